Background: an optimization exercise with open tools, aiming at small area, a short achievable clock period and few clock cycles. Do not read the settings as production practice. Where RTL was checked, it was by simulation tests only, not by an equivalence proof against the original. The runs stand in the order in which they began. Some may have run side by side, so a run need not build on the results above it, and the first need not be the original design. Some runs may be left out. An edit can pass the tests and still lose a function that they never use. For run 2, only the layout was checked, not whether the RTL still works. Power is estimated from default activity; no workload was simulated.

## flow/config.mk

```make
export PLATFORM = sky130hd
export DESIGN_NAME = frb_coder
export DESIGN_NICKNAME = frb_coder
export VERILOG_FILES = /design/flow/design.v
export SDC_FILE = /design/flow/constraint.sdc
export NUM_CORES = 4
export LEC_CHECK = 0
export CAP_MARGIN = 20
export CORE_MARGIN = 2
export CORE_UTILIZATION = 45
export SLEW_MARGIN = 20
export SYNTH_MEMORY_MAX_BITS = 65536
```

## flow/constraint.sdc

```tcl
create_clock -name core_clock -period 45.0 [get_ports {clk}]
set_input_delay 9.0000 -clock core_clock [delete_from_list [all_inputs] [get_ports {clk}]]
set_output_delay 9.0000 -clock core_clock [all_outputs]
set_load 0.01 [all_outputs]
```

## flow/design.v

```verilog
module frb_tot_hi (input wire [15:0] tot, output wire [6:0] chi);
  wire w1 = 1'b0 | (tot[1] & tot[0]);
  wire w2 = tot[1] & 1'b1;
  wire w3 = 1'b0 | (tot[3] & 1'b0);
  wire w4 = tot[3] & tot[2];
  wire w5 = w3 | (w4 & w1);
  wire w6 = w4 & w2;
  wire w7 = tot[5] | (1'b1 & tot[4]);
  wire w8 = 1'b1 & 1'b1;
  wire w9 = tot[7] | (1'b1 & 1'b0);
  wire w10 = 1'b1 & tot[6];
  wire w11 = w9 | (w10 & w7);
  wire w12 = w10 & w8;
  wire w13 = w11 | (w12 & w5);
  wire w14 = w12 & w6;
  wire w15 = 1'b0 | (tot[9] & 1'b0);
  wire w16 = tot[9] & tot[8];
  wire w17 = tot[11] | (1'b1 & 1'b0);
  wire w18 = 1'b1 & tot[10];
  wire w19 = w17 | (w18 & w15);
  wire w20 = w18 & w16;
  wire w21 = tot[13] | (1'b1 & tot[12]);
  wire w22 = 1'b1 & 1'b1;
  wire w23 = tot[15] | (1'b1 & tot[14]);
  wire w24 = 1'b1 & 1'b1;
  wire w25 = w23 | (w24 & w21);
  wire w26 = w24 & w22;
  wire w27 = w25 | (w26 & w19);
  wire w28 = w26 & w20;
  wire w29 = w27 | (w28 & w13);
  wire w30 = w28 & w14;
  wire w31 = w29 | w30;
  wire w32 = 1'b0 | (tot[1] & tot[0]);
  wire w33 = tot[1] & 1'b1;
  wire w34 = 1'b0 | (tot[3] & tot[2]);
  wire w35 = tot[3] & 1'b1;
  wire w36 = w34 | (w35 & w32);
  wire w37 = w35 & w33;
  wire w38 = 1'b0 | (tot[5] & 1'b0);
  wire w39 = tot[5] & tot[4];
  wire w40 = tot[7] | (1'b1 & tot[6]);
  wire w41 = 1'b1 & 1'b1;
  wire w42 = w40 | (w41 & w38);
  wire w43 = w41 & w39;
  wire w44 = w42 | (w43 & w36);
  wire w45 = w43 & w37;
  wire w46 = tot[9] | (1'b1 & 1'b0);
  wire w47 = 1'b1 & tot[8];
  wire w48 = tot[11] | (1'b1 & tot[10]);
  wire w49 = 1'b1 & 1'b1;
  wire w50 = w48 | (w49 & w46);
  wire w51 = w49 & w47;
  wire w52 = tot[13] | (1'b1 & tot[12]);
  wire w53 = 1'b1 & 1'b1;
  wire w54 = tot[15] | (1'b1 & tot[14]);
  wire w55 = 1'b1 & 1'b1;
  wire w56 = w54 | (w55 & w52);
  wire w57 = w55 & w53;
  wire w58 = w56 | (w57 & w50);
  wire w59 = w57 & w51;
  wire w60 = w58 | (w59 & w44);
  wire w61 = w59 & w45;
  wire w62 = w60 | w61;
  wire w63 = 1'b0 | (tot[1] & tot[0]);
  wire w64 = tot[1] & 1'b1;
  wire w65 = 1'b0 | (tot[3] & 1'b0);
  wire w66 = tot[3] & tot[2];
  wire w67 = w65 | (w66 & w63);
  wire w68 = w66 & w64;
  wire w69 = tot[5] | (1'b1 & tot[4]);
  wire w70 = 1'b1 & 1'b1;
  wire w71 = 1'b0 | (tot[7] & tot[6]);
  wire w72 = tot[7] & 1'b1;
  wire w73 = w71 | (w72 & w69);
  wire w74 = w72 & w70;
  wire w75 = w73 | (w74 & w67);
  wire w76 = w74 & w68;
  wire w77 = 1'b0 | (tot[9] & 1'b0);
  wire w78 = tot[9] & tot[8];
  wire w79 = 1'b0 | (tot[11] & tot[10]);
  wire w80 = tot[11] & 1'b1;
  wire w81 = w79 | (w80 & w77);
  wire w82 = w80 & w78;
  wire w83 = 1'b0 | (tot[13] & tot[12]);
  wire w84 = tot[13] & 1'b1;
  wire w85 = tot[15] | (1'b1 & tot[14]);
  wire w86 = 1'b1 & 1'b1;
  wire w87 = w85 | (w86 & w83);
  wire w88 = w86 & w84;
  wire w89 = w87 | (w88 & w81);
  wire w90 = w88 & w82;
  wire w91 = w89 | (w90 & w75);
  wire w92 = w90 & w76;
  wire w93 = w91 | w92;
  wire w94 = w31 ? w93 : w62;
  wire [33:0] w95_tab = {
    17'd4566, 17'd128};
  wire [16:0] w95 = w95_tab[{w31}*17 +: 17];
  wire w96 = tot[0] & ~w95[0];
  wire w97 = tot[0] | ~w95[0];
  wire w98 = tot[1] & ~w95[1];
  wire w99 = tot[1] | ~w95[1];
  wire w100 = tot[2] & ~w95[2];
  wire w101 = tot[2] | ~w95[2];
  wire w102 = tot[3] & ~w95[3];
  wire w103 = tot[3] | ~w95[3];
  wire w104 = tot[4] & ~w95[4];
  wire w105 = tot[4] | ~w95[4];
  wire w106 = tot[5] & ~w95[5];
  wire w107 = tot[5] | ~w95[5];
  wire w108 = tot[6] & ~w95[6];
  wire w109 = tot[6] | ~w95[6];
  wire w110 = tot[7] & ~w95[7];
  wire w111 = tot[7] | ~w95[7];
  wire w112 = tot[8] & ~w95[8];
  wire w113 = tot[8] | ~w95[8];
  wire w114 = tot[9] & ~w95[9];
  wire w115 = tot[9] | ~w95[9];
  wire w116 = tot[10] & ~w95[10];
  wire w117 = tot[10] | ~w95[10];
  wire w118 = tot[11] & ~w95[11];
  wire w119 = tot[11] | ~w95[11];
  wire w120 = tot[12] & ~w95[12];
  wire w121 = tot[12] | ~w95[12];
  wire w122 = tot[13] & ~w95[13];
  wire w123 = tot[13] | ~w95[13];
  wire w124 = tot[14] & ~w95[14];
  wire w125 = tot[14] | ~w95[14];
  wire w126 = tot[15] & ~w95[15];
  wire w127 = tot[15] | ~w95[15];
  wire w128 = w98 | (w99 & w96);
  wire w129 = w99 & w97;
  wire w130 = w102 | (w103 & w100);
  wire w131 = w103 & w101;
  wire w132 = w130 | (w131 & w128);
  wire w133 = w131 & w129;
  wire w134 = w106 | (w107 & w104);
  wire w135 = w107 & w105;
  wire w136 = w110 | (w111 & w108);
  wire w137 = w111 & w109;
  wire w138 = w136 | (w137 & w134);
  wire w139 = w137 & w135;
  wire w140 = w138 | (w139 & w132);
  wire w141 = w139 & w133;
  wire w142 = w114 | (w115 & w112);
  wire w143 = w115 & w113;
  wire w144 = w118 | (w119 & w116);
  wire w145 = w119 & w117;
  wire w146 = w144 | (w145 & w142);
  wire w147 = w145 & w143;
  wire w148 = w122 | (w123 & w120);
  wire w149 = w123 & w121;
  wire w150 = w126 | (w127 & w124);
  wire w151 = w127 & w125;
  wire w152 = w150 | (w151 & w148);
  wire w153 = w151 & w149;
  wire w154 = w152 | (w153 & w146);
  wire w155 = w153 & w147;
  wire w156 = w154 | (w155 & w140);
  wire w157 = w155 & w141;
  wire w158 = w156 | w157;
  wire w159 = w158 & ~w95[16];
  wire [33:0] w160_tab = {
    17'd27229, 17'd766};
  wire [16:0] w160 = w160_tab[{w31}*17 +: 17];
  wire w161 = tot[0] & ~w160[0];
  wire w162 = tot[0] | ~w160[0];
  wire w163 = tot[1] & ~w160[1];
  wire w164 = tot[1] | ~w160[1];
  wire w165 = tot[2] & ~w160[2];
  wire w166 = tot[2] | ~w160[2];
  wire w167 = tot[3] & ~w160[3];
  wire w168 = tot[3] | ~w160[3];
  wire w169 = tot[4] & ~w160[4];
  wire w170 = tot[4] | ~w160[4];
  wire w171 = tot[5] & ~w160[5];
  wire w172 = tot[5] | ~w160[5];
  wire w173 = tot[6] & ~w160[6];
  wire w174 = tot[6] | ~w160[6];
  wire w175 = tot[7] & ~w160[7];
  wire w176 = tot[7] | ~w160[7];
  wire w177 = tot[8] & ~w160[8];
  wire w178 = tot[8] | ~w160[8];
  wire w179 = tot[9] & ~w160[9];
  wire w180 = tot[9] | ~w160[9];
  wire w181 = tot[10] & ~w160[10];
  wire w182 = tot[10] | ~w160[10];
  wire w183 = tot[11] & ~w160[11];
  wire w184 = tot[11] | ~w160[11];
  wire w185 = tot[12] & ~w160[12];
  wire w186 = tot[12] | ~w160[12];
  wire w187 = tot[13] & ~w160[13];
  wire w188 = tot[13] | ~w160[13];
  wire w189 = tot[14] & ~w160[14];
  wire w190 = tot[14] | ~w160[14];
  wire w191 = tot[15] & ~w160[15];
  wire w192 = tot[15] | ~w160[15];
  wire w193 = w163 | (w164 & w161);
  wire w194 = w164 & w162;
  wire w195 = w167 | (w168 & w165);
  wire w196 = w168 & w166;
  wire w197 = w195 | (w196 & w193);
  wire w198 = w196 & w194;
  wire w199 = w171 | (w172 & w169);
  wire w200 = w172 & w170;
  wire w201 = w175 | (w176 & w173);
  wire w202 = w176 & w174;
  wire w203 = w201 | (w202 & w199);
  wire w204 = w202 & w200;
  wire w205 = w203 | (w204 & w197);
  wire w206 = w204 & w198;
  wire w207 = w179 | (w180 & w177);
  wire w208 = w180 & w178;
  wire w209 = w183 | (w184 & w181);
  wire w210 = w184 & w182;
  wire w211 = w209 | (w210 & w207);
  wire w212 = w210 & w208;
  wire w213 = w187 | (w188 & w185);
  wire w214 = w188 & w186;
  wire w215 = w191 | (w192 & w189);
  wire w216 = w192 & w190;
  wire w217 = w215 | (w216 & w213);
  wire w218 = w216 & w214;
  wire w219 = w217 | (w218 & w211);
  wire w220 = w218 & w212;
  wire w221 = w219 | (w220 & w205);
  wire w222 = w220 & w206;
  wire w223 = w221 | w222;
  wire w224 = w223 & ~w160[16];
  wire w225 = w94 ? w224 : w159;
  wire [63:0] w226_tab = {
    16'd17424, 16'd2922, 16'd491, 16'd64};
  wire [15:0] w226 = w226_tab[{w31,w94}*16 +: 16];
  wire w227 = tot[0] & ~w226[0];
  wire w228 = tot[0] | ~w226[0];
  wire w229 = tot[1] & ~w226[1];
  wire w230 = tot[1] | ~w226[1];
  wire w231 = tot[2] & ~w226[2];
  wire w232 = tot[2] | ~w226[2];
  wire w233 = tot[3] & ~w226[3];
  wire w234 = tot[3] | ~w226[3];
  wire w235 = tot[4] & ~w226[4];
  wire w236 = tot[4] | ~w226[4];
  wire w237 = tot[5] & ~w226[5];
  wire w238 = tot[5] | ~w226[5];
  wire w239 = tot[6] & ~w226[6];
  wire w240 = tot[6] | ~w226[6];
  wire w241 = tot[7] & ~w226[7];
  wire w242 = tot[7] | ~w226[7];
  wire w243 = tot[8] & ~w226[8];
  wire w244 = tot[8] | ~w226[8];
  wire w245 = tot[9] & ~w226[9];
  wire w246 = tot[9] | ~w226[9];
  wire w247 = tot[10] & ~w226[10];
  wire w248 = tot[10] | ~w226[10];
  wire w249 = tot[11] & ~w226[11];
  wire w250 = tot[11] | ~w226[11];
  wire w251 = tot[12] & ~w226[12];
  wire w252 = tot[12] | ~w226[12];
  wire w253 = tot[13] & ~w226[13];
  wire w254 = tot[13] | ~w226[13];
  wire w255 = tot[14] & ~w226[14];
  wire w256 = tot[14] | ~w226[14];
  wire w257 = w231 | (w232 & w229);
  wire w258 = w232 & w230;
  wire w259 = w257 | (w258 & w227);
  wire w260 = w258 & w228;
  wire w261 = w235 | (w236 & w233);
  wire w262 = w236 & w234;
  wire w263 = w239 | (w240 & w237);
  wire w264 = w240 & w238;
  wire w265 = w263 | (w264 & w261);
  wire w266 = w264 & w262;
  wire w267 = w265 | (w266 & w259);
  wire w268 = w266 & w260;
  wire w269 = w243 | (w244 & w241);
  wire w270 = w244 & w242;
  wire w271 = w247 | (w248 & w245);
  wire w272 = w248 & w246;
  wire w273 = w271 | (w272 & w269);
  wire w274 = w272 & w270;
  wire w275 = w251 | (w252 & w249);
  wire w276 = w252 & w250;
  wire w277 = w255 | (w256 & w253);
  wire w278 = w256 & w254;
  wire w279 = w277 | (w278 & w275);
  wire w280 = w278 & w276;
  wire w281 = w279 | (w280 & w273);
  wire w282 = w280 & w274;
  wire w283 = w281 | (w282 & w267);
  wire w284 = w282 & w268;
  wire w285 = w283 | w284;
  wire w286 = ~(tot[15] ^ w226[15] ^ ~w285);
  wire [63:0] w287_tab = {
    16'd42551, 16'd7135, 16'd1197, 16'd201};
  wire [15:0] w287 = w287_tab[{w31,w94}*16 +: 16];
  wire w288 = tot[0] & ~w287[0];
  wire w289 = tot[0] | ~w287[0];
  wire w290 = tot[1] & ~w287[1];
  wire w291 = tot[1] | ~w287[1];
  wire w292 = tot[2] & ~w287[2];
  wire w293 = tot[2] | ~w287[2];
  wire w294 = tot[3] & ~w287[3];
  wire w295 = tot[3] | ~w287[3];
  wire w296 = tot[4] & ~w287[4];
  wire w297 = tot[4] | ~w287[4];
  wire w298 = tot[5] & ~w287[5];
  wire w299 = tot[5] | ~w287[5];
  wire w300 = tot[6] & ~w287[6];
  wire w301 = tot[6] | ~w287[6];
  wire w302 = tot[7] & ~w287[7];
  wire w303 = tot[7] | ~w287[7];
  wire w304 = tot[8] & ~w287[8];
  wire w305 = tot[8] | ~w287[8];
  wire w306 = tot[9] & ~w287[9];
  wire w307 = tot[9] | ~w287[9];
  wire w308 = tot[10] & ~w287[10];
  wire w309 = tot[10] | ~w287[10];
  wire w310 = tot[11] & ~w287[11];
  wire w311 = tot[11] | ~w287[11];
  wire w312 = tot[12] & ~w287[12];
  wire w313 = tot[12] | ~w287[12];
  wire w314 = tot[13] & ~w287[13];
  wire w315 = tot[13] | ~w287[13];
  wire w316 = tot[14] & ~w287[14];
  wire w317 = tot[14] | ~w287[14];
  wire w318 = w292 | (w293 & w290);
  wire w319 = w293 & w291;
  wire w320 = w318 | (w319 & w288);
  wire w321 = w319 & w289;
  wire w322 = w296 | (w297 & w294);
  wire w323 = w297 & w295;
  wire w324 = w300 | (w301 & w298);
  wire w325 = w301 & w299;
  wire w326 = w324 | (w325 & w322);
  wire w327 = w325 & w323;
  wire w328 = w326 | (w327 & w320);
  wire w329 = w327 & w321;
  wire w330 = w304 | (w305 & w302);
  wire w331 = w305 & w303;
  wire w332 = w308 | (w309 & w306);
  wire w333 = w309 & w307;
  wire w334 = w332 | (w333 & w330);
  wire w335 = w333 & w331;
  wire w336 = w312 | (w313 & w310);
  wire w337 = w313 & w311;
  wire w338 = w316 | (w317 & w314);
  wire w339 = w317 & w315;
  wire w340 = w338 | (w339 & w336);
  wire w341 = w339 & w337;
  wire w342 = w340 | (w341 & w334);
  wire w343 = w341 & w335;
  wire w344 = w342 | (w343 & w328);
  wire w345 = w343 & w329;
  wire w346 = w344 | w345;
  wire w347 = ~(tot[15] ^ w287[15] ^ ~w346);
  wire w348 = w225 ? w347 : w286;
  wire [119:0] w349_tab = {
    15'd1270, 15'd13938, 15'd5708, 15'd2338, 15'd958, 15'd392, 15'd161, 15'd32};
  wire [14:0] w349 = w349_tab[{w31,w94,w225}*15 +: 15];
  wire w350 = tot[0] & ~w349[0];
  wire w351 = tot[0] | ~w349[0];
  wire w352 = tot[1] & ~w349[1];
  wire w353 = tot[1] | ~w349[1];
  wire w354 = tot[2] & ~w349[2];
  wire w355 = tot[2] | ~w349[2];
  wire w356 = tot[3] & ~w349[3];
  wire w357 = tot[3] | ~w349[3];
  wire w358 = tot[4] & ~w349[4];
  wire w359 = tot[4] | ~w349[4];
  wire w360 = tot[5] & ~w349[5];
  wire w361 = tot[5] | ~w349[5];
  wire w362 = tot[6] & ~w349[6];
  wire w363 = tot[6] | ~w349[6];
  wire w364 = tot[7] & ~w349[7];
  wire w365 = tot[7] | ~w349[7];
  wire w366 = tot[8] & ~w349[8];
  wire w367 = tot[8] | ~w349[8];
  wire w368 = tot[9] & ~w349[9];
  wire w369 = tot[9] | ~w349[9];
  wire w370 = tot[10] & ~w349[10];
  wire w371 = tot[10] | ~w349[10];
  wire w372 = tot[11] & ~w349[11];
  wire w373 = tot[11] | ~w349[11];
  wire w374 = tot[12] & ~w349[12];
  wire w375 = tot[12] | ~w349[12];
  wire w376 = tot[13] & ~w349[13];
  wire w377 = tot[13] | ~w349[13];
  wire w378 = w354 | (w355 & w352);
  wire w379 = w355 & w353;
  wire w380 = w378 | (w379 & w350);
  wire w381 = w379 & w351;
  wire w382 = w358 | (w359 & w356);
  wire w383 = w359 & w357;
  wire w384 = w362 | (w363 & w360);
  wire w385 = w363 & w361;
  wire w386 = w384 | (w385 & w382);
  wire w387 = w385 & w383;
  wire w388 = w386 | (w387 & w380);
  wire w389 = w387 & w381;
  wire w390 = w368 | (w369 & w366);
  wire w391 = w369 & w367;
  wire w392 = w390 | (w391 & w364);
  wire w393 = w391 & w365;
  wire w394 = w372 | (w373 & w370);
  wire w395 = w373 & w371;
  wire w396 = w376 | (w377 & w374);
  wire w397 = w377 & w375;
  wire w398 = w396 | (w397 & w394);
  wire w399 = w397 & w395;
  wire w400 = w398 | (w399 & w392);
  wire w401 = w399 & w393;
  wire w402 = w400 | (w401 & w388);
  wire w403 = w401 & w389;
  wire w404 = w402 | w403;
  wire w405 = ~(tot[14] ^ w349[14] ^ ~w404);
  wire [119:0] w406_tab = {
    15'd20424, 15'd21782, 15'd8920, 15'd3653, 15'd1496, 15'd613, 15'd252, 15'd96};
  wire [14:0] w406 = w406_tab[{w31,w94,w225}*15 +: 15];
  wire w407 = tot[0] & ~w406[0];
  wire w408 = tot[0] | ~w406[0];
  wire w409 = tot[1] & ~w406[1];
  wire w410 = tot[1] | ~w406[1];
  wire w411 = tot[2] & ~w406[2];
  wire w412 = tot[2] | ~w406[2];
  wire w413 = tot[3] & ~w406[3];
  wire w414 = tot[3] | ~w406[3];
  wire w415 = tot[4] & ~w406[4];
  wire w416 = tot[4] | ~w406[4];
  wire w417 = tot[5] & ~w406[5];
  wire w418 = tot[5] | ~w406[5];
  wire w419 = tot[6] & ~w406[6];
  wire w420 = tot[6] | ~w406[6];
  wire w421 = tot[7] & ~w406[7];
  wire w422 = tot[7] | ~w406[7];
  wire w423 = tot[8] & ~w406[8];
  wire w424 = tot[8] | ~w406[8];
  wire w425 = tot[9] & ~w406[9];
  wire w426 = tot[9] | ~w406[9];
  wire w427 = tot[10] & ~w406[10];
  wire w428 = tot[10] | ~w406[10];
  wire w429 = tot[11] & ~w406[11];
  wire w430 = tot[11] | ~w406[11];
  wire w431 = tot[12] & ~w406[12];
  wire w432 = tot[12] | ~w406[12];
  wire w433 = tot[13] & ~w406[13];
  wire w434 = tot[13] | ~w406[13];
  wire w435 = w411 | (w412 & w409);
  wire w436 = w412 & w410;
  wire w437 = w435 | (w436 & w407);
  wire w438 = w436 & w408;
  wire w439 = w415 | (w416 & w413);
  wire w440 = w416 & w414;
  wire w441 = w419 | (w420 & w417);
  wire w442 = w420 & w418;
  wire w443 = w441 | (w442 & w439);
  wire w444 = w442 & w440;
  wire w445 = w443 | (w444 & w437);
  wire w446 = w444 & w438;
  wire w447 = w425 | (w426 & w423);
  wire w448 = w426 & w424;
  wire w449 = w447 | (w448 & w421);
  wire w450 = w448 & w422;
  wire w451 = w429 | (w430 & w427);
  wire w452 = w430 & w428;
  wire w453 = w433 | (w434 & w431);
  wire w454 = w434 & w432;
  wire w455 = w453 | (w454 & w451);
  wire w456 = w454 & w452;
  wire w457 = w455 | (w456 & w449);
  wire w458 = w456 & w450;
  wire w459 = w457 | (w458 & w445);
  wire w460 = w458 & w446;
  wire w461 = w459 | w460;
  wire w462 = ~(tot[14] ^ w406[14] ^ ~w461);
  wire w463 = w348 ? w462 : w405;
  wire [223:0] w464_tab = {
    14'd14807, 14'd14060, 14'd3097, 14'd12466, 14'd7978, 14'd5105, 14'd3267, 14'd2091,
    14'd1338, 14'd857, 14'd549, 14'd351, 14'd225, 14'd144, 14'd80, 14'd16};
  wire [13:0] w464 = w464_tab[{w31,w94,w225,w348}*14 +: 14];
  wire w465 = tot[0] & ~w464[0];
  wire w466 = tot[0] | ~w464[0];
  wire w467 = tot[1] & ~w464[1];
  wire w468 = tot[1] | ~w464[1];
  wire w469 = tot[2] & ~w464[2];
  wire w470 = tot[2] | ~w464[2];
  wire w471 = tot[3] & ~w464[3];
  wire w472 = tot[3] | ~w464[3];
  wire w473 = tot[4] & ~w464[4];
  wire w474 = tot[4] | ~w464[4];
  wire w475 = tot[5] & ~w464[5];
  wire w476 = tot[5] | ~w464[5];
  wire w477 = tot[6] & ~w464[6];
  wire w478 = tot[6] | ~w464[6];
  wire w479 = tot[7] & ~w464[7];
  wire w480 = tot[7] | ~w464[7];
  wire w481 = tot[8] & ~w464[8];
  wire w482 = tot[8] | ~w464[8];
  wire w483 = tot[9] & ~w464[9];
  wire w484 = tot[9] | ~w464[9];
  wire w485 = tot[10] & ~w464[10];
  wire w486 = tot[10] | ~w464[10];
  wire w487 = tot[11] & ~w464[11];
  wire w488 = tot[11] | ~w464[11];
  wire w489 = tot[12] & ~w464[12];
  wire w490 = tot[12] | ~w464[12];
  wire w491 = w469 | (w470 & w467);
  wire w492 = w470 & w468;
  wire w493 = w491 | (w492 & w465);
  wire w494 = w492 & w466;
  wire w495 = w475 | (w476 & w473);
  wire w496 = w476 & w474;
  wire w497 = w495 | (w496 & w471);
  wire w498 = w496 & w472;
  wire w499 = w497 | (w498 & w493);
  wire w500 = w498 & w494;
  wire w501 = w481 | (w482 & w479);
  wire w502 = w482 & w480;
  wire w503 = w501 | (w502 & w477);
  wire w504 = w502 & w478;
  wire w505 = w485 | (w486 & w483);
  wire w506 = w486 & w484;
  wire w507 = w489 | (w490 & w487);
  wire w508 = w490 & w488;
  wire w509 = w507 | (w508 & w505);
  wire w510 = w508 & w506;
  wire w511 = w509 | (w510 & w503);
  wire w512 = w510 & w504;
  wire w513 = w511 | (w512 & w499);
  wire w514 = w512 & w500;
  wire w515 = w513 | w514;
  wire w516 = ~(tot[13] ^ w464[13] ^ ~w515);
  wire [223:0] w517_tab = {
    14'd10321, 14'd5289, 14'd7969, 14'd15584, 14'd9973, 14'd6382, 14'd4084, 14'd2614,
    14'd1673, 14'd1071, 14'd685, 14'd439, 14'd281, 14'd180, 14'd112, 14'd48};
  wire [13:0] w517 = w517_tab[{w31,w94,w225,w348}*14 +: 14];
  wire w518 = tot[0] & ~w517[0];
  wire w519 = tot[0] | ~w517[0];
  wire w520 = tot[1] & ~w517[1];
  wire w521 = tot[1] | ~w517[1];
  wire w522 = tot[2] & ~w517[2];
  wire w523 = tot[2] | ~w517[2];
  wire w524 = tot[3] & ~w517[3];
  wire w525 = tot[3] | ~w517[3];
  wire w526 = tot[4] & ~w517[4];
  wire w527 = tot[4] | ~w517[4];
  wire w528 = tot[5] & ~w517[5];
  wire w529 = tot[5] | ~w517[5];
  wire w530 = tot[6] & ~w517[6];
  wire w531 = tot[6] | ~w517[6];
  wire w532 = tot[7] & ~w517[7];
  wire w533 = tot[7] | ~w517[7];
  wire w534 = tot[8] & ~w517[8];
  wire w535 = tot[8] | ~w517[8];
  wire w536 = tot[9] & ~w517[9];
  wire w537 = tot[9] | ~w517[9];
  wire w538 = tot[10] & ~w517[10];
  wire w539 = tot[10] | ~w517[10];
  wire w540 = tot[11] & ~w517[11];
  wire w541 = tot[11] | ~w517[11];
  wire w542 = tot[12] & ~w517[12];
  wire w543 = tot[12] | ~w517[12];
  wire w544 = w522 | (w523 & w520);
  wire w545 = w523 & w521;
  wire w546 = w544 | (w545 & w518);
  wire w547 = w545 & w519;
  wire w548 = w528 | (w529 & w526);
  wire w549 = w529 & w527;
  wire w550 = w548 | (w549 & w524);
  wire w551 = w549 & w525;
  wire w552 = w550 | (w551 & w546);
  wire w553 = w551 & w547;
  wire w554 = w534 | (w535 & w532);
  wire w555 = w535 & w533;
  wire w556 = w554 | (w555 & w530);
  wire w557 = w555 & w531;
  wire w558 = w538 | (w539 & w536);
  wire w559 = w539 & w537;
  wire w560 = w542 | (w543 & w540);
  wire w561 = w543 & w541;
  wire w562 = w560 | (w561 & w558);
  wire w563 = w561 & w559;
  wire w564 = w562 | (w563 & w556);
  wire w565 = w563 & w557;
  wire w566 = w564 | (w565 & w552);
  wire w567 = w565 & w553;
  wire w568 = w566 | w567;
  wire w569 = ~(tot[13] ^ w517[13] ^ ~w568);
  wire w570 = w463 ? w569 : w516;
  wire [415:0] w571_tab = {
    13'd7093, 13'd4033, 13'd3224, 13'd4215, 13'd6647, 13'd2040, 13'd6546, 13'd3598,
    13'd1239, 13'd7545, 13'd6036, 13'd4828, 13'd3862, 13'd3090, 13'd2472, 13'd1978,
    13'd1582, 13'd1265, 13'd1012, 13'd810, 13'd648, 13'd519, 13'd415, 13'd332,
    13'd266, 13'd213, 13'd170, 13'd136, 13'd104, 13'd72, 13'd40, 13'd8};
  wire [12:0] w571 = w571_tab[{w31,w94,w225,w348,w463}*13 +: 13];
  wire w572 = tot[0] & ~w571[0];
  wire w573 = tot[0] | ~w571[0];
  wire w574 = tot[1] & ~w571[1];
  wire w575 = tot[1] | ~w571[1];
  wire w576 = tot[2] & ~w571[2];
  wire w577 = tot[2] | ~w571[2];
  wire w578 = tot[3] & ~w571[3];
  wire w579 = tot[3] | ~w571[3];
  wire w580 = tot[4] & ~w571[4];
  wire w581 = tot[4] | ~w571[4];
  wire w582 = tot[5] & ~w571[5];
  wire w583 = tot[5] | ~w571[5];
  wire w584 = tot[6] & ~w571[6];
  wire w585 = tot[6] | ~w571[6];
  wire w586 = tot[7] & ~w571[7];
  wire w587 = tot[7] | ~w571[7];
  wire w588 = tot[8] & ~w571[8];
  wire w589 = tot[8] | ~w571[8];
  wire w590 = tot[9] & ~w571[9];
  wire w591 = tot[9] | ~w571[9];
  wire w592 = tot[10] & ~w571[10];
  wire w593 = tot[10] | ~w571[10];
  wire w594 = tot[11] & ~w571[11];
  wire w595 = tot[11] | ~w571[11];
  wire w596 = w576 | (w577 & w574);
  wire w597 = w577 & w575;
  wire w598 = w596 | (w597 & w572);
  wire w599 = w597 & w573;
  wire w600 = w582 | (w583 & w580);
  wire w601 = w583 & w581;
  wire w602 = w600 | (w601 & w578);
  wire w603 = w601 & w579;
  wire w604 = w602 | (w603 & w598);
  wire w605 = w603 & w599;
  wire w606 = w588 | (w589 & w586);
  wire w607 = w589 & w587;
  wire w608 = w606 | (w607 & w584);
  wire w609 = w607 & w585;
  wire w610 = w594 | (w595 & w592);
  wire w611 = w595 & w593;
  wire w612 = w610 | (w611 & w590);
  wire w613 = w611 & w591;
  wire w614 = w612 | (w613 & w608);
  wire w615 = w613 & w609;
  wire w616 = w614 | (w615 & w604);
  wire w617 = w615 & w605;
  wire w618 = w616 | w617;
  wire w619 = ~(tot[12] ^ w571[12] ^ ~w618);
  wire [415:0] w620_tab = {
    13'd5542, 13'd1153, 13'd7473, 13'd7615, 13'd1175, 13'd4215, 13'd94, 13'd4990,
    13'd2353, 13'd243, 13'd6748, 13'd5398, 13'd4318, 13'd3455, 13'd2763, 13'd2211,
    13'd1769, 13'd1415, 13'd1132, 13'd906, 13'd724, 13'd580, 13'd464, 13'd371,
    13'd297, 13'd238, 13'd190, 13'd152, 13'd120, 13'd88, 13'd56, 13'd24};
  wire [12:0] w620 = w620_tab[{w31,w94,w225,w348,w463}*13 +: 13];
  wire w621 = tot[0] & ~w620[0];
  wire w622 = tot[0] | ~w620[0];
  wire w623 = tot[1] & ~w620[1];
  wire w624 = tot[1] | ~w620[1];
  wire w625 = tot[2] & ~w620[2];
  wire w626 = tot[2] | ~w620[2];
  wire w627 = tot[3] & ~w620[3];
  wire w628 = tot[3] | ~w620[3];
  wire w629 = tot[4] & ~w620[4];
  wire w630 = tot[4] | ~w620[4];
  wire w631 = tot[5] & ~w620[5];
  wire w632 = tot[5] | ~w620[5];
  wire w633 = tot[6] & ~w620[6];
  wire w634 = tot[6] | ~w620[6];
  wire w635 = tot[7] & ~w620[7];
  wire w636 = tot[7] | ~w620[7];
  wire w637 = tot[8] & ~w620[8];
  wire w638 = tot[8] | ~w620[8];
  wire w639 = tot[9] & ~w620[9];
  wire w640 = tot[9] | ~w620[9];
  wire w641 = tot[10] & ~w620[10];
  wire w642 = tot[10] | ~w620[10];
  wire w643 = tot[11] & ~w620[11];
  wire w644 = tot[11] | ~w620[11];
  wire w645 = w625 | (w626 & w623);
  wire w646 = w626 & w624;
  wire w647 = w645 | (w646 & w621);
  wire w648 = w646 & w622;
  wire w649 = w631 | (w632 & w629);
  wire w650 = w632 & w630;
  wire w651 = w649 | (w650 & w627);
  wire w652 = w650 & w628;
  wire w653 = w651 | (w652 & w647);
  wire w654 = w652 & w648;
  wire w655 = w637 | (w638 & w635);
  wire w656 = w638 & w636;
  wire w657 = w655 | (w656 & w633);
  wire w658 = w656 & w634;
  wire w659 = w643 | (w644 & w641);
  wire w660 = w644 & w642;
  wire w661 = w659 | (w660 & w639);
  wire w662 = w660 & w640;
  wire w663 = w661 | (w662 & w657);
  wire w664 = w662 & w658;
  wire w665 = w663 | (w664 & w653);
  wire w666 = w664 & w654;
  wire w667 = w665 | w666;
  wire w668 = ~(tot[12] ^ w620[12] ^ ~w667);
  wire w669 = w570 ? w668 : w619;
  assign chi = {w31,w94,w225,w348,w463,w570,w669};
endmodule
module frb_tot_lo (input wire [15:0] tot, input wire [6:0] chi, output wire [9:0] code);
  wire [767:0] w670_tab = {
    12'd3812, 12'd1450, 12'd3865, 12'd2795, 12'd2270, 12'd2234, 12'd2633, 12'd3423,
    12'd466, 12'd1918, 12'd3649, 12'd1533, 12'd3737, 12'd2045, 12'd531, 12'd3274,
    12'd2063, 12'd980, 12'd11, 12'd3241, 12'd2466, 12'd1773, 12'd1153, 12'd599,
    12'd103, 12'd3756, 12'd3359, 12'd3005, 12'd2687, 12'd2404, 12'd2150, 12'd1923,
    12'd1720, 12'd1538, 12'd1376, 12'd1231, 12'd1101, 12'd985, 12'd881, 12'd788,
    12'd705, 12'd630, 12'd564, 12'd504, 12'd451, 12'd404, 12'd361, 12'd323,
    12'd289, 12'd259, 12'd231, 12'd207, 12'd185, 12'd166, 12'd148, 12'd132,
    12'd116, 12'd100, 12'd84, 12'd68, 12'd52, 12'd36, 12'd20, 12'd4};
  wire [11:0] w670 = w670_tab[{chi[6],chi[5],chi[4],chi[3],chi[2],chi[1]}*12 +: 12];
  wire w671 = tot[0] & ~w670[0];
  wire w672 = tot[0] | ~w670[0];
  wire w673 = tot[1] & ~w670[1];
  wire w674 = tot[1] | ~w670[1];
  wire w675 = tot[2] & ~w670[2];
  wire w676 = tot[2] | ~w670[2];
  wire w677 = tot[3] & ~w670[3];
  wire w678 = tot[3] | ~w670[3];
  wire w679 = tot[4] & ~w670[4];
  wire w680 = tot[4] | ~w670[4];
  wire w681 = tot[5] & ~w670[5];
  wire w682 = tot[5] | ~w670[5];
  wire w683 = tot[6] & ~w670[6];
  wire w684 = tot[6] | ~w670[6];
  wire w685 = tot[7] & ~w670[7];
  wire w686 = tot[7] | ~w670[7];
  wire w687 = tot[8] & ~w670[8];
  wire w688 = tot[8] | ~w670[8];
  wire w689 = tot[9] & ~w670[9];
  wire w690 = tot[9] | ~w670[9];
  wire w691 = tot[10] & ~w670[10];
  wire w692 = tot[10] | ~w670[10];
  wire w693 = w673 | (w674 & w671);
  wire w694 = w674 & w672;
  wire w695 = w679 | (w680 & w677);
  wire w696 = w680 & w678;
  wire w697 = w695 | (w696 & w675);
  wire w698 = w696 & w676;
  wire w699 = w697 | (w698 & w693);
  wire w700 = w698 & w694;
  wire w701 = w685 | (w686 & w683);
  wire w702 = w686 & w684;
  wire w703 = w701 | (w702 & w681);
  wire w704 = w702 & w682;
  wire w705 = w691 | (w692 & w689);
  wire w706 = w692 & w690;
  wire w707 = w705 | (w706 & w687);
  wire w708 = w706 & w688;
  wire w709 = w707 | (w708 & w703);
  wire w710 = w708 & w704;
  wire w711 = w709 | (w710 & w699);
  wire w712 = w710 & w700;
  wire w713 = w711 | w712;
  wire w714 = ~(tot[11] ^ w670[11] ^ ~w713);
  wire [767:0] w715_tab = {
    12'd3226, 12'd493, 12'd2577, 12'd1210, 12'd420, 12'd146, 12'd333, 12'd934,
    12'd1903, 12'd3203, 12'd702, 12'd2561, 12'd561, 12'd2867, 12'd1267, 12'd3931,
    12'd2651, 12'd1506, 12'd482, 12'd3662, 12'd2843, 12'd2110, 12'd1455, 12'd869,
    12'd344, 12'd3972, 12'd3552, 12'd3177, 12'd2842, 12'd2542, 12'd2274, 12'd2034,
    12'd1819, 12'd1627, 12'd1455, 12'd1301, 12'd1164, 12'd1041, 12'd931, 12'd833,
    12'd745, 12'd666, 12'd596, 12'd533, 12'd477, 12'd427, 12'd382, 12'd342,
    12'd306, 12'd274, 12'd245, 12'd219, 12'd196, 12'd175, 12'd157, 12'd140,
    12'd124, 12'd108, 12'd92, 12'd76, 12'd60, 12'd44, 12'd28, 12'd12};
  wire [11:0] w715 = w715_tab[{chi[6],chi[5],chi[4],chi[3],chi[2],chi[1]}*12 +: 12];
  wire w716 = tot[0] & ~w715[0];
  wire w717 = tot[0] | ~w715[0];
  wire w718 = tot[1] & ~w715[1];
  wire w719 = tot[1] | ~w715[1];
  wire w720 = tot[2] & ~w715[2];
  wire w721 = tot[2] | ~w715[2];
  wire w722 = tot[3] & ~w715[3];
  wire w723 = tot[3] | ~w715[3];
  wire w724 = tot[4] & ~w715[4];
  wire w725 = tot[4] | ~w715[4];
  wire w726 = tot[5] & ~w715[5];
  wire w727 = tot[5] | ~w715[5];
  wire w728 = tot[6] & ~w715[6];
  wire w729 = tot[6] | ~w715[6];
  wire w730 = tot[7] & ~w715[7];
  wire w731 = tot[7] | ~w715[7];
  wire w732 = tot[8] & ~w715[8];
  wire w733 = tot[8] | ~w715[8];
  wire w734 = tot[9] & ~w715[9];
  wire w735 = tot[9] | ~w715[9];
  wire w736 = tot[10] & ~w715[10];
  wire w737 = tot[10] | ~w715[10];
  wire w738 = w718 | (w719 & w716);
  wire w739 = w719 & w717;
  wire w740 = w724 | (w725 & w722);
  wire w741 = w725 & w723;
  wire w742 = w740 | (w741 & w720);
  wire w743 = w741 & w721;
  wire w744 = w742 | (w743 & w738);
  wire w745 = w743 & w739;
  wire w746 = w730 | (w731 & w728);
  wire w747 = w731 & w729;
  wire w748 = w746 | (w747 & w726);
  wire w749 = w747 & w727;
  wire w750 = w736 | (w737 & w734);
  wire w751 = w737 & w735;
  wire w752 = w750 | (w751 & w732);
  wire w753 = w751 & w733;
  wire w754 = w752 | (w753 & w748);
  wire w755 = w753 & w749;
  wire w756 = w754 | (w755 & w744);
  wire w757 = w755 & w745;
  wire w758 = w756 | w757;
  wire w759 = ~(tot[11] ^ w715[11] ^ ~w758);
  wire w760 = chi[0] ? w759 : w714;
  wire [1407:0] w761_tab = {
    11'd282, 11'd917, 11'd1740, 11'd692, 11'd1860, 11'd1139, 11'd569, 11'd140,
    11'd1895, 11'd1728, 11'd1681, 11'd1748, 11'd1923, 11'd151, 11'd524, 11'd987,
    11'd1537, 11'd120, 11'd827, 11'd1608, 11'd409, 11'd1323, 11'd251, 11'd1285,
    11'd326, 11'd1467, 11'd609, 11'd1846, 11'd1079, 11'd354, 11'd1715, 11'd1066,
    11'd453, 11'd1921, 11'd1372, 11'd853, 11'd362, 11'd1946, 11'd1507, 11'd1091,
    11'd699, 11'd327, 11'd2024, 11'd1692, 11'd1378, 11'd1081, 11'd800, 11'd534,
    11'd283, 11'd45, 11'd1868, 11'd1656, 11'd1455, 11'd1265, 11'd1085, 11'd915,
    11'd754, 11'd602, 11'd458, 11'd322, 11'd194, 11'd72, 11'd2005, 11'd1896,
    11'd1794, 11'd1696, 11'd1604, 11'd1517, 11'd1435, 11'd1357, 11'd1283, 11'd1214,
    11'd1148, 11'd1086, 11'd1027, 11'd971, 11'd918, 11'd869, 11'd822, 11'd777,
    11'd735, 11'd695, 11'd657, 11'd622, 11'd588, 11'd556, 11'd526, 11'd497,
    11'd470, 11'd445, 11'd421, 11'd398, 11'd376, 11'd356, 11'd337, 11'd319,
    11'd302, 11'd285, 11'd270, 11'd255, 11'd241, 11'd228, 11'd216, 11'd204,
    11'd193, 11'd183, 11'd173, 11'd163, 11'd154, 11'd146, 11'd138, 11'd130,
    11'd122, 11'd114, 11'd106, 11'd98, 11'd90, 11'd82, 11'd74, 11'd66,
    11'd58, 11'd50, 11'd42, 11'd34, 11'd26, 11'd18, 11'd10, 11'd2};
  wire [10:0] w761 = w761_tab[{chi[6],chi[5],chi[4],chi[3],chi[2],chi[1],chi[0]}*11 +: 11];
  wire w762 = tot[0] & ~w761[0];
  wire w763 = tot[0] | ~w761[0];
  wire w764 = tot[1] & ~w761[1];
  wire w765 = tot[1] | ~w761[1];
  wire w766 = tot[2] & ~w761[2];
  wire w767 = tot[2] | ~w761[2];
  wire w768 = tot[3] & ~w761[3];
  wire w769 = tot[3] | ~w761[3];
  wire w770 = tot[4] & ~w761[4];
  wire w771 = tot[4] | ~w761[4];
  wire w772 = tot[5] & ~w761[5];
  wire w773 = tot[5] | ~w761[5];
  wire w774 = tot[6] & ~w761[6];
  wire w775 = tot[6] | ~w761[6];
  wire w776 = tot[7] & ~w761[7];
  wire w777 = tot[7] | ~w761[7];
  wire w778 = tot[8] & ~w761[8];
  wire w779 = tot[8] | ~w761[8];
  wire w780 = tot[9] & ~w761[9];
  wire w781 = tot[9] | ~w761[9];
  wire w782 = w764 | (w765 & w762);
  wire w783 = w765 & w763;
  wire w784 = w770 | (w771 & w768);
  wire w785 = w771 & w769;
  wire w786 = w784 | (w785 & w766);
  wire w787 = w785 & w767;
  wire w788 = w786 | (w787 & w782);
  wire w789 = w787 & w783;
  wire w790 = w774 | (w775 & w772);
  wire w791 = w775 & w773;
  wire w792 = w780 | (w781 & w778);
  wire w793 = w781 & w779;
  wire w794 = w792 | (w793 & w776);
  wire w795 = w793 & w777;
  wire w796 = w794 | (w795 & w790);
  wire w797 = w795 & w791;
  wire w798 = w796 | (w797 & w788);
  wire w799 = w797 & w789;
  wire w800 = w798 | w799;
  wire w801 = ~(tot[10] ^ w761[10] ^ ~w800);
  wire [1407:0] w802_tab = {
    11'd1952, 11'd575, 11'd1305, 11'd170, 11'd1256, 11'd457, 11'd1860, 11'd1362,
    11'd1001, 11'd772, 11'd666, 11'd677, 11'd799, 11'd1025, 11'd1350, 11'd1769,
    11'd227, 11'd818, 11'd1488, 11'd184, 11'd1000, 11'd1882, 11'd780, 11'd1785,
    11'd799, 11'd1914, 11'd1032, 11'd198, 11'd1457, 11'd711, 11'd6, 11'd1386,
    11'd755, 11'd159, 11'd1642, 11'd1108, 11'd604, 11'd127, 11'd1723, 11'd1296,
    11'd892, 11'd510, 11'd149, 11'd1856, 11'd1533, 11'd1227, 11'd938, 11'd665,
    11'd407, 11'd163, 11'd1980, 11'd1761, 11'd1554, 11'd1359, 11'd1174, 11'd999,
    11'd834, 11'd677, 11'd530, 11'd389, 11'd257, 11'd132, 11'd14, 11'd1950,
    11'd1844, 11'd1744, 11'd1650, 11'd1560, 11'd1476, 11'd1396, 11'd1320, 11'd1248,
    11'd1181, 11'd1117, 11'd1056, 11'd998, 11'd944, 11'd893, 11'd845, 11'd799,
    11'd755, 11'd714, 11'd676, 11'd639, 11'd605, 11'd572, 11'd541, 11'd512,
    11'd484, 11'd457, 11'd433, 11'd409, 11'd387, 11'd366, 11'd346, 11'd328,
    11'd310, 11'd293, 11'd277, 11'd262, 11'd248, 11'd235, 11'd222, 11'd210,
    11'd198, 11'd188, 11'd178, 11'd168, 11'd159, 11'd150, 11'd142, 11'd134,
    11'd126, 11'd118, 11'd110, 11'd102, 11'd94, 11'd86, 11'd78, 11'd70,
    11'd62, 11'd54, 11'd46, 11'd38, 11'd30, 11'd22, 11'd14, 11'd6};
  wire [10:0] w802 = w802_tab[{chi[6],chi[5],chi[4],chi[3],chi[2],chi[1],chi[0]}*11 +: 11];
  wire w803 = tot[0] & ~w802[0];
  wire w804 = tot[0] | ~w802[0];
  wire w805 = tot[1] & ~w802[1];
  wire w806 = tot[1] | ~w802[1];
  wire w807 = tot[2] & ~w802[2];
  wire w808 = tot[2] | ~w802[2];
  wire w809 = tot[3] & ~w802[3];
  wire w810 = tot[3] | ~w802[3];
  wire w811 = tot[4] & ~w802[4];
  wire w812 = tot[4] | ~w802[4];
  wire w813 = tot[5] & ~w802[5];
  wire w814 = tot[5] | ~w802[5];
  wire w815 = tot[6] & ~w802[6];
  wire w816 = tot[6] | ~w802[6];
  wire w817 = tot[7] & ~w802[7];
  wire w818 = tot[7] | ~w802[7];
  wire w819 = tot[8] & ~w802[8];
  wire w820 = tot[8] | ~w802[8];
  wire w821 = tot[9] & ~w802[9];
  wire w822 = tot[9] | ~w802[9];
  wire w823 = w805 | (w806 & w803);
  wire w824 = w806 & w804;
  wire w825 = w811 | (w812 & w809);
  wire w826 = w812 & w810;
  wire w827 = w825 | (w826 & w807);
  wire w828 = w826 & w808;
  wire w829 = w827 | (w828 & w823);
  wire w830 = w828 & w824;
  wire w831 = w815 | (w816 & w813);
  wire w832 = w816 & w814;
  wire w833 = w821 | (w822 & w819);
  wire w834 = w822 & w820;
  wire w835 = w833 | (w834 & w817);
  wire w836 = w834 & w818;
  wire w837 = w835 | (w836 & w831);
  wire w838 = w836 & w832;
  wire w839 = w837 | (w838 & w829);
  wire w840 = w838 & w830;
  wire w841 = w839 | w840;
  wire w842 = ~(tot[10] ^ w802[10] ^ ~w841);
  wire w843 = w760 ? w842 : w801;
  wire [2559:0] w844_tab = {
    10'd607, 10'd863, 10'd144, 10'd498, 10'd898, 10'd319, 10'd809, 10'd317,
    10'd891, 10'd482, 10'd112, 10'd804, 10'd510, 10'd252, 10'd29, 10'd865,
    10'd710, 10'd587, 10'd496, 10'd436, 10'd405, 10'd404, 10'd431, 10'd484,
    10'd565, 10'd672, 10'd804, 10'd961, 10'd117, 10'd321, 10'd547, 10'd795,
    10'd41, 10'd331, 10'd642, 10'd972, 10'd297, 10'd665, 10'd26, 10'd430,
    10'd850, 10'd263, 10'd717, 10'd161, 10'd646, 10'd121, 10'd635, 10'd138,
    10'd679, 10'd210, 10'd777, 10'd333, 10'd925, 10'd505, 10'd97, 10'd724,
    10'd338, 10'd986, 10'd621, 10'd266, 10'd944, 10'd608, 10'd282, 10'd988,
    10'd679, 10'd379, 10'd87, 10'd827, 10'd550, 10'd281, 10'd20, 10'd790,
    10'd543, 10'd302, 10'd69, 10'd866, 10'd644, 10'd429, 10'd220, 10'd17,
    10'd843, 10'd651, 10'd464, 10'd282, 10'd106, 10'd958, 10'd790, 10'd628,
    10'd469, 10'd316, 10'd166, 10'd21, 10'd903, 10'd766, 10'd632, 10'd502,
    10'd375, 10'd253, 10'd133, 10'd16, 10'd928, 10'd817, 10'd710, 10'd606,
    10'd505, 10'd407, 10'd311, 10'd218, 10'd128, 10'd39, 10'd978, 10'd895,
    10'd814, 10'd735, 10'd658, 10'd584, 10'd512, 10'd441, 10'd372, 10'd306,
    10'd241, 10'd178, 10'd117, 10'd57, 10'd0, 10'd967, 10'd912, 10'd859,
    10'd807, 10'd757, 10'd708, 10'd661, 10'd614, 10'd569, 10'd525, 10'd483,
    10'd441, 10'd401, 10'd362, 10'd324, 10'd286, 10'd250, 10'd215, 10'd181,
    10'd148, 10'd116, 10'd85, 10'd54, 10'd24, 10'd1019, 10'd991, 10'd964,
    10'd938, 10'd912, 10'd887, 10'd863, 10'd839, 10'd816, 10'd793, 10'd772,
    10'd750, 10'd730, 10'd709, 10'd690, 10'd671, 10'd653, 10'd635, 10'd617,
    10'd601, 10'd584, 10'd568, 10'd552, 10'd537, 10'd522, 10'd508, 10'd494,
    10'd480, 10'd467, 10'd454, 10'd442, 10'd430, 10'd418, 10'd406, 10'd395,
    10'd384, 10'd374, 10'd364, 10'd354, 10'd344, 10'd335, 10'd325, 10'd317,
    10'd308, 10'd299, 10'd291, 10'd283, 10'd275, 10'd268, 10'd261, 10'd253,
    10'd246, 10'd240, 10'd233, 10'd227, 10'd220, 10'd214, 10'd208, 10'd203,
    10'd197, 10'd192, 10'd186, 10'd181, 10'd176, 10'd171, 10'd167, 10'd162,
    10'd158, 10'd153, 10'd149, 10'd145, 10'd141, 10'd137, 10'd133, 10'd129,
    10'd125, 10'd121, 10'd117, 10'd113, 10'd109, 10'd105, 10'd101, 10'd97,
    10'd93, 10'd89, 10'd85, 10'd81, 10'd77, 10'd73, 10'd69, 10'd65,
    10'd61, 10'd57, 10'd53, 10'd49, 10'd45, 10'd41, 10'd37, 10'd33,
    10'd29, 10'd25, 10'd21, 10'd17, 10'd13, 10'd9, 10'd5, 10'd1};
  wire [9:0] w844 = w844_tab[{chi[6],chi[5],chi[4],chi[3],chi[2],chi[1],chi[0],w760}*10 +: 10];
  wire w845 = tot[0] & ~w844[0];
  wire w846 = tot[0] | ~w844[0];
  wire w847 = tot[1] & ~w844[1];
  wire w848 = tot[1] | ~w844[1];
  wire w849 = tot[2] & ~w844[2];
  wire w850 = tot[2] | ~w844[2];
  wire w851 = tot[3] & ~w844[3];
  wire w852 = tot[3] | ~w844[3];
  wire w853 = tot[4] & ~w844[4];
  wire w854 = tot[4] | ~w844[4];
  wire w855 = tot[5] & ~w844[5];
  wire w856 = tot[5] | ~w844[5];
  wire w857 = tot[6] & ~w844[6];
  wire w858 = tot[6] | ~w844[6];
  wire w859 = tot[7] & ~w844[7];
  wire w860 = tot[7] | ~w844[7];
  wire w861 = tot[8] & ~w844[8];
  wire w862 = tot[8] | ~w844[8];
  wire w863 = w847 | (w848 & w845);
  wire w864 = w848 & w846;
  wire w865 = w851 | (w852 & w849);
  wire w866 = w852 & w850;
  wire w867 = w865 | (w866 & w863);
  wire w868 = w866 & w864;
  wire w869 = w855 | (w856 & w853);
  wire w870 = w856 & w854;
  wire w871 = w861 | (w862 & w859);
  wire w872 = w862 & w860;
  wire w873 = w871 | (w872 & w857);
  wire w874 = w872 & w858;
  wire w875 = w873 | (w874 & w869);
  wire w876 = w874 & w870;
  wire w877 = w875 | (w876 & w867);
  wire w878 = w876 & w868;
  wire w879 = w877 | w878;
  wire w880 = ~(tot[9] ^ w844[9] ^ ~w879);
  wire [2559:0] w881_tab = {
    10'd1023, 10'd729, 10'd1009, 10'd315, 10'd692, 10'd91, 10'd558, 10'd45,
    10'd599, 10'd169, 10'd804, 10'd453, 10'd140, 10'd888, 10'd648, 10'd443,
    10'd271, 10'd132, 10'd26, 10'd974, 10'd929, 10'd913, 10'd925, 10'd966,
    10'd10, 10'd103, 10'd223, 10'd367, 10'd536, 10'd728, 10'd943, 10'd157,
    10'd415, 10'd695, 10'd996, 10'd292, 10'd632, 10'd991, 10'd343, 10'd738,
    10'd126, 10'd555, 10'd1000, 10'd437, 10'd914, 10'd381, 10'd888, 10'd385,
    10'd919, 10'd443, 10'd1004, 10'd553, 10'd116, 10'd714, 10'd300, 10'd921,
    10'd529, 10'd149, 10'd802, 10'd442, 10'd92, 10'd775, 10'd444, 10'd122,
    10'd832, 10'd528, 10'd231, 10'd967, 10'd687, 10'd415, 10'd150, 10'd916,
    10'd666, 10'd422, 10'd185, 10'd978, 10'd754, 10'd536, 10'd324, 10'd118,
    10'd942, 10'd747, 10'd557, 10'd373, 10'd193, 10'd19, 10'd874, 10'd708,
    10'd548, 10'd392, 10'd240, 10'd93, 10'd974, 10'd834, 10'd698, 10'd567,
    10'd438, 10'd313, 10'd192, 10'd74, 10'd984, 10'd872, 10'd763, 10'd658,
    10'd555, 10'd455, 10'd359, 10'd264, 10'd172, 10'd83, 10'd1020, 10'd936,
    10'd854, 10'd774, 10'd696, 10'd621, 10'd548, 10'd476, 10'd406, 10'd339,
    10'd274, 10'd210, 10'd147, 10'd87, 10'd28, 10'd995, 10'd940, 10'd886,
    10'd833, 10'd782, 10'd733, 10'd684, 10'd637, 10'd591, 10'd547, 10'd504,
    10'd462, 10'd421, 10'd381, 10'd343, 10'd305, 10'd268, 10'd233, 10'd198,
    10'd165, 10'd132, 10'd100, 10'd69, 10'd39, 10'd10, 10'd1005, 10'd978,
    10'd951, 10'd925, 10'd900, 10'd875, 10'd851, 10'd827, 10'd805, 10'd782,
    10'd761, 10'd740, 10'd719, 10'd700, 10'd680, 10'd662, 10'd644, 10'd626,
    10'd609, 10'd592, 10'd576, 10'd560, 10'd545, 10'd530, 10'd515, 10'd501,
    10'd487, 10'd474, 10'd461, 10'd448, 10'd436, 10'd424, 10'd412, 10'd401,
    10'd390, 10'd379, 10'd369, 10'd359, 10'd349, 10'd339, 10'd330, 10'd321,
    10'd312, 10'd304, 10'd295, 10'd287, 10'd279, 10'd272, 10'd264, 10'd257,
    10'd250, 10'd243, 10'd236, 10'd230, 10'd223, 10'd217, 10'd211, 10'd206,
    10'd200, 10'd194, 10'd189, 10'd184, 10'd179, 10'd174, 10'd169, 10'd164,
    10'd160, 10'd155, 10'd151, 10'd147, 10'd143, 10'd139, 10'd135, 10'd131,
    10'd127, 10'd123, 10'd119, 10'd115, 10'd111, 10'd107, 10'd103, 10'd99,
    10'd95, 10'd91, 10'd87, 10'd83, 10'd79, 10'd75, 10'd71, 10'd67,
    10'd63, 10'd59, 10'd55, 10'd51, 10'd47, 10'd43, 10'd39, 10'd35,
    10'd31, 10'd27, 10'd23, 10'd19, 10'd15, 10'd11, 10'd7, 10'd3};
  wire [9:0] w881 = w881_tab[{chi[6],chi[5],chi[4],chi[3],chi[2],chi[1],chi[0],w760}*10 +: 10];
  wire w882 = tot[0] & ~w881[0];
  wire w883 = tot[0] | ~w881[0];
  wire w884 = tot[1] & ~w881[1];
  wire w885 = tot[1] | ~w881[1];
  wire w886 = tot[2] & ~w881[2];
  wire w887 = tot[2] | ~w881[2];
  wire w888 = tot[3] & ~w881[3];
  wire w889 = tot[3] | ~w881[3];
  wire w890 = tot[4] & ~w881[4];
  wire w891 = tot[4] | ~w881[4];
  wire w892 = tot[5] & ~w881[5];
  wire w893 = tot[5] | ~w881[5];
  wire w894 = tot[6] & ~w881[6];
  wire w895 = tot[6] | ~w881[6];
  wire w896 = tot[7] & ~w881[7];
  wire w897 = tot[7] | ~w881[7];
  wire w898 = tot[8] & ~w881[8];
  wire w899 = tot[8] | ~w881[8];
  wire w900 = w884 | (w885 & w882);
  wire w901 = w885 & w883;
  wire w902 = w888 | (w889 & w886);
  wire w903 = w889 & w887;
  wire w904 = w902 | (w903 & w900);
  wire w905 = w903 & w901;
  wire w906 = w892 | (w893 & w890);
  wire w907 = w893 & w891;
  wire w908 = w898 | (w899 & w896);
  wire w909 = w899 & w897;
  wire w910 = w908 | (w909 & w894);
  wire w911 = w909 & w895;
  wire w912 = w910 | (w911 & w906);
  wire w913 = w911 & w907;
  wire w914 = w912 | (w913 & w904);
  wire w915 = w913 & w905;
  wire w916 = w914 | w915;
  wire w917 = ~(tot[9] ^ w881[9] ^ ~w916);
  wire w918 = w843 ? w917 : w880;
  assign code = {chi[6],chi[5],chi[4],chi[3],chi[2],chi[1],chi[0],w760,w843,w918};
endmodule
module frb_tot_code (input wire [15:0] tot, output wire [9:0] code);
  wire [6:0] chi;
  frb_tot_hi u_hi (.tot(tot), .chi(chi));
  frb_tot_lo u_lo (.tot(tot), .chi(chi), .code(code));
endmodule
module frb_coder (
    input  wire        clk,
    input  wire        rst,
    input  wire        cmd_valid,
    output wire        cmd_ready,
    input  wire        cmd_mode,       
    input  wire [12:0] cmd_nwords,     
    input  wire        in_valid,
    output wire        in_ready,
    input  wire [63:0] in_data,
    output wire        out_valid,
    input  wire        out_ready,
    output wire [63:0] out_data,
    output wire        out_last
);
  reg         mode40;
  reg  [12:0] nwords;
  reg  [12:0] acnt;         
  reg         wl;           
  reg         in_rdy, cmd_rdy;
  reg         d_v, d_chan, d_m40, d_hdr, d_last;
  reg  [59:0] d_d;          
  reg         c_v, c_m40, c_hdr, c_last, c_ehit;
  reg  [47:0] c_code;       
  reg  [15:0] c_tot;
  reg  [6:0]  c_chi;        
  reg  [2:0]  po;           
  reg  [55:0] pa;           
  reg         fl;           
  reg         o_v, o_l, o2_v, o2_l;
  reg  [63:0] o_w, o2_w;
  wire [2:0] c_w8   = c_m40 ? 3'd5 : 3'd6;
  wire [3:0] po_sum = {1'b0, po} + {1'b0, c_w8};
  wire       c_cmp  = po_sum[3];                  
  wire       c_need = c_hdr | c_cmp;              
  wire       c_go   = c_v & ~fl & (~c_need | ~o2_v);
  wire       f_go   = fl & ~o2_v;
  wire       push   = f_go | (c_go & c_need);
  wire [9:0]  tot_c;
  frb_tot_lo u_tot_lo (.tot(c_tot), .chi(c_chi), .code(tot_c));
  wire [9:0]  tc     = c_ehit ? tot_c : 10'd0;
  wire [47:0] c_full = c_code | (c_m40 ? {24'd0, tc, 14'd0} : {31'd0, tc, 7'd0});
  wire [63:0]  c64 = {c_full, 16'd0};
  wire [127:0] c2  = {c64, c64} >> {po, 3'd0};
  wire [63:0]  rot = c2[63:0];
  wire [63:0]  msk = ~(64'hFFFF_FFFF_FFFF_FFFF >> {po, 3'd0});
  wire [63:0]  pa64 = {pa, 8'd0};
  wire [6:0]  blk    = acnt[12:6];
  wire [6:0]  bcount = (nwords[12:6] != blk) ? 7'd64 : {1'b0, nwords[5:0]};
  wire [63:0] header = {(c_m40 ? 2'b10 : 2'b01), bcount, blk, blk, 6'd0, 35'd0};
  wire [63:0] nw   = fl    ? pa64
                   : c_hdr ? header
                   :         (pa64 | (rot & ~msk));
  wire        nw_l = fl | (c_last & (po_sum[2:0] == 3'd0));
  wire [2:0]  po_n = c_go ? (c_hdr ? c_w8 : po_sum[2:0]) : f_go ? 3'd0 : po;
  wire        fl_n = c_go ? (c_last & (po_sum[2:0] != 3'd0)) : f_go ? 1'b0 : fl;
  wire [15:0] ctx   = d_d[59:44];
  wire [11:0] hits  = d_d[11:0];
  wire [29:0] t30   = d_d[53:24];
  wire [15:0] d_tot = d_d[23:8];
  wire [5:0]  d_fc  = {d_d[6], d_d[4:0]};
  wire [6:0] d_chi;
  frb_tot_hi u_tot_hi (.tot(d_tot), .chi(d_chi));
  wire [47:0] code48 = d_chan ? {1'b1, ctx, hits, 19'd0}
                              : {1'b0, t30, 10'd0, d_fc, 1'b0};
  wire [47:0] code40 = d_chan ? {1'b1, ctx, hits, 11'd0, 8'd0}
                              : {1'b0, t30[24:2], 10'd0, d_fc, 8'd0};
  wire c_free = ~c_v | c_go;
  wire d_go   = d_v & c_free;
  wire d_free = ~d_v | d_go;                
  assign in_ready  = in_rdy;
  assign cmd_ready = cmd_rdy;
  wire   in_fire   = in_valid & in_rdy;
  wire   cmd_fire  = cmd_valid & cmd_rdy;
  wire [12:0] acnt_n = acnt + 13'd1;
  wire        a_last = (acnt_n == nwords);    
  assign out_valid = o_v;
  assign out_data  = o_w;
  assign out_last  = o_l;
  wire   o_take    = out_ready;
  wire d_hdr_n = d_free ? (acnt[5:0] == 6'd0) : d_hdr;
  wire c_v_n   = c_free ? d_v : c_v;
  wire c_hdr_n = c_free ? d_hdr : c_hdr;
  wire c_m40_n = c_free ? d_m40 : c_m40;
  wire [3:0] po_sum_n = {1'b0, po_n} + (c_m40_n ? 4'd5 : 4'd6);
  wire c_need_n = c_hdr_n | po_sum_n[3];
  wire d_v_keep = d_v & ~d_go;
  function [1:0] rdy_n;     
    input iv, cv, orr;
    reg ifire, cfire, dv, o2v, wln, cgo;
    begin
      ifire = iv & in_rdy;
      cfire = cv & cmd_rdy;
      dv    = ifire | d_v_keep;
      o2v   = ~orr & (o2_v | push);
      wln   = cfire | (wl & ~(ifire & a_last));
      cgo   = c_v_n & ~fl_n & (~c_need_n | ~o2v);
      rdy_n = {wln & (~dv | ~c_v_n | cgo),
               ~wln & ~(dv & d_hdr_n) & ~(c_v_n & c_hdr_n)};
    end
  endfunction
  wire [1:0] r000 = rdy_n(1'b0, 1'b0, 1'b0);
  wire [1:0] r001 = rdy_n(1'b0, 1'b0, 1'b1);
  wire [1:0] r010 = rdy_n(1'b0, 1'b1, 1'b0);
  wire [1:0] r011 = rdy_n(1'b0, 1'b1, 1'b1);
  wire [1:0] r100 = rdy_n(1'b1, 1'b0, 1'b0);
  wire [1:0] r101 = rdy_n(1'b1, 1'b0, 1'b1);
  wire [1:0] r110 = rdy_n(1'b1, 1'b1, 1'b0);
  wire [1:0] r111 = rdy_n(1'b1, 1'b1, 1'b1);
  wire [1:0] r_n  = in_valid ? (cmd_valid ? (out_ready ? r111 : r110) : (out_ready ? r101 : r100))
                             : (cmd_valid ? (out_ready ? r011 : r010) : (out_ready ? r001 : r000));
  wire in_rdy_n  = r_n[1];
  wire cmd_rdy_n = r_n[0];
  wire d_v_n     = in_fire | d_v_keep;
  wire o2_v_n    = ~o_take & (o2_v | push);
  wire wl_n      = cmd_fire | (wl & ~(in_fire & a_last));
  always @(posedge clk) begin
    if (d_free) begin
      d_chan <= (in_data[63:60] == 4'h8);
      d_m40  <= mode40;
      d_hdr  <= (acnt[5:0] == 6'd0);
      d_last <= a_last;
      d_d    <= in_data[59:0];
    end
    if (c_free) begin
      c_m40  <= d_m40;
      c_hdr  <= d_hdr;
      c_last <= d_last;
      c_ehit <= ~d_chan;
      c_code <= d_m40 ? code40 : code48;
      c_tot  <= d_tot;
      c_chi  <= d_chi;
    end
    if (c_go)
      pa <= c_hdr ? c64[63:8] : c_cmp ? (rot[63:8] & msk[63:8]) : (pa | rot[63:8]);
    if (push) begin
      o2_w <= nw;
      o2_l <= nw_l;
    end
    if (o_take) begin
      o_w <= o2_v ? o2_w : nw;
      o_l <= o2_v ? o2_l : nw_l;
    end
    if (rst) begin
      mode40  <= 1'b0;
      nwords  <= 13'd0;
      acnt    <= 13'd0;
      wl      <= 1'b0;
      in_rdy  <= 1'b0;
      cmd_rdy <= 1'b1;
      d_v     <= 1'b0;
      c_v     <= 1'b0;
      po      <= 3'd0;
      fl      <= 1'b0;
      o_v     <= 1'b0;
      o2_v    <= 1'b0;
    end else begin
      if (cmd_fire) begin
        mode40 <= cmd_mode;
        nwords <= cmd_nwords;
        acnt   <= 13'd0;
      end else if (in_fire) begin
        acnt   <= acnt_n;
      end
      wl      <= wl_n;
      in_rdy  <= in_rdy_n;
      cmd_rdy <= cmd_rdy_n;
      d_v     <= d_v_n;
      c_v     <= c_v_n;
      po      <= po_n;
      fl      <= fl_n;
      o_v     <= o_take ? (o2_v | push) : o_v;
      o2_v    <= o2_v_n;
    end
  end
endmodule
```

## flow/run.sh

```bash
#!/bin/bash
# synth_recipe.tcl (not shown) runs the flow's synth.tcl, then flattens the netlist and writes it again
# the make line also repeats each setting of config.mk as NAME=value (left out here)
make -C /OpenROAD-flow-scripts/flow DESIGN_CONFIG=/design/flow/config.mk WORK_HOME=/design/flow/orfs CLKGATE_MAP_FILE= SYNTH_SCRIPT=/design/flow/synth_recipe.tcl finish
```

==> results by group, run 1 <==
Run status
  – Run status: complete, no violations

Logic synthesis
  – Total number of yosys warnings: 1
  – Flops & latches, synth: roughly 350
  – Dominant cell type by area after synthesis: sky130_fd_sc_hd__edfxtp_1
  – Largest cells by area after synthesis: sky130_fd_sc_hd__edfxtp_1, sky130_fd_sc_hd__nand2_1, sky130_fd_sc_hd__o21ai_0, sky130_fd_sc_hd__a21oi_1, sky130_fd_sc_hd__nor2_1
  – Mean instance size in the synthesized netlist: 7.85 um^2
  – Post-synthesis instance area: ~32000 um^2
  – Post-Synthesis Net Count: between 4000 and 5000
  – Synth cell types: approximately 110
  – Share of the synthesized area in the top cell type: 28.9%
  – Count of flip-flops with a built-in enable after synthesis: around 310
  – Async SR Flop Fraction: 0%
  – Dominant register cell in the synthesized netlist: sky130_fd_sc_hd__edfxtp_1
  – Synthesized netlist cell count: 4138
  – Sequential fraction of the synthesis area: 31.5%

Timing
  – Number of failing setup endpoints in the final timing report: 0
  – Post-route setup slack: 34310 ps
  – Fraction of the cycle the final worst path needs: a little under a quarter
  – Final-report hold violation count: 0
  – Headroom to the max-slew limit: between 10% and 20%
  – Final critical path time including I/O delays and setup: 10690 ps
  – Worst-margin pin slew: 1300 ps
  – Clk_skew: ~41 ps
  – Max Clk Rate: 0.0935 GHz
  – Setup repair after global routing missed its margin: false
  – Final max-slew violation count: 0
  – Total Negative Setup Slacks: 0 ps

Route
  – Remaining antenna violation count: 0
  – Wire per inst: around 36 um
  – Number of DRC markers in iteration 0: between 7000 and 8000
  – Routed wire length: roughly 180000 um
  – Vias per cell: ~7.6
  – DR vias: 38410
  – Total iterations of the first detailed-routing run: 11
  – Number of remaining DRC errors: 0

Setup path
  – Critical path required time: approximately 45000 ps
  – Critical path capture point type: flip-flop
  – Crit path DAT: 11120 ps
  – Highest fanout seen on the critical path: between 100 and 150
  – Critical Path Max Stage Delay: around 1200 ps
  – Path type of the worst setup path: reg2reg
  – Crit path from: c_chi[3]
  – Slowest stage cell on the critical path: sky130_fd_sc_hd__nor2b_2
  – Type of element launching the critical path: flip-flop
  – Reg-to-Reg Start: c_chi[3]

Floorplan
  – Starting utilization of the core area: 45.4%
  – Width of the die: around 270 um
  – Count of boundary I/O pins: around 150
  – Site row count: 98
  – Core footprint: 71500 um^2
  – Overall die area: 74300 um^2
  – Height of the die: 273 um

Finish
  – Layout cell share with drive strength beyond 1: under 10%
  – Net count, final: approximately 4200
  – Fill cells: 6952
  – Layout overhead on the synthesized area: 11.7%
  – Post-route insts no fill: between 5000 and 6000
  – Most frequent standard cell in the layout excluding fill and tap cells: sky130_fd_sc_hd__nand2_1
  – Most frequent cells in the layout: sky130_fd_sc_hd__nand2_1, sky130_fd_sc_hd__nor2_1, sky130_fd_sc_hd__o21ai_0

Placement
  – Post-place setup slack: roughly 34000 ps
  – Number of port buffers: 150
  – Half-perimeter wire length after detailed placement: between 100000 and 150000 um
  – Final Wtd Congestion: 1.12
  – Cell count after placement: roughly 5000

Power
  – Leakage power total: 0.0126 uW
  – Maximum VDD drop: ~54 uV
  – P per Cell Area: 64.1 nW/um^2
  – Total power: ~2300 uW

Clock tree
  – Post-CTS sizing: 0
  – Number of buffers inserted by hold repair at cts: 0
  – H-tree level count: 2
  – Worst skew pair latency: 600 ps
  – Clock sink count: between 300 and 400
  – Setup Fix Bufs, Post-CTS: 0
  – Total CTS buffers: 40
  – Cell at the root of the clock tree: sky130_fd_sc_hd__clkbuf_16
  – Clock tree from TritonCTS: built
  – Maximum root-to-sink buffer count: 3
  – Clock slew at the register clock pins of the worst setup and hold paths: 60 ps

Hold path
  – Class of the most critical hold timing path: reg2reg
  – Hold path startpoint: d_last

GRT
  – Initial antenna violation count: 19
  – Pin count of the biggest net entering global routing: about 130
  – Global-route usage over all layers: 47.6%
  – First-pass GRT wire length: 259000 um
  – Vias in the first global route: 34960
  – Remaining Overflow, GRT: 0

Run
  – Count of max-cap constraint violations: 0
==> where the power goes <==
group / internal, uW / switching [uW] / leakage [uW]
clock network: 184 / 144 / 0.000631
logic: 421 / 1160 / 0.00850
registers: 385 / 25.9 / 0.00347
==> per-stage QoR <==
step                      util, %  area, um^2  hold slack [ps]
after detailed placement     48.8       34900              406
final                        50.7       36300              424
after global routing         50.7       36200              426
after global placement       48.8       34900              402
after floorplan                 -       32500              400
after CTS                    50.6       36200              417
==> cell usage after synthesis, types with 46 or more instances <==
| cell | count |
|---|---|
| sky130_fd_sc_hd__mux2i_1 | 59 |
| sky130_fd_sc_hd__and2_1 | 51 |
| sky130_fd_sc_hd__o22ai_1 | 57 |
| sky130_fd_sc_hd__a21oi_1 | 345 |
| sky130_fd_sc_hd__clkbuf_1 | 299 |
| sky130_fd_sc_hd__o21ai_0 | 366 |
| sky130_fd_sc_hd__o211ai_1 | 66 |
| sky130_fd_sc_hd__ha_1 | 55 |
| sky130_fd_sc_hd__edfxtp_1 | 313 |
| sky130_fd_sc_hd__nor3_1 | 100 |
| sky130_fd_sc_hd__buf_2 | 53 |
| sky130_fd_sc_hd__nand2_1 | 499 |
| sky130_fd_sc_hd__o31ai_1 | 79 |
| sky130_fd_sc_hd__a211oi_1 | 69 |
| sky130_fd_sc_hd__nor2b_1 | 46 |
| sky130_fd_sc_hd__nand3_1 | 116 |
| sky130_fd_sc_hd__nand2b_1 | 56 |
| sky130_fd_sc_hd__nor2_1 | 402 |
| sky130_fd_sc_hd__mux2_2 | 59 |
| sky130_fd_sc_hd__a31oi_1 | 92 |
| sky130_fd_sc_hd__inv_1 | 63 |
==> path summary, 6_finish.rpt <==
kind	end	slack [ps]	cells past startpoint
max	o2_w[22]	34310	30
min	c_last	420	0
max reg2reg	o2_w[22]	34310	30
min reg2reg	c_last	420	0
==> per-layer routing <==
layer / GRT usage, % / wire length [um] / part of all wire (%)
met5: 0 / 190 / 0.10
met4: 29.7 / 14700 / 8.1
met3: 23.1 / 28900 / 16
met2: 63.2 / 70300 / 39
met1: 61.3 / 68000 / 37
==> cell type report <==
| cell class | instances | area [um^2] | share of cell area [%] |
|---|---|---|---|
| antenna | 11 | 27.5 | 0.0759 |
| clock buffer | 48 | 1030 | 2.84 |
| clock inverter | 22 | 270 | 0.745 |
| inverter | 71 | 267 | 0.735 |
| multi-input combinational | 3310 | 20500 | 56.5 |
| sequential | 354 | 10200 | 28.2 |
| tap | 950 | 1190 | 3.28 |
| timing repair buffer | 313 | 2780 | 7.67 |
==> flip-flops by register name (all words and copies together) (netlist names), 3 cells and up <==
register / count
o2_w: 64
o_w: 64
d_d: 60
pa: 56
c_code: 43
acnt: 13
nwords: 13
c_tot: 12
c_chi: 7
po: 3
==> worst max-delay path: cells and delay by family (launching register included) <==
family / cells / cell delay (ps)
compound gates: 15 / 4100
buf+inv: 6 / 2240
simple gates: 7 / 2120
fa+ha+maj: 1 / 920
flops: 1 / 520
mux: 1 / 350
==> cell families (layout without fill, tap and decap cells) <==
| group | after synthesis | count (layout) | synth area share (%) |
|---|---|---|---|
| muxes | 129 | 129 | 4.49 |
| and+or+nand+nor | 1447 | 1447 | 20.5 |
| xor gates and xnor gates | 56 | 56 | 1.51 |
| AOI/OAI and AO/OA | 1593 | 1593 | 33.1 |
| other | 0 | 11 | 0 |
| DFF | 354 | 354 | 31.5 |
| buffers and inverters | 474 | 454 | 5.90 |
| adders and majority gates | 85 | 85 | 3.07 |
Testbench counts, summed over its fixed seeds: cycles 62,280.
==> run 2: changes to the inputs <==
--- a/flow/design.v
+++ b/flow/design.v
@@ -701,12 +701,20 @@
 module frb_tot_lo (input wire [15:0] tot, input wire [6:0] chi, output wire [9:0] code);
-  wire [767:0] w670_tab = {
-    12'd3812, 12'd1450, 12'd3865, 12'd2795, 12'd2270, 12'd2234, 12'd2633, 12'd3423,
-    12'd466, 12'd1918, 12'd3649, 12'd1533, 12'd3737, 12'd2045, 12'd531, 12'd3274,
-    12'd2063, 12'd980, 12'd11, 12'd3241, 12'd2466, 12'd1773, 12'd1153, 12'd599,
-    12'd103, 12'd3756, 12'd3359, 12'd3005, 12'd2687, 12'd2404, 12'd2150, 12'd1923,
-    12'd1720, 12'd1538, 12'd1376, 12'd1231, 12'd1101, 12'd985, 12'd881, 12'd788,
-    12'd705, 12'd630, 12'd564, 12'd504, 12'd451, 12'd404, 12'd361, 12'd323,
-    12'd289, 12'd259, 12'd231, 12'd207, 12'd185, 12'd166, 12'd148, 12'd132,
-    12'd116, 12'd100, 12'd84, 12'd68, 12'd52, 12'd36, 12'd20, 12'd4};
-  wire [11:0] w670 = w670_tab[{chi[6],chi[5],chi[4],chi[3],chi[2],chi[1]}*12 +: 12];
+  wire [1535:0] w670_tab = {
+    12'd3226, 12'd3812, 12'd493, 12'd1450, 12'd2577, 12'd3865, 12'd1210, 12'd2795,
+    12'd420, 12'd2270, 12'd146, 12'd2234, 12'd333, 12'd2633, 12'd934, 12'd3423,
+    12'd1903, 12'd466, 12'd3203, 12'd1918, 12'd702, 12'd3649, 12'd2561, 12'd1533,
+    12'd561, 12'd3737, 12'd2867, 12'd2045, 12'd1267, 12'd531, 12'd3931, 12'd3274,
+    12'd2651, 12'd2063, 12'd1506, 12'd980, 12'd482, 12'd11, 12'd3662, 12'd3241,
+    12'd2843, 12'd2466, 12'd2110, 12'd1773, 12'd1455, 12'd1153, 12'd869, 12'd599,
+    12'd344, 12'd103, 12'd3972, 12'd3756, 12'd3552, 12'd3359, 12'd3177, 12'd3005,
+    12'd2842, 12'd2687, 12'd2542, 12'd2404, 12'd2274, 12'd2150, 12'd2034, 12'd1923,
+    12'd1819, 12'd1720, 12'd1627, 12'd1538, 12'd1455, 12'd1376, 12'd1301, 12'd1231,
+    12'd1164, 12'd1101, 12'd1041, 12'd985, 12'd931, 12'd881, 12'd833, 12'd788,
+    12'd745, 12'd705, 12'd666, 12'd630, 12'd596, 12'd564, 12'd533, 12'd504,
+    12'd477, 12'd451, 12'd427, 12'd404, 12'd382, 12'd361, 12'd342, 12'd323,
+    12'd306, 12'd289, 12'd274, 12'd259, 12'd245, 12'd231, 12'd219, 12'd207,
+    12'd196, 12'd185, 12'd175, 12'd166, 12'd157, 12'd148, 12'd140, 12'd132,
+    12'd124, 12'd116, 12'd108, 12'd100, 12'd92, 12'd84, 12'd76, 12'd68,
+    12'd60, 12'd52, 12'd44, 12'd36, 12'd28, 12'd20, 12'd12, 12'd4};
+  wire [11:0] w670 = w670_tab[{chi[6],chi[5],chi[4],chi[3],chi[2],chi[1],chi[0]}*12 +: 12];
   wire w671 = tot[0] & ~w670[0];
@@ -755,12 +763,20 @@
   wire w714 = ~(tot[11] ^ w670[11] ^ ~w713);
-  wire [767:0] w715_tab = {
-    12'd3226, 12'd493, 12'd2577, 12'd1210, 12'd420, 12'd146, 12'd333, 12'd934,
-    12'd1903, 12'd3203, 12'd702, 12'd2561, 12'd561, 12'd2867, 12'd1267, 12'd3931,
-    12'd2651, 12'd1506, 12'd482, 12'd3662, 12'd2843, 12'd2110, 12'd1455, 12'd869,
-    12'd344, 12'd3972, 12'd3552, 12'd3177, 12'd2842, 12'd2542, 12'd2274, 12'd2034,
-    12'd1819, 12'd1627, 12'd1455, 12'd1301, 12'd1164, 12'd1041, 12'd931, 12'd833,
-    12'd745, 12'd666, 12'd596, 12'd533, 12'd477, 12'd427, 12'd382, 12'd342,
-    12'd306, 12'd274, 12'd245, 12'd219, 12'd196, 12'd175, 12'd157, 12'd140,
-    12'd124, 12'd108, 12'd92, 12'd76, 12'd60, 12'd44, 12'd28, 12'd12};
-  wire [11:0] w715 = w715_tab[{chi[6],chi[5],chi[4],chi[3],chi[2],chi[1]}*12 +: 12];
+  wire [1407:0] w715_tab = {
+    11'd282, 11'd917, 11'd1740, 11'd692, 11'd1860, 11'd1139, 11'd569, 11'd140,
+    11'd1895, 11'd1728, 11'd1681, 11'd1748, 11'd1923, 11'd151, 11'd524, 11'd987,
+    11'd1537, 11'd120, 11'd827, 11'd1608, 11'd409, 11'd1323, 11'd251, 11'd1285,
+    11'd326, 11'd1467, 11'd609, 11'd1846, 11'd1079, 11'd354, 11'd1715, 11'd1066,
+    11'd453, 11'd1921, 11'd1372, 11'd853, 11'd362, 11'd1946, 11'd1507, 11'd1091,
+    11'd699, 11'd327, 11'd2024, 11'd1692, 11'd1378, 11'd1081, 11'd800, 11'd534,
+    11'd283, 11'd45, 11'd1868, 11'd1656, 11'd1455, 11'd1265, 11'd1085, 11'd915,
+    11'd754, 11'd602, 11'd458, 11'd322, 11'd194, 11'd72, 11'd2005, 11'd1896,
+    11'd1794, 11'd1696, 11'd1604, 11'd1517, 11'd1435, 11'd1357, 11'd1283, 11'd1214,
+    11'd1148, 11'd1086, 11'd1027, 11'd971, 11'd918, 11'd869, 11'd822, 11'd777,
+    11'd735, 11'd695, 11'd657, 11'd622, 11'd588, 11'd556, 11'd526, 11'd497,
+    11'd470, 11'd445, 11'd421, 11'd398, 11'd376, 11'd356, 11'd337, 11'd319,
+    11'd302, 11'd285, 11'd270, 11'd255, 11'd241, 11'd228, 11'd216, 11'd204,
+    11'd193, 11'd183, 11'd173, 11'd163, 11'd154, 11'd146, 11'd138, 11'd130,
+    11'd122, 11'd114, 11'd106, 11'd98, 11'd90, 11'd82, 11'd74, 11'd66,
+    11'd58, 11'd50, 11'd42, 11'd34, 11'd26, 11'd18, 11'd10, 11'd2};
+  wire [10:0] w715 = w715_tab[{chi[6],chi[5],chi[4],chi[3],chi[2],chi[1],chi[0]}*11 +: 11];
   wire w716 = tot[0] & ~w715[0];
@@ -785,86 +801,23 @@
   wire w735 = tot[9] | ~w715[9];
-  wire w736 = tot[10] & ~w715[10];
-  wire w737 = tot[10] | ~w715[10];
-  wire w738 = w718 | (w719 & w716);
-  wire w739 = w719 & w717;
-  wire w740 = w724 | (w725 & w722);
-  wire w741 = w725 & w723;
-  wire w742 = w740 | (w741 & w720);
-  wire w743 = w741 & w721;
-  wire w744 = w742 | (w743 & w738);
-  wire w745 = w743 & w739;
-  wire w746 = w730 | (w731 & w728);
-  wire w747 = w731 & w729;
-  wire w748 = w746 | (w747 & w726);
-  wire w749 = w747 & w727;
-  wire w750 = w736 | (w737 & w734);
-  wire w751 = w737 & w735;
-  wire w752 = w750 | (w751 & w732);
-  wire w753 = w751 & w733;
-  wire w754 = w752 | (w753 & w748);
-  wire w755 = w753 & w749;
-  wire w756 = w754 | (w755 & w744);
-  wire w757 = w755 & w745;
-  wire w758 = w756 | w757;
-  wire w759 = ~(tot[11] ^ w715[11] ^ ~w758);
-  wire w760 = chi[0] ? w759 : w714;
-  wire [1407:0] w761_tab = {
-    11'd282, 11'd917, 11'd1740, 11'd692, 11'd1860, 11'd1139, 11'd569, 11'd140,
-    11'd1895, 11'd1728, 11'd1681, 11'd1748, 11'd1923, 11'd151, 11'd524, 11'd987,
-    11'd1537, 11'd120, 11'd827, 11'd1608, 11'd409, 11'd1323, 11'd251, 11'd1285,
-    11'd326, 11'd1467, 11'd609, 11'd1846, 11'd1079, 11'd354, 11'd1715, 11'd1066,
-    11'd453, 11'd1921, 11'd1372, 11'd853, 11'd362, 11'd1946, 11'd1507, 11'd1091,
-    11'd699, 11'd327, 11'd2024, 11'd1692, 11'd1378, 11'd1081, 11'd800, 11'd534,
-    11'd283, 11'd45, 11'd1868, 11'd1656, 11'd1455, 11'd1265, 11'd1085, 11'd915,
-    11'd754, 11'd602, 11'd458, 11'd322, 11'd194, 11'd72, 11'd2005, 11'd1896,
-    11'd1794, 11'd1696, 11'd1604, 11'd1517, 11'd1435, 11'd1357, 11'd1283, 11'd1214,
-    11'd1148, 11'd1086, 11'd1027, 11'd971, 11'd918, 11'd869, 11'd822, 11'd777,
-    11'd735, 11'd695, 11'd657, 11'd622, 11'd588, 11'd556, 11'd526, 11'd497,
-    11'd470, 11'd445, 11'd421, 11'd398, 11'd376, 11'd356, 11'd337, 11'd319,
-    11'd302, 11'd285, 11'd270, 11'd255, 11'd241, 11'd228, 11'd216, 11'd204,
-    11'd193, 11'd183, 11'd173, 11'd163, 11'd154, 11'd146, 11'd138, 11'd130,
-    11'd122, 11'd114, 11'd106, 11'd98, 11'd90, 11'd82, 11'd74, 11'd66,
-    11'd58, 11'd50, 11'd42, 11'd34, 11'd26, 11'd18, 11'd10, 11'd2};
-  wire [10:0] w761 = w761_tab[{chi[6],chi[5],chi[4],chi[3],chi[2],chi[1],chi[0]}*11 +: 11];
-  wire w762 = tot[0] & ~w761[0];
-  wire w763 = tot[0] | ~w761[0];
-  wire w764 = tot[1] & ~w761[1];
-  wire w765 = tot[1] | ~w761[1];
-  wire w766 = tot[2] & ~w761[2];
-  wire w767 = tot[2] | ~w761[2];
-  wire w768 = tot[3] & ~w761[3];
-  wire w769 = tot[3] | ~w761[3];
-  wire w770 = tot[4] & ~w761[4];
-  wire w771 = tot[4] | ~w761[4];
-  wire w772 = tot[5] & ~w761[5];
-  wire w773 = tot[5] | ~w761[5];
-  wire w774 = tot[6] & ~w761[6];
-  wire w775 = tot[6] | ~w761[6];
-  wire w776 = tot[7] & ~w761[7];
-  wire w777 = tot[7] | ~w761[7];
-  wire w778 = tot[8] & ~w761[8];
-  wire w779 = tot[8] | ~w761[8];
-  wire w780 = tot[9] & ~w761[9];
-  wire w781 = tot[9] | ~w761[9];
-  wire w782 = w764 | (w765 & w762);
-  wire w783 = w765 & w763;
-  wire w784 = w770 | (w771 & w768);
-  wire w785 = w771 & w769;
-  wire w786 = w784 | (w785 & w766);
-  wire w787 = w785 & w767;
-  wire w788 = w786 | (w787 & w782);
-  wire w789 = w787 & w783;
-  wire w790 = w774 | (w775 & w772);
-  wire w791 = w775 & w773;
-  wire w792 = w780 | (w781 & w778);
-  wire w793 = w781 & w779;
-  wire w794 = w792 | (w793 & w776);
-  wire w795 = w793 & w777;
-  wire w796 = w794 | (w795 & w790);
-  wire w797 = w795 & w791;
-  wire w798 = w796 | (w797 & w788);
-  wire w799 = w797 & w789;
-  wire w800 = w798 | w799;
-  wire w801 = ~(tot[10] ^ w761[10] ^ ~w800);
-  wire [1407:0] w802_tab = {
+  wire w736 = w718 | (w719 & w716);
+  wire w737 = w719 & w717;
+  wire w738 = w724 | (w725 & w722);
+  wire w739 = w725 & w723;
+  wire w740 = w738 | (w739 & w720);
+  wire w741 = w739 & w721;
+  wire w742 = w740 | (w741 & w736);
+  wire w743 = w741 & w737;
+  wire w744 = w728 | (w729 & w726);
+  wire w745 = w729 & w727;
+  wire w746 = w734 | (w735 & w732);
+  wire w747 = w735 & w733;
+  wire w748 = w746 | (w747 & w730);
+  wire w749 = w747 & w731;
+  wire w750 = w748 | (w749 & w744);
+  wire w751 = w749 & w745;
+  wire w752 = w750 | (w751 & w742);
+  wire w753 = w751 & w743;
+  wire w754 = w752 | w753;
+  wire w755 = ~(tot[10] ^ w715[10] ^ ~w754);
+  wire [1407:0] w756_tab = {
     11'd1952, 11'd575, 11'd1305, 11'd170, 11'd1256, 11'd457, 11'd1860, 11'd1362,
@@ -885,45 +838,45 @@
     11'd62, 11'd54, 11'd46, 11'd38, 11'd30, 11'd22, 11'd14, 11'd6};
-  wire [10:0] w802 = w802_tab[{chi[6],chi[5],chi[4],chi[3],chi[2],chi[1],chi[0]}*11 +: 11];
-  wire w803 = tot[0] & ~w802[0];
-  wire w804 = tot[0] | ~w802[0];
-  wire w805 = tot[1] & ~w802[1];
-  wire w806 = tot[1] | ~w802[1];
-  wire w807 = tot[2] & ~w802[2];
-  wire w808 = tot[2] | ~w802[2];
-  wire w809 = tot[3] & ~w802[3];
-  wire w810 = tot[3] | ~w802[3];
-  wire w811 = tot[4] & ~w802[4];
-  wire w812 = tot[4] | ~w802[4];
-  wire w813 = tot[5] & ~w802[5];
-  wire w814 = tot[5] | ~w802[5];
-  wire w815 = tot[6] & ~w802[6];
-  wire w816 = tot[6] | ~w802[6];
-  wire w817 = tot[7] & ~w802[7];
-  wire w818 = tot[7] | ~w802[7];
-  wire w819 = tot[8] & ~w802[8];
-  wire w820 = tot[8] | ~w802[8];
-  wire w821 = tot[9] & ~w802[9];
-  wire w822 = tot[9] | ~w802[9];
-  wire w823 = w805 | (w806 & w803);
-  wire w824 = w806 & w804;
-  wire w825 = w811 | (w812 & w809);
-  wire w826 = w812 & w810;
-  wire w827 = w825 | (w826 & w807);
-  wire w828 = w826 & w808;
-  wire w829 = w827 | (w828 & w823);
-  wire w830 = w828 & w824;
-  wire w831 = w815 | (w816 & w813);
-  wire w832 = w816 & w814;
-  wire w833 = w821 | (w822 & w819);
-  wire w834 = w822 & w820;
-  wire w835 = w833 | (w834 & w817);
-  wire w836 = w834 & w818;
-  wire w837 = w835 | (w836 & w831);
-  wire w838 = w836 & w832;
-  wire w839 = w837 | (w838 & w829);
-  wire w840 = w838 & w830;
-  wire w841 = w839 | w840;
-  wire w842 = ~(tot[10] ^ w802[10] ^ ~w841);
-  wire w843 = w760 ? w842 : w801;
-  wire [2559:0] w844_tab = {
+  wire [10:0] w756 = w756_tab[{chi[6],chi[5],chi[4],chi[3],chi[2],chi[1],chi[0]}*11 +: 11];
+  wire w757 = tot[0] & ~w756[0];
+  wire w758 = tot[0] | ~w756[0];
+  wire w759 = tot[1] & ~w756[1];
+  wire w760 = tot[1] | ~w756[1];
+  wire w761 = tot[2] & ~w756[2];
+  wire w762 = tot[2] | ~w756[2];
+  wire w763 = tot[3] & ~w756[3];
+  wire w764 = tot[3] | ~w756[3];
+  wire w765 = tot[4] & ~w756[4];
+  wire w766 = tot[4] | ~w756[4];
+  wire w767 = tot[5] & ~w756[5];
+  wire w768 = tot[5] | ~w756[5];
+  wire w769 = tot[6] & ~w756[6];
+  wire w770 = tot[6] | ~w756[6];
+  wire w771 = tot[7] & ~w756[7];
+  wire w772 = tot[7] | ~w756[7];
+  wire w773 = tot[8] & ~w756[8];
+  wire w774 = tot[8] | ~w756[8];
+  wire w775 = tot[9] & ~w756[9];
+  wire w776 = tot[9] | ~w756[9];
+  wire w777 = w759 | (w760 & w757);
+  wire w778 = w760 & w758;
+  wire w779 = w765 | (w766 & w763);
+  wire w780 = w766 & w764;
+  wire w781 = w779 | (w780 & w761);
+  wire w782 = w780 & w762;
+  wire w783 = w781 | (w782 & w777);
+  wire w784 = w782 & w778;
+  wire w785 = w769 | (w770 & w767);
+  wire w786 = w770 & w768;
+  wire w787 = w775 | (w776 & w773);
+  wire w788 = w776 & w774;
+  wire w789 = w787 | (w788 & w771);
+  wire w790 = w788 & w772;
+  wire w791 = w789 | (w790 & w785);
+  wire w792 = w790 & w786;
+  wire w793 = w791 | (w792 & w783);
+  wire w794 = w792 & w784;
+  wire w795 = w793 | w794;
+  wire w796 = ~(tot[10] ^ w756[10] ^ ~w795);
+  wire w797 = w714 ? w796 : w755;
+  wire [2559:0] w798_tab = {
     10'd607, 10'd863, 10'd144, 10'd498, 10'd898, 10'd319, 10'd809, 10'd317,
@@ -960,40 +913,40 @@
     10'd29, 10'd25, 10'd21, 10'd17, 10'd13, 10'd9, 10'd5, 10'd1};
-  wire [9:0] w844 = w844_tab[{chi[6],chi[5],chi[4],chi[3],chi[2],chi[1],chi[0],w760}*10 +: 10];
-  wire w845 = tot[0] & ~w844[0];
-  wire w846 = tot[0] | ~w844[0];
-  wire w847 = tot[1] & ~w844[1];
-  wire w848 = tot[1] | ~w844[1];
-  wire w849 = tot[2] & ~w844[2];
-  wire w850 = tot[2] | ~w844[2];
-  wire w851 = tot[3] & ~w844[3];
-  wire w852 = tot[3] | ~w844[3];
-  wire w853 = tot[4] & ~w844[4];
-  wire w854 = tot[4] | ~w844[4];
-  wire w855 = tot[5] & ~w844[5];
-  wire w856 = tot[5] | ~w844[5];
-  wire w857 = tot[6] & ~w844[6];
-  wire w858 = tot[6] | ~w844[6];
-  wire w859 = tot[7] & ~w844[7];
-  wire w860 = tot[7] | ~w844[7];
-  wire w861 = tot[8] & ~w844[8];
-  wire w862 = tot[8] | ~w844[8];
-  wire w863 = w847 | (w848 & w845);
-  wire w864 = w848 & w846;
-  wire w865 = w851 | (w852 & w849);
-  wire w866 = w852 & w850;
-  wire w867 = w865 | (w866 & w863);
-  wire w868 = w866 & w864;
-  wire w869 = w855 | (w856 & w853);
-  wire w870 = w856 & w854;
-  wire w871 = w861 | (w862 & w859);
-  wire w872 = w862 & w860;
-  wire w873 = w871 | (w872 & w857);
-  wire w874 = w872 & w858;
-  wire w875 = w873 | (w874 & w869);
-  wire w876 = w874 & w870;
-  wire w877 = w875 | (w876 & w867);
-  wire w878 = w876 & w868;
-  wire w879 = w877 | w878;
-  wire w880 = ~(tot[9] ^ w844[9] ^ ~w879);
-  wire [2559:0] w881_tab = {
+  wire [9:0] w798 = w798_tab[{chi[6],chi[5],chi[4],chi[3],chi[2],chi[1],chi[0],w714}*10 +: 10];
+  wire w799 = tot[0] & ~w798[0];
+  wire w800 = tot[0] | ~w798[0];
+  wire w801 = tot[1] & ~w798[1];
+  wire w802 = tot[1] | ~w798[1];
+  wire w803 = tot[2] & ~w798[2];
+  wire w804 = tot[2] | ~w798[2];
+  wire w805 = tot[3] & ~w798[3];
+  wire w806 = tot[3] | ~w798[3];
+  wire w807 = tot[4] & ~w798[4];
+  wire w808 = tot[4] | ~w798[4];
+  wire w809 = tot[5] & ~w798[5];
+  wire w810 = tot[5] | ~w798[5];
+  wire w811 = tot[6] & ~w798[6];
+  wire w812 = tot[6] | ~w798[6];
+  wire w813 = tot[7] & ~w798[7];
+  wire w814 = tot[7] | ~w798[7];
+  wire w815 = tot[8] & ~w798[8];
+  wire w816 = tot[8] | ~w798[8];
+  wire w817 = w801 | (w802 & w799);
+  wire w818 = w802 & w800;
+  wire w819 = w805 | (w806 & w803);
+  wire w820 = w806 & w804;
+  wire w821 = w819 | (w820 & w817);
+  wire w822 = w820 & w818;
+  wire w823 = w809 | (w810 & w807);
+  wire w824 = w810 & w808;
+  wire w825 = w815 | (w816 & w813);
+  wire w826 = w816 & w814;
+  wire w827 = w825 | (w826 & w811);
+  wire w828 = w826 & w812;
+  wire w829 = w827 | (w828 & w823);
+  wire w830 = w828 & w824;
+  wire w831 = w829 | (w830 & w821);
+  wire w832 = w830 & w822;
+  wire w833 = w831 | w832;
+  wire w834 = ~(tot[9] ^ w798[9] ^ ~w833);
+  wire [2559:0] w835_tab = {
     10'd1023, 10'd729, 10'd1009, 10'd315, 10'd692, 10'd91, 10'd558, 10'd45,
@@ -1030,41 +983,41 @@
     10'd31, 10'd27, 10'd23, 10'd19, 10'd15, 10'd11, 10'd7, 10'd3};
-  wire [9:0] w881 = w881_tab[{chi[6],chi[5],chi[4],chi[3],chi[2],chi[1],chi[0],w760}*10 +: 10];
-  wire w882 = tot[0] & ~w881[0];
-  wire w883 = tot[0] | ~w881[0];
-  wire w884 = tot[1] & ~w881[1];
-  wire w885 = tot[1] | ~w881[1];
-  wire w886 = tot[2] & ~w881[2];
-  wire w887 = tot[2] | ~w881[2];
-  wire w888 = tot[3] & ~w881[3];
-  wire w889 = tot[3] | ~w881[3];
-  wire w890 = tot[4] & ~w881[4];
-  wire w891 = tot[4] | ~w881[4];
-  wire w892 = tot[5] & ~w881[5];
-  wire w893 = tot[5] | ~w881[5];
-  wire w894 = tot[6] & ~w881[6];
-  wire w895 = tot[6] | ~w881[6];
-  wire w896 = tot[7] & ~w881[7];
-  wire w897 = tot[7] | ~w881[7];
-  wire w898 = tot[8] & ~w881[8];
-  wire w899 = tot[8] | ~w881[8];
-  wire w900 = w884 | (w885 & w882);
-  wire w901 = w885 & w883;
-  wire w902 = w888 | (w889 & w886);
-  wire w903 = w889 & w887;
-  wire w904 = w902 | (w903 & w900);
-  wire w905 = w903 & w901;
-  wire w906 = w892 | (w893 & w890);
-  wire w907 = w893 & w891;
-  wire w908 = w898 | (w899 & w896);
-  wire w909 = w899 & w897;
-  wire w910 = w908 | (w909 & w894);
-  wire w911 = w909 & w895;
-  wire w912 = w910 | (w911 & w906);
-  wire w913 = w911 & w907;
-  wire w914 = w912 | (w913 & w904);
-  wire w915 = w913 & w905;
-  wire w916 = w914 | w915;
-  wire w917 = ~(tot[9] ^ w881[9] ^ ~w916);
-  wire w918 = w843 ? w917 : w880;
-  assign code = {chi[6],chi[5],chi[4],chi[3],chi[2],chi[1],chi[0],w760,w843,w918};
+  wire [9:0] w835 = w835_tab[{chi[6],chi[5],chi[4],chi[3],chi[2],chi[1],chi[0],w714}*10 +: 10];
+  wire w836 = tot[0] & ~w835[0];
+  wire w837 = tot[0] | ~w835[0];
+  wire w838 = tot[1] & ~w835[1];
+  wire w839 = tot[1] | ~w835[1];
+  wire w840 = tot[2] & ~w835[2];
+  wire w841 = tot[2] | ~w835[2];
+  wire w842 = tot[3] & ~w835[3];
+  wire w843 = tot[3] | ~w835[3];
+  wire w844 = tot[4] & ~w835[4];
+  wire w845 = tot[4] | ~w835[4];
+  wire w846 = tot[5] & ~w835[5];
+  wire w847 = tot[5] | ~w835[5];
+  wire w848 = tot[6] & ~w835[6];
+  wire w849 = tot[6] | ~w835[6];
+  wire w850 = tot[7] & ~w835[7];
+  wire w851 = tot[7] | ~w835[7];
+  wire w852 = tot[8] & ~w835[8];
+  wire w853 = tot[8] | ~w835[8];
+  wire w854 = w838 | (w839 & w836);
+  wire w855 = w839 & w837;
+  wire w856 = w842 | (w843 & w840);
+  wire w857 = w843 & w841;
+  wire w858 = w856 | (w857 & w854);
+  wire w859 = w857 & w855;
+  wire w860 = w846 | (w847 & w844);
+  wire w861 = w847 & w845;
+  wire w862 = w852 | (w853 & w850);
+  wire w863 = w853 & w851;
+  wire w864 = w862 | (w863 & w848);
+  wire w865 = w863 & w849;
+  wire w866 = w864 | (w865 & w860);
+  wire w867 = w865 & w861;
+  wire w868 = w866 | (w867 & w858);
+  wire w869 = w867 & w859;
+  wire w870 = w868 | w869;
+  wire w871 = ~(tot[9] ^ w835[9] ^ ~w870);
+  wire w872 = w797 ? w871 : w834;
+  assign code = {chi[6],chi[5],chi[4],chi[3],chi[2],chi[1],chi[0],w714,w797,w872};
 endmodule
==> flow/flow/run.sh (new file) <==
#!/bin/bash
# Layout flow: the standard synthesis, then its combinational logic mapped
# again by ABC with a stronger script (flip-flops, their names and cells kept),
# then the standard layout from floorplan to finish.
set -euo pipefail
W=$(pwd)
R=$W/orfs/results/$FLOW_PLATFORM/frb_coder/base
YOSYS=$FLOW_HOME/../tools/install/yosys/bin/yosys
LIB=$FLOW_HOME/platforms/$FLOW_PLATFORM/lib/sky130_fd_sc_hd__tt_025C_1v80.lib

bash standard.sh synth > $W/std_synth.log 2>&1
cp $R/1_2_yosys.v $W/std_1_2_yosys.v
if IN=$W/std_1_2_yosys.v OUT=$W/resyn.v LIB=$LIB SCRIPT=$W/flow/resyn.abc \
   $YOSYS -c $W/flow/resyn.tcl > $W/resyn.log 2>&1; then
  cp $W/resyn.v $R/1_2_yosys.v
  rm -f $R/1_synth.odb $R/1_synth.sdc
else
  echo "resynthesis failed, keeping the standard netlist" >> $W/resyn.log
fi
bash standard.sh BUFFER_PORTS_ARGS="-buffer_cell sky130_fd_sc_hd__buf_2" SETUP_SLACK_MARGIN=34.8 finish > $W/std_finish.log 2>&1
==> flow/flow/resyn.abc (new file) <==
strash
dc2
balance
rewrite
refactor
balance
rewrite
rewrite -z
balance
refactor -z
rewrite -z
balance
dc2
dch -f
map -D 6000
topo
buffer -c -N 12
upsize -c -D 6000
dnsize -c -D 6000
==> flow/flow/resyn.tcl (new file) <==
# Maps the combinational logic of the standard synthesis's netlist again with
# ABC (flip-flop and tie cell instances kept as they are).
# Environment: IN (netlist), OUT, LIB (liberty), SCRIPT (ABC script).
set lib $::env(LIB)
set dont_use {}
set fh [open $lib r]
foreach line [split [read $fh] "\n"] {
  if {[regexp {^\s*cell\s*\(\s*"?([A-Za-z0-9_]+)"?\s*\)} $line -> name]} {
    if {[string match *lpflow* $name] || [string match *probe* $name]} {
      lappend dont_use -dont_use $name
    }
  }
}
close $fh
yosys read_liberty -ignore_miss_func $lib
yosys read_verilog -defer $::env(IN)
yosys hierarchy -top frb_coder
yosys setattr -mod -set keep_hierarchy 1 sky130_fd_sc_hd__df* sky130_fd_sc_hd__edf* sky130_fd_sc_hd__sdf* sky130_fd_sc_hd__conb_1
yosys flatten
yosys opt_clean -purge frb_coder
yosys abc -liberty $lib {*}$dont_use -script $::env(SCRIPT) frb_coder
yosys opt_clean -purge frb_coder
yosys insbuf -buf sky130_fd_sc_hd__buf_4 A X
yosys check
yosys tee -o $::env(OUT).stat stat -liberty $lib
yosys blackbox sky130_fd_sc_hd__*
yosys write_verilog -noattr -nohex -nodec $::env(OUT)
==> flow/standard.sh (new file) <==
#!/bin/bash
# synth_recipe.tcl (not shown) runs the flow's synth.tcl, then flattens the netlist and writes it again
# the make line also repeats each setting of config.mk as NAME=value (left out here)
make -C /OpenROAD-flow-scripts/flow DESIGN_CONFIG=/design/flow/config.mk WORK_HOME=/design/flow/orfs CLKGATE_MAP_FILE= SYNTH_SCRIPT=/design/flow/synth_recipe.tcl "${@:-finish}"
--- a/flow/config.mk
+++ b/flow/config.mk
@@ -7,6 +7,7 @@
 export LEC_CHECK = 0
-export CAP_MARGIN = 20
+export CAP_MARGIN = 10
 export CORE_MARGIN = 2
-export CORE_UTILIZATION = 45
-export SLEW_MARGIN = 20
+export CORE_UTILIZATION = 60
+export GPL_TIMING_DRIVEN = 0
+export SLEW_MARGIN = 10
 export SYNTH_MEMORY_MAX_BITS = 65536
removed: flow/run.sh
==> results by group, run 2 <==
Clock tree
  – H-tree level count: 2 (unchanged)
  – Cell at the root of the clock tree: sky130_fd_sc_hd__clkbuf_16
  – Total CTS buffers: 37 (-7.5%)
  – Maximum root-to-sink buffer count: 3 (unchanged)

Placement
  – Number of port buffers: 150 (unchanged)
  – Area of placed instances: 28600 um^2 (-18%)
  – Final Wtd Congestion: 1.69 (+50%)
  – Half-perimeter wire length after detailed placement: 95000 um (-22%)
  – Post-place setup slack: 34190 ps (+133 ps)

Logic synthesis
  – Post-Synthesis Net Count: 3826 (-11%)
  – Synthesized netlist cell count: 3743 (-9.5%)
  – Post-synthesis instance area: 26700 um^2 (-18%)
  – Mean instance size in the synthesized netlist: 7.13 um^2 (-9.2%)
  – Total number of yosys warnings: 1 (unchanged)

GRT
  – Global-route usage over all layers: 77.9%
  – Remaining Overflow, GRT: 420
  – Vias in the first global route: 37198
  – First-pass GRT wire length: about 260000 um
  – Pin count of the biggest net entering global routing: around 70

Floorplan
  – Site row count: 77 (-21%)
  – Starting utilization of the core area: 60.6% (+15 points)
  – Width of the die: 215 um (-21%)
  – Count of boundary I/O pins: 151 (unchanged)
  – Height of the die: 215 um (-21%)

Run status
  – Terminating stage of the flow: global routing (5_1_grt)
  – Run status: aborted with a tool error
  – First error: [ERROR GRT-0116] Global routing finished with congestion. Check the congestion regions in the DRC Viewer.
==> run 2: power by group through the flow <==
stage | sequential (uW) | combinational [uW] | clock (uW)
floorplan | 415 | 521 | 0
global placement | 429 | 853 | 0
detailed placement | 421 | 861 | 0
CTS | 408 | 879 | 299
==> run 2: worst min-delay path by stage <==
| stage | from | end | slack (ps) | cells after the start |
|---|---|---|---|---|
| detailed placement | d_last | c_last | 410 | 0 |
| floorplan | d_last | c_last | 400 | 0 |
| CTS | d_last | c_last | 420 | 0 |
| global placement | d_last | c_last | 400 | 0 |
==> run 2: stage by stage <==
| stage | power, uW | std cells | hold WS (ps) | util [%] |
|---|---|---|---|---|
| 2_1_floorplan | 936 | 3743 | 400 | - |
| 4_1_cts | 1590 | 4575 | 425 | 67.7 |
| 3_5_place_dp | 1280 | 4503 | 411 | 64.9 |
| 3_3_place_gp | 1280 | 4485 | 403 | 64.0 |
==> run 2: what timing repair did <==
action	in CTS
setup buffers	6
hold buffers	0
gates resized for setup	7
hold endpoints to repair	0
endpoints found under the setup margin	23
==> run 2: per-layer routing <==
| layer | GRT usage, % | GRT overflow |
|---|---|---|
| met1 | 83.3 | 80 |
| met2 | 89.0 | 128 |
| met3 | 69.2 | 99 |
| met4 | 60.7 | 97 |
| met5 | 52.9 | 16 |
==> run 3: changes to the inputs <==
--- a/flow/design.v
+++ b/flow/design.v
@@ -1045,3 +1045,4 @@
   reg  [12:0] nwords;
-  reg  [12:0] acnt;         
+  reg  [12:0] acnt_q;       
+  reg         if_d, cf_d;   
   reg         wl;           
@@ -1075,2 +1076,3 @@
   wire [63:0]  pa64 = {pa, 8'd0};
+  wire [12:0] acnt = cf_d ? 13'd0 : acnt_q + {12'd0, if_d};
   wire [6:0]  blk    = acnt[12:6];
@@ -1102,3 +1104,3 @@
   wire   cmd_fire  = cmd_valid & cmd_rdy;
-  wire [12:0] acnt_n = acnt + 13'd1;
+  wire [12:0] acnt_n = cf_d ? 13'd1 : (acnt_q + (if_d ? 13'd2 : 13'd1));
   wire        a_last = (acnt_n == nwords);    
@@ -1172,5 +1174,6 @@
     if (rst) begin
-      mode40  <= 1'b0;
       nwords  <= 13'd0;
-      acnt    <= 13'd0;
+      acnt_q  <= 13'd0;
+      if_d    <= 1'b0;
+      cf_d    <= 1'b0;
       wl      <= 1'b0;
@@ -1185,9 +1188,9 @@
     end else begin
-      if (cmd_fire) begin
+      if (cmd_rdy) begin
         mode40 <= cmd_mode;
         nwords <= cmd_nwords;
-        acnt   <= 13'd0;
-      end else if (in_fire) begin
-        acnt   <= acnt_n;
       end
+      acnt_q  <= acnt;
+      if_d    <= in_fire;
+      cf_d    <= cmd_fire;
       wl      <= wl_n;
--- a/flow/config.mk
+++ b/flow/config.mk
@@ -10,2 +10,4 @@
 export CORE_UTILIZATION = 60
+export CTS_CLUSTER_DIAMETER = 100
+export CTS_CLUSTER_SIZE = 20
 export GPL_TIMING_DRIVEN = 0
==> results by group, run 3 <==
Run status
  – Run status: aborted with a tool error
  – Terminating stage of the flow: global routing (5_1_grt)
  – First error: [ERROR GRT-0116] Global routing finished with congestion. Check the congestion regions in the DRC Viewer.

Floorplan
  – Site row count: 77 (unchanged)
  – Height of the die: 215 um (about the same)
  – Width of the die: 215 um (about the same)
  – Count of boundary I/O pins: 151 (unchanged)
  – Starting utilization of the core area: 60.6% (about the same)

Placement
  – Post-place setup slack: 34130 ps (-67.0 ps)
  – Number of port buffers: 150 (unchanged)
  – Half-perimeter wire length after detailed placement: 95400 um (+0.43%)
  – Cell count after placement: 4491 (-0.27%)
  – Final Wtd Congestion: 1.66 (-1.4%)

Clock tree
  – Maximum root-to-sink buffer count: 3 (unchanged)
  – Cell at the root of the clock tree: sky130_fd_sc_hd__clkbuf_16
  – H-tree level count: 1 (-1)
  – Total CTS buffers: 22 (-41%)
  – Number of buffers inserted by hold repair at cts: 0 (unchanged)

GRT
  – First-pass GRT wire length: approximately 260000 um
  – Global-route usage over all layers: roughly three quarters
  – Remaining Overflow, GRT: about 370
  – Pin count of the biggest net entering global routing: 70
  – Vias in the first global route: approximately 36000

Logic synthesis
  – Total number of yosys warnings: 1 (unchanged)
  – Synthesized netlist cell count: 3733 (-0.27%)
  – Mean instance size in the synthesized netlist: 7.15 um^2 (+0.33%)
  – Post-synthesis instance area: 26700 um^2 (about the same)
  – Post-Synthesis Net Count: 3816 (-0.26%)
-- run 3: repair_timing --
item                                    4_1_cts
setup buffers                                 6
endpoints found under the setup margin       28
gates resized for setup                       7
pin swaps                                     0
-- run 3: power by group through the flow --
stage	clock, uW	combinational (uW)	sequential (uW)
2_1_floorplan	0	561	421
3_3_place_gp	0	927	438
3_5_place_dp	0	940	429
4_1_cts	207	957	415
-- run 3: worst max path at each step --
stage	startpoint	end	slack [ps]	depth (start not counted)
2_1_floorplan	cmd_valid	cmd_rdy	35300	4
3_3_place_gp	c_chi[3]	o_w[30]	33010	40
3_5_place_dp	c_chi[0]	o_w[30]	34130	44
4_1_cts	c_chi[2]	o_w[30]	34760	45
-- run 3: through the flow --
step	util, %	instance area (um^2)
2_1_floorplan	-	26700
3_3_place_gp	64.0	28200
3_5_place_dp	65.0	28600
4_1_cts	66.6	29300
-- run 3: per-layer routing --
layer  GRT overflow  track usage (%)
met4             90             63.1
met2            123             87.8
met5             11             46.4
met3             80             66.9
met1             64             82.2
Testbench counts for the RTL of run 3, summed over its fixed seeds: cycles 62,280.
==> run 4: changes to the inputs <==
--- a/flow/design.v
+++ b/flow/design.v
@@ -701,3 +701,3 @@
 module frb_tot_lo (input wire [15:0] tot, input wire [6:0] chi, output wire [9:0] code);
-  wire [1535:0] w670_tab = {
+  wire [1535:0] t7_tab = {
     12'd3226, 12'd3812, 12'd493, 12'd1450, 12'd2577, 12'd3865, 12'd1210, 12'd2795,
@@ -718,48 +718,48 @@
     12'd60, 12'd52, 12'd44, 12'd36, 12'd28, 12'd20, 12'd12, 12'd4};
-  wire [11:0] w670 = w670_tab[{chi[6],chi[5],chi[4],chi[3],chi[2],chi[1],chi[0]}*12 +: 12];
-  wire w671 = tot[0] & ~w670[0];
-  wire w672 = tot[0] | ~w670[0];
-  wire w673 = tot[1] & ~w670[1];
-  wire w674 = tot[1] | ~w670[1];
-  wire w675 = tot[2] & ~w670[2];
-  wire w676 = tot[2] | ~w670[2];
-  wire w677 = tot[3] & ~w670[3];
-  wire w678 = tot[3] | ~w670[3];
-  wire w679 = tot[4] & ~w670[4];
-  wire w680 = tot[4] | ~w670[4];
-  wire w681 = tot[5] & ~w670[5];
-  wire w682 = tot[5] | ~w670[5];
-  wire w683 = tot[6] & ~w670[6];
-  wire w684 = tot[6] | ~w670[6];
-  wire w685 = tot[7] & ~w670[7];
-  wire w686 = tot[7] | ~w670[7];
-  wire w687 = tot[8] & ~w670[8];
-  wire w688 = tot[8] | ~w670[8];
-  wire w689 = tot[9] & ~w670[9];
-  wire w690 = tot[9] | ~w670[9];
-  wire w691 = tot[10] & ~w670[10];
-  wire w692 = tot[10] | ~w670[10];
-  wire w693 = w673 | (w674 & w671);
-  wire w694 = w674 & w672;
-  wire w695 = w679 | (w680 & w677);
-  wire w696 = w680 & w678;
-  wire w697 = w695 | (w696 & w675);
-  wire w698 = w696 & w676;
-  wire w699 = w697 | (w698 & w693);
-  wire w700 = w698 & w694;
-  wire w701 = w685 | (w686 & w683);
-  wire w702 = w686 & w684;
-  wire w703 = w701 | (w702 & w681);
-  wire w704 = w702 & w682;
-  wire w705 = w691 | (w692 & w689);
-  wire w706 = w692 & w690;
-  wire w707 = w705 | (w706 & w687);
-  wire w708 = w706 & w688;
-  wire w709 = w707 | (w708 & w703);
-  wire w710 = w708 & w704;
-  wire w711 = w709 | (w710 & w699);
-  wire w712 = w710 & w700;
-  wire w713 = w711 | w712;
-  wire w714 = ~(tot[11] ^ w670[11] ^ ~w713);
-  wire [1407:0] w715_tab = {
+  wire [11:0] t7 = t7_tab[chi*12 +: 12];
+  wire w670 = tot[0] & ~t7[0];
+  wire w671 = tot[0] | ~t7[0];
+  wire w672 = tot[1] & ~t7[1];
+  wire w673 = tot[1] | ~t7[1];
+  wire w674 = tot[2] & ~t7[2];
+  wire w675 = tot[2] | ~t7[2];
+  wire w676 = tot[3] & ~t7[3];
+  wire w677 = tot[3] | ~t7[3];
+  wire w678 = tot[4] & ~t7[4];
+  wire w679 = tot[4] | ~t7[4];
+  wire w680 = tot[5] & ~t7[5];
+  wire w681 = tot[5] | ~t7[5];
+  wire w682 = tot[6] & ~t7[6];
+  wire w683 = tot[6] | ~t7[6];
+  wire w684 = tot[7] & ~t7[7];
+  wire w685 = tot[7] | ~t7[7];
+  wire w686 = tot[8] & ~t7[8];
+  wire w687 = tot[8] | ~t7[8];
+  wire w688 = tot[9] & ~t7[9];
+  wire w689 = tot[9] | ~t7[9];
+  wire w690 = tot[10] & ~t7[10];
+  wire w691 = tot[10] | ~t7[10];
+  wire w692 = w672 | (w673 & w670);
+  wire w693 = w673 & w671;
+  wire w694 = w678 | (w679 & w676);
+  wire w695 = w679 & w677;
+  wire w696 = w694 | (w695 & w674);
+  wire w697 = w695 & w675;
+  wire w698 = w696 | (w697 & w692);
+  wire w699 = w697 & w693;
+  wire w700 = w684 | (w685 & w682);
+  wire w701 = w685 & w683;
+  wire w702 = w700 | (w701 & w680);
+  wire w703 = w701 & w681;
+  wire w704 = w690 | (w691 & w688);
+  wire w705 = w691 & w689;
+  wire w706 = w704 | (w705 & w686);
+  wire w707 = w705 & w687;
+  wire w708 = w706 | (w707 & w702);
+  wire w709 = w707 & w703;
+  wire w710 = w708 | (w709 & w698);
+  wire w711 = w709 & w699;
+  wire w712 = w710 | w711;
+  wire w713 = ~(tot[11] ^ t7[11] ^ ~w712);
+  wire [1407:0] t8a_tab = {
     11'd282, 11'd917, 11'd1740, 11'd692, 11'd1860, 11'd1139, 11'd569, 11'd140,
@@ -780,44 +780,4 @@
     11'd58, 11'd50, 11'd42, 11'd34, 11'd26, 11'd18, 11'd10, 11'd2};
-  wire [10:0] w715 = w715_tab[{chi[6],chi[5],chi[4],chi[3],chi[2],chi[1],chi[0]}*11 +: 11];
-  wire w716 = tot[0] & ~w715[0];
-  wire w717 = tot[0] | ~w715[0];
-  wire w718 = tot[1] & ~w715[1];
-  wire w719 = tot[1] | ~w715[1];
-  wire w720 = tot[2] & ~w715[2];
-  wire w721 = tot[2] | ~w715[2];
-  wire w722 = tot[3] & ~w715[3];
-  wire w723 = tot[3] | ~w715[3];
-  wire w724 = tot[4] & ~w715[4];
-  wire w725 = tot[4] | ~w715[4];
-  wire w726 = tot[5] & ~w715[5];
-  wire w727 = tot[5] | ~w715[5];
-  wire w728 = tot[6] & ~w715[6];
-  wire w729 = tot[6] | ~w715[6];
-  wire w730 = tot[7] & ~w715[7];
-  wire w731 = tot[7] | ~w715[7];
-  wire w732 = tot[8] & ~w715[8];
-  wire w733 = tot[8] | ~w715[8];
-  wire w734 = tot[9] & ~w715[9];
-  wire w735 = tot[9] | ~w715[9];
-  wire w736 = w718 | (w719 & w716);
-  wire w737 = w719 & w717;
-  wire w738 = w724 | (w725 & w722);
-  wire w739 = w725 & w723;
-  wire w740 = w738 | (w739 & w720);
-  wire w741 = w739 & w721;
-  wire w742 = w740 | (w741 & w736);
-  wire w743 = w741 & w737;
-  wire w744 = w728 | (w729 & w726);
-  wire w745 = w729 & w727;
-  wire w746 = w734 | (w735 & w732);
-  wire w747 = w735 & w733;
-  wire w748 = w746 | (w747 & w730);
-  wire w749 = w747 & w731;
-  wire w750 = w748 | (w749 & w744);
-  wire w751 = w749 & w745;
-  wire w752 = w750 | (w751 & w742);
-  wire w753 = w751 & w743;
-  wire w754 = w752 | w753;
-  wire w755 = ~(tot[10] ^ w715[10] ^ ~w754);
-  wire [1407:0] w756_tab = {
+  wire [10:0] t8a = t8a_tab[chi*11 +: 11];
+  wire [1407:0] t8b_tab = {
     11'd1952, 11'd575, 11'd1305, 11'd170, 11'd1256, 11'd457, 11'd1860, 11'd1362,
@@ -838,186 +798,234 @@
     11'd62, 11'd54, 11'd46, 11'd38, 11'd30, 11'd22, 11'd14, 11'd6};
-  wire [10:0] w756 = w756_tab[{chi[6],chi[5],chi[4],chi[3],chi[2],chi[1],chi[0]}*11 +: 11];
-  wire w757 = tot[0] & ~w756[0];
-  wire w758 = tot[0] | ~w756[0];
-  wire w759 = tot[1] & ~w756[1];
-  wire w760 = tot[1] | ~w756[1];
-  wire w761 = tot[2] & ~w756[2];
-  wire w762 = tot[2] | ~w756[2];
-  wire w763 = tot[3] & ~w756[3];
-  wire w764 = tot[3] | ~w756[3];
-  wire w765 = tot[4] & ~w756[4];
-  wire w766 = tot[4] | ~w756[4];
-  wire w767 = tot[5] & ~w756[5];
-  wire w768 = tot[5] | ~w756[5];
-  wire w769 = tot[6] & ~w756[6];
-  wire w770 = tot[6] | ~w756[6];
-  wire w771 = tot[7] & ~w756[7];
-  wire w772 = tot[7] | ~w756[7];
-  wire w773 = tot[8] & ~w756[8];
-  wire w774 = tot[8] | ~w756[8];
-  wire w775 = tot[9] & ~w756[9];
-  wire w776 = tot[9] | ~w756[9];
-  wire w777 = w759 | (w760 & w757);
-  wire w778 = w760 & w758;
-  wire w779 = w765 | (w766 & w763);
-  wire w780 = w766 & w764;
-  wire w781 = w779 | (w780 & w761);
-  wire w782 = w780 & w762;
-  wire w783 = w781 | (w782 & w777);
-  wire w784 = w782 & w778;
-  wire w785 = w769 | (w770 & w767);
-  wire w786 = w770 & w768;
-  wire w787 = w775 | (w776 & w773);
-  wire w788 = w776 & w774;
-  wire w789 = w787 | (w788 & w771);
-  wire w790 = w788 & w772;
-  wire w791 = w789 | (w790 & w785);
-  wire w792 = w790 & w786;
-  wire w793 = w791 | (w792 & w783);
-  wire w794 = w792 & w784;
-  wire w795 = w793 | w794;
-  wire w796 = ~(tot[10] ^ w756[10] ^ ~w795);
-  wire w797 = w714 ? w796 : w755;
-  wire [2559:0] w798_tab = {
-    10'd607, 10'd863, 10'd144, 10'd498, 10'd898, 10'd319, 10'd809, 10'd317,
-    10'd891, 10'd482, 10'd112, 10'd804, 10'd510, 10'd252, 10'd29, 10'd865,
-    10'd710, 10'd587, 10'd496, 10'd436, 10'd405, 10'd404, 10'd431, 10'd484,
-    10'd565, 10'd672, 10'd804, 10'd961, 10'd117, 10'd321, 10'd547, 10'd795,
-    10'd41, 10'd331, 10'd642, 10'd972, 10'd297, 10'd665, 10'd26, 10'd430,
-    10'd850, 10'd263, 10'd717, 10'd161, 10'd646, 10'd121, 10'd635, 10'd138,
-    10'd679, 10'd210, 10'd777, 10'd333, 10'd925, 10'd505, 10'd97, 10'd724,
-    10'd338, 10'd986, 10'd621, 10'd266, 10'd944, 10'd608, 10'd282, 10'd988,
-    10'd679, 10'd379, 10'd87, 10'd827, 10'd550, 10'd281, 10'd20, 10'd790,
-    10'd543, 10'd302, 10'd69, 10'd866, 10'd644, 10'd429, 10'd220, 10'd17,
-    10'd843, 10'd651, 10'd464, 10'd282, 10'd106, 10'd958, 10'd790, 10'd628,
-    10'd469, 10'd316, 10'd166, 10'd21, 10'd903, 10'd766, 10'd632, 10'd502,
-    10'd375, 10'd253, 10'd133, 10'd16, 10'd928, 10'd817, 10'd710, 10'd606,
-    10'd505, 10'd407, 10'd311, 10'd218, 10'd128, 10'd39, 10'd978, 10'd895,
-    10'd814, 10'd735, 10'd658, 10'd584, 10'd512, 10'd441, 10'd372, 10'd306,
-    10'd241, 10'd178, 10'd117, 10'd57, 10'd0, 10'd967, 10'd912, 10'd859,
-    10'd807, 10'd757, 10'd708, 10'd661, 10'd614, 10'd569, 10'd525, 10'd483,
-    10'd441, 10'd401, 10'd362, 10'd324, 10'd286, 10'd250, 10'd215, 10'd181,
-    10'd148, 10'd116, 10'd85, 10'd54, 10'd24, 10'd1019, 10'd991, 10'd964,
-    10'd938, 10'd912, 10'd887, 10'd863, 10'd839, 10'd816, 10'd793, 10'd772,
-    10'd750, 10'd730, 10'd709, 10'd690, 10'd671, 10'd653, 10'd635, 10'd617,
-    10'd601, 10'd584, 10'd568, 10'd552, 10'd537, 10'd522, 10'd508, 10'd494,
-    10'd480, 10'd467, 10'd454, 10'd442, 10'd430, 10'd418, 10'd406, 10'd395,
-    10'd384, 10'd374, 10'd364, 10'd354, 10'd344, 10'd335, 10'd325, 10'd317,
-    10'd308, 10'd299, 10'd291, 10'd283, 10'd275, 10'd268, 10'd261, 10'd253,
-    10'd246, 10'd240, 10'd233, 10'd227, 10'd220, 10'd214, 10'd208, 10'd203,
-    10'd197, 10'd192, 10'd186, 10'd181, 10'd176, 10'd171, 10'd167, 10'd162,
-    10'd158, 10'd153, 10'd149, 10'd145, 10'd141, 10'd137, 10'd133, 10'd129,
-    10'd125, 10'd121, 10'd117, 10'd113, 10'd109, 10'd105, 10'd101, 10'd97,
-    10'd93, 10'd89, 10'd85, 10'd81, 10'd77, 10'd73, 10'd69, 10'd65,
-    10'd61, 10'd57, 10'd53, 10'd49, 10'd45, 10'd41, 10'd37, 10'd33,
-    10'd29, 10'd25, 10'd21, 10'd17, 10'd13, 10'd9, 10'd5, 10'd1};
-  wire [9:0] w798 = w798_tab[{chi[6],chi[5],chi[4],chi[3],chi[2],chi[1],chi[0],w714}*10 +: 10];
-  wire w799 = tot[0] & ~w798[0];
-  wire w800 = tot[0] | ~w798[0];
-  wire w801 = tot[1] & ~w798[1];
-  wire w802 = tot[1] | ~w798[1];
-  wire w803 = tot[2] & ~w798[2];
-  wire w804 = tot[2] | ~w798[2];
-  wire w805 = tot[3] & ~w798[3];
-  wire w806 = tot[3] | ~w798[3];
-  wire w807 = tot[4] & ~w798[4];
-  wire w808 = tot[4] | ~w798[4];
-  wire w809 = tot[5] & ~w798[5];
-  wire w810 = tot[5] | ~w798[5];
-  wire w811 = tot[6] & ~w798[6];
-  wire w812 = tot[6] | ~w798[6];
-  wire w813 = tot[7] & ~w798[7];
-  wire w814 = tot[7] | ~w798[7];
-  wire w815 = tot[8] & ~w798[8];
-  wire w816 = tot[8] | ~w798[8];
-  wire w817 = w801 | (w802 & w799);
-  wire w818 = w802 & w800;
+  wire [10:0] t8b = t8b_tab[chi*11 +: 11];
+  wire w714 = tot[0] & ~t8a[0];
+  wire w715 = tot[0] | ~t8a[0];
+  wire w716 = tot[1] & ~t8a[1];
+  wire w717 = tot[1] | ~t8a[1];
+  wire w718 = tot[2] & ~t8a[2];
+  wire w719 = tot[2] | ~t8a[2];
+  wire w720 = tot[3] & ~t8a[3];
+  wire w721 = tot[3] | ~t8a[3];
+  wire w722 = tot[4] & ~t8a[4];
+  wire w723 = tot[4] | ~t8a[4];
+  wire w724 = tot[5] & ~t8a[5];
+  wire w725 = tot[5] | ~t8a[5];
+  wire w726 = tot[6] & ~t8a[6];
+  wire w727 = tot[6] | ~t8a[6];
+  wire w728 = tot[7] & ~t8a[7];
+  wire w729 = tot[7] | ~t8a[7];
+  wire w730 = tot[8] & ~t8a[8];
+  wire w731 = tot[8] | ~t8a[8];
+  wire w732 = tot[9] & ~t8a[9];
+  wire w733 = tot[9] | ~t8a[9];
+  wire w734 = w716 | (w717 & w714);
+  wire w735 = w717 & w715;
+  wire w736 = w722 | (w723 & w720);
+  wire w737 = w723 & w721;
+  wire w738 = w736 | (w737 & w718);
+  wire w739 = w737 & w719;
+  wire w740 = w738 | (w739 & w734);
+  wire w741 = w739 & w735;
+  wire w742 = w726 | (w727 & w724);
+  wire w743 = w727 & w725;
+  wire w744 = w732 | (w733 & w730);
+  wire w745 = w733 & w731;
+  wire w746 = w744 | (w745 & w728);
+  wire w747 = w745 & w729;
+  wire w748 = w746 | (w747 & w742);
+  wire w749 = w747 & w743;
+  wire w750 = w748 | (w749 & w740);
+  wire w751 = w749 & w741;
+  wire w752 = w750 | w751;
+  wire w753 = ~(tot[10] ^ t8a[10] ^ ~w752);
+  wire w754 = tot[0] & ~t8b[0];
+  wire w755 = tot[0] | ~t8b[0];
+  wire w756 = tot[1] & ~t8b[1];
+  wire w757 = tot[1] | ~t8b[1];
+  wire w758 = tot[2] & ~t8b[2];
+  wire w759 = tot[2] | ~t8b[2];
+  wire w760 = tot[3] & ~t8b[3];
+  wire w761 = tot[3] | ~t8b[3];
+  wire w762 = tot[4] & ~t8b[4];
+  wire w763 = tot[4] | ~t8b[4];
+  wire w764 = tot[5] & ~t8b[5];
+  wire w765 = tot[5] | ~t8b[5];
+  wire w766 = tot[6] & ~t8b[6];
+  wire w767 = tot[6] | ~t8b[6];
+  wire w768 = tot[7] & ~t8b[7];
+  wire w769 = tot[7] | ~t8b[7];
+  wire w770 = tot[8] & ~t8b[8];
+  wire w771 = tot[8] | ~t8b[8];
+  wire w772 = tot[9] & ~t8b[9];
+  wire w773 = tot[9] | ~t8b[9];
+  wire w774 = w756 | (w757 & w754);
+  wire w775 = w757 & w755;
+  wire w776 = w762 | (w763 & w760);
+  wire w777 = w763 & w761;
+  wire w778 = w776 | (w777 & w758);
+  wire w779 = w777 & w759;
+  wire w780 = w778 | (w779 & w774);
+  wire w781 = w779 & w775;
+  wire w782 = w766 | (w767 & w764);
+  wire w783 = w767 & w765;
+  wire w784 = w772 | (w773 & w770);
+  wire w785 = w773 & w771;
+  wire w786 = w784 | (w785 & w768);
+  wire w787 = w785 & w769;
+  wire w788 = w786 | (w787 & w782);
+  wire w789 = w787 & w783;
+  wire w790 = w788 | (w789 & w780);
+  wire w791 = w789 & w781;
+  wire w792 = w790 | w791;
+  wire w793 = ~(tot[10] ^ t8b[10] ^ ~w792);
+  wire w794 = w713 ? w793 : w753;
+  wire [1279:0] t9r0_tab = {
+    10'd863, 10'd498, 10'd319, 10'd317, 10'd482, 10'd804, 10'd252, 10'd865,
+    10'd587, 10'd436, 10'd404, 10'd484, 10'd672, 10'd961, 10'd321, 10'd795,
+    10'd331, 10'd972, 10'd665, 10'd430, 10'd263, 10'd161, 10'd121, 10'd138,
+    10'd210, 10'd333, 10'd505, 10'd724, 10'd986, 10'd266, 10'd608, 10'd988,
+    10'd379, 10'd827, 10'd281, 10'd790, 10'd302, 10'd866, 10'd429, 10'd17,
+    10'd651, 10'd282, 10'd958, 10'd628, 10'd316, 10'd21, 10'd766, 10'd502,
+    10'd253, 10'd16, 10'd817, 10'd606, 10'd407, 10'd218, 10'd39, 10'd895,
+    10'd735, 10'd584, 10'd441, 10'd306, 10'd178, 10'd57, 10'd967, 10'd859,
+    10'd757, 10'd661, 10'd569, 10'd483, 10'd401, 10'd324, 10'd250, 10'd181,
+    10'd116, 10'd54, 10'd1019, 10'd964, 10'd912, 10'd863, 10'd816, 10'd772,
+    10'd730, 10'd690, 10'd653, 10'd617, 10'd584, 10'd552, 10'd522, 10'd494,
+    10'd467, 10'd442, 10'd418, 10'd395, 10'd374, 10'd354, 10'd335, 10'd317,
+    10'd299, 10'd283, 10'd268, 10'd253, 10'd240, 10'd227, 10'd214, 10'd203,
+    10'd192, 10'd181, 10'd171, 10'd162, 10'd153, 10'd145, 10'd137, 10'd129,
+    10'd121, 10'd113, 10'd105, 10'd97, 10'd89, 10'd81, 10'd73, 10'd65,
+    10'd57, 10'd49, 10'd41, 10'd33, 10'd25, 10'd17, 10'd9, 10'd1};
+  wire [9:0] t9r0 = t9r0_tab[chi*10 +: 10];
+  wire [1279:0] t9r6_tab = {
+    10'd1023, 10'd1009, 10'd692, 10'd558, 10'd599, 10'd804, 10'd140, 10'd648,
+    10'd271, 10'd26, 10'd929, 10'd925, 10'd10, 10'd223, 10'd536, 10'd943,
+    10'd415, 10'd996, 10'd632, 10'd343, 10'd126, 10'd1000, 10'd914, 10'd888,
+    10'd919, 10'd1004, 10'd116, 10'd300, 10'd529, 10'd802, 10'd92, 10'd444,
+    10'd832, 10'd231, 10'd687, 10'd150, 10'd666, 10'd185, 10'd754, 10'd324,
+    10'd942, 10'd557, 10'd193, 10'd874, 10'd548, 10'd240, 10'd974, 10'd698,
+    10'd438, 10'd192, 10'd984, 10'd763, 10'd555, 10'd359, 10'd172, 10'd1020,
+    10'd854, 10'd696, 10'd548, 10'd406, 10'd274, 10'd147, 10'd28, 10'd940,
+    10'd833, 10'd733, 10'd637, 10'd547, 10'd462, 10'd381, 10'd305, 10'd233,
+    10'd165, 10'd100, 10'd39, 10'd1005, 10'd951, 10'd900, 10'd851, 10'd805,
+    10'd761, 10'd719, 10'd680, 10'd644, 10'd609, 10'd576, 10'd545, 10'd515,
+    10'd487, 10'd461, 10'd436, 10'd412, 10'd390, 10'd369, 10'd349, 10'd330,
+    10'd312, 10'd295, 10'd279, 10'd264, 10'd250, 10'd236, 10'd223, 10'd211,
+    10'd200, 10'd189, 10'd179, 10'd169, 10'd160, 10'd151, 10'd143, 10'd135,
+    10'd127, 10'd119, 10'd111, 10'd103, 10'd95, 10'd87, 10'd79, 10'd71,
+    10'd63, 10'd55, 10'd47, 10'd39, 10'd31, 10'd23, 10'd15, 10'd7};
+  wire [9:0] t9r6 = t9r6_tab[chi*10 +: 10];
+  wire [1407:0] cr2_tab = {
+    11'd2047, 11'd2047, 11'd2047, 11'd2046, 11'd2047, 11'd2047, 11'd2047, 11'd0,
+    11'd2047, 11'd2047, 11'd0, 11'd2047, 11'd2047, 11'd2047, 11'd2047, 11'd0,
+    11'd2047, 11'd2047, 11'd0, 11'd2047, 11'd0, 11'd2047, 11'd2047, 11'd0,
+    11'd0, 11'd2047, 11'd0, 11'd0, 11'd0, 11'd0, 11'd0, 11'd0,
+    11'd0, 11'd2047, 11'd0, 11'd0, 11'd0, 11'd0, 11'd0, 11'd0,
+    11'd0, 11'd1, 11'd0, 11'd0, 11'd0, 11'd0, 11'd0, 11'd1,
+    11'd0, 11'd0, 11'd0, 11'd0, 11'd0, 11'd0, 11'd0, 11'd0,
+    11'd0, 11'd1, 11'd0, 11'd0, 11'd0, 11'd0, 11'd0, 11'd1,
+    11'd0, 11'd0, 11'd0, 11'd1, 11'd0, 11'd1, 11'd0, 11'd0,
+    11'd0, 11'd0, 11'd0, 11'd0, 11'd1, 11'd0, 11'd0, 11'd0,
+    11'd0, 11'd0, 11'd1, 11'd0, 11'd0, 11'd0, 11'd1, 11'd1,
+    11'd1, 11'd0, 11'd0, 11'd0, 11'd0, 11'd1, 11'd0, 11'd0,
+    11'd0, 11'd0, 11'd0, 11'd0, 11'd0, 11'd1, 11'd0, 11'd1,
+    11'd0, 11'd0, 11'd0, 11'd0, 11'd0, 11'd0, 11'd0, 11'd0,
+    11'd0, 11'd0, 11'd0, 11'd0, 11'd0, 11'd0, 11'd0, 11'd0,
+    11'd0, 11'd0, 11'd0, 11'd0, 11'd0, 11'd0, 11'd0, 11'd0};
+  wire [10:0] cr2 = cr2_tab[chi*11 +: 11];
+  wire [1407:0] cr4_tab = {
+    11'd66, 11'd2047, 11'd2047, 11'd2047, 11'd2047, 11'd2047, 11'd2047, 11'd2047,
+    11'd0, 11'd2047, 11'd2047, 11'd0, 11'd2047, 11'd2047, 11'd2047, 11'd2047,
+    11'd0, 11'd0, 11'd0, 11'd2047, 11'd2047, 11'd0, 11'd0, 11'd0,
+    11'd2047, 11'd0, 11'd0, 11'd0, 11'd0, 11'd0, 11'd0, 11'd0,
+    11'd0, 11'd0, 11'd0, 11'd0, 11'd0, 11'd0, 11'd0, 11'd0,
+    11'd0, 11'd0, 11'd1, 11'd0, 11'd2047, 11'd0, 11'd0, 11'd0,
+    11'd0, 11'd0, 11'd0, 11'd0, 11'd0, 11'd0, 11'd1, 11'd0,
+    11'd0, 11'd0, 11'd0, 11'd0, 11'd0, 11'd0, 11'd0, 11'd0,
+    11'd0, 11'd0, 11'd0, 11'd0, 11'd0, 11'd0, 11'd0, 11'd0,
+    11'd0, 11'd0, 11'd0, 11'd0, 11'd1, 11'd0, 11'd0, 11'd0,
+    11'd0, 11'd0, 11'd0, 11'd1, 11'd1, 11'd0, 11'd0, 11'd0,
+    11'd0, 11'd0, 11'd0, 11'd0, 11'd0, 11'd1, 11'd0, 11'd0,
+    11'd0, 11'd0, 11'd0, 11'd1, 11'd0, 11'd0, 11'd0, 11'd0,
+    11'd0, 11'd0, 11'd0, 11'd0, 11'd0, 11'd0, 11'd0, 11'd0,
+    11'd0, 11'd0, 11'd0, 11'd0, 11'd0, 11'd0, 11'd0, 11'd0,
+    11'd0, 11'd0, 11'd0, 11'd0, 11'd0, 11'd0, 11'd0, 11'd0};
+  wire [10:0] cr4 = cr4_tab[chi*11 +: 11];
+  wire [10:0] s2 = t8a + t7[10:0] + {cr2[9:0], 1'b0};
+  wire [10:0] s4 = t7[10:0] + t8b + {cr4[9:0], 1'b0};
+  wire [9:0] t9a = w713 ? s4[10:1] : t9r0;
+  wire [9:0] t9b = w713 ? t9r6 : s2[10:1];
+  wire w795 = tot[0] & ~t9a[0];
+  wire w796 = tot[0] | ~t9a[0];
+  wire w797 = tot[1] & ~t9a[1];
+  wire w798 = tot[1] | ~t9a[1];
+  wire w799 = tot[2] & ~t9a[2];
+  wire w800 = tot[2] | ~t9a[2];
+  wire w801 = tot[3] & ~t9a[3];
+  wire w802 = tot[3] | ~t9a[3];
+  wire w803 = tot[4] & ~t9a[4];
+  wire w804 = tot[4] | ~t9a[4];
+  wire w805 = tot[5] & ~t9a[5];
+  wire w806 = tot[5] | ~t9a[5];
+  wire w807 = tot[6] & ~t9a[6];
+  wire w808 = tot[6] | ~t9a[6];
+  wire w809 = tot[7] & ~t9a[7];
+  wire w810 = tot[7] | ~t9a[7];
+  wire w811 = tot[8] & ~t9a[8];
+  wire w812 = tot[8] | ~t9a[8];
+  wire w813 = w797 | (w798 & w795);
+  wire w814 = w798 & w796;
+  wire w815 = w801 | (w802 & w799);
+  wire w816 = w802 & w800;
+  wire w817 = w815 | (w816 & w813);
+  wire w818 = w816 & w814;
   wire w819 = w805 | (w806 & w803);
   wire w820 = w806 & w804;
-  wire w821 = w819 | (w820 & w817);
-  wire w822 = w820 & w818;
-  wire w823 = w809 | (w810 & w807);
-  wire w824 = w810 & w808;
-  wire w825 = w815 | (w816 & w813);
-  wire w826 = w816 & w814;
-  wire w827 = w825 | (w826 & w811);
-  wire w828 = w826 & w812;
-  wire w829 = w827 | (w828 & w823);
-  wire w830 = w828 & w824;
-  wire w831 = w829 | (w830 & w821);
-  wire w832 = w830 & w822;
-  wire w833 = w831 | w832;
-  wire w834 = ~(tot[9] ^ w798[9] ^ ~w833);
-  wire [2559:0] w835_tab = {
-    10'd1023, 10'd729, 10'd1009, 10'd315, 10'd692, 10'd91, 10'd558, 10'd45,
-    10'd599, 10'd169, 10'd804, 10'd453, 10'd140, 10'd888, 10'd648, 10'd443,
-    10'd271, 10'd132, 10'd26, 10'd974, 10'd929, 10'd913, 10'd925, 10'd966,
-    10'd10, 10'd103, 10'd223, 10'd367, 10'd536, 10'd728, 10'd943, 10'd157,
-    10'd415, 10'd695, 10'd996, 10'd292, 10'd632, 10'd991, 10'd343, 10'd738,
-    10'd126, 10'd555, 10'd1000, 10'd437, 10'd914, 10'd381, 10'd888, 10'd385,
-    10'd919, 10'd443, 10'd1004, 10'd553, 10'd116, 10'd714, 10'd300, 10'd921,
-    10'd529, 10'd149, 10'd802, 10'd442, 10'd92, 10'd775, 10'd444, 10'd122,
-    10'd832, 10'd528, 10'd231, 10'd967, 10'd687, 10'd415, 10'd150, 10'd916,
-    10'd666, 10'd422, 10'd185, 10'd978, 10'd754, 10'd536, 10'd324, 10'd118,
-    10'd942, 10'd747, 10'd557, 10'd373, 10'd193, 10'd19, 10'd874, 10'd708,
-    10'd548, 10'd392, 10'd240, 10'd93, 10'd974, 10'd834, 10'd698, 10'd567,
-    10'd438, 10'd313, 10'd192, 10'd74, 10'd984, 10'd872, 10'd763, 10'd658,
-    10'd555, 10'd455, 10'd359, 10'd264, 10'd172, 10'd83, 10'd1020, 10'd936,
-    10'd854, 10'd774, 10'd696, 10'd621, 10'd548, 10'd476, 10'd406, 10'd339,
-    10'd274, 10'd210, 10'd147, 10'd87, 10'd28, 10'd995, 10'd940, 10'd886,
-    10'd833, 10'd782, 10'd733, 10'd684, 10'd637, 10'd591, 10'd547, 10'd504,
-    10'd462, 10'd421, 10'd381, 10'd343, 10'd305, 10'd268, 10'd233, 10'd198,
-    10'd165, 10'd132, 10'd100, 10'd69, 10'd39, 10'd10, 10'd1005, 10'd978,
-    10'd951, 10'd925, 10'd900, 10'd875, 10'd851, 10'd827, 10'd805, 10'd782,
-    10'd761, 10'd740, 10'd719, 10'd700, 10'd680, 10'd662, 10'd644, 10'd626,
-    10'd609, 10'd592, 10'd576, 10'd560, 10'd545, 10'd530, 10'd515, 10'd501,
-    10'd487, 10'd474, 10'd461, 10'd448, 10'd436, 10'd424, 10'd412, 10'd401,
-    10'd390, 10'd379, 10'd369, 10'd359, 10'd349, 10'd339, 10'd330, 10'd321,
-    10'd312, 10'd304, 10'd295, 10'd287, 10'd279, 10'd272, 10'd264, 10'd257,
-    10'd250, 10'd243, 10'd236, 10'd230, 10'd223, 10'd217, 10'd211, 10'd206,
-    10'd200, 10'd194, 10'd189, 10'd184, 10'd179, 10'd174, 10'd169, 10'd164,
-    10'd160, 10'd155, 10'd151, 10'd147, 10'd143, 10'd139, 10'd135, 10'd131,
-    10'd127, 10'd123, 10'd119, 10'd115, 10'd111, 10'd107, 10'd103, 10'd99,
-    10'd95, 10'd91, 10'd87, 10'd83, 10'd79, 10'd75, 10'd71, 10'd67,
-    10'd63, 10'd59, 10'd55, 10'd51, 10'd47, 10'd43, 10'd39, 10'd35,
-    10'd31, 10'd27, 10'd23, 10'd19, 10'd15, 10'd11, 10'd7, 10'd3};
-  wire [9:0] w835 = w835_tab[{chi[6],chi[5],chi[4],chi[3],chi[2],chi[1],chi[0],w714}*10 +: 10];
-  wire w836 = tot[0] & ~w835[0];
-  wire w837 = tot[0] | ~w835[0];
-  wire w838 = tot[1] & ~w835[1];
-  wire w839 = tot[1] | ~w835[1];
-  wire w840 = tot[2] & ~w835[2];
-  wire w841 = tot[2] | ~w835[2];
-  wire w842 = tot[3] & ~w835[3];
-  wire w843 = tot[3] | ~w835[3];
-  wire w844 = tot[4] & ~w835[4];
-  wire w845 = tot[4] | ~w835[4];
-  wire w846 = tot[5] & ~w835[5];
-  wire w847 = tot[5] | ~w835[5];
-  wire w848 = tot[6] & ~w835[6];
-  wire w849 = tot[6] | ~w835[6];
-  wire w850 = tot[7] & ~w835[7];
-  wire w851 = tot[7] | ~w835[7];
-  wire w852 = tot[8] & ~w835[8];
-  wire w853 = tot[8] | ~w835[8];
-  wire w854 = w838 | (w839 & w836);
-  wire w855 = w839 & w837;
-  wire w856 = w842 | (w843 & w840);
-  wire w857 = w843 & w841;
-  wire w858 = w856 | (w857 & w854);
-  wire w859 = w857 & w855;
-  wire w860 = w846 | (w847 & w844);
-  wire w861 = w847 & w845;
-  wire w862 = w852 | (w853 & w850);
-  wire w863 = w853 & w851;
-  wire w864 = w862 | (w863 & w848);
-  wire w865 = w863 & w849;
-  wire w866 = w864 | (w865 & w860);
-  wire w867 = w865 & w861;
-  wire w868 = w866 | (w867 & w858);
-  wire w869 = w867 & w859;
-  wire w870 = w868 | w869;
-  wire w871 = ~(tot[9] ^ w835[9] ^ ~w870);
-  wire w872 = w797 ? w871 : w834;
-  assign code = {chi[6],chi[5],chi[4],chi[3],chi[2],chi[1],chi[0],w714,w797,w872};
+  wire w821 = w811 | (w812 & w809);
+  wire w822 = w812 & w810;
+  wire w823 = w821 | (w822 & w807);
+  wire w824 = w822 & w808;
+  wire w825 = w823 | (w824 & w819);
+  wire w826 = w824 & w820;
+  wire w827 = w825 | (w826 & w817);
+  wire w828 = w826 & w818;
+  wire w829 = w827 | w828;
+  wire w830 = ~(tot[9] ^ t9a[9] ^ ~w829);
+  wire w831 = tot[0] & ~t9b[0];
+  wire w832 = tot[0] | ~t9b[0];
+  wire w833 = tot[1] & ~t9b[1];
+  wire w834 = tot[1] | ~t9b[1];
+  wire w835 = tot[2] & ~t9b[2];
+  wire w836 = tot[2] | ~t9b[2];
+  wire w837 = tot[3] & ~t9b[3];
+  wire w838 = tot[3] | ~t9b[3];
+  wire w839 = tot[4] & ~t9b[4];
+  wire w840 = tot[4] | ~t9b[4];
+  wire w841 = tot[5] & ~t9b[5];
+  wire w842 = tot[5] | ~t9b[5];
+  wire w843 = tot[6] & ~t9b[6];
+  wire w844 = tot[6] | ~t9b[6];
+  wire w845 = tot[7] & ~t9b[7];
+  wire w846 = tot[7] | ~t9b[7];
+  wire w847 = tot[8] & ~t9b[8];
+  wire w848 = tot[8] | ~t9b[8];
+  wire w849 = w833 | (w834 & w831);
+  wire w850 = w834 & w832;
+  wire w851 = w837 | (w838 & w835);
+  wire w852 = w838 & w836;
+  wire w853 = w851 | (w852 & w849);
+  wire w854 = w852 & w850;
+  wire w855 = w841 | (w842 & w839);
+  wire w856 = w842 & w840;
+  wire w857 = w847 | (w848 & w845);
+  wire w858 = w848 & w846;
+  wire w859 = w857 | (w858 & w843);
+  wire w860 = w858 & w844;
+  wire w861 = w859 | (w860 & w855);
+  wire w862 = w860 & w856;
+  wire w863 = w861 | (w862 & w853);
+  wire w864 = w862 & w854;
+  wire w865 = w863 | w864;
+  wire w866 = ~(tot[9] ^ t9b[9] ^ ~w865);
+  wire w867 = w794 ? w866 : w830;
+  assign code = {chi[6],chi[5],chi[4],chi[3],chi[2],chi[1],chi[0],w713,w794,w867};
 endmodule
--- a/flow/config.mk
+++ b/flow/config.mk
@@ -7,5 +7,5 @@
 export LEC_CHECK = 0
-export CAP_MARGIN = 10
+export CAP_MARGIN = 20
 export CORE_MARGIN = 2
-export CORE_UTILIZATION = 60
+export CORE_UTILIZATION = 35
 export CTS_CLUSTER_DIAMETER = 100
@@ -13,3 +13,3 @@
 export GPL_TIMING_DRIVEN = 0
-export SLEW_MARGIN = 10
+export SLEW_MARGIN = 20
 export SYNTH_MEMORY_MAX_BITS = 65536
==> results by group, run 4 <==
Setup path
  – Type of element launching the critical path: flip-flop
  – Path type of the worst setup path: reg2out
  – Number of buffers and inverters on the critical path: 1
  – Crit path max-delay family: flip-flops
  – Critical Path Max Stage Delay: between 400 and 500 ps
  – Highest fanout seen on the critical path: 1
  – Critical path required time: 36000 ps
  – Crit path DAT: 1160 ps
  – Crit path from: o_w[62]
  – Critical path capture point type: primary output
  – Reg-to-Reg Start: c_chi[1]
  – Slowest stage cell on the critical path: sky130_fd_sc_hd__edfxtp_1
  – Cell breakdown of the critical path: buf_2

Timing
  – Worst-margin pin slew: between 1000 and 1500 ps
  – Total Negative Setup Slacks: 0 ps
  – Post-route setup slack: ~35000 ps
  – Final max-slew violation count: 0
  – Final critical path time including I/O delays and setup: 10160 ps
  – Clk_skew: between 70 and 80 ps
  – Max Clk Rate: 0.0984 GHz
  – Setup repair after global routing missed its margin: true
  – Final worst hold slack: roughly 450 ps
  – Fraction of the cycle the final worst path needs: 22.6%
  – Final-report hold violation count: 0
  – Headroom to the max-slew limit: ~13%
  – Number of failing setup endpoints in the final timing report: 0

Power
  – Leakage power total: 0.0118 uW
  – Register share of total power: a little under a quarter
  – P per Cell Area: around 60 nW/um^2
  – Total net switching power: 999 uW
  – Cell-internal power: 766 uW
  – Maximum VDD drop: 31.8 uV
  – Clock group share of total power: between 10% and 20%
  – Portion of total power attributed to combinational logic: around 64%
  – Switching part of the total power: 56.6%

Clock tree
  – Clock slew at the register clock pins of the worst setup and hold paths: 90 ps
  – Cell at the root of the clock tree: sky130_fd_sc_hd__clkbuf_16
  – Clock sink count: 356
  – Total CTS buffers: 24 (+9.1%)
  – H-tree level count: 1 (unchanged)
  – Worst skew pair latency: 600 ps
  – Maximum root-to-sink buffer count: 3 (unchanged)
  – Clock tree from TritonCTS: built

Finish
  – Net count, final: a little under 4000
  – Most frequent cells in the layout: sky130_fd_sc_hd__nand2_1, sky130_fd_sc_hd__nor2_1, sky130_fd_sc_hd__inv_1
  – Largest registers: o2_w: 64 flops, o_w: 64 flops, d_d: 60 flops
  – Layout overhead on the synthesized area: 13.3%
  – Design Area, Final: 29400 um^2
  – Layout cell share with drive strength beyond 1: roughly 8.2%
  – Fill cells: approximately 8000
  – Post-route insts no fill: just under 5000
  – Most frequent standard cell in the layout excluding fill and tap cells: sky130_fd_sc_hd__nand2_1

Hold path
  – Class of the most critical hold timing path: reg2reg
  – Hold path startpoint: d_last

GRT
  – First-pass GRT wire length: between 200000 and 250000 um
  – Remaining Overflow, GRT: 0
  – Pin count of the biggest net entering global routing: between 60 and 70
  – Global-route usage over all layers: 41.0%
  – Initial antenna violation count: 9
  – Vias in the first global route: ~29000

Route
  – Total iterations of the first detailed-routing run: 7
  – Number of remaining DRC errors: 0
  – Remaining antenna violation count: 0
  – DR vias: 31488
  – Routed wire length: around 160000 um
  – Vias per cell: ~6.5
  – Number of DRC markers in iteration 0: approximately 5400
  – Wire per inst: ~34 um

Logic synthesis
  – Post-Synthesis Net Count: 3707 (-2.9%)
  – Post-synthesis instance area: 25900 um^2 (-2.8%)
  – Synthesized netlist cell count: 3624 (-2.9%)
  – Total number of yosys warnings: 1 (unchanged)
  – Mean instance size in the synthesized netlist: 7.16 um^2 (+0.12%)

Floorplan
  – Height of the die: 276 um (+29%)
  – Width of the die: 276 um (+29%)
  – Count of boundary I/O pins: 151 (unchanged)
  – Starting utilization of the core area: 35.4% (-25 points)
  – Core footprint: between 70000 and 80000 um^2
  – Site row count: 99 (+29%)
  – Overall die area: around 76000 um^2

Placement
  – Half-perimeter wire length after detailed placement: 126000 um (+32%)
  – Post-place setup slack: 34800 ps (+671 ps)
  – Number of port buffers: 150 (unchanged)
  – Area of placed instances: 28600 um^2 (-0.21%)
  – Final Wtd Congestion: 1.16 (-30%)
  – Cell count after placement: 4767 (+6.1%)

Run
  – Count of max-cap constraint violations: 0

Run status
  – Run status: complete, no violations
==> run 4: through the flow <==
step,utilization (%),total power (uW)
detailed placement,39.0,1460
global placement,38.1,1460
floorplan,-,998
CTS,40.0,1680
finish,40.1,1770
global route,40.1,1800
==> run 4: final timing paths <==
path	endpoint	slack, ps	depth (start not counted)
max reg2reg	o_w[14]	34910	38
max	out_data[62]	34840	1
min	c_last	450	0
min reg2reg	c_last	450	0
==> run 4: worst register-to-register path, delay by kind of cell, from the launching register on <==
kind	cells	cell delay (ps)
xor+xnor	2	450
simple gates	17	3570
mux	1	310
compound gates	12	2530
fa+ha+maj	1	380
buf+inv	5	1920
flops	1	720
==> run 4: repair_timing <==
item | CTS | global route
resized for setup | 2 | 24
hold buffers | 0 | 0
setup buffers | 0 | 2
endpoints found under the setup margin | 2 | 38
==> run 4: final cells by class <==
class,instances,area [um^2],share of cell area (%)
Inverter,468,1780,6.05
Antenna cell,7,17.5,0.0596
Clock buffer,32,631,2.15
Buffer,76,295,1.00
Timing Repair Buffer,186,1320,4.50
Sequential cell,356,10300,35.0
Tap cell,959,1200,4.08
Clock inverter,7,95.1,0.324
Multi-Input combinational cell,2724,13800,46.8
==> run 4: power groups by stage <==
stage                     registers, uW  logic [uW]  clock network (uW)
after floorplan                     415         582                   0
after global placement              436        1020                   0
after detailed placement            421        1040                   0
after CTS                           414        1040                 225
after global routing                417        1150                 235
final                               416        1130                 222
==> run 4: per-layer routing <==
metal	routed length [um]	share of wire [%]	track usage (%)
met5	46	0.028	0
met4	10200	6.3	20.0
met3	22900	14	15.7
met2	65400	40	58.6
met1	64200	39	54.0
Testbench counts for the RTL of run 4, summed over its fixed seeds: cycles 62,280.
==> run 5: changes to the inputs <==
--- a/flow/flow/run.sh
+++ b/flow/flow/run.sh
@@ -19,2 +19,2 @@
 fi
-bash standard.sh BUFFER_PORTS_ARGS="-buffer_cell sky130_fd_sc_hd__buf_2" SETUP_SLACK_MARGIN=34.8 finish > $W/std_finish.log 2>&1
+bash standard.sh BUFFER_PORTS_ARGS="-buffer_cell sky130_fd_sc_hd__buf_2" SETUP_SLACK_MARGIN=35.2 finish > $W/std_finish.log 2>&1
--- a/flow/config.mk
+++ b/flow/config.mk
@@ -9,3 +9,3 @@
 export CORE_MARGIN = 2
-export CORE_UTILIZATION = 35
+export CORE_UTILIZATION = 40
 export CTS_CLUSTER_DIAMETER = 100
==> results by group, run 5 <==
Clock tree
  – Worst skew pair latency: 600 ps (about the same)
  – Total CTS buffers: 23 (-4.2%)
  – Clock sink count: 356 (unchanged)
  – Clock slew at the register clock pins of the worst setup and hold paths: 80 ps (about the same)
  – Maximum root-to-sink buffer count: 3 (unchanged)
  – Cell at the root of the clock tree: sky130_fd_sc_hd__clkbuf_16
  – H-tree level count: 1 (unchanged)
  – Clock tree from TritonCTS: built
  – Number of buffers inserted by hold repair at cts: 0 (unchanged)

Setup path
  – Critical path capture point type: primary output
  – Path type of the worst setup path: reg2out
  – Crit path DAT: 1170 ps (about the same)
  – Slowest stage cell on the critical path: sky130_fd_sc_hd__edfxtp_1
  – Number of buffers and inverters on the critical path: 1 (unchanged)
  – Cell breakdown of the critical path: buf_2
  – Type of element launching the critical path: flip-flop
  – Highest fanout seen on the critical path: 1 (unchanged)
  – Critical path required time: 36000 ps (about the same)
  – Critical Path Max Stage Delay: 430 ps (+20 ps)
  – Crit path max-delay family: flip-flops

Finish
  – Largest registers: o2_w: 64 flops, o_w: 64 flops, d_d: 60 flops
  – Layout cell share with drive strength beyond 1: 8.97% (+0.81 points)
  – Post-route insts no fill: 4735 (-1.7%)
  – Layout overhead on the synthesized area: 13.9%
  – Net count, final: 3941 (+0.56%)
  – Most frequent cells in the layout: sky130_fd_sc_hd__nand2_1, sky130_fd_sc_hd__nor2_1, sky130_fd_sc_hd__inv_1
  – Fill cells: 6410 (-18%)
  – Most frequent standard cell in the layout excluding fill and tap cells: sky130_fd_sc_hd__nand2_1

GRT
  – First-pass GRT wire length: 223000 um (-0.47%)
  – Global-route usage over all layers: 46.7% (+5.7 points)
  – Pin count of the biggest net entering global routing: 71 (+2.9%)
  – Initial antenna violation count: 11 (+2)
  – Remaining Overflow, GRT: 0 (unchanged)
  – Vias in the first global route: 29713 (+2.4%)

Timing
  – Fraction of the cycle the final worst path needs: 22.6% (+0.029 points)
  – Clk_skew: 35.1 ps (-38.7 ps)
  – Final worst hold slack: 431 ps (-14.4 ps)
  – Setup repair after global routing missed its margin: true
  – Total Negative Setup Slacks: 0 ps (unchanged)
  – Final critical path time including I/O delays and setup: 10170 ps (+12.9 ps)
  – Number of failing setup endpoints in the final timing report: 0 (unchanged)
  – Headroom to the max-slew limit: 16.3% (+3.3 points)
  – Final-report hold violation count: 0 (unchanged)
  – Max Clk Rate: 0.0983 GHz (-0.13%)
  – Worst-margin pin slew: 1250 ps (-51.5 ps)
  – Final max-slew violation count: 0 (unchanged)

Route
  – Number of DRC markers in iteration 0: 6262 (+16%)
  – Remaining antenna violation count: 0 (unchanged)
  – Vias per cell: 6.86 (+4.9%)
  – Total iterations of the first detailed-routing run: 10 (+3)
  – DR vias: 32493 (+3.2%)
  – Routed wire length: 162000 um (-0.43%)
  – Number of remaining DRC errors: 0 (unchanged)
  – Wire per inst: 34.2 um (+1.3%)

Placement
  – Cell count after placement: 4661 (-2.2%)
  – Number of port buffers: 150 (unchanged)
  – Final Wtd Congestion: 1.13 (-2.2%)
  – Half-perimeter wire length after detailed placement: 123000 um (-2.7%)

Logic synthesis
  – Synthesized netlist cell count: 3624 (unchanged)
  – Post-Synthesis Net Count: 3707 (unchanged)
  – Post-synthesis instance area: 25900 um^2 (unchanged)
  – Mean instance size in the synthesized netlist: 7.16 um^2 (unchanged)
  – Total number of yosys warnings: 1 (unchanged)

Floorplan
  – Overall die area: 66900 um^2 (-12%)
  – Count of boundary I/O pins: 151 (unchanged)
  – Width of the die: 259 um (-6.4%)
  – Site row count: 93 (-6.1%)
  – Height of the die: 259 um (-6.4%)
  – Core footprint: 64200 um^2 (-12%)
  – Starting utilization of the core area: 40.4% (+5.0 points)

Power
  – P per Cell Area: 59.8 nW/um^2 (-0.44%)
  – Leakage power total: 0.0119 uW (+1.2%)
  – Maximum VDD drop: 37.5 uV (+18%)

Run status
  – Run status: complete, no violations

Hold path
  – Class of the most critical hold timing path: reg2reg

Run
  – Count of max-cap constraint violations: 0 (unchanged)
## run 5: timing repair
action | 4_1_cts | 5_1_grt
endpoints found under the setup margin | 80 | 108
setup buffers | 8 | 19
gates cloned | 0 | 0
pin swaps | 0 | 1
resized for setup | 16 | 60
## run 5: layout make-up
class,instances,area [um^2],area share [%]
multi-input cells,2724,13800,46.7
inverters,468,1800,6.09
diodes,10,25.0,0.0847
flip-flops and latches,356,10300,34.8
clock inverters,5,66.3,0.224
clock buffers,32,631,2.13
plain buffers,76,305,1.03
repair buffers,209,1570,5.31
well taps,855,1070,3.62
## run 5: through the flow
| stage | power, uW | util [%] | instance area, um^2 | setup slack [ps] |
|---|---|---|---|---|
| floorplan | 998 | - | 25900 | 35300 |
| global placement | 1430 | 43.2 | 27800 | 33430 |
| detailed placement | 1440 | 44.2 | 28400 | 34750 |
| CTS | 1660 | 45.4 | 29200 | 34820 |
| global route | 1800 | 46.0 | 29500 | 34820 |
| finish | 1770 | 46.0 | 29500 | 34830 |
## run 5: path summary, 6_finish.rpt
| kind | start | endpoint | slack (ps) | cells past startpoint |
|---|---|---|---|---|
| hold / removal | mode40 | d_m40 | 430 | 0 |
| hold reg to reg | mode40 | d_m40 | 430 | 0 |
| setup reg to reg | c_chi[5] | o_w[23] | 35450 | 37 |
| setup / recovery | o_w[34] | out_data[34] | 34830 | 1 |
## run 5: report_power, final
part	internal [uW]	switching, uW
logic	282	855
clock network	101	119
registers	388	21.7
## run 5: per-layer routing
metal / up-vias / share of wire, % / GRT usage [%] / wire length, um
li1: 13319 / - / - / -
met1: 15206 / 36 / 59.1 / 58900
met2: 3237 / 40 / 66.8 / 65100
met3: 719 / 16 / 18.2 / 25300
met4: 12 / 7.8 / 28.7 / 12700
met5: - / 0.080 / 0.570 / 130
==> run 6: changes to the inputs <==
==> flow/flow/resyn.abc (replaced) <==
strash
dc2
balance
rewrite
refactor
balance
rewrite
rewrite -z
balance
refactor -z
rewrite -z
balance
dc2
dch -f
map -D 5000
topo
buffer -c -N 12
upsize -c -D 5000
dnsize -c -D 5000
--- a/flow/config.mk
+++ b/flow/config.mk
@@ -9,3 +9,3 @@
 export CORE_MARGIN = 2
-export CORE_UTILIZATION = 40
+export CORE_UTILIZATION = 35
 export CTS_CLUSTER_DIAMETER = 100
==> results by group, run 6 <==
Floorplan
  – Height of the die: 277 um (+7.0%)
  – Starting utilization of the core area: 35.5% (-4.9 points)
  – Count of boundary I/O pins: 151 (unchanged)
  – Core footprint: 73300 um^2 (+14%)
  – Width of the die: 277 um (+7.0%)
  – Site row count: 99 (+6.5%)
  – Overall die area: 76600 um^2 (+14%)

Logic synthesis
  – Mean instance size in the synthesized netlist: 7.20 um^2 (+0.58%)
  – Post-synthesis instance area: 26000 um^2 (+0.33%)
  – Synthesized netlist cell count: 3615 (-0.25%)
  – Total number of yosys warnings: 1 (unchanged)
  – Post-Synthesis Net Count: 3698 (-0.24%)

Run status
  – Run status: complete, no violations

Route
  – Wire per inst: 33.4 um (-2.4%)
  – Routed wire length: 161000 um (-0.69%)
  – Number of DRC markers in iteration 0: 5519 (-12%)
  – Number of remaining DRC errors: 0 (unchanged)
  – Highest layer used for signal routing: met5
  – Routed length on met2: 64000 um (-1.6%)
  – Detailed-routing wirelength on met1: 64600 um (+9.7%)
  – Total iterations of the first detailed-routing run: 10 (unchanged)
  – Remaining antenna violation count: 0 (unchanged)
  – DR vias: 31268 (-3.8%)
  – Amount of wire on met3 after detailed routing: 22300 um (-12%)
  – Vias per cell: 6.49 (-5.4%)

Placement
  – Half-perimeter wire length after detailed placement: 124000 um (+0.72%)
  – Final Wtd Congestion: 1.12 (-1.4%)
  – Cell count after placement: 4754 (+2.0%)
  – Number of port buffers: 150 (unchanged)
  – Area of placed instances: 28600 um^2 (+0.66%)

Setup path
  – Path type of the worst setup path: reg2out
  – Type of element launching the critical path: flip-flop
  – Crit path DAT: 1160 ps (about the same)
  – Crit path from: o_w[62]
  – Crit path max-delay family: flip-flops
  – Reg-to-Reg Start: c_chi[0]
  – Slowest stage cell on the critical path: sky130_fd_sc_hd__edfxtp_1
  – Critical Path Max Stage Delay: 390 ps (-40 ps)
  – Critical path required time: 36000 ps (about the same)
  – Cell breakdown of the critical path: buf_2
  – Number of buffers and inverters on the critical path: 1 (unchanged)
  – Highest fanout seen on the critical path: 1 (unchanged)
  – Critical path capture point type: primary output

Run
  – Count of max-cap constraint violations: 0 (unchanged)

Finish
  – Design Area, Final: 29500 um^2 (about the same)
  – Most frequent standard cell in the layout excluding fill and tap cells: sky130_fd_sc_hd__nand2_1
  – Post-layout util: 40.3% (-5.7 points)
  – Layout cell share with drive strength beyond 1: 8.92% (-0.048 points)
  – Net count, final: 3917 (-0.61%)
  – Post-route insts no fill: 4816 (+1.7%)
  – Most frequent cells in the layout: sky130_fd_sc_hd__nand2_1, sky130_fd_sc_hd__nor2_1, sky130_fd_sc_hd__inv_1
  – Layout overhead on the synthesized area: 13.4%
  – Largest registers: o2_w: 64 flops, o_w: 64 flops, d_d: 60 flops

Clock tree
  – Cell at the root of the clock tree: sky130_fd_sc_hd__clkbuf_16
  – Clock tree from TritonCTS: built
  – Number of buffers inserted by hold repair at cts: 0 (unchanged)
  – Maximum root-to-sink buffer count: 3 (unchanged)
  – H-tree level count: 1 (unchanged)
  – Total CTS buffers: 24 (+4.3%)
  – Worst skew pair latency: 610 ps (about the same)
  – Clock slew at the register clock pins of the worst setup and hold paths: 90 ps (about the same)
  – Clock sink count: 356 (unchanged)

Timing
  – Clk_skew: 63.4 ps (+28.2 ps)
  – Number of failing setup endpoints in the final timing report: 0 (unchanged)
  – Headroom to the max-slew limit: 18.1% (+1.8 points)
  – Fraction of the cycle the final worst path needs: 22.6% (-0.030 points)
  – Max Clk Rate: 0.0984 GHz (+0.13%)
  – Final critical path time including I/O delays and setup: 10160 ps (-13.6 ps)
  – Worst-margin pin slew: 1220 ps (-29.8 ps)
  – Total Negative Setup Slacks: 0 ps (unchanged)
  – Setup repair after global routing missed its margin: true
  – Final max-slew violation count: 0 (unchanged)
  – Final-report hold violation count: 0 (unchanged)

GRT
  – Pin count of the biggest net entering global routing: 70 (-1.4%)
  – Remaining Overflow, GRT: 0 (unchanged)
  – Vias in the first global route: 28789 (-3.1%)
  – Initial antenna violation count: 11 (unchanged)
  – First-pass GRT wire length: 221000 um (-0.60%)
  – Global-route usage over all layers: 40.4% (-6.3 points)

Hold path
  – Class of the most critical hold timing path: reg2reg
  – Hold path startpoint: d_last

Power
  – Maximum VDD drop: 33.7 uV (-10%)
  – P per Cell Area: 59.7 nW/um^2 (-0.12%)
  – Leakage power total: 0.0119 uW (-0.31%)
==> run 6: repair_timing <==
action | CTS | global route
setup endpoints to repair | 68 | 90
setup buffers | 1 | 11
pin swaps | 0 | 0
resized for setup | 11 | 7
==> run 6: stage by stage <==
stage               hold WS, ps  total power (uW)  worst slack (ps)
floorplan                   400              1010             35300
global placement            401              1460             33100
detailed placement          419              1450             34760
CTS                         430              1680             34820
global route                443              1810             34790
finish                      422              1760             34840
==> run 6: power breakdown <==
| group | total (uW) | internal [uW] | leakage (uW) | switching [uW] |
|---|---|---|---|---|
| clock network | 228 | 103 | 0.000352 | 125 |
| logic | 1120 | 280 | 0.00805 | 841 |
| registers | 414 | 388 | 0.00350 | 25.9 |
==> run 6: path summary, 6_finish.rpt <==
check,end,slack (ps),cells after the start
setup / recovery,out_data[62],34840,1
hold / removal,c_last,420,0
setup reg to reg,o_w[24],35310,38
hold reg to reg,c_last,420,0
==> run 6: final cells by class <==
type | instances | area (um^2)
Antenna cell | 11 | 27.5
Buffer | 78 | 328
Clock buffer | 32 | 631
Clock inverter | 6 | 108
Fill cell | 7796 | 43800
Inverter | 459 | 1740
Multi-Input combinational cell | 2722 | 13800
Sequential cell | 356 | 10300
Tap cell | 959 | 1200
Timing Repair Buffer | 193 | 1400
==> run 6: per-layer routing <==
metal  global-route usage (%)  vias up
met5                        0        -
met4                     19.4        4
met3                     15.7      593
met2                     57.1     2445
met1                     53.8    14960
li1                         -    13266
==> run 7: changes to the inputs <==
--- a/flow/flow/run.sh
+++ b/flow/flow/run.sh
@@ -19,2 +19,2 @@
 fi
-bash standard.sh BUFFER_PORTS_ARGS="-buffer_cell sky130_fd_sc_hd__buf_2" SETUP_SLACK_MARGIN=35.2 finish > $W/std_finish.log 2>&1
+bash standard.sh BUFFER_PORTS_ARGS="-buffer_cell sky130_fd_sc_hd__buf_2" SETUP_SLACK_MARGIN=35.05 finish > $W/std_finish.log 2>&1
==> results by group, run 7 <==
Run status
  – Run status: complete, no violations

Floorplan
  – Width of the die: 277 um (unchanged)
  – Count of boundary I/O pins: 151 (unchanged)
  – Height of the die: 277 um (unchanged)
  – Overall die area: 76600 um^2 (unchanged)
  – Starting utilization of the core area: 35.5% (unchanged)
  – Core footprint: 73300 um^2 (unchanged)
  – Site row count: 99 (unchanged)

Timing
  – Max Clk Rate: 0.0984 GHz (about the same)
  – Clk_skew: 61.6 ps (-1.78 ps)
  – Headroom to the max-slew limit: 15.6% (-2.5 points)
  – Final max-slew violation count: 0 (unchanged)
  – Total Negative Setup Slacks: 0 ps (unchanged)
  – Setup repair after global routing missed its margin: true
  – Final critical path time including I/O delays and setup: 10160 ps (-1.30 ps)
  – Final-report hold violation count: 0 (unchanged)
  – Worst-margin pin slew: 1250 ps (+28.1 ps)
  – Fraction of the cycle the final worst path needs: 22.6% (about the same)
  – Number of failing setup endpoints in the final timing report: 0 (unchanged)

GRT
  – First-pass GRT wire length: 221000 um (unchanged)
  – Vias in the first global route: 28789 (unchanged)
  – Pin count of the biggest net entering global routing: 70 (unchanged)
  – Global-route usage over all layers: 40.4% (unchanged)
  – Initial antenna violation count: 11 (unchanged)
  – Remaining Overflow, GRT: 0 (unchanged)

Finish
  – Layout overhead on the synthesized area: 13.4% (about the same)
  – Net count, final: 3917 (unchanged)
  – Post-layout util: 40.3% (about the same)
  – Largest registers: o2_w: 64 flops, o_w: 64 flops, d_d: 60 flops
  – Most frequent cells in the layout: sky130_fd_sc_hd__nand2_1, sky130_fd_sc_hd__nor2_1, sky130_fd_sc_hd__inv_1
  – Most frequent standard cell in the layout excluding fill and tap cells: sky130_fd_sc_hd__nand2_1
  – Layout cell share with drive strength beyond 1: 8.89% (-0.026 points)
  – Design Area, Final: 29500 um^2 (about the same)

Clock tree
  – Worst skew pair latency: 610 ps (about the same)
  – H-tree level count: 1 (unchanged)
  – Clock slew at the register clock pins of the worst setup and hold paths: 90 ps (about the same)
  – Maximum root-to-sink buffer count: 3 (unchanged)
  – Total CTS buffers: 24 (unchanged)
  – Cell at the root of the clock tree: sky130_fd_sc_hd__clkbuf_16
  – Clock tree from TritonCTS: built
  – Number of buffers inserted by hold repair at cts: 0 (unchanged)
  – Clock sink count: 356 (unchanged)

Placement
  – Final Wtd Congestion: 1.12 (unchanged)
  – Half-perimeter wire length after detailed placement: 124000 um (unchanged)
  – Number of port buffers: 150 (unchanged)
  – Area of placed instances: 28600 um^2 (unchanged)

Setup path
  – Critical path capture point type: primary output
  – Highest fanout seen on the critical path: 1 (unchanged)
  – Crit path max-delay family: flip-flops
  – Path type of the worst setup path: reg2out
  – Slowest stage cell on the critical path: sky130_fd_sc_hd__edfxtp_1
  – Cell breakdown of the critical path: buf_2
  – Type of element launching the critical path: flip-flop
  – Number of buffers and inverters on the critical path: 1 (unchanged)
  – Critical Path Max Stage Delay: 390 ps (about the same)
  – Crit path DAT: 1160 ps (about the same)
  – Critical path required time: 36000 ps (about the same)

Power
  – P per Cell Area: 59.7 nW/um^2 (about the same)
  – Maximum VDD drop: 33.5 uV (-0.44%)
  – Leakage power total: 0.0119 uW (about the same)

Hold path
  – Class of the most critical hold timing path: reg2reg

Route
  – DR vias: 31306 (+0.12%)
  – Remaining antenna violation count: 0 (unchanged)
  – Routed wire length: 161000 um (about the same)
  – Number of DRC markers in iteration 0: 5488 (-0.56%)
  – Number of remaining DRC errors: 0 (unchanged)
  – Wire per inst: 33.4 um (about the same)
  – Vias per cell: 6.50 (+0.16%)
  – Total iterations of the first detailed-routing run: 8 (-2)

Logic synthesis
  – Total number of yosys warnings: 1 (unchanged)
  – Post-synthesis instance area: 26000 um^2 (unchanged)
  – Synthesized netlist cell count: 3615 (unchanged)
  – Post-Synthesis Net Count: 3698 (unchanged)
  – Mean instance size in the synthesized netlist: 7.20 um^2 (unchanged)

Run
  – Count of max-cap constraint violations: 0 (unchanged)
-- run 7: through the flow --
step | hold slack [ps] | setup slack [ps] | cells | total power, uW
after floorplan | 400 | 35300 | 3615 | 1010
after global placement | 401 | 33100 | 4724 | 1460
after detailed placement | 419 | 34760 | 4754 | 1450
after CTS | 430 | 34820 | 4793 | 1680
after global routing | 443 | 34790 | 4806 | 1810
final | 422 | 34840 | 4814 | 1760
-- run 7: power by group --
group / total [uW] / internal (uW) / switching [uW]
Combinational: 1120 / 280 / 842
Clock: 228 / 103 / 125
Sequential: 414 / 388 / 25.9
Total: 1760 / 771 / 993
-- run 7: final cells by class --
class	count	area, um^2
Antenna cell	9	22.5
Tap cell	959	1200
Timing Repair Buffer	193	1400
Fill cell	7798	43800
Clock buffer	32	631
Sequential cell	356	10300
Clock inverter	6	108
Multi-Input combinational cell	2722	13800
Buffer	78	328
Inverter	459	1740
-- run 7: path summary, 6_finish.rpt --
check | start | endpoint | slack [ps] | depth (start not counted)
max | o_w[62] | out_data[62] | 34840 | 1
min | d_last | c_last | 420 | 0
max reg2reg | c_chi[0] | o_w[24] | 35220 | 38
min reg2reg | d_last | c_last | 420 | 0
-- run 7: repair_timing --
action,in CTS,in global routing
gates resized for setup,11,6
setup buffers,1,11
setup endpoints to repair,68,86
-- run 7: metal layers --
metal	global-route usage (%)	vias up	wire length [um]
met2	57.1	2470	64400
met1	53.8	15013	64700
met5	0	-	23
met3	15.7	556	22200
li1	-	13263	-
met4	19.4	4	9520

[static timing again, ports no longer ideal]
The results above use ideal ports. As a check the final layouts listed here were re-extracted and re-timed, cells and wires unchanged. Step 1 assumes that a clkbuf_16 drives the clock port and a buf_2 every other input. Step 2 times the ports against the registers' clock, not the clock port: input delays grow and output delays shrink by t, the midpoint of the rising clock arrivals with the driver on. a / b / c = ideal / step 1 / step 2; a / b = the first two.
run | t, ns | slack for setup (ns) | worst setup path after step 2 | latest minus earliest clock arrival (ns)
run 1 | 0.647 | 34.309 / 34.309 / 34.074 | input to register | 0.043 / 0.044
run 4 | 0.633 | 34.839 / 34.768 / 34.792 | input to register | 0.077 / 0.077
run 5 | 0.637 | 34.826 / 34.770 / 34.773 | input to register | 0.036 / 0.035
run 6 | 0.648 | 34.840 / 34.774 / 34.750 | input to register | 0.064 / 0.064
run 7 | 0.647 | 34.841 / 34.775 / 34.750 | input to register | 0.062 / 0.061
After both steps every run listed still meets setup and hold. For run 1, which loses most, drivers alone change the setup slack by 0.000 ns; drivers and shift together by -0.235 ns.
